This design comes from an exercise in tuning for small area, a short achievable clock period and few clock cycles on the open sky130 flow, not from production work. Where RTL was checked, it was by simulation tests only, not by an equivalence proof against the original. Runs are listed by start time; runs that overlapped did not see each other's results, and the first one shown may already differ from the original design. Some runs may be left out. An edit can pass the tests and still lose a function that they never use. Function not checked in runs 5, 6, 8 to 11, 14 and 18: the RTL went through the layout flow alone. Power and IR drop assume default switching activity.

`design/flow/run.sh`:
```
#!/bin/bash
# synth_recipe.tcl (not shown) runs the flow's synth.tcl, then flattens the netlist and writes it again
# the make line also repeats each setting of config.mk as NAME=value (left out here)
make -C /OpenROAD-flow-scripts/flow DESIGN_CONFIG=/design/flow/config.mk WORK_HOME=/design/flow/orfs CLKGATE_MAP_FILE= SYNTH_SCRIPT=/design/flow/synth_recipe.tcl finish
```
`design/flow/config.mk`:
```
export PLATFORM = sky130hd
export DESIGN_NAME = crc_top
export DESIGN_NICKNAME = crc_top
export VERILOG_FILES = /design/flow/design.v
export SDC_FILE = /design/flow/constraint.sdc
export NUM_CORES = 4
export LEC_CHECK = 0
export CAP_MARGIN = 20
export CORE_MARGIN = 2
export CORE_UTILIZATION = 25
export PLACE_DENSITY = 0.45
export SLEW_MARGIN = 20
```
`design/flow/constraint.sdc`:
```
create_clock -name core_clock -period 32.0 [get_ports {clk}]
set_input_delay 6.4000 -clock core_clock [delete_from_list [all_inputs] [get_ports {clk}]]
set_output_delay 6.4000 -clock core_clock [all_outputs]
set_load 0.01 [all_outputs]
```
`design/flow/design.v`:
```
module crc_top (
    input  wire        clk,
    input  wire        rst,
    input  wire        wr_en,
    input  wire        rd_en,
    input  wire [6:0]  addr,
    input  wire [31:0] wdata,
    output wire        ready,
    output reg         rvalid,
    output reg  [31:0] rdata
);
    reg  [6:0]  width;
    reg         refin;
    reg         refout;
    reg  [1:0]  feed_w;
    reg  [63:0] poly;
    reg  [63:0] init;
    reg  [63:0] xorout;
    reg  [63:0] state;
    reg  [31:0] state_hi_wr;      
    reg  [31:0] state_hi_rd;      
    reg  [31:0] result_hi_rd;     
    reg  [31:0] feed_data;
    reg  [2:0]  feed_left;        
    assign ready = (feed_left == 3'd0);
    wire acc_wr = wr_en && ready;
    wire acc_rd = rd_en && !wr_en && ready;
    wire [6:0]  w_eff = (width < 7'd3) ? 7'd3 : (width > 7'd64) ? 7'd64 : width;
    wire [63:0] wmask = (w_eff == 7'd64) ? 64'hFFFF_FFFF_FFFF_FFFF
                                         : ((64'd1 << w_eff) - 64'd1);
    wire [5:0]  top_idx = w_eff[5:0] - 6'd1;           
    wire [63:0] state_m = state & wmask;
    wire [63:0] poly_m  = poly & wmask;
    reg  [63:0] state_nx_byte;
    reg  [63:0] refl;
    reg  [63:0] s;
    reg         b, top;
    integer     k, j;
    always @(*) begin
        s = state;
        for (k = 0; k < 8; k = k + 1) begin
            b   = refin ? feed_data[k] : feed_data[7 - k];
            top = s[top_idx];
            s   = (s << 1) & wmask;
            if (top ^ b)
                s = s ^ poly_m;
        end
        state_nx_byte = s;
    end
    always @(*) begin
        refl = 64'd0;
        for (j = 0; j < 64; j = j + 1)
            if (j < w_eff)
                refl[j] = state_m[top_idx - j[5:0]];
    end
    wire [63:0] result = ((refout ? refl : state_m) ^ xorout) & wmask;
    always @(posedge clk) begin
        if (rst) begin
            width        <= 7'd32;
            refin        <= 1'b1;
            refout       <= 1'b1;
            feed_w       <= 2'd2;
            poly         <= 64'h0000_0000_04C1_1DB7;
            init         <= 64'h0000_0000_FFFF_FFFF;
            xorout       <= 64'h0000_0000_FFFF_FFFF;
            state        <= 64'd0;
            state_hi_wr  <= 32'd0;
            state_hi_rd  <= 32'd0;
            result_hi_rd <= 32'd0;
            feed_data    <= 32'd0;
            feed_left    <= 3'd0;
            rvalid       <= 1'b0;
            rdata        <= 32'd0;
        end else begin
            rvalid <= acc_rd;
            if (feed_left != 3'd0) begin
                state     <= state_nx_byte;
                feed_data <= {8'd0, feed_data[31:8]};
                feed_left <= feed_left - 3'd1;
            end
            if (acc_wr) begin
                case (addr[6:2])
                    5'h10: begin
                        width  <= wdata[6:0];
                        refin  <= wdata[7];
                        refout <= wdata[8];
                        feed_w <= wdata[10:9];
                    end
                    5'h11: poly[31:0]    <= wdata;
                    5'h12: poly[63:32]   <= wdata;
                    5'h13: init[31:0]    <= wdata;
                    5'h14: init[63:32]   <= wdata;
                    5'h15: xorout[31:0]  <= wdata;
                    5'h16: xorout[63:32] <= wdata;
                    5'h17: if (wdata[0]) state <= init & wmask;
                    5'h18: begin
                        feed_data <= wdata;
                        feed_left <= (feed_w == 2'd0) ? 3'd1 : (feed_w == 2'd1) ? 3'd2 : 3'd4;
                    end
                    5'h19: state <= {state_hi_wr, wdata} & wmask;
                    5'h1A: state_hi_wr <= wdata;
                    default: ;
                endcase
            end
            if (acc_rd) begin
                case (addr[6:2])
                    5'h10: rdata <= {21'd0, feed_w, refout, refin, width};
                    5'h11: rdata <= poly[31:0];
                    5'h12: rdata <= poly[63:32];
                    5'h13: rdata <= init[31:0];
                    5'h14: rdata <= init[63:32];
                    5'h15: rdata <= xorout[31:0];
                    5'h16: rdata <= xorout[63:32];
                    5'h19: begin
                        rdata       <= state[31:0];
                        state_hi_rd <= state[63:32];
                    end
                    5'h1A: rdata <= state_hi_rd;
                    5'h1B: begin
                        rdata        <= result[31:0];
                        result_hi_rd <= result[63:32];
                    end
                    5'h1C: rdata <= result_hi_rd;
                    default: rdata <= 32'd0;
                endcase
            end
        end
    end
endmodule
```
==> results of run 1 <==
[area by class of cell]
type                       count  area, um^2  share of cell area
antenna                       18        45.0            0.000786
clock buffer                  70        1480              0.0258
clock inverter                26         420             0.00733
inverter                     103         390             0.00681
multi-input combinational   6010       37400               0.652
sequential                   431        8630               0.151
tap                         2526        3160              0.0551
timing repair buffer         697        5830               0.102
[per-layer routing]
metal,up-vias,global-route usage
met2,4433,0.545
li1,26500,-
met4,16,0.280
met1,31200,0.473
met5,-,0
met3,1106,0.101
[cell usage in the layout (no fill, tap or decap), drive strengths merged, types with 70 or more instances in the layout]
master         instances
nand2               1376
buf                  625
nor2                 581
a21oi                548
dfxtp                431
nand3                330
mux2i                305
xnor2                301
o21ai                279
nor3                 191
xor2                 175
a22oi                160
and3                 133
a31oi                128
inv                  105
nand4                103
a211o                 98
a311oi                93
nor2b                 81
a221oi                77
clkdlybuf4s50         72
clkbuf                70
[state kept, by name, summed over array words and instances (netlist names)]
name and flops:
feed_data 32, refout 1, xorout 64, feed_left 3, init 64, poly 64
state_hi_wr 32, rvalid 1, result_hi_rd 32, width 7, feed_w 2, rdata 32
state 64, state_hi_rd 32, refin 1
[worst max-delay path by stage]
| stage | start | endpoint | slack, ns | cells after the start |
|---|---|---|---|---|
| 6_report | width[2] | state[4] | 4.11 | 80 |
| 5_1_grt | width[2] | state[47] | 4.41 | 80 |
| 4_1_cts | width[2] | state[4] | 5.20 | 80 |
| 3_5_place_dp | width[2] | state[41] | 5.30 | 80 |
| 3_3_place_gp | width[2] | state[41] | 5.55 | 80 |
| 2_1_floorplan | width[3] | state[38] | 14.75 | 77 |
[worst register-to-register path: cells and delay by family, from the launching register on]
kind            cells  cell delay (ns)
simple gates       25            11.14
compound gates     21             7.44
buf+inv            25             6.17
fa+ha+maj           1             0.27
xor+xnor            6             1.76
flops               1             0.30
mux                 2             0.73
[power by group through the flow]
| stage | Combinational [uW] | Clock [uW] | Sequential [uW] |
|---|---|---|---|
| finish | 2530 | 695 | 602 |
| global route | 2600 | 718 | 601 |
| CTS | 2440 | 703 | 598 |
| detailed placement | 2420 | 0 | 610 |
| global placement | 2420 | 0 | 610 |
| floorplan | 1260 | 0 | 583 |
[cells by family (layout without fill, tap and decap cells)]
logic type | count (synthesis) | in the layout
AOI/OAI and AO/OA | 1984 | 1984
xor gates and xnor gates | 476 | 476
adders and majority gates | 26 | 26
buffers and inverters | 811 | 896
DFF | 431 | 431
muxes | 380 | 380
other | 0 | 18
and+or+nand+nor | 3144 | 3144
[through the flow]
step	hold WS, ns	cells	cell area (um^2)	total power, uW	worst slack, ns
global placement	0.439	9767	55300	3030	5.55
CTS	0.452	9863	57200	3740	5.20
floorplan	0.431	7252	48600	1850	14.75
detailed placement	0.444	9767	55300	3030	5.30
global route	0.472	9863	57300	3920	4.41
finish	0.455	9881	57300	3830	4.11
==> results.ini, run 1 <==
[die]
fp.dieW_um=445
rows=161
start_util=0.252
ios=77
dieHeight_um=445
core_area_um2=193000
dieArea_um2=198000

[layout]
layout.nets=7365
fin_util=0.297
nFillCells=21200
synthToLayoutAreaGrowth_pct=18.0
drive_gt1_frac=0.130

[critical_path]
required_ns=32.61
r2r_end=state[4]
slowest_delay_ns=1.08
path_class=reg2reg
crit_arrival_ns=28.50
reg2reg_slack_ns=4.11
cp_slowest_cell=nor3_2
critPathBufInv=25
path_max_fanout=51
endpoint_kind=flip-flop
crit_path_start_kind=flip-flop
reg2regPathDepth=80
r2r-start=width[2]
cpMostUsedCell=buf_4
critPathTopFamily=simple AND/OR/NAND/NOR gates

[timing]
period_share=0.872
clock.fmax_mhz=35.9
fin_skew_ns=0.0433
tightest_slew_ns=1.42
finalHoldViolCount=0
setup-tns-final_ns=0
finalMaxSlewViolations=0
relSlewSlack=0.0426
rsz0062_at_grt=false
period_needed_ns=27.89
setup_violations=0

[routing]
antenna_left=0
wl_per_cell_um=39.3
first_iter_violations=10000
drc=0
drt_first_pass_iters=6
met1_length_um=152000
met2RoutedLength_um=158000
viasPerCell=6.40
drt_wl_total_um=388000
vias=63300
dr_wl_met3_um=43200
dr.max_layer_used=met5

[pwr]
pwr-share-seq=0.157
pwr-share-clk=0.182
p_sw_uw=2020
ir_drop_mv=0.0530
powerDensity_nw_per_um2=66.8
internal_power_uw=1810
power.leakage_uw=0.0203
combPwrFrac=0.661
switching_share=0.528

[grt]
grt_pass1_wl_um=514000
grt_use_total=0.376
antenna_found_initial=40
grt_max_degree=121
grt_pass1_vias=57200
gr-total-overflow=0

[outcome]
status=timing/DRC/antenna clean

[clock_tree]
cts_resized=0
clkTransAtPathRegs_ns=0.06
cts_tree=done
htreeDepth=2
postCtsSetupBuffers=0
insertion_delay_ns=0.71
hold_buffers=0
cts_root_buf=clkbuf_16
clock-sinks=431
clockBufferDepth=3
numCtsBuffers=54

[yosys]
synth_fa_ha_area_frac=0.00664
syn-num-nets=7320
yosysMostFrequentCell=nand2_1
synth-seq-area-share=0.178
synth_edf_count=0
synth.top_cell.area_share=0.178
synthTopCellsByCount=nand2_1, nor2_1, clkbuf_1
synth-compound-area-share=0.278
synthTopCellsByArea=dfxtp_1, nand2_1, mux2i_1
synth_top_flop_cell=dfxtp_1
syn_area_um2=48600
synthMuxAreaShare=0.0879
synth_top_cell_by_area=dfxtp_1
synth_comb_area_leader=simple AND/OR/NAND/NOR gates
ys_ff_latch=431
ys_types=108
synth_simple_gate_area_frac=0.297
synthArstFlopShare=0
synth.avg_cell_area_um2=6.70
synthXorXnorAreaFrac=0.0871
ys_warn_count=1
syn_inst=7252

[job]
cap_violations=0

[min_path]
whs_path_depth=2
hp-start=result_hi_rd[11]
hold_class=reg2reg
hold_end=result_hi_rd[11]

[placed_design]
portBuffers=74
gp_congestion=1.10
dpl.hpwl_um=293000

Testbench counts, summed over its fixed seeds: cycles 222,203.
==> run 2: changes to the inputs <==
--- a/design/flow/design.v
+++ b/design/flow/design.v
@@ -7,3 +7,3 @@
     input  wire [31:0] wdata,
-    output wire        ready,
+    output reg         ready,
     output reg         rvalid,
@@ -11,2 +11,3 @@
 );
+    localparam [31:0] MU_RESET = 32'h04D1_01DF;
     reg  [6:0]  width;
@@ -19,39 +20,86 @@
     reg  [63:0] state;
-    reg  [31:0] state_hi_wr;      
-    reg  [31:0] state_hi_rd;      
-    reg  [31:0] result_hi_rd;     
-    reg  [31:0] feed_data;
-    reg  [2:0]  feed_left;        
-    assign ready = (feed_left == 3'd0);
+    reg  [31:0] state_hi_wr;
+    reg  [31:0] state_hi_rd;
+    reg  [31:0] result_hi_rd;
+    reg  [31:0] feed;
+    reg  [1:0]  feed_left;        
+    reg         feed_byte;        
+    reg  [31:0] mu;
+    reg         mu_ok;
+    reg  [3:0]  mu_cnt;           
+    reg  [31:0] mu_r;             
     wire acc_wr = wr_en && ready;
     wire acc_rd = rd_en && !wr_en && ready;
+    wire [4:0] a = addr[6:2];
     wire [6:0]  w_eff = (width < 7'd3) ? 7'd3 : (width > 7'd64) ? 7'd64 : width;
-    wire [63:0] wmask = (w_eff == 7'd64) ? 64'hFFFF_FFFF_FFFF_FFFF
-                                         : ((64'd1 << w_eff) - 64'd1);
-    wire [5:0]  top_idx = w_eff[5:0] - 6'd1;           
-    wire [63:0] state_m = state & wmask;
-    wire [63:0] poly_m  = poly & wmask;
-    reg  [63:0] state_nx_byte;
+    wire [5:0]  wm1   = w_eff[5:0] - 6'd1;
+    wire [5:0]  sh    = ~wm1;                         
+    wire [63:0] wmask = {64{1'b1}} >> sh;
+    wire [63:0] s_al  = state << sh;
+    wire [31:0] t32   = s_al[63:32];                  
+    wire [31:0] tx    = t32 ^ feed;
+    wire [31:0] te    = feed_byte ? {24'd0, tx[31:24]} : tx;
+    wire [31:0] q;
+    genvar m, k, n;
+    generate
+        for (m = 0; m < 31; m = m + 1) begin : g_hi
+            wire [30-m:0] t;
+            for (k = 0; k <= 30 - m; k = k + 1) begin : g_t
+                assign t[k] = te[m+1+k] & mu[31-k];
+            end
+            assign q[m] = te[m] ^ (^t);
+        end
+    endgenerate
+    assign q[31] = te[31];
+    wire [63:0] r;
+    generate
+        for (n = 0; n < 64; n = n + 1) begin : g_lo
+            localparam integer NT = (n < 32) ? n + 1 : 32;
+            wire [NT-1:0] t;
+            for (k = 0; k < NT; k = k + 1) begin : g_t
+                assign t[k] = q[k] & poly[n-k];
+            end
+            assign r[n] = ^t;
+        end
+    endgenerate
+    wire [63:0] s_shift = feed_byte ? {state[55:0], 8'd0} : {state[31:0], 32'd0};
+    wire [63:0] s_eng   = (s_shift ^ r) & wmask;
+    wire        step    = (feed_left != 2'd0) && mu_ok;
+    wire [63:0] s_now   = step ? s_eng : state;     
+    wire [63:0] n_al = s_now << sh;
     reg  [63:0] refl;
-    reg  [63:0] s;
-    reg         b, top;
-    integer     k, j;
+    integer j;
     always @(*) begin
-        s = state;
-        for (k = 0; k < 8; k = k + 1) begin
-            b   = refin ? feed_data[k] : feed_data[7 - k];
-            top = s[top_idx];
-            s   = (s << 1) & wmask;
-            if (top ^ b)
-                s = s ^ poly_m;
+        for (j = 0; j < 64; j = j + 1)
+            refl[j] = n_al[63 - j];
+    end
+    wire [63:0] result = ((refout ? refl : s_now) ^ xorout) & wmask;
+    wire [63:0] p_al  = poly << sh;
+    wire [31:0] ptop  = p_al[63:32];                  
+    reg  [31:0] mr;
+    reg  [3:0]  mq;
+    integer i;
+    always @(*) begin
+        mr = (mu_cnt == 4'd8) ? ptop : mu_r;
+        for (i = 0; i < 4; i = i + 1) begin
+            mq[3-i] = mr[31];
+            mr = {mr[30:0], 1'b0} ^ (mr[31] ? ptop : 32'd0);
         end
-        state_nx_byte = s;
     end
+    reg [31:0] d_ord;
     always @(*) begin
-        refl = 64'd0;
-        for (j = 0; j < 64; j = j + 1)
-            if (j < w_eff)
-                refl[j] = state_m[top_idx - j[5:0]];
+        for (j = 0; j < 32; j = j + 1)
+            d_ord[j] = refin ? wdata[31 - j] : wdata[8 * (3 - j / 8) + (j % 8)];
     end
-    wire [63:0] result = ((refout ? refl : state_m) ^ xorout) & wmask;
+    wire cfg_wr = acc_wr && (a == 5'h10 || a == 5'h11 || a == 5'h12);
+    reg [1:0]  fl_n;
+    reg        mu_ok_n;
+    always @(*) begin
+        fl_n = feed_left;
+        if (step) fl_n = feed_left - 2'd1;
+        if (acc_wr && a == 5'h18) fl_n = (feed_w == 2'd1) ? 2'd2 : 2'd1;
+        mu_ok_n = mu_ok;
+        if (mu_cnt == 4'd1) mu_ok_n = 1'b1;
+        if (cfg_wr) mu_ok_n = 1'b0;
+    end
     always @(posedge clk) begin
@@ -69,15 +117,26 @@
             result_hi_rd <= 32'd0;
-            feed_data    <= 32'd0;
-            feed_left    <= 3'd0;
+            feed_left    <= 2'd0;
+            feed_byte    <= 1'b0;
+            mu           <= MU_RESET;
+            mu_ok        <= 1'b1;
+            mu_cnt       <= 4'd0;
+            ready        <= 1'b1;
             rvalid       <= 1'b0;
-            rdata        <= 32'd0;
         end else begin
-            rvalid <= acc_rd;
-            if (feed_left != 3'd0) begin
-                state     <= state_nx_byte;
-                feed_data <= {8'd0, feed_data[31:8]};
-                feed_left <= feed_left - 3'd1;
+            rvalid    <= acc_rd;
+            feed_left <= fl_n;
+            mu_ok     <= mu_ok_n;
+            ready     <= (fl_n == 2'd0) || (fl_n == 2'd1 && mu_ok_n);
+            if (mu_cnt != 4'd0) begin
+                mu_r   <= mr;
+                mu     <= {mu[27:0], mq};
+                mu_cnt <= mu_cnt - 4'd1;
+            end
+            if (cfg_wr) mu_cnt <= 4'd8;
+            if (step) begin
+                state <= s_eng;
+                feed  <= {feed[23:0], 8'd0};
             end
             if (acc_wr) begin
-                case (addr[6:2])
+                case (a)
                     5'h10: begin
@@ -96,4 +155,4 @@
                     5'h18: begin
-                        feed_data <= wdata;
-                        feed_left <= (feed_w == 2'd0) ? 3'd1 : (feed_w == 2'd1) ? 3'd2 : 3'd4;
+                        feed      <= d_ord;
+                        feed_byte <= (feed_w[1] == 1'b0);
                     end
@@ -105,3 +164,3 @@
             if (acc_rd) begin
-                case (addr[6:2])
+                case (a)
                     5'h10: rdata <= {21'd0, feed_w, refout, refin, width};
@@ -114,4 +173,4 @@
                     5'h19: begin
-                        rdata       <= state[31:0];
-                        state_hi_rd <= state[63:32];
+                        rdata       <= s_now[31:0];
+                        state_hi_rd <= s_now[63:32];
                     end
==> run 2 against run 1 <==
  * Wire length is 35% higher
  * Clock skew up 0.049 ns
  * Utilization fell by 1.9 points
  * Worst setup slack better by 11 ns
  * Register-to-register slack improved by 11 ns
  * Synthesized cell count increased by 35%
  * First-iteration DRC count increased by 29%
  * Critical path type unchanged
  * Critical endpoint is now rdata[15]
==> results.ini, run 2 <==
[outcome]
status=timing/DRC/antenna clean

[routing]
antenna_left=0  ; unchanged
first_iter_violations=13000  ; +29%
viasPerCell=6.02  ; -6.0%
drt_first_pass_iters=7  ; +1
drt_wl_total_um=523000  ; +35%
drc=0  ; unchanged
wl_per_cell_um=39.1  ; -0.58%
vias=80600  ; +27%

[critical_path]
crit_arrival_ns=17.49  ; -11.01 ns
crit_path_start_kind=flip-flop
reg2reg_slack_ns=14.94  ; +10.83 ns
slowest_delay_ns=1.01  ; -0.07 ns
required_ns=32.43  ; -0.18 ns
path_max_fanout=76  ; +49%
cpMostUsedCell=buf_4
path_class=reg2reg
endpoint_kind=flip-flop
cp_slowest_cell=dfxtp_1

[grt]
grt_max_degree=131  ; +8.3%
gr-total-overflow=0  ; unchanged
grt_use_total=0.340  ; -0.0353
grt_pass1_vias=73800  ; +29%
antenna_found_initial=55  ; +38%
grt_pass1_wl_um=692000  ; +35%

[yosys]
synth-seq-area-share=0.151  ; -0.0267
yosysMostFrequentCell=nand2_1
synthTopCellsByArea=xnor2_1, nand2_1, xnor3_1
synthArstFlopShare=0  ; unchanged
syn-num-nets=9847  ; +35%
synth.top_cell.area_share=0.134  ; -0.0436
ys_ff_latch=501  ; +16%
synth_top_cell_by_area=xnor2_1
ys_warn_count=1  ; unchanged
synth_top_flop_cell=dfxtp_1
syn_inst=9796  ; +35%
syn_area_um2=72800  ; +50%
synthTopCellsByCount=nand2_1, xnor2_1, clkbuf_1
ys_types=119  ; +10%
synth_edf_count=96  ; +96
synth.avg_cell_area_um2=7.44  ; +11%

[clock_tree]
clkTransAtPathRegs_ns=0.08  ; +0.02 ns
clockBufferDepth=3  ; unchanged
postCtsSetupBuffers=0  ; unchanged
insertion_delay_ns=0.78  ; +0.07 ns
cts_root_buf=clkbuf_16
htreeDepth=2  ; unchanged
cts_tree=done
clock-sinks=501  ; +16%
hold_buffers=0  ; unchanged
cts_resized=0  ; unchanged
numCtsBuffers=60  ; +11%

[timing]
period_share=0.533  ; -0.338
fin_skew_ns=0.0920  ; +0.0487 ns
setup_violations=0  ; unchanged
rsz0062_at_grt=false
relSlewSlack=0.139  ; +0.0961
finalMaxSlewViolations=0  ; unchanged
setup-tns-final_ns=0  ; unchanged
tightest_slew_ns=1.28  ; -0.133 ns
clock.fmax_mhz=58.6  ; +64%
finalHoldViolCount=0  ; unchanged
period_needed_ns=17.06  ; -10.83 ns

[die]
start_util=0.251  ; -0.00117
dieHeight_um=544  ; +22%
ios=77  ; unchanged
dieArea_um2=296000  ; +49%
fp.dieW_um=544  ; +22%
rows=198  ; +23%
core_area_um2=290000  ; +51%

[layout]
final_cell_mix=nand2_1, xnor2_1, a21oi_1
nFillCells=31600  ; +49%
drive_gt1_frac=0.0997  ; -0.0304
synthToLayoutAreaGrowth_pct=11.0
final_common_cell=nand2_1
layout.nets=9452  ; +28%

[min_path]
hold_class=reg2reg

[job]
cap_violations=0  ; unchanged

[placed_design]
portBuffers=74  ; unchanged
gp_congestion=1.05  ; -4.7%
dpl.hpwl_um=366000  ; +25%

run 2: cells by family (layout without fill, tap and decap cells):
group	after synthesis	after routing	share of synthesized area
compound gates	1966	1966	0.181
xor+xnor	1792	1792	0.288
fa+ha+maj	8	8	0.00137
buf+inv	1082	739	0.0631
flops	501	501	0.151
mux	607	607	0.0945
other cells	0	38	0
simple gates	3840	3840	0.221
run 2: metrics by stage:
| step | worst slack, ns | instance area, um^2 | cells | util | hold WS, ns |
|---|---|---|---|---|---|
| 2_1_floorplan | 20.11 | 72800 | 9796 | - | 0.419 |
| 3_5_place_dp | 15.77 | 78400 | 13200 | 0.270 | 0.445 |
| 4_1_cts | 15.74 | 80800 | 13400 | 0.278 | 0.454 |
| 5_1_grt | 15.37 | 80800 | 13400 | 0.278 | 0.465 |
| 6_report | 14.94 | 80900 | 13400 | 0.279 | 0.453 |
| 3_3_place_gp | 15.80 | 78400 | 13200 | 0.270 | 0.439 |
run 2: routing by layer:
layer / global-route usage / vias up / wire [um]
li1: - / 33000 / -
met1: 0.428 / 40100 / 203000
met2: 0.490 / 6033 / 214000
met3: 0.103 / 1438 / 61700
met4: 0.245 / 18 / 44100
met5: 0 / - / 494
run 2: cell type report:
cell class,instances,area (um^2),share of cell area
Sequential cell,501,11100,0.137
Antenna cell,38,95.1,0.00118
Inverter,78,308,0.00381
Clock buffer,86,1840,0.0227
Multi-Input combinational cell,8213,57800,0.715
Timing Repair Buffer,547,4340,0.0537
Clock inverter,28,524,0.00648
Tap cell,3900,4880,0.0603
run 2: worst paths after layout:
check / from / depth (start not counted) / endpoint
min reg2reg: poly[19] / 2 / poly[19]
max reg2reg: width[4] / 34 / rdata[15]
max: width[4] / 34 / rdata[15]
min: poly[19] / 2 / poly[19]
run 2: critical path, delay by kind of cell, from the launching register on:
family,cells,cell delay [ns]
AO/OA/AOI/OAI,10,4.73
buffers and inverters,6,3.26
AND/OR/NAND/NOR,6,2.72
XOR/XNOR,7,2.47
multiplexers,3,1.29
flip-flops,1,1.01
adder cells (fa/ha/maj),2,0.99
Testbench counts for the RTL of run 2, summed over its fixed seeds: cycles 52,511.
Power of run 2 is left out: the tool's default activity adds up to more than one toggle a clock period on the data nets, which glitch-free logic cannot reach.
==> run 3: changes to the inputs <==
--- a/design/flow/config.mk
+++ b/design/flow/config.mk
@@ -7,2 +7,3 @@
 export LEC_CHECK = 0
+export ABC_CLOCK_PERIOD_IN_PS = 5000
 export CAP_MARGIN = 20
==> run 3 against run 2 <==
  * Synthesized cell count stayed put
  * Utilization unchanged
  * Sequential share of layout area is the same
  * Non-clock buffer count stayed put
  * Critical endpoint unchanged
  * Fmax is the same
  * Wire length is the same
  * Still clean
  * Clock skew did not move
  * Sequential cell count is the same
  * Count of clock-buffer cells in the layout did not move
  * Final cell count unchanged
==> results.ini, run 3 <==
[clock_tree]
cts_tree=done
insertion_delay_ns=0.78  ; about the same
hold_buffers=0  ; unchanged
clkTransAtPathRegs_ns=0.08  ; about the same
postCtsSetupBuffers=0  ; unchanged
clockBufferDepth=3  ; unchanged
cts_resized=0  ; unchanged
htreeDepth=2  ; unchanged
cts_root_buf=clkbuf_16
clock-sinks=501  ; unchanged
numCtsBuffers=60  ; unchanged

[yosys]
ys_warn_count=1  ; unchanged
syn-num-nets=9847  ; unchanged
synth_top_cell_by_area=xnor2_1
synth_edf_count=96  ; unchanged
synth.avg_cell_area_um2=7.44  ; unchanged
syn_inst=9796  ; unchanged
synthTopCellsByArea=xnor2_1, nand2_1, xnor3_1
ys_ff_latch=501  ; unchanged
synth_top_flop_cell=dfxtp_1
syn_area_um2=72800  ; unchanged
synthArstFlopShare=0  ; unchanged
synth-seq-area-share=0.151  ; unchanged
synthTopCellsByCount=nand2_1, xnor2_1, clkbuf_1
ys_types=119  ; unchanged
synth.top_cell.area_share=0.134  ; unchanged
yosysMostFrequentCell=nand2_1

[timing]
setup_violations=0  ; unchanged
rsz0062_at_grt=false
tightest_slew_ns=1.28  ; unchanged
finalHoldViolCount=0  ; unchanged
period_share=0.533  ; unchanged
period_needed_ns=17.06  ; unchanged
clock.fmax_mhz=58.6  ; unchanged
relSlewSlack=0.139  ; unchanged
fin_skew_ns=0.0920  ; unchanged
setup-tns-final_ns=0  ; unchanged
finalMaxSlewViolations=0  ; unchanged

[placed_design]
portBuffers=74  ; unchanged
dpl.hpwl_um=366000  ; unchanged
gp_congestion=1.05  ; unchanged

[routing]
antenna_left=0  ; unchanged
viasPerCell=6.02  ; unchanged
drt_first_pass_iters=7  ; unchanged
vias=80600  ; unchanged
first_iter_violations=13000  ; unchanged
wl_per_cell_um=39.1  ; unchanged
drt_wl_total_um=523000  ; unchanged
drc=0  ; unchanged

[critical_path]
required_ns=32.43  ; about the same
r2r-start=width[4]
endpoint_kind=flip-flop
crit_arrival_ns=17.49  ; about the same
reg2reg_slack_ns=14.94  ; about the same
cp_slowest_cell=dfxtp_1
cpMostUsedCell=buf_4
reg2regPathDepth=34  ; unchanged
path_max_fanout=76  ; unchanged
slowest_delay_ns=1.01  ; about the same
path_class=reg2reg
r2r_end=rdata[15]
crit_path_start_kind=flip-flop

[grt]
grt_pass1_wl_um=692000  ; unchanged
grt_pass1_vias=73800  ; unchanged
antenna_found_initial=55  ; unchanged
grt_use_total=0.340  ; unchanged
grt_max_degree=131  ; unchanged
gr-total-overflow=0  ; unchanged

[min_path]
hold_end=poly[19]
hp-start=poly[19]
hold_class=reg2reg
whs_path_depth=2  ; unchanged

[layout]
final_cell_mix=nand2_1, xnor2_1, a21oi_1
layout.nets=9452  ; unchanged
final_common_cell=nand2_1
synthToLayoutAreaGrowth_pct=11.0  ; unchanged
drive_gt1_frac=0.0997  ; unchanged

[die]
rows=198  ; unchanged
dieHeight_um=544  ; unchanged
dieArea_um2=296000  ; unchanged
ios=77  ; unchanged
core_area_um2=290000  ; unchanged
start_util=0.251  ; unchanged
fp.dieW_um=544  ; unchanged

[outcome]
status=timing/DRC/antenna clean

[job]
cap_violations=0  ; unchanged

-- run 3: layout make-up --
type                    count  area (um^2)
repair buffers            547         4340
clock inverters            28          524
diodes                     38         95.1
clock buffers              86         1840
well taps                3900         4880
flip-flops and latches    501        11100
inverters                  78          308
fillers                 31600       209000
multi-input cells        8213        57800
-- run 3: worst max-delay path by stage --
stage               startpoint        end  depth (start not counted)
global route          width[4]  rdata[15]                         34
detailed placement    width[4]  rdata[15]                         34
global placement      width[4]  rdata[15]                         34
finish                width[4]  rdata[15]                         34
floorplan             width[6]  rdata[23]                         45
CTS                   width[4]  rdata[15]                         34
-- run 3: metrics by stage --
step	instances	utilization	hold slack, ns	area, um^2	worst slack (ns)
6_report	13400	0.279	0.453	80900	14.94
5_1_grt	13400	0.278	0.465	80800	15.37
4_1_cts	13400	0.278	0.454	80800	15.74
3_5_place_dp	13200	0.270	0.445	78400	15.77
3_3_place_gp	13200	0.270	0.439	78400	15.80
2_1_floorplan	9796	-	0.419	72800	20.11
-- run 3: cell families (layout without fill, tap and decap cells) --
kind of cell	count (synthesis)	in the layout	synth area share
flops	501	501	0.151
fa+ha+maj	8	8	0.00137
buf+inv	1082	739	0.0631
simple gates	3840	3840	0.221
compound gates	1966	1966	0.181
other cells	0	38	0
mux	607	607	0.0945
xor+xnor	1792	1792	0.288
-- run 3: per-layer routing --
layer | GRT usage | part of all wire | vias to the layer above
met4 | 0.245 | 0.084 | 18
met2 | 0.490 | 0.41 | 6033
met5 | 0 | 0.00094 | -
met3 | 0.103 | 0.12 | 1438
li1 | - | - | 33000
met1 | 0.428 | 0.39 | 40100
-- run 3: critical path, delay by kind of cell, from the launching register on --
| family | cells | cell delay, ns |
|---|---|---|
| AO/OA/AOI/OAI | 10 | 4.73 |
| buffers and inverters | 6 | 3.26 |
| AND/OR/NAND/NOR | 6 | 2.72 |
| XOR/XNOR | 7 | 2.47 |
| multiplexers | 3 | 1.29 |
| flip-flops | 1 | 1.01 |
| adder cells (fa/ha/maj) | 2 | 0.99 |
Power of run 3 is left out for the same reason.
==> run 4: changes to the inputs <==
==> design/flow/flow/run.sh (new file) <==
#!/bin/bash
set -euo pipefail
bash standard.sh SETUP_SLACK_MARGIN=23 finish > flow_make.log 2>&1
==> design/flow/standard.sh (new file) <==
#!/bin/bash
# synth_recipe.tcl (not shown) runs the flow's synth.tcl, then flattens the netlist and writes it again
# the make line also repeats each setting of config.mk as NAME=value (left out here)
make -C /OpenROAD-flow-scripts/flow DESIGN_CONFIG=/design/flow/config.mk WORK_HOME=/design/flow/orfs CLKGATE_MAP_FILE= SYNTH_SCRIPT=/design/flow/synth_recipe.tcl "${@:-finish}"
--- a/design/flow/config.mk
+++ b/design/flow/config.mk
@@ -7,3 +7,2 @@
 export LEC_CHECK = 0
-export ABC_CLOCK_PERIOD_IN_PS = 5000
 export CAP_MARGIN = 20
removed: design/flow/run.sh
==> run 4 against run 3 <==
  * Sequential cell count unchanged
  * First-iteration DRC count increased by 12%
  * Synthesized cell count unchanged
  * Via count increased by 7.2%
  * Final cell count increased by 4.1%
  * Cell area increased by 16%
  * Global-route usage increased by 2.7 points
  * Worst setup slack improved by 6.4 ns
  * Area after synthesis unchanged
  * Critical endpoint is now rdata[10]
  * Largest cell class unchanged
  * Highest routed layer unchanged
==> results.ini, run 4 <==
[timing]
finalHoldViolCount=0  ; unchanged
fin_skew_ns=0.0549  ; -0.0371 ns
finalMaxSlewViolations=0  ; unchanged
tightest_slew_ns=1.37  ; +0.0855 ns
setup-tns-final_ns=0  ; unchanged
period_needed_ns=10.67  ; -6.39 ns
clock.fmax_mhz=93.7  ; +60%
setup_violations=0  ; unchanged
rsz0062_at_grt=true
period_share=0.333  ; -0.200
relSlewSlack=0.0821  ; -0.0566

[clock_tree]
numCtsBuffers=68  ; +13%
htreeDepth=3  ; +1
clock-sinks=501  ; unchanged
cts_root_buf=clkbuf_16
clkTransAtPathRegs_ns=0.06  ; -0.02 ns
clockBufferDepth=3  ; unchanged
hold_buffers=0  ; unchanged
insertion_delay_ns=0.72  ; -0.06 ns
cts_tree=done

[critical_path]
endpoint_kind=flip-flop
required_ns=32.46  ; +0.03 ns
slowest_delay_ns=0.62  ; -0.39 ns
path_class=reg2reg
cp_slowest_cell=o211ai_1
r2r-start=width[5]
crit_path_start_kind=flip-flop
crit_start=width[5]
path_max_fanout=17  ; -78%
crit_arrival_ns=11.13  ; -6.36 ns

[layout]
final_cell_mix=nand2_1, xnor2_1, buf_4
final_common_cell=nand2_1
layout.nets=9990  ; +5.7%
postLayoutCellArea_um2=93600  ; +16%
synthToLayoutAreaGrowth_pct=28.5
drive_gt1_frac=0.216  ; +0.117

[die]
dieArea_um2=296000  ; unchanged
dieHeight_um=544  ; unchanged
start_util=0.251  ; unchanged
rows=198  ; unchanged
fp.dieW_um=544  ; unchanged
ios=77  ; unchanged
core_area_um2=290000  ; unchanged

[placed_design]
gp_congestion=1.02  ; -2.9%
portBuffers=74  ; unchanged
dpl.hpwl_um=360000  ; -1.4%
placed_area_um2=78700  ; +0.35%

[job]
cap_violations=0  ; unchanged

[yosys]
synth-seq-area-share=0.151  ; unchanged
synth_top_flop_cell=dfxtp_1
synth_top_cell_by_area=xnor2_1
syn_area_um2=72800  ; unchanged
syn-num-nets=9847  ; unchanged
ys_types=119  ; unchanged
synth.top_cell.area_share=0.134  ; unchanged
syn_inst=9796  ; unchanged
ys_warn_count=1  ; unchanged
synth_edf_count=96  ; unchanged
synth.avg_cell_area_um2=7.44  ; unchanged
synthTopCellsByCount=nand2_1, xnor2_1, clkbuf_1
synthArstFlopShare=0  ; unchanged
yosysMostFrequentCell=nand2_1
ys_ff_latch=501  ; unchanged
synthTopCellsByArea=xnor2_1, nand2_1, xnor3_1

[min_path]
hold_class=reg2reg
hp-start=poly[46]

[grt]
grt_use_total=0.368  ; +0.0274
antenna_found_initial=59  ; +7.3%
grt_max_degree=87  ; -34%
gr-total-overflow=0  ; unchanged
grt_pass1_vias=77600  ; +5.1%
grt_pass1_wl_um=740000  ; +7.0%

[routing]
drt_wl_total_um=574000  ; +9.7%
drt_first_pass_iters=8  ; +1
drc=0  ; unchanged
first_iter_violations=14600  ; +12%
viasPerCell=6.20  ; +3.0%
wl_per_cell_um=41.2  ; +5.4%
antenna_left=0  ; unchanged
vias=86400  ; +7.2%

[outcome]
status=timing/DRC/antenna clean

## run 4: changes by cell type in the layout (fill, tap and decap cells not counted), moves of 42 or more
cell and delta:
buf_4 +210, buf_12 +103, buf_6 +96, xnor2_1 -82
xnor3_1 -80, xnor3_2 +76, mux2i_1 -75, xnor2_2 +64
buf_16 +44, o21ai_0 -42
## run 4: area by class of cell
type,count,area (um^2)
inverters,78,360
diodes,44,110
repair buffers,1068,12000
clock inverters,27,253
clock buffers,94,1920
flip-flops and latches,501,11100
fillers,30900,197000
multi-input cells,8222,63000
well taps,3900,4880
## run 4: worst paths after layout
path | to | slack (ns) | depth (start not counted)
min reg2reg | poly[46] | 0.45 | 2
max reg2reg | rdata[10] | 21.33 | 33
min | poly[46] | 0.45 | 2
max | rdata[10] | 21.33 | 33
## run 4: critical path, delay by kind of cell, from the launching register on
kind | cells | cell delay (ns)
buf+inv | 6 | 1.09
mux | 4 | 1.48
compound gates | 9 | 2.78
xor+xnor | 8 | 2.68
flops | 1 | 0.34
simple gates | 5 | 1.80
fa+ha+maj | 1 | 0.22
## run 4: repair_timing
action | in CTS | in global routing
endpoints found under the setup margin | 226 | 149
gates resized for setup | 878 | 382
pin swaps | 237 | 229
gates cloned | 62 | 18
setup buffers | 336 | 166
## run 4: cell families after synthesis
family / count (synthesis) / share of synthesized area
AOI/OAI and AO/OA: 1966 / 0.181
xor gates and xnor gates: 1792 / 0.288
adders and majority gates: 8 / 0.00137
buffers and inverters: 1082 / 0.0631
DFF: 501 / 0.151
muxes: 607 / 0.0945
and+or+nand+nor: 3840 / 0.221
## run 4: metrics by stage
step | hold WS (ns) | cells | util | worst slack [ns]
3_3_place_gp | 0.439 | 13200 | 0.271 | 15.97
4_1_cts | 0.454 | 13700 | 0.309 | 21.62
2_1_floorplan | 0.419 | 9796 | - | 22.18
5_1_grt | 0.473 | 13900 | 0.322 | 21.46
6_report | 0.453 | 13900 | 0.322 | 21.33
3_5_place_dp | 0.447 | 13200 | 0.271 | 16.07
## run 4: layer usage
metal,GRT usage,vias up,routed length (um)
li1,-,34100,-
met1,0.464,43000,214000
met2,0.514,7332,226000
met3,0.119,1927,78300
met4,0.283,12,55300
met5,0,-,66
Power of run 4 is left out for the same reason.
==> run 5: changes to the inputs <==
--- a/design/flow/design.v
+++ b/design/flow/design.v
@@ -19,3 +19,8 @@
     reg  [63:0] xorout;
-    reg  [63:0] state;
+    reg  [5:0]  sh_p, sh_l, sh_m;     
+    reg         w_lt64;               
+    reg  [63:0] sreg;
+    reg  [5:0]  sh_st;
+    reg         nat;                  
+    reg         clean;                
     reg  [31:0] state_hi_wr;
@@ -24,8 +29,9 @@
     reg  [31:0] feed;
-    reg  [1:0]  feed_left;        
-    reg         feed_byte;        
+    reg  [1:0]  feed_left;            
+    reg         feed_byte;            
+    reg         step;                 
     reg  [31:0] mu;
     reg         mu_ok;
-    reg  [3:0]  mu_cnt;           
-    reg  [31:0] mu_r;             
+    reg  [3:0]  mu_cnt;               
+    reg  [31:0] mu_r;                 
     wire acc_wr = wr_en && ready;
@@ -33,10 +39,9 @@
     wire [4:0] a = addr[6:2];
-    wire [6:0]  w_eff = (width < 7'd3) ? 7'd3 : (width > 7'd64) ? 7'd64 : width;
-    wire [5:0]  wm1   = w_eff[5:0] - 6'd1;
-    wire [5:0]  sh    = ~wm1;                         
-    wire [63:0] wmask = {64{1'b1}} >> sh;
-    wire [63:0] s_al  = state << sh;
-    wire [31:0] t32   = s_al[63:32];                  
-    wire [31:0] tx    = t32 ^ feed;
-    wire [31:0] te    = feed_byte ? {24'd0, tx[31:24]} : tx;
+    wire [6:0]  w_new  = (wdata[6:0] < 7'd3) ? 7'd3 : (wdata[6:0] > 7'd64) ? 7'd64 : wdata[6:0];
+    wire [5:0]  sh_new = ~(w_new[5:0] - 6'd1);
+    wire [63:0] wmask  = {64{1'b1}} >> sh_m;
+    wire [63:0] p_al   = poly << sh_p;
+    wire [31:0] tx = sreg[63:32] ^ feed;
+    wire [31:0] te = !step     ? 32'd0 :
+                     feed_byte ? {24'd0, tx[31:24]} : tx;
     wire [31:0] q;
@@ -59,3 +64,3 @@
             for (k = 0; k < NT; k = k + 1) begin : g_t
-                assign t[k] = q[k] & poly[n-k];
+                assign t[k] = q[k] & p_al[n-k];
             end
@@ -64,7 +69,8 @@
     endgenerate
-    wire [63:0] s_shift = feed_byte ? {state[55:0], 8'd0} : {state[31:0], 32'd0};
-    wire [63:0] s_eng   = (s_shift ^ r) & wmask;
-    wire        step    = (feed_left != 2'd0) && mu_ok;
-    wire [63:0] s_now   = step ? s_eng : state;     
-    wire [63:0] n_al = s_now << sh;
+    wire [63:0] s_shift = !step     ? sreg :
+                          feed_byte ? {sreg[55:0], 8'd0} : {sreg[31:0], 32'd0};
+    wire [63:0] s_eng   = s_shift ^ r;            
+    wire [63:0] s_nat = s_eng >> sh_st;           
+    wire [63:0] l_al  = sreg << sh_l;             
+    wire [63:0] a_now = nat ? l_al : s_eng;
     reg  [63:0] refl;
@@ -73,7 +79,6 @@
         for (j = 0; j < 64; j = j + 1)
-            refl[j] = n_al[63 - j];
-    end
-    wire [63:0] result = ((refout ? refl : s_now) ^ xorout) & wmask;
-    wire [63:0] p_al  = poly << sh;
-    wire [31:0] ptop  = p_al[63:32];                  
+            refl[j] = a_now[63 - j];
+    end
+    wire [63:0] result = ((refout ? refl : s_nat) ^ xorout) & wmask;
+    wire [31:0] ptop = p_al[63:32];               
     reg  [31:0] mr;
@@ -93,5 +98,11 @@
     end
-    wire cfg_wr = acc_wr && (a == 5'h10 || a == 5'h11 || a == 5'h12);
-    reg [1:0]  fl_n;
-    reg        mu_ok_n;
+    wire wr_cfg   = acc_wr && a == 5'h10;
+    wire wr_poly  = acc_wr && (a == 5'h11 || a == 5'h12);
+    wire wr_start = acc_wr && a == 5'h17 && wdata[0];
+    wire wr_data  = acc_wr && a == 5'h18;
+    wire wr_state = acc_wr && a == 5'h19;
+    wire align    = nat && (clean || feed_left != 2'd0);
+    reg [1:0] fl_n;
+    reg       mu_ok_n, nat_n;
+    reg [5:0] sh_st_n;
     always @(*) begin
@@ -99,6 +110,20 @@
         if (step) fl_n = feed_left - 2'd1;
-        if (acc_wr && a == 5'h18) fl_n = (feed_w == 2'd1) ? 2'd2 : 2'd1;
+        if (wr_data) fl_n = (feed_w == 2'd1) ? 2'd2 : 2'd1;
         mu_ok_n = mu_ok;
         if (mu_cnt == 4'd1) mu_ok_n = 1'b1;
-        if (cfg_wr) mu_ok_n = 1'b0;
+        if (wr_cfg || wr_poly) mu_ok_n = 1'b0;
+        sh_st_n = sh_st;
+        nat_n   = nat;
+        if (align) begin
+            sh_st_n = sh_l;
+            nat_n   = 1'b0;
+        end
+        if (wr_start || wr_state) begin
+            sh_st_n = 6'd0;
+            nat_n   = w_lt64;
+        end
+        if (wr_cfg) begin
+            sh_st_n = 6'd0;
+            nat_n   = 1'b1;
+        end
     end
@@ -110,2 +135,6 @@
             feed_w       <= 2'd2;
+            sh_p         <= 6'd32;
+            sh_l         <= 6'd32;
+            sh_m         <= 6'd32;
+            w_lt64       <= 1'b1;
             poly         <= 64'h0000_0000_04C1_1DB7;
@@ -113,3 +142,6 @@
             xorout       <= 64'h0000_0000_FFFF_FFFF;
-            state        <= 64'd0;
+            sreg         <= 64'd0;
+            sh_st        <= 6'd32;
+            nat          <= 1'b0;
+            clean        <= 1'b1;
             state_hi_wr  <= 32'd0;
@@ -119,2 +151,3 @@
             feed_byte    <= 1'b0;
+            step         <= 1'b0;
             mu           <= MU_RESET;
@@ -128,3 +161,6 @@
             mu_ok     <= mu_ok_n;
-            ready     <= (fl_n == 2'd0) || (fl_n == 2'd1 && mu_ok_n);
+            sh_st     <= sh_st_n;
+            nat       <= nat_n;
+            step      <= (fl_n != 2'd0) && mu_ok_n && !nat_n;
+            ready     <= (fl_n == 2'd0) || (fl_n == 2'd1 && mu_ok_n && !nat_n);
             if (mu_cnt != 4'd0) begin
@@ -134,6 +170,21 @@
             end
-            if (cfg_wr) mu_cnt <= 4'd8;
-            if (step) begin
-                state <= s_eng;
-                feed  <= {feed[23:0], 8'd0};
+            if (wr_cfg || wr_poly) mu_cnt <= 4'd8;
+            if (step)
+                feed <= {feed[23:0], 8'd0};
+            sreg <= s_eng;
+            if (align) begin
+                sreg  <= l_al;
+                clean <= 1'b1;
+            end
+            if (wr_cfg) begin
+                sreg  <= s_nat;
+                clean <= 1'b0;
+            end
+            if (wr_start) begin
+                sreg  <= init & wmask;
+                clean <= 1'b1;
+            end
+            if (wr_state) begin
+                sreg  <= {state_hi_wr, wdata} & wmask;
+                clean <= 1'b1;
             end
@@ -146,2 +197,6 @@
                         feed_w <= wdata[10:9];
+                        sh_p   <= sh_new;
+                        sh_l   <= sh_new;
+                        sh_m   <= sh_new;
+                        w_lt64 <= (sh_new != 6'd0);
                     end
@@ -153,3 +208,2 @@
                     5'h16: xorout[63:32] <= wdata;
-                    5'h17: if (wdata[0]) state <= init & wmask;
                     5'h18: begin
@@ -158,3 +212,2 @@
                     end
-                    5'h19: state <= {state_hi_wr, wdata} & wmask;
                     5'h1A: state_hi_wr <= wdata;
@@ -173,4 +226,4 @@
                     5'h19: begin
-                        rdata       <= s_now[31:0];
-                        state_hi_rd <= s_now[63:32];
+                        rdata       <= s_nat[31:0];
+                        state_hi_rd <= s_nat[63:32];
                     end
==> design/flow/flow/run.sh (replaced) <==
#!/bin/bash
# The standard layout, with timing repair aiming for setup slack beyond the default margin
set -euo pipefail
bash standard.sh SETUP_SLACK_MARGIN=23.5 finish > flow_make.log 2>&1
--- a/design/flow/config.mk
+++ b/design/flow/config.mk
@@ -12 +12,2 @@
 export SLEW_MARGIN = 20
+export TNS_END_PERCENT = 10
==> run 5 against run 4 <==
  * Synthesized cell count shrank 0.36%
  * Critical endpoint is now rdata[0]
  * Utilization down 4.0 points
  * Via count fell by 9.6%
==> results.ini, run 5 <==
[outcome]
status=timing/DRC/antenna clean

[routing]
viasPerCell=5.86  ; -5.5%
drc=0  ; unchanged
first_iter_violations=11800  ; -19%
wl_per_cell_um=36.0  ; -12%
drt_first_pass_iters=7  ; -1
drt_wl_total_um=480000  ; -16%
antenna_left=0  ; unchanged
vias=78100  ; -9.6%

[critical_path]
required_ns=32.48  ; +0.02 ns
cp_slowest_cell=clkdlybuf4s50_1
path_max_fanout=32  ; +15
slowest_delay_ns=0.57  ; -0.05 ns
endpoint_kind=flip-flop
crit_arrival_ns=9.36  ; -1.77 ns
reg2regPathDepth=21  ; -36%
r2r-start=sreg[41]
reg2reg_slack_ns=23.22  ; +1.89 ns
crit_path_start_kind=input port
path_class=in2reg
crit_path_cell_trace=clkdlybuf4s50_1, nand3b_1, buf_6, nor2_2, buf_4, a222oi_1, nand3_1, a221oi_1, o21ai_0, a21oi_1, o21ai_1
r2r_end=rdata[24]

[yosys]
syn_inst=9761  ; -0.36%
ys_warn_count=1  ; unchanged
syn-num-nets=9810  ; -0.38%
synth_edf_count=96  ; unchanged
ys_ff_latch=517  ; +3.2%
synth_top_flop_cell=dfxtp_1
synth-seq-area-share=0.155  ; +0.00391
synthTopCellsByArea=xnor2_1, nor2_1, dfxtp_1
synthArstFlopShare=0  ; unchanged
synth_top_cell_by_area=xnor2_1
syn_area_um2=73100  ; +0.32%
synth.top_cell.area_share=0.150  ; +0.0164
yosysMostFrequentCell=nor2_1
ys_types=95  ; -20%
synth.avg_cell_area_um2=7.49  ; +0.68%
synthTopCellsByCount=nor2_1, xnor2_1, nand2_1

[placed_design]
dp.cells=13100  ; -0.30%
gp_congestion=1.02  ; about the same
placed_area_um2=78200  ; -0.59%
portBuffers=74  ; unchanged
dpl.hpwl_um=334000  ; -7.3%

[min_path]
hold_end=result_hi_rd[28]
whs_path_depth=2  ; unchanged
hold_class=reg2reg
hp-start=result_hi_rd[28]

[clock_tree]
numCtsBuffers=61  ; -10%
cts_tree=done
insertion_delay_ns=0.78  ; +0.06 ns
clkTransAtPathRegs_ns=0.07  ; about the same
clockBufferDepth=3  ; unchanged
htreeDepth=2  ; -1
clock-sinks=517  ; +3.2%
cts_root_buf=clkbuf_16

[die]
ios=77  ; unchanged
start_util=0.251  ; +0.000368
fp.dieW_um=545  ; +0.16%
core_area_um2=291000  ; +0.17%
dieHeight_um=545  ; +0.16%
rows=198  ; unchanged
dieArea_um2=297000  ; +0.32%

[layout]
final_cells=13300  ; -4.3%
layout.nets=9413  ; -5.8%
synthToLayoutAreaGrowth_pct=12.4
final_cell_mix=nor2_1, xnor2_1, nand2_1
drive_gt1_frac=0.115  ; -0.101
postLayoutCellArea_um2=82200  ; -12%
final_common_cell=nor2_1

[timing]
period_share=0.277  ; -0.0559
rsz0062_at_grt=true
finalHoldViolCount=0  ; unchanged
finalMaxSlewViolations=0  ; unchanged
relSlewSlack=0.162  ; +0.0803
period_needed_ns=8.88  ; -1.79 ns
fin_skew_ns=0.0860  ; +0.0311 ns
setup-tns-final_ns=0  ; unchanged
tightest_slew_ns=1.25  ; -0.123 ns
setup_violations=0  ; unchanged
clock.fmax_mhz=113  ; +20%

[grt]
grt_max_degree=75  ; -14%
antenna_found_initial=37  ; -37%
grt_pass1_vias=71900  ; -7.3%
grt_use_total=0.311  ; -0.0565
gr-total-overflow=0  ; unchanged
grt_pass1_wl_um=644000  ; -13%

[job]
cap_violations=0  ; unchanged

-- run 5: cell count changes after synthesis, sizes merged, moves of 57 or more --
cell	previous run	this run
o211ai	54	155
nor2	543	2252
mux2i	485	329
nand3	234	177
nand2	2590	1175
mux4	58	170
buf	386	302
xnor2	1114	1256
a21o	63	6
-- run 5: cell families (layout without fill, tap and decap cells) --
| logic type | Yosys count | count (layout) | share of synthesized area |
|---|---|---|---|
| AO/OA/AOI/OAI | 1761 | 1761 | 0.159 |
| XOR/XNOR | 1871 | 1871 | 0.294 |
| adder cells (fa/ha/maj) | 6 | 6 | 0.00103 |
| buffers and inverters | 985 | 635 | 0.0551 |
| flip-flops | 517 | 517 | 0.155 |
| multiplexers | 610 | 610 | 0.115 |
| other | 0 | 14 | 0 |
| AND/OR/NAND/NOR | 4011 | 4014 | 0.222 |
-- run 5: cell type report --
type | count | area [um^2]
Fill cell | 31500 | 209000
Multi-Input combinational cell | 8262 | 59300
Sequential cell | 517 | 11400
Tap cell | 3900 | 4880
Timing Repair Buffer | 460 | 4280
Clock buffer | 75 | 1630
Clock inverter | 38 | 435
Inverter | 62 | 249
Antenna cell | 14 | 35.0
-- run 5: how the worst max path moves through the flow --
stage,end,startpoint,slack [ns],cells past startpoint
after detailed placement,rdata[23],addr[2],21.05,10
after CTS,sreg[49],addr[6],23.20,9
after global routing,sreg[49],addr[4],23.28,9
final,rdata[0],addr[5],23.12,11
after floorplan,mu_r[0],rst,23.24,4
after global placement,rdata[23],addr[2],21.02,10
-- run 5: worst max-delay path: cells and delay by family --
kind | cells | cell delay, ns
and+or+nand+nor | 3 | 0.35
buffers and inverters | 3 | 1.03
AOI/OAI and AO/OA | 5 | 1.48
-- run 5: layer usage --
metal  wire length, um  part of all wire  GRT usage
met1            197000              0.41      0.416
met5               151           0.00031          0
met4             32700             0.068      0.172
met3             50300              0.10     0.0704
met2            200000              0.42      0.461
-- run 5: through the flow --
step	hold slack (ns)	util	setup WS (ns)
2_1_floorplan	0.431	-	23.24
3_3_place_gp	0.438	0.269	21.02
3_5_place_dp	0.444	0.269	21.05
4_1_cts	0.454	0.280	23.20
5_1_grt	0.475	0.282	23.28
6_report	0.454	0.282	23.12
-- run 5: what timing repair did --
item | in CTS | in global routing
setup endpoints to repair | 330 | 146
setup buffers | 39 | 7
gates cloned | 6 | 4
hold buffers | 0 | 0
pin swaps | 19 | 14
resized for setup | 183 | 116
Power of run 5 is left out for the same reason.
==> run 6: changes to the inputs <==
--- a/design/flow/config.mk
+++ b/design/flow/config.mk
@@ -12,2 +12 @@
 export SLEW_MARGIN = 20
-export TNS_END_PERCENT = 10
==> run 6 against run 5 <==
  * Still clean on timing, DRC and antenna
  * Worst hold slack improved by 0.0012 ns
  * Worst setup slack improved by 0.24 ns
  * Global-route usage fell by 0.32 points
  * Final cell count rose by 0.17%
  * Count of clock-buffer cells in the layout rose by 13
  * Via count rose by 0.21%
  * Cell area fell by 0.26%
  * Critical endpoint is now rdata[30]
  * Largest cell class unchanged
==> results.ini, run 6 <==
[outcome]
status=timing/DRC/antenna clean

[critical_path]
required_ns=32.47  ; about the same
crit_path_cell_trace=buf_6, buf_12, nand2b_1, o32a_1, a21oi_1, nand3_1, xnor2_1, xnor2_1, xnor2_1, xnor3_1, xnor3_1, xnor3_1, xnor3_2, mux2i_1, mux2_2, mux4_2, a2bb2oi_1, o2bb2ai_2, nand2_1, mux2i_1, a221o_1
critPathTopFamily=XOR/XNOR gates
cp_slowest_cell=a21oi_1
critPathBufInv=2  ; -1
path_class=reg2reg
endpoint_kind=flip-flop
slowest_delay_ns=0.87  ; +0.30 ns
path_max_fanout=78  ; +140%
crit_path_start_kind=flip-flop
crit_arrival_ns=9.11  ; -0.25 ns

[die]
start_util=0.251  ; unchanged
ios=77  ; unchanged
rows=198  ; unchanged
fp.dieW_um=545  ; unchanged
dieArea_um2=297000  ; unchanged
dieHeight_um=545  ; unchanged
core_area_um2=291000  ; unchanged

[placed_design]
placed_area_um2=78400  ; +0.20%
dp_slack_ns=20.92  ; -0.135 ns
dpl.hpwl_um=330000  ; -1.2%
portBuffers=74  ; unchanged
gp_congestion=1.02  ; -0.16%

[timing]
fin_ws_ns=23.36  ; +0.241 ns
fin_skew_ns=0.120  ; +0.0336 ns
tightest_slew_ns=1.23  ; -0.0205 ns
finalHoldViolCount=0  ; unchanged
setup_violations=0  ; unchanged
period_needed_ns=8.64  ; -0.241 ns
setup-tns-final_ns=0  ; unchanged
period_share=0.270  ; -0.00753
relSlewSlack=0.179  ; +0.0167
rsz0062_at_grt=true
clock.fmax_mhz=116  ; +2.8%
finalMaxSlewViolations=0  ; unchanged

[clock_tree]
clock-sinks=517  ; unchanged
htreeDepth=2  ; unchanged
clkTransAtPathRegs_ns=0.07  ; about the same
insertion_delay_ns=0.78  ; about the same
cts_root_buf=clkbuf_16
clockBufferDepth=3  ; unchanged
numCtsBuffers=60  ; -1.6%
hold_buffers=0  ; unchanged
cts_tree=done

[routing]
drc=0  ; unchanged
wl_per_cell_um=35.5  ; -1.6%
first_iter_violations=12600  ; +6.4%
drt_first_pass_iters=7  ; unchanged
viasPerCell=5.86  ; about the same
vias=78300  ; +0.21%
antenna_left=0  ; unchanged
drt_wl_total_um=474000  ; -1.4%

[layout]
synthToLayoutAreaGrowth_pct=12.1
seqCellArea_um2=11400  ; about the same
final_cell_mix=nor2_1, xnor2_1, nand2_1
multi_input_comb_area_um2=59100  ; -0.33%
drive_gt1_frac=0.116  ; +0.00133
nFillCells=31800  ; +0.80%
layout.nets=9433  ; +0.21%
postLayoutCellArea_um2=81900  ; -0.26%
final_common_cell=nor2_1

[yosys]
syn-num-nets=9810  ; unchanged
synthArstFlopShare=0  ; unchanged
ys_types=95  ; unchanged
yosysMostFrequentCell=nor2_1
synthTopCellsByCount=nor2_1, xnor2_1, nand2_1
synth_top_cell_by_area=xnor2_1
synth.avg_cell_area_um2=7.49  ; unchanged
ys_ff_latch=517  ; unchanged
syn_inst=9761  ; unchanged
synth-seq-area-share=0.155  ; unchanged
synth_edf_count=96  ; unchanged
synth.top_cell.area_share=0.150  ; unchanged
ys_warn_count=1  ; unchanged
synth_top_flop_cell=dfxtp_1
synthTopCellsByArea=xnor2_1, nor2_1, dfxtp_1
syn_area_um2=73100  ; unchanged

[grt]
grt_max_degree=116  ; +55%
gr-total-overflow=0  ; unchanged
grt_pass1_vias=71900  ; +0.070%
antenna_found_initial=36  ; -2.7%
grt_use_total=0.308  ; -0.00323
grt_pass1_wl_um=640000  ; -0.68%

[job]
cap_violations=0  ; unchanged

[min_path]
hold_class=reg2reg

==> run 6: cells by family (layout without fill, tap and decap cells) <==
group / Yosys count / after routing / synth area share
compound gates: 1761 / 1761 / 0.159
xor+xnor: 1871 / 1871 / 0.294
fa+ha+maj: 6 / 6 / 0.00103
buf+inv: 985 / 656 / 0.0551
flops: 517 / 517 / 0.155
mux: 610 / 610 / 0.115
other cells: 0 / 15 / 0
simple gates: 4011 / 4014 / 0.222
==> run 6: worst min-delay path: stages, from the launching register on <==
cell     delay [ns]
dfxtp_1        0.31
nand2_1        0.05
a21oi_1        0.05
==> run 6: path summary, 6_finish.rpt <==
kind,start,endpoint,slack (ns),cells past startpoint
worst max-delay path,sh_m[2],rdata[30],23.36,21
worst min-delay path,result_hi_rd[28],result_hi_rd[28],0.45,2
worst max register to register,sh_m[2],rdata[30],23.36,21
worst min register to register,result_hi_rd[28],result_hi_rd[28],0.45,2
==> run 6: area by class of cell <==
class | count | share of cell area
Timing Repair Buffer | 481 | 0.0523
Clock buffer | 88 | 0.0213
Inverter | 62 | 0.00307
Tap cell | 3900 | 0.0596
Multi-Input combinational cell | 8262 | 0.721
Clock inverter | 25 | 0.00331
Sequential cell | 517 | 0.139
Antenna cell | 15 | 0.000458
==> run 6: layer usage <==
metal / up-vias / track usage / wire (um)
met2: 5315 / 0.452 / 196000
met5: - / 0 / 84
met4: 12 / 0.173 / 33200
li1: 32600 / - / -
met3: 989 / 0.0626 / 49600
met1: 39300 / 0.418 / 194000
==> run 6: what timing repair did <==
action,in CTS,in global routing
cloned,8,0
pin swaps,20,10
gates resized for setup,175,90
endpoints found under the setup margin,343,104
setup buffers,38,12
==> run 6: through the flow <==
step,std cells,utilization,hold slack [ns]
after floorplan,9761,-,0.431
after global placement,13200,0.269,0.439
after detailed placement,13200,0.269,0.444
after CTS,13300,0.280,0.453
after global routing,13300,0.282,0.476
final,13400,0.282,0.455
Power of run 6 is left out for the same reason.
==> run 7: changes to the inputs <==
--- a/design/flow/design.v
+++ b/design/flow/design.v
@@ -35,3 +35,2 @@
     reg  [3:0]  mu_cnt;               
-    reg  [31:0] mu_r;                 
     wire acc_wr = wr_en && ready;
@@ -43,2 +42,3 @@
     wire [63:0] p_al   = poly << sh_p;
+    reg  [63:0] p_al_q;
     wire [31:0] tx = sreg[63:32] ^ feed;
@@ -64,3 +64,3 @@
             for (k = 0; k < NT; k = k + 1) begin : g_t
-                assign t[k] = q[k] & p_al[n-k];
+                assign t[k] = q[k] & p_al_q[n-k];
             end
@@ -83,11 +83,11 @@
     wire [31:0] ptop = p_al[63:32];               
-    reg  [31:0] mr;
-    reg  [3:0]  mq;
+    reg  [31:0] fr;
+    reg  [31:0] mm;
     integer i;
     always @(*) begin
-        mr = (mu_cnt == 4'd8) ? ptop : mu_r;
-        for (i = 0; i < 4; i = i + 1) begin
-            mq[3-i] = mr[31];
-            mr = {mr[30:0], 1'b0} ^ (mr[31] ? ptop : 32'd0);
-        end
+        for (i = 0; i < 32; i = i + 1)
+            fr[i] = ptop[31 - i];
+        mm = mu;
+        for (i = 0; i < 4; i = i + 1)
+            mm = {mm[30:0], ^(fr & mm)};
     end
@@ -99,3 +99,3 @@
     wire wr_cfg   = acc_wr && a == 5'h10;
-    wire wr_poly  = acc_wr && (a == 5'h11 || a == 5'h12);
+    wire wr_poly  = acc_wr && ((a == 5'h11 && w_lt64) || (a == 5'h12 && !sh_l[5]));
     wire wr_start = acc_wr && a == 5'h17 && wdata[0];
@@ -129,2 +129,4 @@
     end
+    always @(posedge clk)
+        p_al_q <= p_al;
     always @(posedge clk) begin
@@ -166,7 +168,9 @@
             if (mu_cnt != 4'd0) begin
-                mu_r   <= mr;
-                mu     <= {mu[27:0], mq};
+                mu     <= mm;
                 mu_cnt <= mu_cnt - 4'd1;
             end
-            if (wr_cfg || wr_poly) mu_cnt <= 4'd8;
+            if (wr_cfg || wr_poly) begin
+                mu     <= 32'd1;
+                mu_cnt <= 4'd8;
+            end
             if (step)
==> design/flow/flow/run.sh (replaced) <==
#!/bin/bash
# The standard layout, with port buffers of a normal drive strength and timing repair
# aiming for setup slack beyond the default margin. make's output goes to flow_make.log;
# each ORFS step keeps its own log under orfs/logs.
set -euo pipefail
bash standard.sh 'BUFFER_PORTS_ARGS=-buffer_cell sky130_fd_sc_hd__buf_4' SETUP_SLACK_MARGIN=24 finish > flow_make.log 2>&1
==> run 7 against run 6 <==
  * Cell area rose by 1.6%
  * First-iteration DRC count down 3.8%
  * Fmax up 5.8%
  * Largest cell class unchanged
  * Synthesized cell count is 1.8% lower
  * Via count decreased by 1.4%
  * Clock skew decreased by 0.033 ns
  * Sequential cell count is 32 higher
  * Global-route usage decreased by 1.4 points
==> results.ini, run 7 <==
[grt]
grt_pass1_wl_um=620000  ; -3.1%
grt_pass1_vias=70500  ; -2.0%
antenna_found_initial=33  ; -8.3%
gr-total-overflow=0  ; unchanged
grt_max_degree=110  ; -5.2%
grt_use_total=0.294  ; -0.0140

[critical_path]
r2r-start=sreg[57]
r2r_end=rdata[25]
required_ns=32.46  ; about the same
crit_path_cell_trace=xnor2_2, buf_6, xnor3_1, a211oi_4, nor2_4, buf_4, a222oi_1, xor3_1, xnor3_1, xnor3_1, xnor3_1, xor3_1, mux4_2, mux2i_4, nand2b_1, a21oi_1, a31o_2, nor3_1, mux2_2, a221o_2
crit_path_start_kind=flip-flop
crit_arrival_ns=8.62  ; -0.49 ns
reg2reg_slack_ns=23.84  ; +0.48 ns
reg2regPathDepth=20  ; -4.8%
slowest_delay_ns=0.80  ; -0.07 ns
cpMostUsedCell=xnor3_1
critPathBufInv=2  ; unchanged
cp_slowest_cell=a222oi_1
path_class=reg2reg
endpoint_kind=flip-flop
critPathTopFamily=XOR/XNOR gates
path_max_fanout=35  ; -55%

[clock_tree]
clockBufferDepth=3  ; unchanged
clkTransAtPathRegs_ns=0.06  ; about the same
cts_root_buf=clkbuf_16
numCtsBuffers=71  ; +18%
insertion_delay_ns=0.74  ; -0.04 ns
cts_tree=done
htreeDepth=3  ; +1
hold_buffers=0  ; unchanged
clock-sinks=549  ; +6.2%

[yosys]
yosysMostFrequentCell=nand2_1
synthTopCellsByArea=nand2_1, dfxtp_1, xnor2_1
synth_edf_count=64  ; -33%
synthTopCellsByCount=nand2_1, xnor2_1, nor2_1
ys_types=101  ; +6.3%
synth_top_cell_by_area=nand2_1
synth-seq-area-share=0.158  ; +0.00349
synth.avg_cell_area_um2=7.67  ; +2.4%
syn_area_um2=73500  ; +0.57%
ys_ff_latch=549  ; +6.2%
syn-num-nets=9631  ; -1.8%
synth_top_flop_cell=dfxtp_1
synthArstFlopShare=0  ; unchanged
syn_inst=9583  ; -1.8%
synth.top_cell.area_share=0.133  ; -0.0178
ys_warn_count=1  ; unchanged

[routing]
drt_first_pass_iters=9  ; +2
wl_per_cell_um=34.9  ; -1.6%
dr.max_layer_used=met5
dr_wl_met3_um=49900  ; +0.54%
met1_length_um=186000  ; -4.5%
drt_wl_total_um=459000  ; -3.0%
first_iter_violations=12100  ; -3.8%
met2RoutedLength_um=191000  ; -2.6%
drc=0  ; unchanged
viasPerCell=5.87  ; about the same
vias=77200  ; -1.4%
antenna_left=0  ; unchanged

[layout]
final_common_cell=nand2_1
synthToLayoutAreaGrowth_pct=13.3
drive_gt1_frac=0.138  ; +0.0216
final_cells=13200  ; -1.4%
nFillCells=31700  ; -0.29%
layout.nets=9225  ; -2.2%
final_cell_mix=nand2_1, xnor2_1, nor2_1

[die]
start_util=0.251  ; -0.000491
dieHeight_um=546  ; +0.28%
fp.dieW_um=546  ; +0.28%
dieArea_um2=298000  ; +0.56%
rows=199  ; +0.51%
core_area_um2=293000  ; +0.76%
ios=77  ; unchanged

[min_path]
hold_class=reg2reg
whs_path_depth=2  ; unchanged
hold_end=result_hi_rd[31]
hp-start=result_hi_rd[31]

[placed_design]
portBuffers=74  ; unchanged
dp_slack_ns=21.49  ; +0.572 ns
dpl.hpwl_um=312000  ; -5.4%
dp.cells=12900  ; -1.8%
gp_congestion=1.01  ; -1.0%

[timing]
fin_hold_ws_ns=0.451  ; -0.00356 ns
period_needed_ns=8.16  ; -0.476 ns
setup-tns-final_ns=0  ; unchanged
clock.fmax_mhz=123  ; +5.8%
period_share=0.255  ; -0.0149
setup_violations=0  ; unchanged
rsz0062_at_grt=true
tightest_slew_ns=1.30  ; +0.0684 ns
fin_ws_ns=23.84  ; +0.476 ns
finalMaxSlewViolations=0  ; unchanged
fin_skew_ns=0.0871  ; -0.0325 ns
finalHoldViolCount=0  ; unchanged
relSlewSlack=0.127  ; -0.0522

[job]
cap_violations=0  ; unchanged

[outcome]
status=timing/DRC/antenna clean

==> run 7: cell count changes after synthesis, moves of 33 or more <==
cell / change
a21oi_1: +56
clkbuf_1: -45
dfxtp_1: +64
mux4_2: +45
nand2_1: +1419
nand3_1: +40
nor2_1: -1537
nor3_1: -47
o211ai_1: -33
o21ai_1: -38
xnor2_1: -215
xor2_1: +101
==> run 7: final cells by class <==
cell class	instances	area, um^2	share of cell area
Multi-Input combinational cell	8028	59300	0.712
Sequential cell	549	11700	0.141
Tap cell	3919	4900	0.0589
Timing Repair Buffer	464	4400	0.0529
Clock buffer	88	1990	0.0240
Clock inverter	39	618	0.00743
Inverter	63	264	0.00317
Antenna cell	12	30.0	0.000361
==> run 7: how the worst max path moves through the flow <==
| stage | cells after the start | end | slack, ns | start |
|---|---|---|---|---|
| after detailed placement | 9 | sreg[47] | 21.49 | addr[3] |
| after global routing | 11 | sreg[12] | 23.94 | addr[4] |
| after CTS | 10 | sreg[47] | 23.95 | addr[5] |
| final | 20 | rdata[25] | 23.84 | sreg[57] |
| after floorplan | 9 | rdata[4] | 23.83 | addr[4] |
| after global placement | 9 | sreg[47] | 21.42 | addr[3] |
==> run 7: worst register-to-register path: stages (launching register included) <==
cell and delay, ns:
dfxtp_2 0.58, xnor2_2 0.18, buf_6 0.32, xnor3_1 0.66, a211oi_4 0.43, nor2_4 0.06, buf_4 0.26, a222oi_1 0.93
xor3_1 0.35, xnor3_1 0.41, xnor3_1 0.42, xnor3_1 0.27, xor3_1 0.61, mux4_2 0.62, mux2i_4 0.25, nand2b_1 0.18
a21oi_1 0.09, a31o_2 0.28, nor3_1 0.22, mux2_2 0.36, a221o_2 0.45
==> run 7: logic make-up after synthesis <==
logic type                 synth area share
and+or+nand+nor                       0.216
xor gates and xnor gates              0.292
AOI/OAI and AO/OA                     0.148
buffers and inverters                0.0577
muxes                                 0.127
DFF                                   0.158
adders and majority gates          0.000851
==> run 7: metrics by stage <==
stage / util / instance area [um^2]
final: 0.284 / 83200
after detailed placement: 0.265 / 77800
after global placement: 0.265 / 77800
after global routing: 0.284 / 83200
after floorplan: - / 73800
after CTS: 0.281 / 82400
==> run 7: repair_timing <==
| item | CTS | global route |
|---|---|---|
| gates resized for setup | 289 | 109 |
| pin swaps | 30 | 32 |
| cloned | 8 | 4 |
| setup buffers | 68 | 23 |
| endpoints found under the setup margin | 358 | 141 |
==> run 7: routing by layer <==
layer,GRT usage,vias to the layer above
met2,0.433,5394
met3,0.0618,979
met4,0.168,12
li1,-,32000
met1,0.395,38800
met5,0,-
Testbench counts for the RTL of run 7, summed over its fixed seeds: cycles 52,286.
Power of run 7 is left out for the same reason.
==> run 8: changes to the inputs <==
--- a/design/flow/design.v
+++ b/design/flow/design.v
@@ -129,4 +129,23 @@
     end
-    always @(posedge clk)
+    reg [31:0] rd_val;
+    always @(*) begin
+        case (a)
+            5'h10:   rd_val = {21'd0, feed_w, refout, refin, width};
+            5'h11:   rd_val = poly[31:0];
+            5'h12:   rd_val = poly[63:32];
+            5'h13:   rd_val = init[31:0];
+            5'h14:   rd_val = init[63:32];
+            5'h15:   rd_val = xorout[31:0];
+            5'h16:   rd_val = xorout[63:32];
+            5'h19:   rd_val = s_nat[31:0];
+            5'h1A:   rd_val = state_hi_rd;
+            5'h1B:   rd_val = result[31:0];
+            5'h1C:   rd_val = result_hi_rd;
+            default: rd_val = 32'd0;
+        endcase
+    end
+    always @(posedge clk) begin
         p_al_q <= p_al;
+        rdata  <= rd_val;
+    end
     always @(posedge clk) begin
@@ -220,24 +239,4 @@
             end
-            if (acc_rd) begin
-                case (a)
-                    5'h10: rdata <= {21'd0, feed_w, refout, refin, width};
-                    5'h11: rdata <= poly[31:0];
-                    5'h12: rdata <= poly[63:32];
-                    5'h13: rdata <= init[31:0];
-                    5'h14: rdata <= init[63:32];
-                    5'h15: rdata <= xorout[31:0];
-                    5'h16: rdata <= xorout[63:32];
-                    5'h19: begin
-                        rdata       <= s_nat[31:0];
-                        state_hi_rd <= s_nat[63:32];
-                    end
-                    5'h1A: rdata <= state_hi_rd;
-                    5'h1B: begin
-                        rdata        <= result[31:0];
-                        result_hi_rd <= result[63:32];
-                    end
-                    5'h1C: rdata <= result_hi_rd;
-                    default: rdata <= 32'd0;
-                endcase
-            end
+            if (acc_rd && a == 5'h19) state_hi_rd  <= s_nat[63:32];
+            if (acc_rd && a == 5'h1B) result_hi_rd <= result[63:32];
         end
==> run 8 against run 7 <==
  * Sequential share of layout area down 0.32 points
  * Cell area down 0.58%
  * Utilization up 0.34 points
  * Fmax down 0.43%
  * Final cell count down 0.88%
  * Count of clock-buffer cells in the layout up 10
  * Critical path depth down 11
  * Worst setup slack worse by 0.035 ns
  * Clock skew up 0.0071 ns
  * Synthesized cell count down 0.49%
  * Sequential cell count unchanged
  * Register-to-register slack better by 0.03 ns
  * Largest cell class unchanged
==> results.ini, run 8 <==
[timing]
setup-tns-final_ns=0  ; unchanged
fin_skew_ns=0.0942  ; +0.00714 ns
period_share=0.256  ; +0.00109
period_needed_ns=8.20  ; +0.0349 ns
clock.fmax_mhz=122  ; -0.43%
finalMaxSlewViolations=0  ; unchanged
tightest_slew_ns=1.19  ; -0.109 ns
relSlewSlack=0.206  ; +0.0789
rsz0062_at_grt=true
setup_violations=0  ; unchanged
finalHoldViolCount=0  ; unchanged

[yosys]
syn-num-nets=9584  ; -0.49%
syn_inst=9536  ; -0.49%
synthArstFlopShare=0  ; unchanged
synth.avg_cell_area_um2=7.58  ; -1.1%
ys_warn_count=1  ; unchanged
ys_ff_latch=549  ; unchanged
synth_top_cell_by_area=dfxtp_1
synth-seq-area-share=0.156  ; -0.00183
synth_edf_count=32  ; -50%
synthTopCellsByCount=nand2_1, xnor2_1, nor2_1
synth_top_flop_cell=dfxtp_1
synth.top_cell.area_share=0.143  ; +0.0107
synthTopCellsByArea=dfxtp_1, nand2_1, xnor2_1
yosysMostFrequentCell=nand2_1
ys_types=92  ; -8.9%
syn_area_um2=72300  ; -1.6%

[routing]
wl_per_cell_um=35.8  ; +2.5%
viasPerCell=5.84  ; -0.45%
antenna_left=0  ; unchanged
drt_first_pass_iters=7  ; -2
first_iter_violations=11800  ; -2.3%
drc=0  ; unchanged
drt_wl_total_um=467000  ; +1.6%
vias=76200  ; -1.3%

[layout]
multi_input_comb_area_um2=58800  ; -0.94%
drive_gt1_frac=0.143  ; +0.00511
layout.nets=9237  ; +0.13%
synthToLayoutAreaGrowth_pct=14.5
seqCellArea_um2=11400  ; -2.9%
nFillCells=30800  ; -2.9%
final_common_cell=nand2_1
final_cell_mix=nand2_1, xnor2_1, nor2_1

[grt]
grt_max_degree=121  ; +10%
gr-total-overflow=0  ; unchanged
grt_use_total=0.306  ; +0.0122
grt_pass1_wl_um=628000  ; +1.2%
grt_pass1_vias=69600  ; -1.2%
antenna_found_initial=46  ; +39%

[critical_path]
crit_path_start_kind=input port
crit_path_cell_trace=buf_12, or3b_4, buf_6, nor3_4, nand2_4, buf_12, o211ai_1, o211ai_1, a211oi_4
path_class=in2reg
crit_arrival_ns=8.75  ; +0.13 ns
endpoint_kind=flip-flop
critPathTopFamily=compound AO/OA/AOI/OAI gates
required_ns=32.55  ; +0.09 ns
cp_slowest_cell=a211oi_4
path_max_fanout=5  ; -86%
slowest_delay_ns=0.57  ; -0.23 ns
critPathBufInv=3  ; +1

[clock_tree]
clockBufferDepth=3  ; unchanged
clkTransAtPathRegs_ns=0.06  ; about the same
htreeDepth=3  ; unchanged
clock-sinks=549  ; unchanged
numCtsBuffers=72  ; +1.4%
insertion_delay_ns=0.76  ; +0.02 ns
cts_root_buf=clkbuf_16
cts_tree=done
hold_buffers=0  ; unchanged

[die]
core_area_um2=288000  ; -1.8%
start_util=0.251  ; +0.000377
ios=77  ; unchanged
fp.dieW_um=542  ; -0.80%
rows=197  ; -1.0%
dieHeight_um=542  ; -0.80%
dieArea_um2=294000  ; -1.6%

[placed_design]
gp_congestion=1.00  ; -0.63%
dpl.hpwl_um=315000  ; +0.91%
portBuffers=74  ; unchanged

[min_path]
hold_class=reg2reg

[outcome]
status=timing/DRC/antenna clean

[job]
cap_violations=0  ; unchanged

-- run 8: changes by cell type in the layout (fill, tap and decap cells not counted), moves of 28 or more --
cell	delta
a22o_1	-28
buf_4	+51
dfxtp_1	+42
edfxtp_1	-32
mux4_2	+45
nand2_1	+30
nor2_1	+55
o211ai_1	-35
o21ai_0	+37
xor3_1	-28
-- run 8: layer usage --
layer,part of all wire,vias to the layer above,GRT usage,wire (um)
met5,0.00019,-,0,89
met4,0.067,14,0.165,31200
met1,0.41,38300,0.412,190000
met2,0.42,5221,0.452,195000
li1,-,31700,-,-
met3,0.11,926,0.0681,50500
-- run 8: layout make-up --
| cell class | count | share of cell area |
|---|---|---|
| clock buffer | 98 | 0.0252 |
| sequential | 549 | 0.138 |
| timing repair buffer | 522 | 0.0598 |
| multi-input combinational | 7972 | 0.710 |
| clock inverter | 31 | 0.00624 |
| tap | 3781 | 0.0572 |
| antenna | 21 | 0.000635 |
| inverter | 72 | 0.00346 |
-- run 8: worst paths after layout --
path,start,endpoint,slack (ns),cells after the start
worst max-delay path,addr[2],sreg[36],23.80,9
worst min-delay path,result_hi_rd[26],result_hi_rd[26],0.45,2
worst max register to register,sreg[50],sreg[45],23.87,19
worst min register to register,result_hi_rd[26],result_hi_rd[26],0.45,2
-- run 8: cells by family (layout without fill, tap and decap cells) --
group,count (synthesis),after routing,share of synthesized area
buffers and inverters,1020,723,0.0563
adder cells (fa/ha/maj),5,5,0.000865
flip-flops,549,549,0.156
multiplexers,653,653,0.137
AO/OA/AOI/OAI,1573,1573,0.138
XOR/XNOR,1809,1809,0.294
AND/OR/NAND/NOR,3927,3932,0.218
other,0,21,0
-- run 8: through the flow --
| step | cells | util | instance area, um^2 | worst slack (ns) | hold slack (ns) |
|---|---|---|---|---|---|
| 2_1_floorplan | 9536 | - | 72700 | 23.73 | 0.431 |
| 3_3_place_gp | 12800 | 0.268 | 77000 | 21.23 | 0.438 |
| 3_5_place_dp | 12800 | 0.268 | 77100 | 21.28 | 0.447 |
| 4_1_cts | 13000 | 0.285 | 82200 | 23.92 | 0.454 |
| 5_1_grt | 13000 | 0.287 | 82700 | 23.86 | 0.471 |
| 6_report | 13000 | 0.287 | 82800 | 23.80 | 0.452 |
-- run 8: timing repair --
action	in CTS	in global routing
gates cloned	18	1
endpoints found under the setup margin	433	114
endpoints found under the hold margin	0	0
pin swaps	51	23
setup buffers	89	21
gates resized for setup	270	74
-- run 8: worst reg2reg max path: stages, from the launching register on --
cell and delay [ns]:
dfxtp_1 0.75, xor2_1 0.58, a211o_1 0.26, a211oi_1 0.08, o21ai_0 0.42, xnor3_1 0.49, xnor3_2 0.25, clkbuf_8 0.39
buf_6 0.43, nand2_1 0.13, xnor2_1 0.20, xnor3_1 0.41, xnor3_1 0.21, xnor3_2 0.68, mux4_2 0.61, mux4_2 0.56
o21a_1 0.27, nor2_1 0.70, a211oi_1 0.20, nor3_2 0.37
Power of run 8 is left out for the same reason.
==> run 9: changes to the inputs <==
--- a/design/flow/design.v
+++ b/design/flow/design.v
@@ -35,4 +35,5 @@
     reg  [3:0]  mu_cnt;               
-    wire acc_wr = wr_en && ready;
-    wire acc_rd = rd_en && !wr_en && ready;
+    reg  busy;
+    wire acc_wr = wr_en && !busy;
+    wire acc_rd = rd_en && !wr_en && !busy;
     wire [4:0] a = addr[6:2];
@@ -177,2 +178,3 @@
             ready        <= 1'b1;
+            busy         <= 1'b0;
             rvalid       <= 1'b0;
@@ -186,2 +188,3 @@
             ready     <= (fl_n == 2'd0) || (fl_n == 2'd1 && mu_ok_n && !nat_n);
+            busy      <= !((fl_n == 2'd0) || (fl_n == 2'd1 && mu_ok_n && !nat_n));
             if (mu_cnt != 4'd0) begin
==> design/flow/flow/run.sh (replaced) <==
#!/bin/bash
# The standard layout, with port buffers of a normal drive strength and timing repair
# aiming for setup slack beyond the default margin: up to CTS with one margin, then global
# routing's repair with a slightly larger one. Each make run's output goes to its own log;
# each ORFS step keeps its own log under orfs/logs.
set -euo pipefail
PORTS='BUFFER_PORTS_ARGS=-buffer_cell sky130_fd_sc_hd__buf_4'
bash standard.sh "$PORTS" SETUP_SLACK_MARGIN=24 cts > flow_make_cts.log 2>&1
bash standard.sh "$PORTS" SETUP_SLACK_MARGIN=24.5 finish > flow_make_finish.log 2>&1
==> run 9 against run 8 <==
  * Still clean on timing, DRC and antenna
  * Worst setup slack gained 0.019 ns
  * Non-clock buffer count increased by 171
  * Clock skew fell by 0.0030 ns
  * Final cell count is 2.8% higher
  * Sequential share of layout area down 0.40 points
  * Largest cell class unchanged
==> results.ini, run 9 <==
[clock_tree]
insertion_delay_ns=0.74  ; -0.02 ns
hold_buffers=0  ; unchanged
htreeDepth=3  ; unchanged
clockBufferDepth=3  ; unchanged
numCtsBuffers=66  ; -8.3%
clkTransAtPathRegs_ns=0.07  ; about the same
cts_root_buf=clkbuf_16
cts_tree=done
clock-sinks=550  ; +0.18%

[yosys]
ys_ff_latch=550  ; +0.18%
yosysMostFrequentCell=nand2_1
synth_top_cell_by_area=nand2_1
synth-seq-area-share=0.158  ; +0.00197
synthTopCellsByArea=nand2_1, dfxtp_1, xnor2_1
ys_warn_count=1  ; unchanged
synth.top_cell.area_share=0.148  ; +0.00505
synthArstFlopShare=0  ; unchanged
syn_inst=9768  ; +2.4%
syn_area_um2=71500  ; -1.1%
syn-num-nets=9816  ; +2.4%
synthTopCellsByCount=nand2_1, xnor2_1, nor2_1
synth.avg_cell_area_um2=7.32  ; -3.4%
ys_types=91  ; -1.1%
synth_top_flop_cell=dfxtp_1
synth_edf_count=32  ; unchanged

[grt]
grt_use_total=0.285  ; -0.0208
grt_pass1_vias=69000  ; -0.87%
grt_pass1_wl_um=589000  ; -6.2%
grt_max_degree=93  ; -23%
gr-total-overflow=0  ; unchanged
antenna_found_initial=36  ; -22%

[routing]
first_iter_violations=12700  ; +8.0%
antenna_left=0  ; unchanged
drt_wl_total_um=456000  ; -2.3%
drc=0  ; unchanged
wl_per_cell_um=34.0  ; -5.0%
viasPerCell=5.81  ; -0.45%
vias=78000  ; +2.4%
drt_first_pass_iters=10  ; +3

[timing]
clock.fmax_mhz=122  ; +0.23%
setup-tns-final_ns=0  ; unchanged
fin_hold_ws_ns=0.455  ; +0.00278 ns
finalHoldViolCount=0  ; unchanged
fin_skew_ns=0.0912  ; -0.00304 ns
finalMaxSlewViolations=0  ; unchanged
fin_ws_ns=23.82  ; +0.0187 ns
relSlewSlack=0.133  ; -0.0727
tightest_slew_ns=1.29  ; +0.0996 ns
rsz0062_at_grt=true
period_needed_ns=8.18  ; -0.0187 ns
setup_violations=0  ; unchanged
period_share=0.256  ; -0.000584

[die]
dieHeight_um=539  ; -0.53%
rows=196  ; -0.51%
fp.dieW_um=539  ; -0.53%
start_util=0.251  ; about the same
dieArea_um2=290000  ; -1.1%
core_area_um2=285000  ; -1.0%
ios=77  ; unchanged

[placed_design]
portBuffers=74  ; unchanged
dp.cells=13000  ; +1.5%
dpl.hpwl_um=300000  ; -4.6%
gp_congestion=1.03  ; +2.7%
dp_slack_ns=21.43  ; +0.157 ns

[critical_path]
required_ns=32.56  ; about the same
path_max_fanout=7  ; +2
crit_path_start_kind=input port
path_class=in2reg
endpoint_kind=flip-flop
crit_arrival_ns=8.74  ; about the same
reg2reg_slack_ns=23.99  ; +0.12 ns

[layout]
final_cell_mix=nand2_1, xnor2_1, nor2_1
layout.nets=9632  ; +4.3%
nFillCells=30500  ; -0.76%
final_cells=13400  ; +2.8%
final_common_cell=nand2_1
drive_gt1_frac=0.175  ; +0.0320
synthToLayoutAreaGrowth_pct=20.0

[job]
cap_violations=0  ; unchanged

[min_path]
hold_class=reg2reg

[outcome]
status=timing/DRC/antenna clean

[run 9: path summary, 6_finish.rpt]
check,startpoint,end,cells after the start
max,addr[6],rdata[5],11
min,result_hi_rd[10],result_hi_rd[10],2
max reg2reg,step,rdata[6],22
min reg2reg,result_hi_rd[10],result_hi_rd[10],2
[run 9: cell type report]
type	count	area [um^2]	area share
multi-input combinational	8223	59500	0.693
sequential	550	11500	0.134
antenna	19	47.5	0.000554
tap	3762	4710	0.0549
timing repair buffer	693	7680	0.0895
clock inverter	29	388	0.00452
inverter	50	206	0.00241
clock buffer	90	1850	0.0216
[run 9: critical path: stages]
cell and delay [ns]:
buf_8 0.10, nor2b_4 0.13, nand2_2 0.10, nor3_4 0.06, buf_12 0.12, clkbuf_16 0.16, buf_4 0.14, a222oi_1 0.72
nand4_1 0.35, a21oi_2 0.22, o311ai_2 0.21
[run 9: metal layers]
layer / global-route usage / vias to the layer above / part of all wire
met5: 0 / - / 0.00020
met4: 0.159 / 14 / 0.073
met3: 0.0610 / 1241 / 0.12
li1: - / 32500 / -
met2: 0.431 / 5604 / 0.42
met1: 0.376 / 38700 / 0.39
[run 9: kinds of logic (layout without fill, tap and decap cells)]
family | Yosys count | after routing | share of synthesized area
simple gates | 4158 | 4165 | 0.232
mux | 519 | 519 | 0.105
xor+xnor | 1880 | 1880 | 0.301
flops | 550 | 550 | 0.158
compound gates | 1654 | 1654 | 0.145
fa+ha+maj | 5 | 5 | 0.000875
buf+inv | 1002 | 862 | 0.0570
other cells | 0 | 19 | 0
[run 9: what timing repair did]
action / CTS / global route
endpoints found under the setup margin: 341 / 544
resized for setup: 193 / 942
pin swaps: 22 / 244
cloned: 5 / 50
hold endpoints to repair: 0 / 0
setup buffers: 23 / 243
[run 9: metrics by stage]
stage	utilization	cell area [um^2]
final	0.301	85800
after global routing	0.301	85800
after CTS	0.277	79000
after detailed placement	0.266	75700
after global placement	0.266	75700
after floorplan	-	71600
Power of run 9 is left out for the same reason.
==> run 10: changes to the inputs <==
--- a/design/flow/design.v
+++ b/design/flow/design.v
@@ -25,2 +25,3 @@
     reg         clean;                
+    reg  [5:0]  amt_l;                
     reg  [31:0] state_hi_wr;
@@ -74,9 +75,13 @@
     wire [63:0] s_nat = s_eng >> sh_st;           
-    wire [63:0] l_al  = sreg << sh_l;             
+    wire [127:0] l_rr = {sreg, sreg} << amt_l;
+    wire [63:0] l_al  = l_rr[127:64];
     wire [63:0] a_now = nat ? l_al : s_eng;
     reg  [63:0] refl;
+    reg  [63:0] hmask;                            
     integer j;
     always @(*) begin
-        for (j = 0; j < 64; j = j + 1)
-            refl[j] = a_now[63 - j];
+        for (j = 0; j < 64; j = j + 1) begin
+            refl[j]  = a_now[63 - j];
+            hmask[j] = wmask[63 - j];
+        end
     end
@@ -125,6 +130,4 @@
         end
-        if (wr_cfg) begin
-            sh_st_n = 6'd0;
+        if (wr_cfg)
             nat_n   = 1'b1;
-        end
     end
@@ -166,2 +169,3 @@
             sh_st        <= 6'd32;
+            amt_l        <= 6'd0;
             nat          <= 1'b0;
@@ -201,8 +205,9 @@
             if (align) begin
-                sreg  <= l_al;
+                sreg  <= l_al & hmask;
                 clean <= 1'b1;
+                amt_l <= 6'd0;
             end
             if (wr_cfg) begin
-                sreg  <= s_nat;
                 clean <= 1'b0;
+                amt_l <= sh_new - sh_st_n;
             end
@@ -211,2 +216,3 @@
                 clean <= 1'b1;
+                amt_l <= sh_l;
             end
@@ -215,2 +221,3 @@
                 clean <= 1'b1;
+                amt_l <= sh_l;
             end
==> run 10 against run 9 <==
  * The layout now fails its checks (capacitance limit, slew limit)
  * Cell area is 1.1% lower
  * Critical path type unchanged
  * Critical path depth is 4 higher
  * Worst hold slack hardly changed
  * Sequential share of layout area is 0.27 points higher
  * Die area is 0.23% lower
  * Clock skew is 0.032 ns lower
  * Register-to-register slack better by 0.19 ns
  * Fmax is 0.54% lower
  * First-iteration DRC count is 3.5% lower
  * Highest routed layer unchanged
  * Global-route usage is 0.093 points lower
  * Sequential cell count is 6 higher
  * Largest cell class unchanged
==> results.ini, run 10 <==
[outcome]
status=failed layout checks
so.violations=capacitance limit, slew limit

[timing]
finalHoldViolCount=0  ; unchanged
finalMaxSlewViolations=6  ; +6
tightest_slew_ns=1.52  ; +0.234 ns
fin_hold_ws_ns=0.454  ; -0.000340 ns
fin_ws_ns=23.78  ; -0.0448 ns
fin_skew_ns=0.0594  ; -0.0318 ns
rsz0062_at_grt=true
setup_violations=0  ; unchanged
relSlewSlack=-0.0246  ; -0.158
period_needed_ns=8.22  ; +0.0448 ns
period_share=0.257  ; +0.00140
clock.fmax_mhz=122  ; -0.54%
setup-tns-final_ns=0  ; unchanged

[yosys]
ys_warn_count=1  ; unchanged
syn-num-nets=9536  ; -2.9%
synth_edf_count=32  ; unchanged
synth.top_cell.area_share=0.176  ; +0.0274
syn_inst=9482  ; -2.9%
synth_top_flop_cell=dfxtp_1
synth-seq-area-share=0.160  ; +0.00206
synth.avg_cell_area_um2=7.53  ; +2.8%
yosysMostFrequentCell=nand2_1
synthTopCellsByArea=xnor2_1, dfxtp_1, nand2_1
syn_area_um2=71400  ; -0.23%
ys_ff_latch=556  ; +1.1%
synthArstFlopShare=0  ; unchanged
synthTopCellsByCount=nand2_1, xnor2_1, nor2_1
ys_types=98  ; +7.7%
synth_top_cell_by_area=xnor2_1

[clock_tree]
cts_tree=done
clockBufferDepth=3  ; unchanged
clock-sinks=556  ; +1.1%
insertion_delay_ns=0.74  ; about the same
htreeDepth=3  ; unchanged
clkTransAtPathRegs_ns=0.07  ; about the same
cts_root_buf=clkbuf_16
hold_buffers=0  ; unchanged
numCtsBuffers=69  ; +4.5%

[critical_path]
endpoint_kind=flip-flop
path_max_fanout=4  ; -3
crit_arrival_ns=8.82  ; +0.08 ns
crit_path_start_kind=input port
path_class=in2reg
required_ns=32.59  ; +0.03 ns

[layout]
drive_gt1_frac=0.183  ; +0.00844
final_common_cell=nand2_1
synthToLayoutAreaGrowth_pct=19.0
layout.nets=9306  ; -3.4%
final_cell_mix=nand2_1, xnor2_1, nor2_1
postLayoutCellArea_um2=84900  ; -1.1%
nFillCells=30300  ; -0.91%

[routing]
first_iter_violations=12300  ; -3.5%
wl_per_cell_um=33.8  ; -0.55%
drt_wl_total_um=442000  ; -3.1%
drc=0  ; unchanged
drt_first_pass_iters=10  ; unchanged
dr.max_layer_used=met5
antenna_left=0  ; unchanged
met1_length_um=177000  ; -1.2%
met2RoutedLength_um=180000  ; -5.2%
dr_wl_met3_um=50300  ; -6.7%
viasPerCell=5.81  ; about the same
vias=75900  ; -2.6%

[placed_design]
placed_area_um2=75700  ; about the same
portBuffers=74  ; unchanged
gp_congestion=0.995  ; -3.5%
dp_slack_ns=22.07  ; +0.635 ns
dpl.hpwl_um=297000  ; -1.1%

[grt]
grt_use_total=0.284  ; -0.000929
grt_pass1_vias=67600  ; -2.1%
grt_max_degree=109  ; +17%
antenna_found_initial=20  ; -44%
grt_pass1_wl_um=585000  ; -0.65%
gr-total-overflow=0  ; unchanged

[die]
dieHeight_um=538  ; -0.12%
fp.dieW_um=538  ; -0.12%
core_area_um2=284000  ; -0.17%
ios=77  ; unchanged
rows=196  ; unchanged
start_util=0.251  ; about the same
dieArea_um2=290000  ; -0.23%

[min_path]
hold_class=reg2reg

[job]
cap_violations=1  ; +1

==> run 10: worst max-delay path, stage by stage <==
cell	delay, ns
buf_12	0.11
nand2b_4	0.14
or3_4	0.37
buf_12	0.14
nor2_4	0.09
buf_12	0.13
or3_4	0.16
ha_4	0.20
a21o_1	0.15
a21o_1	0.18
a21o_1	0.17
a21oi_2	0.14
xnor2_1	0.07
a222oi_1	0.29
nor2_1	0.07
==> run 10: metrics by stage <==
step            util  instances
2_1_floorplan      -       9482
3_3_place_gp   0.266      12700
3_5_place_dp   0.266      12700
4_1_cts        0.281      12900
5_1_grt        0.298      13100
6_report       0.298      13100
==> run 10: worst paths after layout <==
check | endpoint | startpoint | slack, ns | cells past startpoint
setup / recovery | amt_l[5] | addr[3] | 23.78 | 15
setup reg to reg | rdata[8] | sreg[44] | 24.18 | 22
hold reg to reg | state_hi_rd[11] | state_hi_rd[11] | 0.45 | 2
hold / removal | state_hi_rd[11] | state_hi_rd[11] | 0.45 | 2
==> run 10: layer usage <==
layer,global-route usage,up-vias
met4,0.176,10
met3,0.0607,1112
li1,-,31500
met5,0,-
met2,0.406,5646
met1,0.388,37700
==> run 10: what timing repair did <==
action                                  CTS  global route
endpoints found under the setup margin  306           464
pin swaps                                34           153
setup buffers                            65           135
gates resized for setup                 199           674
gates cloned                              8            32
==> run 10: cell families after synthesis <==
family                   Yosys count  synth area share
AO/OA/AOI/OAI                   1450             0.128
XOR/XNOR                        2039             0.289
adder cells (fa/ha/maj)           11           0.00203
buffers and inverters            969            0.0564
flip-flops                       556             0.160
multiplexers                     695             0.152
AND/OR/NAND/NOR                 3762             0.212
==> run 10: area by class of cell <==
cell class / instances / area, um^2 / share of cell area
inverters: 54 / 214 / 0.00252
flip-flops and latches: 556 / 11600 / 0.136
diodes: 10 / 25.0 / 0.000295
repair buffers: 608 / 6430 / 0.0758
well taps: 3762 / 4710 / 0.0554
clock buffers: 94 / 2000 / 0.0236
multi-input cells: 7963 / 59500 / 0.701
clock inverters: 31 / 432 / 0.00508
Power of run 10 is left out for the same reason.
==> run 11: changes to the inputs <==
--- a/design/flow/design.v
+++ b/design/flow/design.v
@@ -9,3 +9,3 @@
     output reg         rvalid,
-    output reg  [31:0] rdata
+    output wire [31:0] rdata
 );
@@ -25,3 +25,2 @@
     reg         clean;                
-    reg  [5:0]  amt_l;                
     reg  [31:0] state_hi_wr;
@@ -75,2 +74,3 @@
     wire [63:0] s_nat = s_eng >> sh_st;           
+    wire [5:0]  amt_l = sh_l - sh_st;
     wire [127:0] l_rr = {sreg, sreg} << amt_l;
@@ -133,2 +133,4 @@
     end
+    reg [31:0] rd_q, rs_q;
+    assign rdata = rd_q | rs_q;
     reg [31:0] rd_val;
@@ -143,5 +145,3 @@
             5'h16:   rd_val = xorout[63:32];
-            5'h19:   rd_val = s_nat[31:0];
             5'h1A:   rd_val = state_hi_rd;
-            5'h1B:   rd_val = result[31:0];
             5'h1C:   rd_val = result_hi_rd;
@@ -152,3 +152,4 @@
         p_al_q <= p_al;
-        rdata  <= rd_val;
+        rd_q   <= rd_val;
+        rs_q   <= ({32{a == 5'h19}} & s_nat[31:0]) | ({32{a == 5'h1B}} & result[31:0]);
     end
@@ -169,3 +170,2 @@
             sh_st        <= 6'd32;
-            amt_l        <= 6'd0;
             nat          <= 1'b0;
@@ -203,22 +203,12 @@
                 feed <= {feed[23:0], 8'd0};
-            sreg <= s_eng;
-            if (align) begin
-                sreg  <= l_al & hmask;
+            if (wr_start || wr_state)
+                sreg <= (a[1] ? init : {state_hi_wr, wdata}) & wmask;
+            else if (align)
+                sreg <= l_al & hmask;
+            else
+                sreg <= s_eng;
+            if (align || wr_start || wr_state)
                 clean <= 1'b1;
-                amt_l <= 6'd0;
-            end
-            if (wr_cfg) begin
+            if (wr_cfg)
                 clean <= 1'b0;
-                amt_l <= sh_new - sh_st_n;
-            end
-            if (wr_start) begin
-                sreg  <= init & wmask;
-                clean <= 1'b1;
-                amt_l <= sh_l;
-            end
-            if (wr_state) begin
-                sreg  <= {state_hi_wr, wdata} & wmask;
-                clean <= 1'b1;
-                amt_l <= sh_l;
-            end
             if (acc_wr) begin
==> design/flow/flow/run.sh (replaced) <==
#!/bin/bash
# The standard layout, with port buffers of a normal drive strength and timing repair
# aiming for setup slack beyond the default margin. make's output goes to flow_make.log;
# each ORFS step keeps its own log under orfs/logs.
set -euo pipefail
bash standard.sh 'BUFFER_PORTS_ARGS=-buffer_cell sky130_fd_sc_hd__buf_4' SETUP_SLACK_MARGIN=24 finish > flow_make.log 2>&1
==> run 11 against run 10 <==
  * The run now finishes clean
  * Worst setup slack improved by 0.11 ns
  * Synthesized cell count shrank 2.8%
  * Cell area is 3.6% lower
  * Utilization fell by 1.6 points
  * Worst hold slack about the same
  * Fmax increased by 1.3%
  * Die area is 1.9% higher
==> results.ini, run 11 <==
[grt]
grt_pass1_wl_um=593000  ; +1.3%
grt_pass1_vias=67000  ; -0.86%
grt_use_total=0.286  ; +0.00105
gr-total-overflow=0  ; unchanged
grt_max_degree=82  ; -25%
antenna_found_initial=25  ; +25%

[critical_path]
endpoint_kind=flip-flop
required_ns=32.45  ; -0.14 ns
path_max_fanout=46  ; +42
cp_slowest_cell=dfxtp_1
crit_path_start_kind=flip-flop
critPathTopFamily=XOR/XNOR gates
path_class=reg2reg
critPathBufInv=2  ; -1
crit_arrival_ns=8.56  ; -0.26 ns
crit_path_cell_trace=xnor2_4, buf_4, mux2_4, nor2_2, xnor3_1, xnor3_1, xnor3_4, buf_12, nand2_1, xnor3_1, xnor3_1, xnor3_1, xnor3_1, mux4_2, mux2i_1, mux2i_2, mux2i_2, o211ai_2, xnor2_1, o2111ai_1, o21ai_0
slowest_delay_ns=0.73  ; +0.36 ns
cpMostUsedCell=xnor3_1

[timing]
fin_ws_ns=23.89  ; +0.109 ns
setup-tns-final_ns=0  ; unchanged
tightest_slew_ns=1.20  ; -0.324 ns
clock.fmax_mhz=123  ; +1.3%
relSlewSlack=0.196  ; +0.221
finalMaxSlewViolations=0  ; -6
period_needed_ns=8.11  ; -0.109 ns
rsz0062_at_grt=true
fin_skew_ns=0.0566  ; -0.00275 ns
setup_violations=0  ; unchanged
finalHoldViolCount=0  ; unchanged
period_share=0.254  ; -0.00342

[outcome]
status=timing/DRC/antenna clean

[yosys]
synth_comb_area_leader=XOR/XNOR gates
synthMuxAreaShare=0.159  ; +0.00713
synth.top_cell.area_share=0.151  ; -0.0243
synth_top_cell_by_area=dfxtp_1
synthArstFlopShare=0  ; unchanged
syn_inst=9218  ; -2.8%
synthXorXnorAreaFrac=0.295  ; +0.00645
synthTopCellsByCount=nand2_1, xnor2_1, nor2_1
synth_fa_ha_area_frac=0.00200  ; -0.0000388
synth-seq-area-share=0.165  ; +0.00410
synth.avg_cell_area_um2=7.89  ; +4.9%
syn_area_um2=72700  ; +1.9%
synth_top_flop_cell=dfxtp_1
ys_warn_count=1  ; unchanged
ys_ff_latch=582  ; +4.7%
synth_simple_gate_area_frac=0.208  ; -0.00420
yosysMostFrequentCell=nand2_1
synthTopCellsByArea=dfxtp_1, xnor2_1, nand2_1
synth-compound-area-share=0.116  ; -0.0120
syn-num-nets=9272  ; -2.8%
synth_edf_count=32  ; unchanged
ys_types=93  ; -5.1%

[layout]
drive_gt1_frac=0.149  ; -0.0340
layout.nets=8905  ; -4.3%
final_common_cell=nand2_1
synthToLayoutAreaGrowth_pct=12.5
final_cell_mix=nand2_1, xnor2_1, nor2_1

[placed_design]
gp_congestion=1.01  ; +1.9%
portBuffers=74  ; unchanged
dpl.hpwl_um=300000  ; +1.1%
dp_slack_ns=21.81  ; -0.252 ns

[clock_tree]
clkTransAtPathRegs_ns=0.07  ; about the same
clockBufferDepth=3  ; unchanged
cts_tree=done
numCtsBuffers=72  ; +4.3%
hold_buffers=0  ; unchanged
insertion_delay_ns=0.72  ; -0.02 ns
cts_root_buf=clkbuf_16
clock-sinks=582  ; +4.7%
htreeDepth=3  ; unchanged

[routing]
wl_per_cell_um=34.1  ; +0.96%
first_iter_violations=12300  ; +0.081%
drt_first_pass_iters=10  ; unchanged
viasPerCell=5.73  ; -1.3%
drc=0  ; unchanged
vias=73500  ; -3.2%
drt_wl_total_um=438000  ; -1.0%
antenna_left=0  ; unchanged

[die]
rows=198  ; +1.0%
ios=77  ; unchanged
fp.dieW_um=543  ; +0.96%
core_area_um2=290000  ; +2.0%
dieHeight_um=543  ; +0.96%
dieArea_um2=295000  ; +1.9%
start_util=0.251  ; about the same

[job]
cap_violations=0  ; -1

[min_path]
hold_class=reg2reg

-- run 11: changes by cell type in the layout (fill, tap and decap cells not counted), moves of 55 or more --
| cell | change |
|---|---|
| xnor2_1 | -235 |
| xnor3_1 | +152 |
| nand3_1 | +96 |
| mux2_2 | +82 |
| nor2_1 | -80 |
| o21ai_0 | -58 |
| dfxtp_1 | +57 |
| xnor2_2 | -55 |
-- run 11: final cells by class --
cell class | count | area [um^2]
inverter | 69 | 269
clock inverter | 31 | 484
timing repair buffer | 460 | 3940
multi-input combinational | 7666 | 58100
sequential | 582 | 12000
tap | 3900 | 4880
fill | 31100 | 208000
clock buffer | 99 | 2020
antenna | 15 | 37.5
-- run 11: path summary, 6_finish.rpt --
path / from / endpoint / slack (ns) / cells after the start
worst min register to register: result_hi_rd[14] / result_hi_rd[14] / 0.45 / 2
worst max-delay path: sreg[62] / rs_q[1] / 23.89 / 21
worst min-delay path: result_hi_rd[14] / result_hi_rd[14] / 0.45 / 2
worst max register to register: sreg[62] / rs_q[1] / 23.89 / 21
-- run 11: per-layer routing --
| layer | track usage | up-vias | part of all wire |
|---|---|---|---|
| met5 | 0 | - | 0.00019 |
| met4 | 0.133 | 12 | 0.060 |
| met3 | 0.0660 | 911 | 0.11 |
| met2 | 0.424 | 5281 | 0.42 |
| met1 | 0.388 | 36700 | 0.41 |
| li1 | - | 30600 | - |
-- run 11: what timing repair did --
action                                  CTS  global route
setup buffers                            54            10
resized for setup                       161            80
cloned                                    4             3
endpoints found under the setup margin  471           143
pin swaps                                17             9
-- run 11: cell families after synthesis --
family,after synthesis
and+or+nand+nor,3708
xor gates and xnor gates,1864
AOI/OAI and AO/OA,1301
buffers and inverters,972
muxes,780
DFF,582
adders and majority gates,11
-- run 11: worst min-delay path, delay by kind of cell, from the launching register on --
family | cells | cell delay, ns
AO/OA/AOI/OAI | 1 | 0.05
flip-flops | 1 | 0.31
AND/OR/NAND/NOR | 1 | 0.05
-- run 11: stage by stage --
step                 util  hold WS [ns]  instance area [um^2]  cells
finish              0.282         0.455                 81800  12800
global route        0.282         0.467                 81800  12800
CTS                 0.280         0.453                 81300  12800
detailed placement  0.267         0.445                 77500  12600
global placement    0.267         0.439                 77400  12600
floorplan               -         0.431                 72900   9218
Power of run 11 is left out for the same reason.
==> run 12: changes to the inputs <==
--- a/design/flow/design.v
+++ b/design/flow/design.v
@@ -9,3 +9,3 @@
     output reg         rvalid,
-    output wire [31:0] rdata
+    output reg  [31:0] rdata
 );
@@ -133,4 +133,2 @@
     end
-    reg [31:0] rd_q, rs_q;
-    assign rdata = rd_q | rs_q;
     reg [31:0] rd_val;
@@ -145,3 +143,5 @@
             5'h16:   rd_val = xorout[63:32];
+            5'h19:   rd_val = s_nat[31:0];
             5'h1A:   rd_val = state_hi_rd;
+            5'h1B:   rd_val = result[31:0];
             5'h1C:   rd_val = result_hi_rd;
@@ -152,4 +152,3 @@
         p_al_q <= p_al;
-        rd_q   <= rd_val;
-        rs_q   <= ({32{a == 5'h19}} & s_nat[31:0]) | ({32{a == 5'h1B}} & result[31:0]);
+        rdata  <= rd_val;
     end
@@ -203,12 +202,17 @@
                 feed <= {feed[23:0], 8'd0};
-            if (wr_start || wr_state)
-                sreg <= (a[1] ? init : {state_hi_wr, wdata}) & wmask;
-            else if (align)
-                sreg <= l_al & hmask;
-            else
-                sreg <= s_eng;
-            if (align || wr_start || wr_state)
+            sreg <= s_eng;
+            if (align) begin
+                sreg  <= l_al & hmask;
                 clean <= 1'b1;
+            end
             if (wr_cfg)
                 clean <= 1'b0;
+            if (wr_start) begin
+                sreg  <= init & wmask;
+                clean <= 1'b1;
+            end
+            if (wr_state) begin
+                sreg  <= {state_hi_wr, wdata} & wmask;
+                clean <= 1'b1;
+            end
             if (acc_wr) begin
==> run 12 against run 11 <==
  * Still clean on timing, DRC and antenna
  * Register-to-register slack barely moved
  * Wire length up 2.9%
  * Worst hold slack got worse by 0.0034 ns
  * Critical path depth is 12 lower
  * Largest cell class unchanged
==> results.ini, run 12 <==
[routing]
vias=73200  ; -0.47%
drt_wl_total_um=450000  ; +2.9%
drc=0  ; unchanged
drt_first_pass_iters=10  ; unchanged
first_iter_violations=10600  ; -14%
antenna_left=0  ; unchanged
viasPerCell=5.80  ; +1.2%
wl_per_cell_um=35.7  ; +4.6%

[critical_path]
required_ns=32.59  ; +0.14 ns
critPathTopFamily=compound AO/OA/AOI/OAI gates
endpoint_kind=flip-flop
crit_arrival_ns=8.83  ; +0.27 ns
crit_path_cell_trace=buf_8, nor3b_4, and3_4, buf_12, a222oi_1, nand3_2, a221oi_4, o41ai_2, a311o_1
path_class=in2reg
cp_slowest_cell=a222oi_1
crit_path_start_kind=input port
slowest_delay_ns=0.55  ; -0.18 ns
critPathBufInv=2  ; unchanged
path_max_fanout=6  ; -87%

[placed_design]
dp_slack_ns=21.81  ; unchanged
placed_area_um2=76600  ; -1.1%
gp_congestion=0.984  ; -3.0%
portBuffers=74  ; unchanged
dpl.hpwl_um=309000  ; +2.9%

[timing]
period_share=0.257  ; +0.00395
finalMaxSlewViolations=0  ; unchanged
clock.fmax_mhz=121  ; -1.5%
fin_ws_ns=23.76  ; -0.126 ns
rsz0062_at_grt=true
period_needed_ns=8.24  ; +0.126 ns
fin_skew_ns=0.0559  ; -0.000706 ns
relSlewSlack=0.144  ; -0.0522
setup-tns-final_ns=0  ; unchanged
finalHoldViolCount=0  ; unchanged
tightest_slew_ns=1.27  ; +0.0741 ns
setup_violations=0  ; unchanged

[grt]
gr-total-overflow=0  ; unchanged
grt_pass1_vias=67100  ; +0.028%
grt_use_total=0.296  ; +0.0106
antenna_found_initial=22  ; -12%
grt_max_degree=84  ; +2.4%
grt_pass1_wl_um=604000  ; +1.9%

[layout]
fin_util=0.283  ; +0.000604
final_cell_mix=nand2_1, xnor2_1, nor2_1
postLayoutCellArea_um2=80600  ; -1.5%
drive_gt1_frac=0.144  ; -0.00570
layout.nets=8834  ; -0.80%
nFillCells=30500  ; -1.9%
final_common_cell=nand2_1
multi_input_comb_area_um2=57800  ; -0.53%
seqCellArea_um2=11400  ; -5.5%
synthToLayoutAreaGrowth_pct=12.5  ; about the same

[clock_tree]
htreeDepth=3  ; unchanged
clock-sinks=550  ; -5.5%
numCtsBuffers=71  ; -1.4%
insertion_delay_ns=0.73  ; about the same
cts_tree=done
clockBufferDepth=3  ; unchanged
clkTransAtPathRegs_ns=0.06  ; about the same
cts_root_buf=clkbuf_16

[yosys]
syn_inst=9099  ; -1.3%
syn_area_um2=71700  ; -1.5%
ys_warn_count=1  ; unchanged
yosysMostFrequentCell=nand2_1
synth.avg_cell_area_um2=7.88  ; -0.19%
ys_ff_latch=550  ; -5.5%
synthArstFlopShare=0  ; unchanged
synth.top_cell.area_share=0.145  ; -0.00667
synth-seq-area-share=0.158  ; -0.00648
ys_types=94  ; +1.1%
syn-num-nets=9153  ; -1.3%
synth_top_flop_cell=dfxtp_1
synth_top_cell_by_area=dfxtp_1
synthTopCellsByCount=nand2_1, xnor2_1, nor2_1
synth_edf_count=32  ; unchanged
synthTopCellsByArea=dfxtp_1, xnor2_1, nand2_1

[min_path]
hold_class=reg2reg

[die]
start_util=0.251  ; +0.000541
fp.dieW_um=539  ; -0.73%
dieArea_um2=291000  ; -1.5%
dieHeight_um=539  ; -0.73%
ios=77  ; unchanged
rows=196  ; -1.0%
core_area_um2=285000  ; -1.7%

[outcome]
status=timing/DRC/antenna clean

[job]
cap_violations=0  ; unchanged

run 12: cell types whose count changed after synthesis, sizes merged, moves of 42 or more:
cell / previous run / this run
mux2: 147 / 105
nor2: 627 / 669
xor3: 22 / 68
o21ai: 207 / 145
nand2: 2458 / 2405
run 12: layout make-up:
type	instances	area share
inverters	54	0.00261
diodes	8	0.000248
clock inverters	38	0.00553
clock buffers	91	0.0242
flip-flops and latches	550	0.141
repair buffers	478	0.0503
multi-input cells	7625	0.717
well taps	3762	0.0584
run 12: cells by family (layout without fill, tap and decap cells):
| kind of cell | count (synthesis) | count (layout) | share of synthesized area |
|---|---|---|---|
| and+or+nand+nor | 3685 | 3688 | 0.209 |
| AOI/OAI and AO/OA | 1354 | 1354 | 0.124 |
| xor gates and xnor gates | 1827 | 1827 | 0.300 |
| DFF | 550 | 550 | 0.158 |
| muxes | 745 | 745 | 0.155 |
| buffers and inverters | 927 | 661 | 0.0524 |
| adders and majority gates | 11 | 11 | 0.00203 |
| other | 0 | 8 | 0 |
run 12: worst register-to-register path, delay by kind of cell (launching register included):
kind,cells,cell delay (ns)
multiplexers,2,0.65
XOR/XNOR,4,1.88
AO/OA/AOI/OAI,8,2.97
flip-flops,1,0.72
buffers and inverters,3,1.07
AND/OR/NAND/NOR,3,0.70
run 12: worst paths after layout:
check | cells after the start | slack, ns | startpoint | end
setup reg to reg | 20 | 23.90 | mu[7] | rdata[21]
hold reg to reg | 2 | 0.45 | result_hi_rd[18] | result_hi_rd[18]
hold / removal | 2 | 0.45 | result_hi_rd[18] | result_hi_rd[18]
setup / recovery | 9 | 23.76 | addr[6] | rdata[4]
run 12: metrics by stage:
step           instances  hold slack (ns)
6_report           12600            0.451
5_1_grt            12600            0.465
4_1_cts            12600            0.453
3_5_place_dp       12400            0.445
3_3_place_gp       12400            0.438
2_1_floorplan       9099            0.431
run 12: metal layers:
layer,global-route usage,routed length (um),up-vias
met5,0.000822,93,-
met4,0.169,31500,12
met3,0.0603,44700,921
met2,0.441,190000,4886
met1,0.396,184000,36900
li1,-,-,30500
run 12: what timing repair did:
action                                  in CTS  in global routing
endpoints found under the setup margin     264                 97
resized for setup                          180                 77
cloned                                       5                  2
hold buffers                                 0                  0
pin swaps                                   17                 12
setup buffers                               35                 12
Testbench counts for the RTL of run 12, summed over its fixed seeds: cycles 52,286.
Power of run 12 is left out for the same reason.
==> run 13: changes to the inputs <==
--- a/design/flow/config.mk
+++ b/design/flow/config.mk
@@ -10,3 +10,3 @@
 export CORE_UTILIZATION = 25
-export PLACE_DENSITY = 0.45
+export PLACE_DENSITY = 0.65
 export SLEW_MARGIN = 20
==> run 13 against run 12 <==
  * Utilization fell by 0.32 points
  * Worst hold slack gained 0.0040 ns
  * Synthesized cell count unchanged
  * Area after synthesis stayed put
  * Count of clock-buffer cells in the layout shrank 15
  * Register-to-register slack worse by 0.14 ns
  * Critical path type is now reg2reg
  * First-iteration DRC count grew 36%
  * Sequential share of layout area up 0.14 points
  * Still clean on timing, DRC and antenna
==> results.ini, run 13 <==
[min_path]
hold_end=result_hi_rd[30]
whs_path_depth=2  ; unchanged
hold_class=reg2reg
hp-start=result_hi_rd[30]

[timing]
period_share=0.258  ; about the same
fin_ws_ns=23.76  ; -0.00390 ns
setup-tns-final_ns=0  ; unchanged
rsz0062_at_grt=true
setup_violations=0  ; unchanged
fin_skew_ns=0.114  ; +0.0581 ns
clock.fmax_mhz=121  ; about the same
period_needed_ns=8.24  ; +0.00390 ns
tightest_slew_ns=1.34  ; +0.0730 ns
finalHoldViolCount=0  ; unchanged
finalMaxSlewViolations=0  ; unchanged
relSlewSlack=0.104  ; -0.0397
fin_hold_ws_ns=0.455  ; +0.00405 ns

[layout]
nFillCells=30500  ; -0.046%
final_common_cell=nand2_1
multi_input_comb_area_um2=57600  ; -0.31%
layout.nets=8763  ; -0.80%
synthToLayoutAreaGrowth_pct=11.2
final_cell_mix=nand2_1, xnor2_1, nor2_1
seqCellArea_um2=11400  ; -0.18%
drive_gt1_frac=0.132  ; -0.0118

[routing]
first_iter_violations=14500  ; +36%
viasPerCell=6.00  ; +3.3%
vias=75200  ; +2.8%
drt_first_pass_iters=14  ; +4
wl_per_cell_um=30.5  ; -15%
drt_wl_total_um=382000  ; -15%
antenna_left=0  ; unchanged
drc=0  ; unchanged

[grt]
grt_pass1_vias=67100  ; +0.049%
gr-total-overflow=0  ; unchanged
grt_use_total=0.248  ; -0.0478
grt_max_degree=118  ; +40%
antenna_found_initial=25  ; +14%
grt_pass1_wl_um=526000  ; -13%

[yosys]
synthArstFlopShare=0  ; unchanged
synthTopCellsByArea=dfxtp_1, xnor2_1, nand2_1
synthTopCellsByCount=nand2_1, xnor2_1, nor2_1
synth-seq-area-share=0.158  ; unchanged
ys_types=94  ; unchanged
syn_area_um2=71700  ; unchanged
synth_top_flop_cell=dfxtp_1
synth.top_cell.area_share=0.145  ; unchanged
synth_top_cell_by_area=dfxtp_1
yosysMostFrequentCell=nand2_1
syn-num-nets=9153  ; unchanged
syn_inst=9099  ; unchanged
synth_edf_count=32  ; unchanged
synth.avg_cell_area_um2=7.88  ; unchanged
ys_ff_latch=550  ; unchanged
ys_warn_count=1  ; unchanged

[critical_path]
crit_arrival_ns=8.70  ; -0.13 ns
required_ns=32.46  ; -0.13 ns
crit_path_start_kind=flip-flop
crit_start=step
path_max_fanout=60  ; +54
reg2regPathDepth=22  ; +10%
r2r-start=step
endpoint_kind=flip-flop
reg2reg_slack_ns=23.76  ; -0.14 ns
r2r_end=rdata[30]
path_class=reg2reg

[clock_tree]
numCtsBuffers=60  ; -15%
clockBufferDepth=3  ; unchanged
clkTransAtPathRegs_ns=0.07  ; about the same
cts_tree=done
hold_buffers=0  ; unchanged
insertion_delay_ns=0.76  ; +0.03 ns
cts_root_buf=clkbuf_16
clock-sinks=550  ; unchanged
htreeDepth=2  ; -1

[die]
fp.dieW_um=539  ; unchanged
ios=77  ; unchanged
core_area_um2=285000  ; unchanged
rows=196  ; unchanged
dieArea_um2=291000  ; unchanged
dieHeight_um=539  ; unchanged
start_util=0.251  ; unchanged

[outcome]
status=timing/DRC/antenna clean

[placed_design]
portBuffers=74  ; unchanged
gp_congestion=1.12  ; +13%
dp_slack_ns=21.33  ; -0.489 ns
dpl.hpwl_um=252000  ; -18%

[job]
cap_violations=0  ; unchanged

==> run 13: metrics by stage <==
stage	instances	area [um^2]	utilization
3_3_place_gp	12300	76000	0.266
4_1_cts	12500	78800	0.276
2_1_floorplan	9099	71700	-
5_1_grt	12500	79700	0.279
6_report	12500	79700	0.279
3_5_place_dp	12300	76000	0.266
==> run 13: worst max-delay path, stage by stage (launching register included) <==
cell,delay [ns]
dfxtp_4,0.42
buf_12,0.35
buf_12,0.30
nand3b_1,0.28
buf_4,0.32
a211oi_1,0.28
o211ai_1,0.19
a211o_1,0.31
a211o_1,0.30
buf_4,0.27
nand3_1,0.16
xor3_1,0.42
xnor3_1,0.38
xnor3_1,0.40
xor3_1,0.63
xor2_1,0.74
mux4_2,0.48
mux4_2,0.26
and2_0,0.13
o31a_1,0.56
mux2i_1,0.25
a22o_1,0.18
nand4_1,0.32
==> run 13: layout make-up <==
cell class                 count  share of cell area
antenna                       19            0.000597
clock buffer                  76              0.0209
clock inverter                38             0.00625
inverter                      54             0.00262
multi-input combinational   7623               0.723
sequential                   550               0.143
tap                         3762              0.0591
timing repair buffer         420              0.0447
==> run 13: cell families (layout without fill, tap and decap cells) <==
logic type               count (synthesis)  in the layout  synth area share
AO/OA/AOI/OAI                         1354           1354             0.124
XOR/XNOR                              1827           1827             0.300
adder cells (fa/ha/maj)                 11             11           0.00203
buffers and inverters                  927            588            0.0524
flip-flops                             550            550             0.158
multiplexers                           745            745             0.155
other                                    0             19                 0
AND/OR/NAND/NOR                       3685           3686             0.209
==> run 13: per-layer routing <==
metal  wire length (um)  vias up  track usage
met4              36400       14        0.176
met2             147000     7286        0.343
met5                 95        -     0.000658
met3              67400     1877        0.115
met1             131000    35700        0.301
li1                   -    30300            -
==> run 13: how the worst max path moves through the flow <==
stage | to | slack, ns | cells past startpoint
finish | rdata[30] | 23.76 | 22
global placement | busy | 21.27 | 10
global route | rdata[30] | 23.81 | 23
CTS | rdata[24] | 23.76 | 8
detailed placement | busy | 21.33 | 10
floorplan | mu_cnt[0] | 23.69 | 8
==> run 13: timing repair <==
| action | in CTS | in global routing |
|---|---|---|
| endpoints found under the setup margin | 271 | 96 |
| gates resized for setup | 105 | 123 |
| cloned | 2 | 6 |
| setup buffers | 27 | 27 |
| pin swaps | 14 | 23 |
Power of run 13 is left out for the same reason.
==> run 14: changes to the inputs <==
--- a/design/flow/design.v
+++ b/design/flow/design.v
@@ -9,3 +9,3 @@
     output reg         rvalid,
-    output reg  [31:0] rdata
+    output wire [31:0] rdata
 );
@@ -133,2 +133,4 @@
     end
+    reg [31:0] rd_q, rs_q;
+    assign rdata = rd_q | rs_q;
     reg [31:0] rd_val;
@@ -143,5 +145,3 @@
             5'h16:   rd_val = xorout[63:32];
-            5'h19:   rd_val = s_nat[31:0];
             5'h1A:   rd_val = state_hi_rd;
-            5'h1B:   rd_val = result[31:0];
             5'h1C:   rd_val = result_hi_rd;
@@ -152,3 +152,4 @@
         p_al_q <= p_al;
-        rdata  <= rd_val;
+        rd_q   <= rd_val;
+        rs_q   <= ({32{a == 5'h19}} & s_nat[31:0]) | ({32{a == 5'h1B}} & result[31:0]);
     end
@@ -202,17 +203,12 @@
                 feed <= {feed[23:0], 8'd0};
-            sreg <= s_eng;
-            if (align) begin
-                sreg  <= l_al & hmask;
+            if (wr_start || wr_state)
+                sreg <= (a[1] ? init : {state_hi_wr, wdata}) & wmask;
+            else if (align)
+                sreg <= l_al & hmask;
+            else
+                sreg <= s_eng;
+            if (align || wr_start || wr_state)
                 clean <= 1'b1;
-            end
             if (wr_cfg)
                 clean <= 1'b0;
-            if (wr_start) begin
-                sreg  <= init & wmask;
-                clean <= 1'b1;
-            end
-            if (wr_state) begin
-                sreg  <= {state_hi_wr, wdata} & wmask;
-                clean <= 1'b1;
-            end
             if (acc_wr) begin
==> run 14 against run 13 <==
  * Still clean on timing, DRC and antenna
  * Worst hold slack got worse by 0.0050 ns
  * Count of clock-buffer cells in the layout increased by 21
  * Cell area increased by 1.5%
  * Final cell count increased by 1.9%
  * Worst setup slack improved by 0.060 ns
  * Synthesized cell count increased by 1.3%
  * Wire length increased by 0.74%
  * Area after synthesis increased by 1.5%
  * Sequential share of layout area increased by 0.60 points
  * Register-to-register slack improved by 0.06 ns
  * Via count decreased by 0.64%
  * First-iteration DRC count increased by 6.0%
  * Critical endpoint is now rs_q[24]
==> results.ini, run 14 <==
[grt]
grt_pass1_vias=66300  ; -1.2%
antenna_found_initial=26  ; +4.0%
grt_use_total=0.249  ; +0.000716
grt_max_degree=162  ; +37%
grt_pass1_wl_um=531000  ; +0.93%
gr-total-overflow=0  ; unchanged

[layout]
final_common_cell=nand2_1
drive_gt1_frac=0.138  ; +0.00662
final_cell_mix=nand2_1, xnor2_1, nor2_1
synthToLayoutAreaGrowth_pct=11.2  ; about the same
layout.nets=8862  ; +1.1%

[routing]
antenna_left=0  ; unchanged
drt_wl_total_um=385000  ; +0.74%
wl_per_cell_um=30.1  ; -1.1%
first_iter_violations=15400  ; +6.0%
drc=0  ; unchanged
drt_first_pass_iters=10  ; -4
vias=74800  ; -0.64%
viasPerCell=5.85  ; -2.5%

[die]
rows=198  ; +1.0%
dieHeight_um=543  ; +0.74%
fp.dieW_um=543  ; +0.74%
start_util=0.251  ; -0.000541
ios=77  ; unchanged
dieArea_um2=295000  ; +1.5%
core_area_um2=290000  ; +1.7%

[timing]
tightest_slew_ns=1.43  ; +0.0814 ns
setup_violations=0  ; unchanged
finalHoldViolCount=0  ; unchanged
period_needed_ns=8.18  ; -0.0600 ns
rsz0062_at_grt=true
fin_skew_ns=0.0326  ; -0.0815 ns
setup-tns-final_ns=0  ; unchanged
period_share=0.256  ; -0.00187
finalMaxSlewViolations=0  ; unchanged
clock.fmax_mhz=122  ; +0.73%
relSlewSlack=0.0398  ; -0.0643

[critical_path]
crit_arrival_ns=8.67  ; -0.03 ns
r2r_end=rs_q[24]
critPathBufInv=1  ; -3
endpoint_kind=flip-flop
path_depth=19  ; -14%
reg2regPathDepth=19  ; -14%
reg2reg_slack_ns=23.82  ; +0.06 ns
path_class=reg2reg
cpMostUsedCell=xnor3_1
required_ns=32.49  ; +0.03 ns
cp_slowest_cell=dfxtp_1
critPathTopFamily=XOR/XNOR gates
crit_path_cell_trace=xor2_1, o211ai_1, a211oi_1, a211o_1, a21oi_1, xnor3_2, buf_6, nand2_1, xnor3_1, xnor3_1, xnor3_1, xor2_1, mux4_2, mux4_2, nand2b_1, o31a_1, o21ai_1, a311oi_1, o211ai_1
crit_path_start_kind=flip-flop
r2r-start=sreg[48]
path_max_fanout=43  ; -28%
slowest_delay_ns=0.85  ; +0.11 ns

[clock_tree]
clock-sinks=582  ; +5.8%
htreeDepth=3  ; +1
numCtsBuffers=68  ; +13%
clkTransAtPathRegs_ns=0.06  ; about the same
cts_tree=done
insertion_delay_ns=0.67  ; -0.09 ns
cts_root_buf=clkbuf_16
clockBufferDepth=3  ; unchanged

[yosys]
yosysMostFrequentCell=nand2_1
synth-seq-area-share=0.165  ; +0.00648
ys_ff_latch=582  ; +5.8%
syn_inst=9218  ; +1.3%
syn-num-nets=9272  ; +1.3%
syn_area_um2=72700  ; +1.5%
ys_types=93  ; -1.1%
synth_top_cell_by_area=dfxtp_1
synthArstFlopShare=0  ; unchanged
ys_warn_count=1  ; unchanged
synth.top_cell.area_share=0.151  ; +0.00667
synthTopCellsByCount=nand2_1, xnor2_1, nor2_1
synth_edf_count=32  ; unchanged
synthTopCellsByArea=dfxtp_1, xnor2_1, nand2_1
synth_top_flop_cell=dfxtp_1
synth.avg_cell_area_um2=7.89  ; +0.19%

[min_path]
hp-start=mu[27]
hold_class=reg2reg
hold_end=mu[27]
whs_path_depth=2  ; unchanged

[placed_design]
portBuffers=74  ; unchanged
dpl.hpwl_um=262000  ; +4.1%
gp_congestion=1.07  ; -4.6%

[job]
cap_violations=0  ; unchanged

[outcome]
status=timing/DRC/antenna clean

[run 14: logic make-up after synthesis]
family | Yosys count | synth area share
xor+xnor | 1864 | 0.295
buf+inv | 972 | 0.0549
flops | 582 | 0.165
fa+ha+maj | 11 | 0.00200
simple gates | 3708 | 0.208
mux | 780 | 0.159
compound gates | 1301 | 0.116
[run 14: area by class of cell]
class,count,area [um^2]
fill,31200,209000
sequential,582,12000
clock inverter,27,392
timing repair buffer,421,3430
clock buffer,97,1990
tap,3900,4880
inverter,69,267
antenna,19,47.5
multi-input combinational,7666,57900
[run 14: what timing repair did]
| item | 4_1_cts | 5_1_grt |
|---|---|---|
| hold buffers | 0 | 0 |
| endpoints found under the setup margin | 358 | 185 |
| pin swaps | 14 | 1 |
| hold endpoints to repair | 0 | 0 |
| gates cloned | 2 | 1 |
| setup buffers | 56 | 6 |
| resized for setup | 91 | 65 |
[run 14: how the worst max path moves through the flow]
stage	start	to	slack [ns]
2_1_floorplan	addr[6]	mu_cnt[0]	23.78
6_report	sreg[48]	rs_q[24]	23.82
3_3_place_gp	addr[3]	mu[0]	22.05
4_1_cts	addr[3]	result_hi_rd[0]	23.85
3_5_place_dp	addr[3]	mu[0]	22.04
5_1_grt	wr_en	state_hi_wr[31]	23.88
[run 14: tightest hold or removal path: stages (launching register included)]
cell and delay, ns:
dfxtp_1 0.31, nand2_1 0.05, a21oi_1 0.05
[run 14: per-layer routing]
layer,vias up,track usage,wire length [um]
met2,6805,0.348,151000
met1,35800,0.321,140000
met5,-,0.00958,609
li1,30500,-,-
met4,34,0.153,31800
met3,1571,0.0927,62000
[run 14: metrics by stage]
step / worst slack [ns] / util / cell area, um^2 / cells / hold slack, ns
2_1_floorplan: 23.78 / - / 72900 / 9218 / 0.431
3_3_place_gp: 22.05 / 0.266 / 77100 / 12600 / 0.438
3_5_place_dp: 22.04 / 0.266 / 77100 / 12600 / 0.443
4_1_cts: 23.85 / 0.277 / 80400 / 12800 / 0.452
5_1_grt: 23.88 / 0.279 / 80800 / 12800 / 0.464
6_report: 23.82 / 0.279 / 80900 / 12800 / 0.450
Power of run 14 is left out for the same reason.
==> run 15: changes to the inputs <==
--- a/design/flow/design.v
+++ b/design/flow/design.v
@@ -9,3 +9,3 @@
     output reg         rvalid,
-    output wire [31:0] rdata
+    output reg  [31:0] rdata
 );
@@ -77,4 +77,3 @@
     wire [63:0] l_al  = l_rr[127:64];
-    wire [63:0] a_now = nat ? l_al : s_eng;
-    reg  [63:0] refl;
+    reg  [63:0] refl_e, refl_l;                   
     reg  [63:0] hmask;                            
@@ -83,7 +82,11 @@
         for (j = 0; j < 64; j = j + 1) begin
-            refl[j]  = a_now[63 - j];
-            hmask[j] = wmask[63 - j];
-        end
-    end
-    wire [63:0] result = ((refout ? refl : s_nat) ^ xorout) & wmask;
+            refl_e[j] = s_eng[63 - j];
+            refl_l[j] = l_al[63 - j];
+            hmask[j]  = wmask[63 - j];
+        end
+    end
+    wire        r_e = refout && !nat;
+    wire        r_l = refout && nat;
+    wire [63:0] result = ((({64{r_e}} & refl_e) | ({64{!refout}} & s_nat) | ({64{r_l}} & refl_l))
+                          & wmask) ^ (xorout & wmask);
     wire [31:0] ptop = p_al[63:32];               
@@ -133,4 +136,2 @@
     end
-    reg [31:0] rd_q, rs_q;
-    assign rdata = rd_q | rs_q;
     reg [31:0] rd_val;
@@ -149,2 +150,3 @@
         endcase
+        rd_val = rd_val | ({32{a == 5'h19}} & s_nat[31:0]) | ({32{a == 5'h1B}} & result[31:0]);
     end
@@ -152,4 +154,3 @@
         p_al_q <= p_al;
-        rd_q   <= rd_val;
-        rs_q   <= ({32{a == 5'h19}} & s_nat[31:0]) | ({32{a == 5'h1B}} & result[31:0]);
+        rdata  <= rd_val;
     end
@@ -203,12 +204,17 @@
                 feed <= {feed[23:0], 8'd0};
-            if (wr_start || wr_state)
-                sreg <= (a[1] ? init : {state_hi_wr, wdata}) & wmask;
-            else if (align)
-                sreg <= l_al & hmask;
-            else
-                sreg <= s_eng;
-            if (align || wr_start || wr_state)
+            sreg <= s_eng;
+            if (align) begin
+                sreg  <= l_al & hmask;
                 clean <= 1'b1;
+            end
             if (wr_cfg)
                 clean <= 1'b0;
+            if (wr_start) begin
+                sreg  <= init & wmask;
+                clean <= 1'b1;
+            end
+            if (wr_state) begin
+                sreg  <= {state_hi_wr, wdata} & wmask;
+                clean <= 1'b1;
+            end
             if (acc_wr) begin
--- a/design/flow/config.mk
+++ b/design/flow/config.mk
@@ -10,3 +10,3 @@
 export CORE_UTILIZATION = 25
-export PLACE_DENSITY = 0.65
+export PLACE_DENSITY = 0.45
 export SLEW_MARGIN = 20
==> run 15 against run 14 <==
  * Still clean
  * Fmax rose by 0.92%
  * Final cell count shrank 1.3%
  * Count of clock-buffer cells in the layout fell by 4
  * Clock skew grew 0.041 ns
  * Cell area is 0.24% lower
  * Worst setup slack better by 0.075 ns
  * Via count decreased by 2.2%
  * Critical path type is now in2reg
==> results.ini, run 15 <==
[critical_path]
crit_arrival_ns=8.63  ; -0.04 ns
crit_path_start_kind=input port
reg2reg_slack_ns=23.90  ; +0.08 ns
endpoint_kind=flip-flop
r2r-start=step
required_ns=32.52  ; +0.03 ns
r2r_end=rdata[7]
path_max_fanout=31  ; -28%
reg2regPathDepth=21  ; +2
path_class=in2reg

[routing]
first_iter_violations=11500  ; -25%
drt_first_pass_iters=8  ; -2
antenna_left=0  ; unchanged
viasPerCell=5.80  ; -0.90%
drc=0  ; unchanged
wl_per_cell_um=34.6  ; +15%
vias=73100  ; -2.2%
drt_wl_total_um=437000  ; +13%

[grt]
antenna_found_initial=20  ; -23%
grt_use_total=0.287  ; +0.0379
grt_pass1_wl_um=589000  ; +11%
grt_max_degree=86  ; -47%
grt_pass1_vias=67200  ; +1.5%
gr-total-overflow=0  ; unchanged

[yosys]
synth.avg_cell_area_um2=7.84  ; -0.62%
ys_warn_count=1  ; unchanged
yosysMostFrequentCell=nand2_1
syn-num-nets=9221  ; -0.55%
syn_area_um2=71900  ; -1.2%
synth_top_flop_cell=dfxtp_1
syn_inst=9167  ; -0.55%
synth_edf_count=32  ; unchanged
synth-seq-area-share=0.158  ; -0.00696
synthTopCellsByCount=nand2_1, xnor2_1, nor2_1
synthArstFlopShare=0  ; unchanged
synthTopCellsByArea=dfxtp_1, xnor2_1, nand2_1
ys_types=100  ; +7.5%
ys_ff_latch=550  ; -5.5%
synth.top_cell.area_share=0.144  ; -0.00712
synth_top_cell_by_area=dfxtp_1

[clock_tree]
insertion_delay_ns=0.72  ; +0.05 ns
cts_tree=done
numCtsBuffers=69  ; +1.5%
htreeDepth=3  ; unchanged
clkTransAtPathRegs_ns=0.06  ; about the same
clock-sinks=550  ; -5.5%
clockBufferDepth=3  ; unchanged
cts_root_buf=clkbuf_16

[timing]
finalMaxSlewViolations=0  ; unchanged
finalHoldViolCount=0  ; unchanged
setup-tns-final_ns=0  ; unchanged
fin_skew_ns=0.0740  ; +0.0414 ns
relSlewSlack=0.109  ; +0.0688
tightest_slew_ns=1.33  ; -0.100 ns
period_needed_ns=8.11  ; -0.0746 ns
rsz0062_at_grt=true
clock.fmax_mhz=123  ; +0.92%
setup_violations=0  ; unchanged
fin_hold_ws_ns=0.454  ; +0.00415 ns
fin_ws_ns=23.89  ; +0.0746 ns
period_share=0.253  ; -0.00233

[layout]
drive_gt1_frac=0.145  ; +0.00624
synthToLayoutAreaGrowth_pct=12.2
final_common_cell=nand2_1
seqCellArea_um2=11400  ; -5.0%
final_cell_mix=nand2_1, xnor2_1, nor2_1
layout.nets=8844  ; -0.20%
nFillCells=30500  ; -2.1%
multi_input_comb_area_um2=58200  ; +0.54%
fin_util=0.282  ; +0.00361

[placed_design]
portBuffers=74  ; unchanged
dp_slack_ns=21.61  ; -0.433 ns
dpl.hpwl_um=298000  ; +14%
gp_congestion=1.01  ; -5.1%

[min_path]
hp-start=result_hi_rd[27]
whs_path_depth=2  ; unchanged
hold_end=result_hi_rd[27]
hold_class=reg2reg

[die]
fp.dieW_um=540  ; -0.58%
dieArea_um2=292000  ; -1.2%
dieHeight_um=540  ; -0.58%
rows=196  ; -1.0%
ios=77  ; unchanged
core_area_um2=286000  ; -1.5%
start_util=0.252  ; +0.000881

[job]
cap_violations=0  ; unchanged

[outcome]
status=timing/DRC/antenna clean

==> run 15: area by class of cell <==
class                      count  area share
antenna                       10    0.000310
clock buffer                  93      0.0244
clock inverter                34     0.00599
inverter                      59     0.00284
multi-input combinational   7676       0.721
sequential                   550       0.141
tap                         3762      0.0583
timing repair buffer         434      0.0457
==> run 15: what timing repair did <==
action,4_1_cts,5_1_grt
hold buffers,0,0
setup endpoints to repair,320,136
setup buffers,36,10
gates cloned,8,2
pin swaps,17,12
hold endpoints to repair,0,0
resized for setup,170,90
==> run 15: worst max path at each step <==
stage / from / endpoint / slack, ns
after floorplan: addr[5] / init[24] / 23.98
after global placement: addr[3] / sreg[8] / 21.65
after detailed placement: addr[3] / sreg[8] / 21.61
after CTS: addr[6] / rdata[2] / 23.83
after global routing: feed_byte / rdata[2] / 23.86
final: addr[3] / rdata[4] / 23.89
==> run 15: metal layers <==
metal,wire (um),global-route usage,part of all wire,vias up
li1,-,-,-,30500
met1,177000,0.381,0.40,36700
met2,181000,0.422,0.41,5049
met3,48000,0.0701,0.11,922
met4,30900,0.164,0.071,10
met5,65,0,0.00015,-
==> run 15: critical path, cell delays in order <==
cell	delay, ns
buf_4	0.17
nand2b_4	0.26
nor2_2	0.06
buf_4	0.33
a222oi_1	0.52
nand3_1	0.22
a221oi_4	0.39
o311ai_4	0.25
==> run 15: logic make-up (layout without fill, tap and decap cells) <==
| family | count (synthesis) | count (layout) | synth area share |
|---|---|---|---|
| AND/OR/NAND/NOR | 3637 | 3641 | 0.203 |
| XOR/XNOR | 1878 | 1880 | 0.300 |
| AO/OA/AOI/OAI | 1377 | 1377 | 0.123 |
| buffers and inverters | 947 | 620 | 0.0541 |
| multiplexers | 767 | 767 | 0.159 |
| flip-flops | 550 | 550 | 0.158 |
| adder cells (fa/ha/maj) | 11 | 11 | 0.00202 |
| other | 0 | 10 | 0 |
==> run 15: through the flow <==
| step | cells | area, um^2 |
|---|---|---|
| after global routing | 12600 | 80700 |
| final | 12600 | 80700 |
| after floorplan | 9167 | 72100 |
| after CTS | 12600 | 80200 |
| after global placement | 12400 | 76400 |
| after detailed placement | 12400 | 76400 |
Testbench counts for the RTL of run 15, summed over its fixed seeds: cycles 52,286.
Power of run 15 is left out for the same reason.
==> run 16: changes to the inputs <==
--- a/design/flow/flow/run.sh
+++ b/design/flow/flow/run.sh
@@ -5,2 +5,2 @@
 set -euo pipefail
-bash standard.sh 'BUFFER_PORTS_ARGS=-buffer_cell sky130_fd_sc_hd__buf_4' SETUP_SLACK_MARGIN=24 finish > flow_make.log 2>&1
+bash standard.sh 'BUFFER_PORTS_ARGS=-buffer_cell sky130_fd_sc_hd__buf_4' SETUP_SLACK_MARGIN=24.2 finish > flow_make.log 2>&1
==> run 16 against run 15 <==
  * Sequential cell count unchanged
  * Register-to-register slack improved by 0.28 ns
  * Global-route usage increased by 0.85 points
==> results.ini, run 16 <==
[clock_tree]
cts_root_buf=clkbuf_16
clockBufferDepth=3  ; unchanged
numCtsBuffers=68  ; -1.4%
htreeDepth=3  ; unchanged
hold_buffers=0  ; unchanged
insertion_delay_ns=0.73  ; about the same
clock-sinks=550  ; unchanged
clkTransAtPathRegs_ns=0.06  ; about the same
cts_tree=done

[die]
ios=77  ; unchanged
rows=196  ; unchanged
dieHeight_um=540  ; unchanged
start_util=0.252  ; unchanged
fp.dieW_um=540  ; unchanged
core_area_um2=286000  ; unchanged
dieArea_um2=292000  ; unchanged

[grt]
gr-total-overflow=0  ; unchanged
antenna_found_initial=19  ; -5.0%
grt_use_total=0.295  ; +0.00851
grt_pass1_wl_um=605000  ; +2.7%
grt_max_degree=70  ; -19%
grt_pass1_vias=67600  ; +0.52%

[placed_design]
placed_area_um2=76700  ; +0.39%
dpl.hpwl_um=306000  ; +2.6%
gp_congestion=0.987  ; -2.4%
portBuffers=74  ; unchanged

[layout]
final_cell_mix=nand2_1, xnor2_1, nor2_1
synthToLayoutAreaGrowth_pct=14.8
postLayoutCellArea_um2=82500  ; +2.3%
final_common_cell=nand2_1
drive_gt1_frac=0.162  ; +0.0174
layout.nets=8930  ; +0.97%

[timing]
tightest_slew_ns=1.30  ; -0.0250 ns
setup_violations=0  ; unchanged
period_needed_ns=7.96  ; -0.153 ns
fin_skew_ns=0.0759  ; +0.00192 ns
setup-tns-final_ns=0  ; unchanged
finalMaxSlewViolations=0  ; unchanged
rsz0062_at_grt=true
period_share=0.249  ; -0.00479
relSlewSlack=0.108  ; -0.000176
clock.fmax_mhz=126  ; +1.9%
finalHoldViolCount=0  ; unchanged

[yosys]
synth_fa_ha_area_frac=0.00202  ; unchanged
synthXorXnorAreaFrac=0.300  ; unchanged
synthArstFlopShare=0  ; unchanged
ys_types=100  ; unchanged
synth_edf_count=32  ; unchanged
synth_simple_gate_area_frac=0.203  ; unchanged
syn-num-nets=9221  ; unchanged
ys_warn_count=1  ; unchanged
synth_top_cell_by_area=dfxtp_1
yosysMostFrequentCell=nand2_1
synth-compound-area-share=0.123  ; unchanged
synthTopCellsByCount=nand2_1, xnor2_1, nor2_1
synthMuxAreaShare=0.159  ; unchanged
syn_inst=9167  ; unchanged
synth_comb_area_leader=XOR/XNOR gates
synth_top_flop_cell=dfxtp_1
synth-seq-area-share=0.158  ; unchanged
synthTopCellsByArea=dfxtp_1, xnor2_1, nand2_1
ys_ff_latch=550  ; unchanged
synth.avg_cell_area_um2=7.84  ; unchanged
syn_area_um2=71900  ; unchanged
synth.top_cell.area_share=0.144  ; unchanged

[routing]
antenna_left=0  ; unchanged
viasPerCell=5.84  ; +0.77%
drt_first_pass_iters=8  ; unchanged
vias=74200  ; +1.4%
drc=0  ; unchanged
first_iter_violations=11000  ; -4.7%
drt_wl_total_um=453000  ; +3.7%
wl_per_cell_um=35.7  ; +3.1%

[critical_path]
required_ns=32.55  ; +0.03 ns
r2r_end=rdata[26]
endpoint=sreg[49]
cp_slowest_cell=a31oi_1
crit_path_cell_trace=buf_4, nand3b_1, buf_6, or3_4, buf_4, clkbuf_16, a21oi_1, nor3_1, a31oi_1, nor2_1
cpMostUsedCell=buf_4
path_max_fanout=11  ; -65%
reg2regPathDepth=20  ; -4.8%
crit_start=addr[5]
path_class=in2reg
crit_path_start_kind=input port
reg2reg_slack_ns=24.18  ; +0.28 ns
endpoint_kind=flip-flop
r2r-start=sreg[35]
crit_arrival_ns=8.51  ; -0.12 ns
slowest_delay_ns=0.48  ; -0.04 ns

[outcome]
status=timing/DRC/antenna clean

[job]
cap_violations=0  ; unchanged

[min_path]
hold_class=reg2reg

-- run 16: cell types whose count changed in the layout (fill, tap and decap cells not counted), moves of 9 or more --
cell      change
a221oi_1     -11
nand2_1      -11
nand2_2      +10
xnor3_1       -9
buf_4        +39
buf_12       +26
buf_6         +9
-- run 16: timing repair --
action	4_1_cts	5_1_grt
gates cloned	13	10
setup endpoints to repair	270	113
pin swaps	43	36
hold endpoints to repair	0	0
setup buffers	65	42
gates resized for setup	302	127
-- run 16: worst min-delay path by stage --
stage                           from          endpoint  slack (ns)  depth (start not counted)
floorplan           result_hi_rd[10]  result_hi_rd[10]        0.43                          2
global placement     result_hi_rd[7]   result_hi_rd[7]        0.44                          2
detailed placement  result_hi_rd[20]  result_hi_rd[20]        0.45                          2
CTS                  result_hi_rd[9]   result_hi_rd[9]        0.45                          2
global route         state_hi_rd[29]   state_hi_rd[29]        0.47                          2
finish              result_hi_rd[20]  result_hi_rd[20]        0.45                          2
-- run 16: area by class of cell --
type,count,area (um^2)
multi-input cells,7676,58900
diodes,11,27.5
flip-flops and latches,550,11400
clock buffers,92,1890
clock inverters,28,407
repair buffers,521,5000
well taps,3762,4710
fillers,30300,203000
inverters,59,230
-- run 16: logic make-up after synthesis --
family | Yosys count
fa+ha+maj | 11
mux | 767
xor+xnor | 1878
flops | 550
simple gates | 3637
compound gates | 1377
buf+inv | 947
-- run 16: worst max-delay path, delay by kind of cell --
kind                   cells  cell delay, ns
AO/OA/AOI/OAI              2            0.65
AND/OR/NAND/NOR            4            0.78
buffers and inverters      4            0.67
-- run 16: stage by stage --
step	setup slack [ns]	util	hold slack, ns	cells
after floorplan	24.05	-	0.431	9167
after global placement	21.41	0.268	0.437	12400
after detailed placement	21.45	0.269	0.445	12400
after CTS	24.11	0.285	0.454	12600
after global routing	24.08	0.289	0.468	12700
final	24.04	0.289	0.453	12700
-- run 16: metal layers --
layer | global-route usage | up-vias | wire, um
li1 | - | 30600 | -
met2 | 0.441 | 5102 | 191000
met5 | 0 | - | 80
met1 | 0.398 | 37400 | 184000
met3 | 0.0575 | 977 | 47700
met4 | 0.160 | 12 | 30800
Power of run 16 is left out for the same reason.
==> run 17: changes to the inputs <==
--- a/design/flow/flow/run.sh
+++ b/design/flow/flow/run.sh
@@ -5,2 +5,2 @@
 set -euo pipefail
-bash standard.sh 'BUFFER_PORTS_ARGS=-buffer_cell sky130_fd_sc_hd__buf_4' SETUP_SLACK_MARGIN=24.2 finish > flow_make.log 2>&1
+bash standard.sh 'BUFFER_PORTS_ARGS=-buffer_cell sky130_fd_sc_hd__buf_4' SETUP_SLACK_MARGIN=24 finish > flow_make.log 2>&1
--- a/design/flow/config.mk
+++ b/design/flow/config.mk
@@ -9,4 +9,4 @@
 export CORE_MARGIN = 2
-export CORE_UTILIZATION = 25
-export PLACE_DENSITY = 0.45
+export CORE_UTILIZATION = 45
+export PLACE_DENSITY = 0.55
 export SLEW_MARGIN = 20
==> run 17 against run 16 <==
  * Largest cell class unchanged
  * Register-to-register slack got worse by 0.32 ns
  * Non-clock buffer count fell by 66
  * Die area fell by 44%
  * Via count rose by 0.67%
  * Synthesized cell count did not move
  * Sequential share of layout area rose by 0.76 points
  * First-iteration DRC count rose by 16%
  * Highest routed layer unchanged
==> results.ini, run 17 <==
[critical_path]
crit_path_cell_trace=buf_8, or3b_4, buf_4, nor2_2, buf_12, a222oi_1, nand3_1, a31oi_1, o21ai_2
slowest_delay_ns=1.13  ; +0.65 ns
endpoint_kind=flip-flop
cp_slowest_cell=a222oi_1
path_class=in2reg
crit_arrival_ns=8.76  ; +0.25 ns
crit_path_start_kind=input port
path_max_fanout=33  ; +22
required_ns=32.58  ; +0.03 ns

[min_path]
hold_class=reg2reg

[clock_tree]
numCtsBuffers=61  ; -10%
insertion_delay_ns=0.71  ; -0.02 ns
cts_tree=done
htreeDepth=2  ; -1
cts_root_buf=clkbuf_16
clkTransAtPathRegs_ns=0.07  ; about the same
clockBufferDepth=3  ; unchanged
clock-sinks=550  ; unchanged

[routing]
first_iter_violations=12800  ; +16%
dr_wl_met3_um=55200  ; +16%
met1_length_um=152000  ; -17%
dr.max_layer_used=met5
drc=0  ; unchanged
viasPerCell=6.82  ; +17%
vias=74700  ; +0.67%
drt_wl_total_um=415000  ; -8.4%
antenna_left=0  ; unchanged
wl_per_cell_um=37.9  ; +6.3%
met2RoutedLength_um=170000  ; -11%
drt_first_pass_iters=9  ; +1

[yosys]
synthArstFlopShare=0  ; unchanged
ys_warn_count=1  ; unchanged
synth_top_cell_by_area=dfxtp_1
syn_area_um2=71900  ; unchanged
ys_ff_latch=550  ; unchanged
synth_top_flop_cell=dfxtp_1
ys_types=100  ; unchanged
synthTopCellsByArea=dfxtp_1, xnor2_1, nand2_1
yosysMostFrequentCell=nand2_1
syn-num-nets=9221  ; unchanged
synth.avg_cell_area_um2=7.84  ; unchanged
syn_inst=9167  ; unchanged
synth_edf_count=32  ; unchanged
synth.top_cell.area_share=0.144  ; unchanged
synthTopCellsByCount=nand2_1, xnor2_1, nor2_1
synth-seq-area-share=0.158  ; unchanged

[grt]
antenna_found_initial=23  ; +4
grt_pass1_vias=66500  ; -1.5%
gr-total-overflow=0  ; unchanged
grt_pass1_wl_um=564000  ; -6.7%
grt_max_degree=104  ; +49%
grt_use_total=0.491  ; +0.195

[timing]
rsz0062_at_grt=true
fin_hold_ws_ns=0.457  ; +0.00365 ns
relSlewSlack=0.121  ; +0.0124
finalMaxSlewViolations=0  ; unchanged
finalHoldViolCount=0  ; unchanged
period_share=0.256  ; +0.00714
setup_violations=0  ; unchanged
period_needed_ns=8.18  ; +0.229 ns
fin_skew_ns=0.0651  ; -0.0108 ns
setup-tns-final_ns=0  ; unchanged
clock.fmax_mhz=122  ; -2.8%
tightest_slew_ns=1.31  ; +0.00739 ns

[layout]
drive_gt1_frac=0.140  ; -0.0222
final_common_cell=nand2_1
synthToLayoutAreaGrowth_pct=8.69
final_cell_mix=nand2_1, xnor2_1, nor2_1
seqCellArea_um2=11400  ; -0.14%
multi_input_comb_area_um2=57800  ; -1.8%
nFillCells=15500  ; -49%
layout.nets=8855  ; -0.84%
fin_util=0.493  ; +0.204

[die]
dieArea_um2=163000  ; -44%
dieHeight_um=404  ; -25%
fp.dieW_um=404  ; -25%
core_area_um2=159000  ; -45%
ios=77  ; unchanged
rows=146  ; -26%
start_util=0.453  ; +0.202

[outcome]
status=timing/DRC/antenna clean

[placed_design]
dpl.hpwl_um=279000  ; -8.8%
portBuffers=74  ; unchanged
gp_congestion=1.05  ; +6.6%

[job]
cap_violations=0  ; unchanged

## run 17: cell counts after synthesis
No cell type changed its count.
## run 17: critical path, delay by kind of cell
family	cells	cell delay, ns
buffers and inverters	3	0.40
AOI/OAI and AO/OA	3	1.50
and+or+nand+nor	3	0.44
## run 17: through the flow
step	cells	area, um^2	setup WS, ns
floorplan	9167	72100	23.98
global placement	10700	74200	21.74
detailed placement	10700	74200	21.72
CTS	10900	77400	23.78
global route	10900	78100	23.83
finish	10900	78100	23.82
## run 17: per-layer routing
layer | track usage | vias to the layer above
li1 | - | 30500
met1 | 0.639 | 36400
met2 | 0.710 | 6349
met3 | 0.124 | 1415
met4 | 0.339 | 14
met5 | 0 | -
## run 17: area by class of cell
cell class                 instances  share of cell area
tap                             2072              0.0332
clock inverter                    36             0.00501
sequential                       550               0.146
clock buffer                      79              0.0213
multi-input combinational       7674               0.740
antenna                           19            0.000608
timing repair buffer             455              0.0512
inverter                          59             0.00293
## run 17: worst paths after layout
check                                  endpoint  depth (start not counted)  slack (ns)             from
worst min register to register  result_hi_rd[5]                          2        0.46  result_hi_rd[5]
worst min-delay path            result_hi_rd[5]                          2        0.46  result_hi_rd[5]
worst max register to register         rdata[5]                         19       23.86         sreg[51]
worst max-delay path                  rdata[10]                          9       23.82          addr[6]
## run 17: cell families (layout without fill, tap and decap cells)
family | Yosys count | after routing | synth area share
compound gates | 1377 | 1377 | 0.123
xor+xnor | 1878 | 1879 | 0.300
fa+ha+maj | 11 | 11 | 0.00202
buf+inv | 947 | 629 | 0.0541
flops | 550 | 550 | 0.158
mux | 767 | 767 | 0.159
other cells | 0 | 19 | 0
simple gates | 3637 | 3640 | 0.203
## run 17: what timing repair did
action | in CTS | in global routing
gates resized for setup | 141 | 90
hold buffers | 0 | 0
endpoints found under the setup margin | 350 | 133
pin swaps | 19 | 12
cloned | 6 | 5
setup buffers | 38 | 31
Power of run 17 is left out for the same reason.
==> run 18: changes to the inputs <==
--- a/design/flow/design.v
+++ b/design/flow/design.v
@@ -9,3 +9,3 @@
     output reg         rvalid,
-    output reg  [31:0] rdata
+    output wire [31:0] rdata
 );
@@ -136,2 +136,4 @@
     end
+    reg [31:0] rd_q, rs_q;
+    assign rdata = rd_q | rs_q;
     reg [31:0] rd_val;
@@ -150,3 +152,2 @@
         endcase
-        rd_val = rd_val | ({32{a == 5'h19}} & s_nat[31:0]) | ({32{a == 5'h1B}} & result[31:0]);
     end
@@ -154,3 +155,4 @@
         p_al_q <= p_al;
-        rdata  <= rd_val;
+        rd_q   <= rd_val;
+        rs_q   <= ({32{a == 5'h19}} & s_nat[31:0]) | ({32{a == 5'h1B}} & result[31:0]);
     end
--- a/design/flow/config.mk
+++ b/design/flow/config.mk
@@ -9,4 +9,4 @@
 export CORE_MARGIN = 2
-export CORE_UTILIZATION = 45
-export PLACE_DENSITY = 0.55
+export CORE_UTILIZATION = 25
+export PLACE_DENSITY = 0.45
 export SLEW_MARGIN = 20
==> run 18 against run 17 <==
  * Die area grew 83%
  * Worst hold slack lost 0.0049 ns
  * Via count is 1.0% lower
  * Cell area rose by 4.7%
  * Utilization decreased by 21 points
  * Worst setup slack better by 0.070 ns
  * Final cell count is 17% higher
  * Critical path depth down 1
  * Sequential cell count is 32 higher
  * Area after synthesis up 2.0%
==> results.ini, run 18 <==
[timing]
rsz0062_at_grt=true
fin_skew_ns=0.0626  ; -0.00255 ns
finalHoldViolCount=0  ; unchanged
finalMaxSlewViolations=0  ; unchanged
tightest_slew_ns=1.22  ; -0.0904 ns
setup_violations=0  ; unchanged
setup-tns-final_ns=0  ; unchanged
relSlewSlack=0.180  ; +0.0591
fin_ws_ns=23.89  ; +0.0700 ns
clock.fmax_mhz=123  ; +0.86%
period_needed_ns=8.11  ; -0.0700 ns
period_share=0.254  ; -0.00219

[grt]
grt_max_degree=189  ; +82%
gr-total-overflow=0  ; unchanged
grt_use_total=0.282  ; -0.209
grt_pass1_wl_um=594000  ; +5.2%
antenna_found_initial=42  ; +83%
grt_pass1_vias=67600  ; +1.6%

[yosys]
synth_edf_count=32  ; unchanged
synth-seq-area-share=0.163  ; +0.00568
syn_area_um2=73300  ; +2.0%
synthTopCellsByCount=nand2_1, xnor2_1, nor2_1
syn_inst=9276  ; +1.2%
synth.avg_cell_area_um2=7.90  ; +0.78%
ys_types=88  ; -12%
synth_top_cell_by_area=dfxtp_1
synth_top_flop_cell=dfxtp_1
ys_warn_count=1  ; unchanged
syn-num-nets=9330  ; +1.2%
synthTopCellsByArea=dfxtp_1, nand2_1, xnor3_1
ys_ff_latch=582  ; +5.8%
yosysMostFrequentCell=nand2_1
synthArstFlopShare=0  ; unchanged
synth.top_cell.area_share=0.150  ; +0.00594

[routing]
drt_wl_total_um=440000  ; +6.0%
first_iter_violations=11200  ; -12%
drc=0  ; unchanged
drt_first_pass_iters=9  ; unchanged
antenna_left=0  ; unchanged
viasPerCell=5.75  ; -16%
wl_per_cell_um=34.2  ; -9.8%
vias=73900  ; -1.0%

[placed_design]
gp_congestion=1.01  ; -4.3%
dp.cells=12600  ; +18%
dpl.hpwl_um=300000  ; +7.5%
dp_slack_ns=21.41  ; -0.304 ns
portBuffers=74  ; unchanged

[clock_tree]
cts_tree=done
clock-sinks=582  ; +5.8%
hold_buffers=0  ; unchanged
insertion_delay_ns=0.74  ; +0.03 ns
cts_root_buf=clkbuf_16
htreeDepth=3  ; +1
clkTransAtPathRegs_ns=0.06  ; about the same
numCtsBuffers=71  ; +16%
clockBufferDepth=3  ; unchanged

[outcome]
status=timing/DRC/antenna clean

[critical_path]
r2r_end=rs_q[10]
cp_slowest_cell=a31oi_1
crit_arrival_ns=8.66  ; -0.10 ns
crit_path_cell_trace=buf_8, clkinvlp_4, or4_4, buf_16, a21oi_1, a211oi_1, a31oi_1, nor2_1
endpoint_kind=flip-flop
crit_start=wdata[0]
crit_path_start_kind=input port
reg2reg_slack_ns=23.89  ; +0.03 ns
required_ns=32.54  ; -0.04 ns
reg2regPathDepth=19  ; unchanged
path_class=in2reg
slowest_delay_ns=0.80  ; -0.33 ns
path_max_fanout=18  ; -45%
endpoint=sreg[38]
r2r-start=sreg[47]

[layout]
final_common_cell=nand2_1
drive_gt1_frac=0.143  ; +0.00292
final_cell_mix=nand2_1, xnor2_1, nor2_1
seqCellArea_um2=12100  ; +5.8%
final_cells=12800  ; +17%
nFillCells=31400  ; +100%
synthToLayoutAreaGrowth_pct=11.6
multi_input_comb_area_um2=58300  ; +0.80%
layout.nets=8925  ; +0.79%

[die]
fp.dieW_um=546  ; +35%
ios=77  ; unchanged
dieArea_um2=298000  ; +83%
start_util=0.252  ; -0.202
core_area_um2=291000  ; +84%
rows=198  ; +36%
dieHeight_um=546  ; +35%

[min_path]
hold_class=reg2reg
hp-start=result_hi_rd[11]

[job]
cap_violations=0  ; unchanged

## run 18: changes by cell type after synthesis, moves of 31 or more
cell	previous run	this run
xnor2_1	1152	981
xnor3_1	312	406
nand2_1	2377	2469
nor2_1	765	677
a21oi_1	495	556
o211ai_1	49	89
a211oi_1	92	131
mux2i_1	365	328
dfxtp_1	518	550
a22o_1	56	87
xor3_1	51	20
## run 18: area by class of cell
class / count / share of cell area
Clock inverter: 26 / 0.00522
Multi-Input combinational cell: 7701 / 0.712
Tap cell: 3900 / 0.0596
Sequential cell: 582 / 0.147
Inverter: 64 / 0.00303
Clock buffer: 100 / 0.0245
Timing Repair Buffer: 451 / 0.0471
Antenna cell: 25 / 0.000765
## run 18: worst min path at each step
stage                        to  slack (ns)  depth (start not counted)
2_1_floorplan  result_hi_rd[31]        0.43                          2
3_5_place_dp   result_hi_rd[31]        0.44                          2
6_report       result_hi_rd[11]        0.45                          2
5_1_grt        result_hi_rd[31]        0.47                          2
4_1_cts        result_hi_rd[31]        0.45                          2
3_3_place_gp   result_hi_rd[15]        0.44                          2
## run 18: logic make-up (layout without fill, tap and decap cells)
family,count (synthesis),in the layout,synth area share
buffers and inverters,995,641,0.0564
adders and majority gates,11,11,0.00198
DFF,582,582,0.163
muxes,733,733,0.151
xor gates and xnor gates,1759,1759,0.291
AOI/OAI and AO/OA,1536,1536,0.135
other,0,25,0
and+or+nand+nor,3660,3662,0.201
## run 18: timing repair
item / in CTS / in global routing
pin swaps: 18 / 5
gates cloned: 4 / 2
gates resized for setup: 154 / 71
setup endpoints to repair: 311 / 101
setup buffers: 55 / 12
## run 18: worst max-delay path: cells and delay by family
family	cells	cell delay (ns)
AO/OA/AOI/OAI	3	0.99
AND/OR/NAND/NOR	2	0.68
buffers and inverters	3	0.54
## run 18: metrics by stage
step / utilization / hold slack [ns] / area (um^2)
3_5_place_dp: 0.267 / 0.443 / 77700
3_3_place_gp: 0.267 / 0.437 / 77700
2_1_floorplan: - / 0.432 / 73500
4_1_cts: 0.279 / 0.451 / 81300
6_report: 0.281 / 0.452 / 81800
5_1_grt: 0.281 / 0.466 / 81800
## run 18: per-layer routing
metal	global-route usage	vias to the layer above	share of wire
li1	-	30900	-
met1	0.373	36900	0.40
met2	0.415	5132	0.42
met3	0.0654	1028	0.11
met4	0.170	20	0.074
met5	0	-	0.00029
Power of run 18 is left out for the same reason.
==> run 19: changes to the inputs <==
--- a/design/flow/design.v
+++ b/design/flow/design.v
@@ -9,3 +9,3 @@
     output reg         rvalid,
-    output wire [31:0] rdata
+    output reg  [31:0] rdata
 );
@@ -136,4 +136,2 @@
     end
-    reg [31:0] rd_q, rs_q;
-    assign rdata = rd_q | rs_q;
     reg [31:0] rd_val;
@@ -152,2 +150,3 @@
         endcase
+        rd_val = rd_val | ({32{a == 5'h19}} & s_nat[31:0]) | ({32{a == 5'h1B}} & result[31:0]);
     end
@@ -155,4 +154,3 @@
         p_al_q <= p_al;
-        rd_q   <= rd_val;
-        rs_q   <= ({32{a == 5'h19}} & s_nat[31:0]) | ({32{a == 5'h1B}} & result[31:0]);
+        rdata  <= rd_val;
     end
--- a/design/flow/config.mk
+++ b/design/flow/config.mk
@@ -10,3 +10,3 @@
 export CORE_UTILIZATION = 25
-export PLACE_DENSITY = 0.45
+export PLACE_DENSITY = 0.65
 export SLEW_MARGIN = 20
==> run 19 against run 18 <==
  * Still clean on timing, DRC and antenna
  * Utilization fell by 0.15 points
  * Sequential share of layout area is 0.46 points lower
  * Clock skew grew 0.026 ns
  * Via count rose by 0.93%
  * Sequential cell count fell by 32
  * Cell area fell by 2.5%
  * Non-clock buffer count shrank 59
  * Final cell count decreased by 2.2%
  * Register-to-register slack lost 0.02 ns
  * Die area fell by 1.9%
  * Worst hold slack gained 0.00085 ns
  * Worst setup slack lost 0.050 ns
  * Largest cell class unchanged
  * Highest routed layer unchanged
==> results.ini, run 19 <==
[outcome]
status=timing/DRC/antenna clean

[yosys]
synth_edf_count=32  ; unchanged
ys_types=100  ; +14%
ys_ff_latch=550  ; -5.5%
ys_warn_count=1  ; unchanged
yosysMostFrequentCell=nand2_1
syn-num-nets=9221  ; -1.2%
syn_area_um2=71900  ; -1.9%
synth.avg_cell_area_um2=7.84  ; -0.78%
synth_top_cell_by_area=dfxtp_1
synthTopCellsByCount=nand2_1, xnor2_1, nor2_1
synth-seq-area-share=0.158  ; -0.00568
synthTopCellsByArea=dfxtp_1, xnor2_1, nand2_1
synth.top_cell.area_share=0.144  ; -0.00594
synthArstFlopShare=0  ; unchanged
syn_inst=9167  ; -1.2%
synth_top_flop_cell=dfxtp_1

[critical_path]
critPathTopFamily=compound AO/OA/AOI/OAI gates
slowest_delay_ns=0.63  ; -0.17 ns
reg2regPathDepth=20  ; +1
required_ns=32.58  ; +0.04 ns
path_max_fanout=23  ; +5
path_depth=11  ; +3
crit_arrival_ns=8.74  ; +0.08 ns
r2r-start=sreg[41]
endpoint_kind=flip-flop
reg2reg_slack_ns=23.87  ; -0.02 ns
path_class=in2reg
cp_slowest_cell=a22oi_1
r2r_end=rdata[2]
crit_path_start_kind=input port
critPathBufInv=4  ; +1
crit_path_cell_trace=buf_4, nand2b_2, or3_1, buf_6, nor2_4, buf_6, buf_16, a22oi_1, nor2_1, a21oi_1, nor2_1

[timing]
setup_violations=0  ; unchanged
rsz0062_at_grt=true
finalHoldViolCount=0  ; unchanged
finalMaxSlewViolations=0  ; unchanged
fin_ws_ns=23.84  ; -0.0500 ns
relSlewSlack=0.0677  ; -0.112
setup-tns-final_ns=0  ; unchanged
period_needed_ns=8.16  ; +0.0500 ns
clock.fmax_mhz=122  ; -0.61%
period_share=0.255  ; +0.00156
fin_skew_ns=0.0890  ; +0.0264 ns
tightest_slew_ns=1.38  ; +0.167 ns

[clock_tree]
htreeDepth=2  ; -1
clockBufferDepth=3  ; unchanged
clock-sinks=550  ; -5.5%
cts_root_buf=clkbuf_16
cts_tree=done
insertion_delay_ns=0.74  ; about the same
clkTransAtPathRegs_ns=0.07  ; about the same
numCtsBuffers=61  ; -14%
hold_buffers=0  ; unchanged

[grt]
grt_max_degree=143  ; -24%
grt_use_total=0.252  ; -0.0301
grt_pass1_wl_um=532000  ; -10%
antenna_found_initial=22  ; -48%
grt_pass1_vias=66400  ; -1.8%
gr-total-overflow=0  ; unchanged

[min_path]
hp-start=result_hi_rd[29]
hold_class=reg2reg
whs_path_depth=2  ; unchanged
hold_end=result_hi_rd[29]

[job]
cap_violations=0  ; unchanged

[placed_design]
portBuffers=74  ; unchanged
dpl.hpwl_um=259000  ; -13%
gp_congestion=1.06  ; +5.4%
dp_slack_ns=21.94  ; +0.521 ns

[die]
start_util=0.252  ; about the same
dieHeight_um=540  ; -0.97%
core_area_um2=286000  ; -1.9%
ios=77  ; unchanged
fp.dieW_um=540  ; -0.97%
dieArea_um2=292000  ; -1.9%
rows=196  ; -1.0%

[routing]
drt_first_pass_iters=9  ; unchanged
viasPerCell=5.94  ; +3.2%
drt_wl_total_um=386000  ; -12%
first_iter_violations=13700  ; +23%
drc=0  ; unchanged
vias=74600  ; +0.93%
wl_per_cell_um=30.7  ; -10%
antenna_left=0  ; unchanged

[layout]
final_cell_mix=nand2_1, xnor2_1, nor2_1
drive_gt1_frac=0.134  ; -0.00907
final_common_cell=nand2_1
layout.nets=8791  ; -1.5%
synthToLayoutAreaGrowth_pct=11.0
nFillCells=30600  ; -2.6%
multi_input_comb_area_um2=57900  ; -0.62%
seqCellArea_um2=11400  ; -5.5%

run 19: cell types whose count changed after synthesis, moves of 32 or more:
| cell | before | now |
|---|---|---|
| mux2i_1 | 328 | 365 |
| xnor2_1 | 981 | 1152 |
| xnor3_1 | 406 | 312 |
| dfxtp_1 | 550 | 518 |
| nand2_1 | 2469 | 2377 |
| nor2_1 | 677 | 765 |
| a211oi_1 | 131 | 92 |
| o211ai_1 | 89 | 49 |
| a21oi_1 | 556 | 495 |
run 19: area by class of cell:
type | instances | share of cell area
diodes | 14 | 0.000439
clock buffers | 83 | 0.0218
well taps | 3762 | 0.0590
clock inverters | 32 | 0.00553
repair buffers | 392 | 0.0419
flip-flops and latches | 550 | 0.143
inverters | 59 | 0.00284
multi-input cells | 7673 | 0.726
run 19: cells by family (layout without fill, tap and decap cells):
kind of cell,Yosys count,in the layout,share of synthesized area
compound gates,1377,1377,0.123
fa+ha+maj,11,11,0.00202
flops,550,550,0.158
other cells,0,14,0
xor+xnor,1878,1878,0.300
buf+inv,947,566,0.0541
mux,767,767,0.159
simple gates,3637,3640,0.203
run 19: metal layers:
metal / vias to the layer above / track usage / part of all wire
met5: - / 0 / 0.00044
met1: 35900 / 0.322 / 0.36
met2: 6750 / 0.354 / 0.39
li1: 30300 / - / -
met3: 1608 / 0.0927 / 0.16
met4: 22 / 0.159 / 0.084
run 19: worst reg2reg max path: cells and delay by family, from the launching register on:
| kind | cells | cell delay [ns] |
|---|---|---|
| compound gates | 6 | 1.49 |
| xor+xnor | 9 | 3.56 |
| buf+inv | 1 | 0.58 |
| flops | 1 | 0.96 |
| mux | 3 | 1.16 |
| simple gates | 1 | 0.22 |
run 19: per-stage QoR:
step | instance area, um^2 | instances | utilization | hold slack, ns
6_report | 79800 | 12600 | 0.279 | 0.453
2_1_floorplan | 72100 | 9167 | - | 0.431
4_1_cts | 79300 | 12500 | 0.278 | 0.453
3_3_place_gp | 76000 | 12400 | 0.266 | 0.438
5_1_grt | 79800 | 12600 | 0.279 | 0.471
3_5_place_dp | 76100 | 12400 | 0.266 | 0.444
run 19: repair_timing:
action	in CTS	in global routing
gates cloned	4	2
gates resized for setup	146	73
pin swaps	14	8
endpoints found under the hold margin	0	0
setup buffers	42	7
endpoints found under the setup margin	277	109
run 19: worst max-delay path by stage:
| stage | from | slack (ns) | end |
|---|---|---|---|
| floorplan | addr[5] | 23.98 | init[24] |
| CTS | step | 23.95 | rdata[15] |
| global placement | step | 21.92 | rdata[15] |
| detailed placement | addr[3] | 21.94 | sreg[20] |
| global route | addr[2] | 23.89 | rdata[9] |
| finish | addr[3] | 23.84 | sreg[32] |
Testbench counts for the RTL of run 19, summed over its fixed seeds: cycles 52,286.
Power of run 19 is left out for the same reason.

## what the ideal ports hide
The flow's constraints put no driver on any port. The routed layouts listed below were extracted and timed again, unchanged, in two steps.
Step 1 sets driving cells, clkbuf_16 on the clock port and buf_2 on the other inputs (assumed; they add their load-dependent delay and slew).
Step 2, shift: input delay + t, output delay - t, t = (earliest + latest rising clock arrival at the registers) / 2. This alone moves slack from input paths to output paths.
a / b / c = ideal / step 1 / step 2; a / b = the first two.
run	shift t [ns]	setup slack, ns	hold slack, ns	worst data-port slew with drivers (ns)	cell pins on the clock port's net
run 1	0.773	4.110 / 4.110 / 4.110	0.455 / 0.455 / 0.455	0.06	1
run 2	0.827	14.942 / 14.942 / 14.942	0.453 / 0.453 / 0.453	0.06	1
run 3	0.827	14.942 / 14.942 / 14.942	0.453 / 0.453 / 0.453	0.06	1
run 4	0.780	21.331 / 21.331 / 21.331	0.453 / 0.453 / 0.453	0.06	1
run 5	0.843	23.121 / 23.199 / 22.356	0.454 / 0.454 / 0.454	0.11	1
run 6	0.834	23.362 / 23.362 / 22.684	0.455 / 0.455 / 0.455	0.05	1
run 7	0.786	23.838 / 23.838 / 23.138	0.451 / 0.451 / 0.451	0.07	1
run 8	0.793	23.803 / 23.743 / 22.949	0.452 / 0.452 / 0.452	0.24	1
run 9	0.784	23.822 / 23.868 / 23.084	0.455 / 0.455 / 0.455	0.25	1
run 10	0.785	23.777 / 23.807 / 23.022	0.454 / 0.454 / 0.454	0.10	1
run 11	0.778	23.886 / 23.771 / 22.993	0.455 / 0.455 / 0.455	0.25	1
run 12	0.781	23.760 / 23.792 / 23.011	0.451 / 0.451 / 0.451	0.06	1
run 13	0.776	23.756 / 23.756 / 23.119	0.455 / 0.455 / 0.455	0.06	1
run 14	0.730	23.816 / 23.816 / 23.157	0.450 / 0.450 / 0.450	0.08	1
run 15	0.764	23.891 / 23.900 / 23.184	0.454 / 0.454 / 0.454	0.06	1
run 16	0.773	24.044 / 24.102 / 23.329	0.453 / 0.453 / 0.453	0.08	1
run 17	0.750	23.816 / 23.850 / 23.101	0.457 / 0.457 / 0.457	0.05	1
run 18	0.802	23.886 / 23.892 / 23.127	0.452 / 0.452 / 0.452	0.07	1
run 19	0.764	23.836 / 23.872 / 23.116	0.453 / 0.453 / 0.453	0.05	1
For run 11, which loses most, drivers alone change the setup slack by -0.115 ns; drivers and shift together by -0.893 ns.
